What follows belongs to an exercise in optimizing a design on an open flow for small area, a short achievable clock period and few clock cycles per item; a production flow would make more cautious choices.
Where RTL was checked, it was by simulation tests only, not by an equivalence proof against the original.
The runs stand in the order in which they began. Some may have run side by side, so a run need not build on the results above it, and the first need not be the original design.
Some runs may be left out. An edit can pass the tests and still lose a function that they never use.
The RTL of run 6 was laid out without a check of its function.

==> flow/design.v <==
module oxdon_rs_dec (
    input  wire       clk,
    input  wire       rst,           
    input  wire       in_valid,
    input  wire [9:0] in_sym,
    output wire       in_ready,
    output reg        err_valid,
    output reg  [9:0] err_pos,       
    output reg  [9:0] err_val,       
    output reg        cw_done,
    output reg        cw_fail,
    output reg  [4:0] cw_nerr
);
    localparam integer T    = 15;
    localparam integer NPAR = 2 * T;      
    function [9:0] gf_mul;
        input [9:0] a;
        input [9:0] b;
        integer i;
        reg [9:0] p, x;
        begin
            p = 10'd0;
            x = a;
            for (i = 0; i < 10; i = i + 1) begin
                if (b[i]) p = p ^ x;
                x = {x[8:0], 1'b0} ^ (x[9] ? 10'h009 : 10'h000);
            end
            gf_mul = p;
        end
    endfunction
    function [9:0] gf_pow_alpha;
        input integer n;
        integer i;
        reg [9:0] x;
        begin
            x = 10'd1;
            for (i = 0; i < n; i = i + 1)
                x = {x[8:0], 1'b0} ^ (x[9] ? 10'h009 : 10'h000);
            gf_pow_alpha = x;
        end
    endfunction
    function [9:0] gf_inv;
        input [9:0] a;
        integer i;
        reg [9:0] sq, r;
        begin
            sq = a;
            r  = 10'd1;
            for (i = 1; i < 10; i = i + 1) begin
                sq = gf_mul(sq, sq);           
                r  = gf_mul(r, sq);
            end
            gf_inv = r;
        end
    endfunction
    reg [9:0] syn [0:NPAR-1];
    reg [9:0] in_cnt;
    reg       syn_full;                   
    wire      syn_take;                   
    assign in_ready = !syn_full;
    wire in_fire = in_valid && in_ready;
    genvar gj;
    generate
        for (gj = 0; gj < NPAR; gj = gj + 1) begin : g_syn
            localparam [9:0] AJ = gf_pow_alpha(gj);
            always @(posedge clk) begin
                if (rst)
                    syn[gj] <= 10'd0;
                else if (in_fire)
                    syn[gj] <= (in_cnt == 10'd0 ? 10'd0 : gf_mul(syn[gj], AJ)) ^ in_sym;
            end
        end
    endgenerate
    always @(posedge clk) begin
        if (rst) begin
            in_cnt   <= 10'd0;
            syn_full <= 1'b0;
        end else begin
            if (in_fire) begin
                if (in_cnt == 10'd543) begin
                    in_cnt   <= 10'd0;
                    syn_full <= 1'b1;
                end else begin
                    in_cnt <= in_cnt + 10'd1;
                end
            end else if (syn_take) begin
                syn_full <= 1'b0;
            end
        end
    end
    localparam [2:0] S_IDLE  = 3'd0;
    localparam [2:0] S_BM    = 3'd1;
    localparam [2:0] S_OMEGA = 3'd2;
    localparam [2:0] S_CHIEN = 3'd3;
    localparam [2:0] S_DONE  = 3'd4;
    reg [2:0] state;
    reg [9:0] s_cp [0:NPAR-1];            
    reg [9:0] win  [0:T];                 
    reg [9:0] lam  [0:T];                 
    reg [9:0] bb   [0:T];                 
    reg [9:0] om   [0:T-1];               
    reg [9:0] gam;
    reg [5:0] len;                        
    reg [5:0] step;                       
    reg [9:0] pos;                        
    reg [9:0] ch_l [0:T];                 
    reg [9:0] ch_w [0:T-1];               
    reg [4:0] roots;
    assign syn_take = (state == S_IDLE) && syn_full;
    reg [9:0] disc;
    integer di;
    always @(*) begin
        disc = 10'd0;
        for (di = 0; di <= T; di = di + 1)
            disc = disc ^ gf_mul(lam[di], win[di]);
    end
    reg [9:0] lam_nx [0:T];
    integer ui;
    always @(*) begin
        for (ui = 0; ui <= T; ui = ui + 1)
            lam_nx[ui] = gf_mul(gam, lam[ui]) ^ (ui == 0 ? 10'd0 : gf_mul(disc, bb[ui-1]));
    end
    wire bm_swap = (disc != 10'd0) && ({len, 1'b0} <= {1'b0, step});
    wire [5:0] nxt_idx = step + 6'd1;
    wire [9:0] syn_nx  = (nxt_idx < 6'd30) ? s_cp[nxt_idx[4:0]] : 10'd0;
    reg [9:0] ch_sum, ch_odd, ch_om;
    integer ci;
    always @(*) begin
        ch_sum = 10'd0;
        ch_odd = 10'd0;
        ch_om  = 10'd0;
        for (ci = 0; ci <= T; ci = ci + 1) begin
            ch_sum = ch_sum ^ ch_l[ci];
            if (ci % 2 == 1) ch_odd = ch_odd ^ ch_l[ci];
        end
        for (ci = 0; ci < T; ci = ci + 1)
            ch_om = ch_om ^ ch_w[ci];
    end
    wire       ch_root = (ch_sum == 10'd0);
    wire [9:0] ch_val  = gf_mul(ch_om, gf_inv(ch_odd));
    reg [9:0] ch_l_nx [0:T];
    reg [9:0] ch_w_nx [0:T-1];
    genvar gi;
    generate
        for (gi = 0; gi <= T; gi = gi + 1) begin : g_chien_l
            localparam [9:0] AINV = gf_pow_alpha((1023 - gi) % 1023);
            always @(*) ch_l_nx[gi] = gf_mul(ch_l[gi], AINV);
        end
        for (gi = 0; gi < T; gi = gi + 1) begin : g_chien_w
            localparam [9:0] AINV = gf_pow_alpha((1023 - gi) % 1023);
            always @(*) ch_w_nx[gi] = gf_mul(ch_w[gi], AINV);
        end
    endgenerate
    integer k;
    always @(posedge clk) begin
        if (rst) begin
            state     <= S_IDLE;
            err_valid <= 1'b0;
            err_pos   <= 10'd0;
            err_val   <= 10'd0;
            cw_done   <= 1'b0;
            cw_fail   <= 1'b0;
            cw_nerr   <= 5'd0;
            gam       <= 10'd0;
            len       <= 6'd0;
            step      <= 6'd0;
            pos       <= 10'd0;
            roots     <= 5'd0;
            for (k = 0; k < NPAR; k = k + 1) s_cp[k] <= 10'd0;
            for (k = 0; k <= T; k = k + 1) begin
                win[k]  <= 10'd0;
                lam[k]  <= 10'd0;
                bb[k]   <= 10'd0;
                ch_l[k] <= 10'd0;
            end
            for (k = 0; k < T; k = k + 1) begin
                om[k]   <= 10'd0;
                ch_w[k] <= 10'd0;
            end
        end else begin
            err_valid <= 1'b0;
            cw_done   <= 1'b0;
            case (state)
                S_IDLE: begin
                    if (syn_full) begin
                        for (k = 0; k < NPAR; k = k + 1) s_cp[k] <= syn[k];
                        for (k = 0; k <= T; k = k + 1) begin
                            win[k] <= (k == 0) ? syn[0] : 10'd0;
                            lam[k] <= (k == 0) ? 10'd1 : 10'd0;
                            bb[k]  <= (k == 0) ? 10'd1 : 10'd0;
                        end
                        gam   <= 10'd1;
                        len   <= 6'd0;
                        step  <= 6'd0;
                        state <= S_BM;
                    end
                end
                S_BM: begin
                    for (k = 0; k <= T; k = k + 1) lam[k] <= lam_nx[k];
                    if (bm_swap) begin
                        for (k = 0; k <= T; k = k + 1) bb[k] <= lam[k];
                        gam <= disc;
                        len <= step + 6'd1 - len;
                    end else begin
                        bb[0] <= 10'd0;
                        for (k = 1; k <= T; k = k + 1) bb[k] <= bb[k-1];
                    end
                    win[0] <= syn_nx;
                    for (k = 1; k <= T; k = k + 1) win[k] <= win[k-1];
                    if (step == 6'd29) begin
                        for (k = 0; k <= T; k = k + 1)
                            win[k] <= (k == 0) ? s_cp[0] : 10'd0;
                        step  <= 6'd0;
                        state <= S_OMEGA;
                    end else begin
                        step <= step + 6'd1;
                    end
                end
                S_OMEGA: begin
                    if (len > 6'd15) begin
                        cw_done <= 1'b1;
                        cw_fail <= 1'b1;
                        cw_nerr <= 5'd0;
                        state   <= S_IDLE;
                    end else begin
                        om[step[3:0]] <= disc;
                        win[0] <= syn_nx;
                        for (k = 1; k <= T; k = k + 1) win[k] <= win[k-1];
                        if (step == 6'd14) begin
                            state <= S_CHIEN;
                            pos   <= 10'd0;
                            roots <= 5'd0;
                            for (k = 0; k <= T; k = k + 1) ch_l[k] <= lam[k];
                            for (k = 0; k < T - 1; k = k + 1) ch_w[k] <= om[k];
                            ch_w[T-1] <= disc;
                        end else begin
                            step <= step + 6'd1;
                        end
                    end
                end
                S_CHIEN: begin
                    for (k = 0; k <= T; k = k + 1) ch_l[k] <= ch_l_nx[k];
                    for (k = 0; k < T; k = k + 1) ch_w[k] <= ch_w_nx[k];
                    if (ch_root) begin
                        err_valid <= 1'b1;
                        err_pos   <= 10'd543 - pos;
                        err_val   <= ch_val;
                        roots     <= roots + 5'd1;
                    end
                    if (pos == 10'd543)
                        state <= S_DONE;
                    else
                        pos <= pos + 10'd1;
                end
                S_DONE: begin
                    cw_done <= 1'b1;
                    cw_fail <= ({1'b0, roots} != len);
                    cw_nerr <= roots;
                    state   <= S_IDLE;
                end
                default: state <= S_IDLE;
            endcase
        end
    end
endmodule
==> flow/run.sh <==
#!/bin/bash
# synth_recipe.tcl (not shown) runs the flow's synth.tcl, then flattens the netlist and writes it again
# the make line also repeats each setting of config.mk as NAME=value (left out here)
make -C /OpenROAD-flow-scripts/flow DESIGN_CONFIG=/design/flow/config.mk WORK_HOME=/design/flow/orfs CLKGATE_MAP_FILE= SYNTH_SCRIPT=/design/flow/synth_recipe.tcl finish
==> flow/config.mk <==
export PLATFORM = sky130hd
export DESIGN_NAME = oxdon_rs_dec
export DESIGN_NICKNAME = oxdon_rs_dec
export VERILOG_FILES = /design/flow/design.v
export SDC_FILE = /design/flow/constraint.sdc
export NUM_CORES = 4
export LEC_CHECK = 0
export CAP_MARGIN = 20
export CORE_MARGIN = 2
export CORE_UTILIZATION = 25
export PLACE_DENSITY = 0.3
export SLEW_MARGIN = 20
==> flow/constraint.sdc <==
create_clock -name core_clock -period 20.0 [get_ports {clk}]
set_input_delay 4.0000 -clock core_clock [delete_from_list [all_inputs] [get_ports {clk}]]
set_output_delay 4.0000 -clock core_clock [all_outputs]
set_load 0.01 [all_outputs]
==> results.json, run 1 <==
{
  "status": "no timing/DRC/antenna violations",
  "setup_violations": 0,
  "cp.required_ns": 20.90,
  "synth_compound_area_frac": 0.1168,
  "relSlewSlack": 0.1324,
  "dieArea_um2": 641200,
  "overflow": 0,
  "ys_ff_latch": 1599,
  "first_pass_iters": 6,
  "async_flop_share": 0,
  "yosysWarnings": 11,
  "first_iter_violations": 18580,
  "chipWidth_um": 800.8,
  "crit_path_max_fanout": 17,
  "clock.fmax_mhz": 52.89,
  "startpoint_type": "register",
  "crit_arrival_ns": 19.81,
  "antenna_found_initial": 94,
  "placementRows": 292,
  "cts_tree": "done",
  "layout.nets": 21990,
  "ys_types": 112,
  "ioPinCount": 42,
  "slowest_stage": "xnor3_2",
  "synth_comb_area_leader": "XOR/XNOR gates",
  "die_y_um": 800.8,
  "clk_latency_ns": 1.01,
  "rsz0062_at_grt": "no",
  "postRouteWirelength_mm": 977.4,
  "regToRegSetupSlack_ns": 1.09,
  "multi_input_area_um2": 118100,
  "hold_class": "register to register",
  "cts_hold_buf": 0,
  "drive_gt1_frac": 0.07843,
  "muxShareOfSynthArea": 0.01063,
  "cts_sinks": 1599,
  "syn_inst": 22710,
  "clk_pin_slew_ns": 0.06,
  "drt-vias-per-instance": 5.107,
  "synthAdderAreaFrac": 0.003027,
  "crit_type": "register to register",
  "worstSetupEndpointType": "register",
  "cap_violations": 0,
  "fin_crit_sh": 0.9454,
  "dp_hpwl_mm": 649.8,
  "cts_buffer_depth": 4,
  "grtUsageTotal": 0.2911,
  "syn2layout_area_growth_pct": 12.27,
  "numCtsBuffers": 224,
  "cpLargestDelayFamily": "XOR/XNOR gates",
  "routabilityCongestion": 0.9917,
  "critPathMostFrequentCell": "xnor3_1",
  "port_buffers": 41,
  "fin_setup_tns_ns": 0,
  "synth_ff_type": "dfxtp_1",
  "syn_nets": 22760,
  "fin_skew_ns": 0.1042,
  "yosysSeqAreaShare": 0.2105,
  "dr_total_vias": 155900,
  "cp_slowest_stage_delay_ns": 0.70,
  "grt_pass1_wl_mm": 1324,
  "synthSimpleGateAreaFrac": 0.2367,
  "fillers": 69150,
  "detail_route.wl_per_cell_um": 32.01,
  "path_buf_inv": 5,
  "min_period_ns": 18.91,
  "synthXorXnorAreaFrac": 0.3722,
  "initial_core_util": 0.2510,
  "avgSynthCellArea_um2": 6.988,
  "final-hold-violation-count": 0,
  "grt_max_degree": 166,
  "synth_edf_count": 140,
  "htree_levels": 4,
  "drt_drc_violations_left": 0,
  "core_um2": 632400,
  "slew_viol_final": 0,
  "ant_nets": 0,
  "syn-cell-area_um2": 158700,
  "seqCellArea_um2": 33540,
  "grt_pass1_vias": 145600,
  "root_buffer": "clkbuf_16",
  "fin_util": 0.2818,
  "worst_slew_pin_slew_ns": 1.297
}
## registers in the layout, indices dropped and copies added (netlist names), 140 cells and up
name  cells
ch_w    150
lam     160
s_cp    300
win     160
bb      150
syn     300
om      140
ch_l    160
## final cells by class
cell class	instances	area share
clock buffers	314	0.03651
diodes	30	0.0004213
clock inverters	98	0.007836
flip-flops and latches	1599	0.1882
well taps	8379	0.05884
multi-input cells	19030	0.6627
inverters	89	0.001896
repair buffers	989	0.04355
## what timing repair did
action,4_1_cts,5_1_grt
endpoints found under the setup margin,0,10
setup buffers,0,0
gates resized for setup,0,17
## logic make-up after synthesis
family	Yosys count
AND/OR/NAND/NOR	9439
multiplexers	159
adder cells (fa/ha/maj)	38
buffers and inverters	2080
AO/OA/AOI/OAI	3000
XOR/XNOR	6398
flip-flops	1599
## path summary, 6_finish.rpt
path	startpoint	end	depth (start not counted)
max	ch_l[15][0]	err_val[7]	62
min	win[9][9]	win[9][9]	2
max reg2reg	ch_l[15][0]	err_val[7]	62
min reg2reg	win[9][9]	win[9][9]	2
## cell usage in the layout, fill, tap and decap left out, types with 37 or more instances in the layout
master           count
dfxtp_2             70
a311oi_1           144
nor2b_1            111
clkdlybuf4s50_1     39
nand4_1             41
o21ai_0            417
clkbuf_16          226
nor3_1             192
nand2b_1            95
a21oi_1           1322
inv_1               61
mux2i_1             85
buf_4              930
xnor2_1           4774
clkinv_2            42
xor2_1            1339
dfxtp_1           1379
mux2_2              70
o211ai_1           133
a22oi_1            331
a211oi_1           299
xnor3_1            141
nor4_1              37
clkbuf_8            52
nor2_1            1676
or3_1               65
xnor2_2             70
o22ai_1             41
nand3_1            365
nand2_1           6671
edfxtp_1           140
## stage by stage
stage / hold slack [ns] / setup WS [ns] / area (um2) / cells
after floorplan: 0.4357 / 2.517 / 158700 / 22710
after global placement: 0.4404 / 0.02144 / 170100 / 30090
after detailed placement: 0.4438 / 0.002208 / 170100 / 30090
after CTS: 0.4515 / 0.02957 / 178000 / 30500
after global routing: 0.4671 / 0.01823 / 178100 / 30500
final: 0.4488 / 1.091 / 178200 / 30530
## routing by layer
layer / vias up / GRT usage / wire length [um]
met2: 6169 / 0.4492 / 422100
met4: 20 / 0.08917 / 35340
met3: 1238 / 0.04055 / 67050
li1: 70970 / - / -
met5: - / 0 / 139
met1: 77530 / 0.4170 / 452800
## cells in the mapped netlist (49+ instances only)
cell type | number | area, um2
buf_2 | 49 | 245.2
nor2b_1 | 112 | 700.7
nand2b_1 | 99 | 619.3
nand2_1 | 6682 | 25080
edfxtp_1 | 140 | 4204
nand3_1 | 367 | 1837
a211oi_1 | 301 | 2260
inv_1 | 69 | 259.0
or3_1 | 65 | 406.6
a21oi_1 | 1323 | 6621
nor2_1 | 1687 | 6332
xor2_1 | 1357 | 11890
buf_1 | 291 | 1092
o211ai_1 | 133 | 998.5
xnor2_1 | 4803 | 42070
mux2i_1 | 85 | 850.8
nor3_1 | 193 | 965.9
a22oi_1 | 331 | 2485
dfxtp_1 | 1459 | 29210
xnor3_1 | 144 | 3243
o21ai_0 | 417 | 2087
a311oi_1 | 144 | 1261
mux2_2 | 70 | 788.3
clkbuf_1 | 1628 | 6111
## worst register-to-register path: cells and delay by family (launching register included)
family | cells | cell delay [ns]
XOR/XNOR | 38 | 13.20
AND/OR/NAND/NOR | 10 | 1.72
buffers and inverters | 5 | 1.10
adder cells (fa/ha/maj) | 2 | 0.88
AO/OA/AOI/OAI | 5 | 0.84
multiplexers | 2 | 0.74
flip-flops | 1 | 0.46
Testbench counts, summed over its fixed seeds: cycles 193,480, codewords 320.
Power of run 1 is left out: the tool's default activity adds up to more than one toggle a clock period on the data nets, which glitch-free logic cannot reach.
==> inputs of run 2 (changes only) <==
==> flow/design.v (replaced) <==
module oxdon_rs_dec (
    input  wire       clk,
    input  wire       rst,           
    input  wire       in_valid,
    input  wire [9:0] in_sym,
    output wire       in_ready,
    output reg        err_valid,
    output reg  [9:0] err_pos,       
    output reg  [9:0] err_val,       
    output reg        cw_done,
    output reg        cw_fail,
    output reg  [4:0] cw_nerr
);
    localparam integer T    = 15;
    localparam integer NPAR = 2 * T;      
    localparam [4:0] LAM = 5'd1;
    function [9:0] phi;
        input [9:0] x;
        begin
            phi[0] = ^(x & 10'h177);
            phi[1] = ^(x & 10'h188);
            phi[2] = ^(x & 10'h3e4);
            phi[3] = ^(x & 10'h2c0);
            phi[4] = ^(x & 10'h184);
            phi[5] = ^(x & 10'h0f0);
            phi[6] = ^(x & 10'h12a);
            phi[7] = ^(x & 10'h136);
            phi[8] = ^(x & 10'h070);
            phi[9] = ^(x & 10'h3bc);
        end
    endfunction
    function [9:0] phiinv;
        input [9:0] x;
        begin
            phiinv[0] = ^(x & 10'h06f);
            phiinv[1] = ^(x & 10'h05e);
            phiinv[2] = ^(x & 10'h22a);
            phiinv[3] = ^(x & 10'h238);
            phiinv[4] = ^(x & 10'h0d2);
            phiinv[5] = ^(x & 10'h13c);
            phiinv[6] = ^(x & 10'h0ee);
            phiinv[7] = ^(x & 10'h120);
            phiinv[8] = ^(x & 10'h31a);
            phiinv[9] = ^(x & 10'h1c6);
        end
    endfunction
    function [4:0] inv5;
        input [4:0] a;
        begin
            case (a)
                5'd0: inv5 = 5'd0;
                5'd1: inv5 = 5'd1;
                5'd2: inv5 = 5'd18;
                5'd3: inv5 = 5'd28;
                5'd4: inv5 = 5'd9;
                5'd5: inv5 = 5'd23;
                5'd6: inv5 = 5'd14;
                5'd7: inv5 = 5'd12;
                5'd8: inv5 = 5'd22;
                5'd9: inv5 = 5'd4;
                5'd10: inv5 = 5'd25;
                5'd11: inv5 = 5'd16;
                5'd12: inv5 = 5'd7;
                5'd13: inv5 = 5'd15;
                5'd14: inv5 = 5'd6;
                5'd15: inv5 = 5'd13;
                5'd16: inv5 = 5'd11;
                5'd17: inv5 = 5'd24;
                5'd18: inv5 = 5'd2;
                5'd19: inv5 = 5'd29;
                5'd20: inv5 = 5'd30;
                5'd21: inv5 = 5'd26;
                5'd22: inv5 = 5'd8;
                5'd23: inv5 = 5'd5;
                5'd24: inv5 = 5'd17;
                5'd25: inv5 = 5'd10;
                5'd26: inv5 = 5'd21;
                5'd27: inv5 = 5'd31;
                5'd28: inv5 = 5'd3;
                5'd29: inv5 = 5'd19;
                5'd30: inv5 = 5'd20;
                5'd31: inv5 = 5'd27;
                default: inv5 = 5'd0;
            endcase
        end
    endfunction
    function [9:0] gf_mul;
        input [9:0] a;
        input [9:0] b;
        integer i;
        reg [9:0] p, x;
        begin
            p = 10'd0;
            x = a;
            for (i = 0; i < 10; i = i + 1) begin
                if (b[i]) p = p ^ x;
                x = {x[8:0], 1'b0} ^ (x[9] ? 10'h009 : 10'h000);
            end
            gf_mul = p;
        end
    endfunction
    function [9:0] gf_pow_alpha;
        input integer n;
        integer i;
        reg [9:0] x;
        begin
            x = 10'd1;
            for (i = 0; i < n; i = i + 1)
                x = {x[8:0], 1'b0} ^ (x[9] ? 10'h009 : 10'h000);
            gf_pow_alpha = x;
        end
    endfunction
    function [99:0] gf_cmat;
        input [9:0] c;
        integer i, k;
        reg [9:0] col;
        begin
            gf_cmat = 100'd0;
            for (i = 0; i < 10; i = i + 1) begin
                col = gf_mul(10'd1 << i, c);
                for (k = 0; k < 10; k = k + 1)
                    gf_cmat[10 * k + i] = col[k];
            end
        end
    endfunction
    function [9:0] gf_mat;
        input [9:0]  x;
        input [99:0] m;
        integer k;
        begin
            for (k = 0; k < 10; k = k + 1)
                gf_mat[k] = ^(x & m[10 * k +: 10]);
        end
    endfunction
    function [4:0] mul5;
        input [4:0] a;
        input [4:0] b;
        integer i;
        reg [4:0] p, x;
        begin
            p = 5'd0;
            x = a;
            for (i = 0; i < 5; i = i + 1) begin
                if (b[i]) p = p ^ x;
                x = {x[3:0], 1'b0} ^ (x[4] ? 5'h05 : 5'h00);
            end
            mul5 = p;
        end
    endfunction
    function [9:0] cmul;
        input [9:0] a;
        input [9:0] b;
        reg [4:0] p1, p0, pm;
        begin
            p1 = mul5(a[9:5], b[9:5]);
            p0 = mul5(a[4:0], b[4:0]);
            pm = mul5(a[9:5] ^ a[4:0], b[9:5] ^ b[4:0]);
            cmul = {pm ^ p0, p0 ^ mul5(LAM, p1)};
        end
    endfunction
    reg  [9:0] syn [0:NPAR-1];
    reg  [9:0] in_cnt;
    reg        syn_full;                  
    reg        in_rdy;
    wire       copy;                      
    assign in_ready = in_rdy;
    wire fire  = in_valid && in_rdy;
    wire first = (in_cnt == 10'd0);
    wire last  = (in_cnt == 10'd543);
    genvar gj;
    generate
        for (gj = 0; gj < NPAR; gj = gj + 1) begin : g_syn
            localparam [99:0] MJ = gf_cmat(gf_pow_alpha(gj));
            always @(posedge clk)
                if (fire)
                    syn[gj] <= (first ? 10'd0 : gf_mat(syn[gj], MJ)) ^ in_sym;
        end
    endgenerate
    localparam [2:0] S_IDLE  = 3'd0;
    localparam [2:0] S_SETUP = 3'd1;
    localparam [2:0] S_STEP  = 3'd2;
    localparam [2:0] S_DRAIN = 3'd3;
    localparam [2:0] S_ZERO  = 3'd4;
    localparam [2:0] S_CHIEN = 3'd5;
    localparam [2:0] S_FLUSH = 3'd6;
    localparam [2:0] S_DONE  = 3'd7;
    reg [2:0] st;
    reg       om_ph;                      
    reg [9:0] s_cp [0:NPAR-1];            
    reg [9:0] la [0:T];                   
    reg [9:0] bb [0:T];                   
    reg [9:0] gam, dl, acc;
    reg [4:0] r;                          
    reg [4:0] L;                          
    reg [4:0] ln;                         
    reg [4:0] m;                          
    reg [3:0] i;                          
    reg [4:0] ks;                         
    reg [5:0] jb;                         
    reg       swp, upd, vq, fl;
    reg [9:0] nq, sq;
    reg [3:0] oi;                         
    reg [9:0] kpos;                       
    reg [4:0] roots;
    reg [1:0] fcnt;
    reg  s_pend;
    wire be_free = (st == S_IDLE) || (st == S_CHIEN) || (st == S_FLUSH) || (st == S_DONE);
    assign copy  = syn_full && !s_pend && be_free;
    wire start   = (st == S_IDLE) && s_pend;
    wire copy_ok_n = !((s_pend && st != S_IDLE) || copy) &&
                     ((st == S_CHIEN) || (st == S_FLUSH) || (st == S_DONE) ||
                      (st == S_IDLE && !s_pend));
    wire [9:0] a_rd  = (i <= L[3:0] && !L[4]) ? la[i] : 10'd0;
    wire [9:0] b_rd  = jb[5] ? 10'd0 : bb[jb[3:0]];
    wire [9:0] nw    = upd ? (gf_mul(gam, a_rd) ^ gf_mul(dl, b_rd)) : a_rd;
    wire [9:0] s_rd  = (ks < 5'd30) ? s_cp[ks] : 10'd0;
    wire [9:0] acc_n = acc ^ gf_mul(nq, sq);
    wire       upd_c = (dl != 10'd0);
    wire       swp_c = upd_c && ({L, 1'b0} <= {1'b0, r});
    wire [4:0] ln_c  = swp_c ? (r + 5'd1 - L) : L;
    reg [9:0] sum_l, sum_o, sum_w;
    integer ci;
    always @(*) begin
        sum_l = 10'd0;
        sum_o = 10'd0;
        sum_w = 10'd0;
        for (ci = 0; ci <= T; ci = ci + 1) begin
            sum_l = sum_l ^ la[ci];
            if (ci % 2 == 1) sum_o = sum_o ^ la[ci];
        end
        for (ci = 0; ci < T; ci = ci + 1)
            sum_w = sum_w ^ bb[ci];
    end
    wire ch_root = (sum_l == 10'd0);
    wire ch_last = (kpos == 10'd0) || (ch_root && (roots + 5'd1 == L));
    reg [9:0] la_st [0:T];
    reg [9:0] bb_st [0:T];
    genvar gi;
    generate
        for (gi = 0; gi <= T; gi = gi + 1) begin : g_chien
            localparam [99:0] MI = gf_cmat(gf_pow_alpha((1023 - gi) % 1023));
            always @(*) begin
                la_st[gi] = gf_mat(la[gi], MI);
                bb_st[gi] = gf_mat(bb[gi], MI);
            end
        end
    endgenerate
    wire       in_chien = (st == S_CHIEN);
    wire       bm_step  = (st == S_STEP);
    integer k;
    always @(posedge clk) begin
        if (copy)
            for (k = 0; k < NPAR; k = k + 1) s_cp[k] <= syn[k];
        if (start) begin
            la[0] <= 10'd1;
            bb[0] <= 10'd1;
        end
        for (k = 0; k <= T; k = k + 1) begin
            if (in_chien)
                la[k] <= la_st[k];
            else if (bm_step && upd && i == k)
                la[k] <= nw;
            else if (st == S_ZERO && {1'b0, oi} + 5'd1 == k)
                la[k] <= 10'd0;
        end
        for (k = 0; k <= T; k = k + 1) begin
            if (in_chien)
                bb[k] <= bb_st[k];
            else if (bm_step && swp && i == k)
                bb[k] <= a_rd;
            else if (st == S_DRAIN && om_ph && oi == k)
                bb[k] <= acc_n;
            else if (st == S_ZERO && oi == k)
                bb[k] <= 10'd0;
        end
    end
    always @(posedge clk) begin
        nq <= nw;
        sq <= s_rd;
        if (st == S_SETUP)
            acc <= 10'd0;
        else if (vq)
            acc <= acc_n;
    end
    always @(posedge clk) begin
        if (rst) begin
            st       <= S_IDLE;
            in_cnt   <= 10'd0;
            syn_full <= 1'b0;
            in_rdy   <= 1'b1;
            s_pend   <= 1'b0;
            vq       <= 1'b0;
            cw_done  <= 1'b0;
        end else begin
            if (fire)
                in_cnt <= last ? 10'd0 : in_cnt + 10'd1;
            syn_full <= (syn_full && !copy) || (fire && last);
            in_rdy   <= !((syn_full && !copy) || (fire && last)) || copy_ok_n;
            s_pend   <= (s_pend && !start) || copy;
            vq       <= bm_step;
            cw_done  <= 1'b0;
            case (st)
                S_IDLE: begin
                    if (start) begin
                        gam   <= 10'd1;
                        dl    <= s_cp[0];
                        L     <= 5'd0;
                        m     <= 5'd0;
                        r     <= 5'd0;
                        om_ph <= 1'b0;
                        fl    <= 1'b0;
                        st    <= S_SETUP;
                    end
                end
                S_SETUP: begin
                    if (!om_ph) begin
                        if (ln_c > 5'd15) begin
                            fl <= 1'b1;
                            st <= S_DONE;
                        end else begin
                            upd <= upd_c;
                            swp <= swp_c;
                            ln  <= ln_c;
                            i   <= ln_c[3:0];
                            ks  <= r + 5'd1 - ln_c;
                            jb  <= {1'b0, ln_c} - 6'd1 - {1'b0, m};
                            st  <= S_STEP;
                        end
                    end else if (L == 5'd0) begin
                        st <= S_DONE;                  
                    end else if ({1'b0, oi} >= L) begin
                        st <= S_ZERO;
                    end else begin
                        upd <= 1'b0;
                        swp <= 1'b0;
                        i   <= oi;
                        ks  <= 5'd0;
                        jb  <= 6'h3f;
                        st  <= S_STEP;
                    end
                end
                S_STEP: begin
                    i  <= i - 4'd1;
                    ks <= ks + 5'd1;
                    jb <= jb - 6'd1;
                    if (i == 4'd0) st <= S_DRAIN;
                end
                S_DRAIN: begin
                    dl <= acc_n;
                    if (!om_ph) begin
                        if (swp) begin
                            gam <= dl;
                            m   <= 5'd0;
                        end else begin
                            m   <= m + 5'd1;
                        end
                        L <= ln;
                        if (r == 5'd29) begin
                            om_ph <= 1'b1;
                            oi    <= 4'd0;
                        end
                        r  <= r + 5'd1;
                        st <= S_SETUP;
                    end else begin
                        oi <= oi + 4'd1;
                        st <= (oi == 4'd14) ? S_CHIEN : S_SETUP;
                    end
                    kpos  <= 10'd543;
                    roots <= 5'd0;
                end
                S_ZERO: begin
                    oi <= oi + 4'd1;
                    if (oi == 4'd14) st <= S_CHIEN;
                    kpos  <= 10'd543;
                    roots <= 5'd0;
                end
                S_CHIEN: begin
                    kpos  <= kpos - 10'd1;
                    roots <= roots + {4'd0, ch_root};
                    fcnt  <= 2'd0;
                    if (ch_last) st <= S_FLUSH;
                end
                S_FLUSH: begin
                    kpos <= kpos - 10'd1;
                    fcnt <= fcnt + 2'd1;
                    if (fcnt == 2'd1) st <= S_DONE;
                end
                S_DONE: begin
                    cw_done <= 1'b1;
                    cw_fail <= fl || (roots != L);
                    cw_nerr <= roots;
                    st      <= S_IDLE;
                end
                default: st <= S_IDLE;
            endcase
        end
    end
    reg        f1_v, f2_v;
    reg [9:0]  f1_a, f1_w, f2_u;
    reg [4:0]  f2_d;
    wire [4:0] fa1 = f1_a[9:5];
    wire [4:0] fa0 = f1_a[4:0];
    wire [4:0] fdel = mul5(fa0, fa0) ^ mul5(fa0, fa1) ^ mul5(LAM, mul5(fa1, fa1));
    wire [9:0] fe  = {mul5(f2_u[9:5], f2_d), mul5(f2_u[4:0], f2_d)};
    always @(posedge clk) begin
        f1_a    <= phi(sum_o);
        f1_w    <= phi(sum_w);
        f2_d    <= inv5(fdel);
        f2_u    <= cmul(f1_w, {fa1, fa0 ^ fa1});
        err_pos <= kpos + 10'd2;
        err_val <= phiinv(fe);
        if (rst) begin
            f1_v      <= 1'b0;
            f2_v      <= 1'b0;
            err_valid <= 1'b0;
        end else begin
            f1_v      <= in_chien && ch_root;
            f2_v      <= f1_v;
            err_valid <= f2_v;
        end
    end
endmodule
==> run 2 against run 1 <==
Still clean. Synthesized cell count shrank 73%. Clock skew shrank 0.059 ns. Final cell count shrank 68%. Core utilization grew 0.65 points. Sequential share of layout area grew 24 points. Register-to-register slack gained 13 ns. Global-route usage shrank 8.0 points. Worst hold slack lost 0.020 ns. Critical endpoint is now syn[9][0].
==> results.json, run 2 <==
{
  "async_flop_share": 0,
  "placed_cell_area_um2": 70810,
  "detail_route.wl_per_cell_um": 29.80,
  "startpoint_type": "input pin",
  "crit_arrival_ns": 7.40,
  "design_area_um2": 75750,
  "yosysWarnings": 7,
  "worst-r2r-cell-count": 12,
  "status": "no timing/DRC/antenna violations",
  "fillers": 27240,
  "clk_latency_ns": 0.81,
  "cts_resized": 0,
  "cts_tree": "done",
  "yosysSeqAreaShare": 0.4885,
  "cap_violations": 0,
  "relSlewSlack": 0.2452,
  "slew_viol_final": 0,
  "fin_cells": 9703,
  "layout.nets": 6150,
  "grt_pass1_wl_mm": 403.3,
  "setup_violations": 0,
  "muxShareOfSynthArea": 0.01274,
  "ioPinCount": 42,
  "crit_path_max_fanout": 67,
  "grt_pass1_vias": 47700,
  "dieArea_um2": 268900,
  "rsz0062_at_grt": "no",
  "cts_sinks": 1112,
  "avgSynthCellArea_um2": 10.83,
  "drt_drc_violations_left": 0,
  "synth_comb_area_leader": "XOR/XNOR gates",
  "dpl.cell_count": 9420,
  "ys_types": 93,
  "min_from": "kpos[0]",
  "grt_max_degree": 131,
  "final-hold-violation-count": 0,
  "antenna_found_initial": 10,
  "first_pass_iters": 8,
  "ys_ff_latch": 1112,
  "dr_total_vias": 47320,
  "syn_inst": 6109,
  "grtUsageTotal": 0.2106,
  "synth_ff_type": "edfxtp_1",
  "hold_class": "register to register",
  "synthTopCellsByCount": "1178 x xnor2_1, 1006 x edfxtp_1, 839 x nand2_1",
  "syn_nets": 6195,
  "dp_hpwl_mm": 196.7,
  "placementRows": 188,
  "htree_levels": 4,
  "initial_core_util": 0.2519,
  "worst_slew_pin_slew_ns": 1.124,
  "synthAdderAreaFrac": 0.01414,
  "top_regs": "s_cp (300), syn (300)",
  "hold_depth": 0,
  "holdPathEnd": "err_pos[0]",
  "postRouteWirelength_mm": 289.2,
  "crit_type": "input pin to register",
  "regToRegSetupSlack_ns": 14.04,
  "port_buffers": 41,
  "routabilityCongestion": 0.8381,
  "synthXorXnorAreaFrac": 0.2365,
  "synth_compound_area_frac": 0.1181,
  "worstSetupEndpointType": "register",
  "layout_commonest_cell": "xnor2_1",
  "clock.fmax_mhz": 143.0,
  "numCtsBuffers": 150,
  "drive_gt1_frac": 0.08068,
  "r2r_start": "i[2]",
  "timing.rr.end": "la[3][6]",
  "core_um2": 262700,
  "chipWidth_um": 518.5,
  "netlist_top_cells_area": "edfxtp_1 46%, xnor2_1 16%, xor2_1 7.0%, nand2_1 4.8%, dfxtp_1 3.2%",
  "drt-vias-per-instance": 4.877,
  "syn-cell-area_um2": 66190,
  "synth_edf_count": 1006,
  "die_y_um": 518.5,
  "cp.required_ns": 20.41,
  "ant_nets": 0,
  "first_iter_violations": 4154,
  "yosysMostFrequentCell": "xnor2_1",
  "cts_buffer_depth": 3,
  "cts_hold_buf": 0,
  "clk_pin_slew_ns": 0.06,
  "synth_top_area_share": 0.4564,
  "synth_top_area_cell": "edfxtp_1",
  "overflow": 0,
  "post_cts_buffers": 0,
  "fin_crit_sh": 0.3496,
  "fin_setup_tns_ns": 0,
  "syn2layout_area_growth_pct": 14.44,
  "final_cell_mix": "1168 x xnor2_1, 1006 x edfxtp_1, 839 x nand2_1, 531 x xor2_1, 234 x nor2_1",
  "min_period_ns": 6.993,
  "fin_skew_ns": 0.04531,
  "fin_util": 0.2883,
  "synthSimpleGateAreaFrac": 0.09733,
  "root_buffer": "clkbuf_16"
}
run 2: cell count changes after synthesis, moves of 262 or more:
| cell | change |
|---|---|
| nor2_1 | -1441 |
| buf_1 | -262 |
| xnor2_1 | -3625 |
| clkbuf_1 | -1330 |
| edfxtp_1 | +866 |
| xor2_1 | -825 |
| nand3_1 | -283 |
| a211oi_1 | -276 |
| a21oi_1 | -1162 |
| nand2_1 | -5843 |
| dfxtp_1 | -1353 |
run 2: final cells by class:
type	instances	area, um2	share of cell area
flip-flops and latches	1112	32330	0.4268
well taps	3515	4398	0.05806
multi-input cells	4470	32070	0.4234
clock inverters	71	815.8	0.01077
clock buffers	202	4049	0.05345
diodes	3	7.507	0.00009910
repair buffers	201	1595	0.02106
inverters	129	484.2	0.006392
run 2: per-stage QoR:
step	hold WS (ns)	setup slack (ns)
after floorplan	0.3915	5.947
after global placement	0.4288	12.05
after detailed placement	0.4310	12.09
after CTS	0.4312	12.96
after global routing	0.4519	12.85
final	0.4290	13.01
run 2: worst max-delay path, stage by stage:
cell and delay (ns):
clkdlybuf4s50_1 0.46, and2_4 0.42, buf_4 0.57, buf_4 0.82, buf_4 0.92
run 2: layer usage:
layer	track usage	wire length (um)
met5	0	0
met4	0.05235	7495
met3	0.02351	10060
met2	0.3655	142800
met1	0.2774	128800
run 2: logic make-up after synthesis:
logic type,Yosys count
XOR/XNOR,1741
AO/OA/AOI/OAI,1106
buffers and inverters,527
multiplexers,74
AND/OR/NAND/NOR,1476
flip-flops,1112
adder cells (fa/ha/maj),73
run 2: worst max-delay path by stage:
stage	startpoint	slack, ns	to
floorplan	in_valid	5.95	in_cnt[0]
finish	in_valid	13.01	syn[9][0]
detailed placement	in_valid	12.09	syn[1][8]
global placement	in_valid	12.05	syn[1][8]
global route	in_valid	12.85	syn[3][5]
CTS	in_valid	12.96	syn[9][0]
Testbench counts for the RTL of run 2, summed over its fixed seeds: cycles 183,270, codewords 320.
Power of run 2 is not shown: the default activity estimate is doubtful for this run.
==> inputs of run 3 (changes only) <==
--- a/flow/design.v
+++ b/flow/design.v
@@ -158,51 +158,56 @@
             cmul = {pm ^ p0, p0 ^ mul5(LAM, p1)};
         end
     endfunction
+    reg        v_q, first_q, last_q;
+    reg  [9:0] s_q;
+    reg  [9:0] in_cnt;                    
+    reg        in_rdy;
+    wire       take = in_valid && in_rdy;
+    wire       last = (in_cnt == 10'd543);
+    assign in_ready = in_rdy;
+    always @(posedge clk) begin
+        s_q     <= in_sym;
+        first_q <= (in_cnt == 10'd0);
+        last_q  <= last;
+    end
     reg  [9:0] syn [0:NPAR-1];
-    reg  [9:0] in_cnt;
     reg        syn_full;                  
-    reg        in_rdy;
     wire       copy;                      
-    assign in_ready = in_rdy;
-    wire fire  = in_valid && in_rdy;
-    wire first = (in_cnt == 10'd0);
-    wire last  = (in_cnt == 10'd543);
     genvar gj;
     generate
         for (gj = 0; gj < NPAR; gj = gj + 1) begin : g_syn
             localparam [99:0] MJ = gf_cmat(gf_pow_alpha(gj));
             always @(posedge clk)
-                if (fire)
-                    syn[gj] <= (first ? 10'd0 : gf_mat(syn[gj], MJ)) ^ in_sym;
+                if (v_q)
+                    syn[gj] <= (first_q ? 10'd0 : gf_mat(syn[gj], MJ)) ^ s_q;
         end
     endgenerate
     localparam [2:0] S_IDLE  = 3'd0;
-    localparam [2:0] S_SETUP = 3'd1;
+    localparam [2:0] S_SETUP = 3'd1;      
     localparam [2:0] S_STEP  = 3'd2;
-    localparam [2:0] S_DRAIN = 3'd3;
-    localparam [2:0] S_ZERO  = 3'd4;
+    localparam [2:0] S_DRAIN = 3'd3;      
     localparam [2:0] S_CHIEN = 3'd5;
     localparam [2:0] S_FLUSH = 3'd6;
     localparam [2:0] S_DONE  = 3'd7;
-    reg [2:0] st;
-    reg       om_ph;                      
-    reg [9:0] s_cp [0:NPAR-1];            
-    reg [9:0] la [0:T];                   
-    reg [9:0] bb [0:T];                   
-    reg [9:0] gam, dl, acc;
-    reg [4:0] r;                          
-    reg [4:0] L;                          
-    reg [4:0] ln;                         
-    reg [4:0] m;                          
-    reg [3:0] i;                          
-    reg [4:0] ks;                         
-    reg [5:0] jb;                         
-    reg       swp, upd, vq, fl;
-    reg [9:0] nq, sq;
-    reg [3:0] oi;                         
-    reg [9:0] kpos;                       
-    reg [4:0] roots;
-    reg [1:0] fcnt;
+    reg [2:0]  st;
+    reg        om_ph;                     
+    reg [9:0]  s_cp [0:NPAR-1];           
+    reg [9:0]  la [0:T];                  
+    reg [9:0]  bb [0:T];                  
+    reg [9:0]  gam, dl, acc;
+    reg [4:0]  r;                         
+    reg [4:0]  L;                         
+    reg [4:0]  ln;                        
+    reg [4:0]  m;                         
+    reg [T:0]  i_oh;                      
+    reg [T:0]  j_oh;                      
+    reg [4:0]  ks;                        
+    reg        swp, upd, vq, fl;
+    reg [9:0]  nq, sq;
+    reg [3:0]  oi;                        
+    reg [9:0]  kpos;                      
+    reg [4:0]  roots;
+    reg [1:0]  fcnt;
     reg  s_pend;
     wire be_free = (st == S_IDLE) || (st == S_CHIEN) || (st == S_FLUSH) || (st == S_DONE);
     assign copy  = syn_full && !s_pend && be_free;
@@ -210,14 +215,27 @@
     wire copy_ok_n = !((s_pend && st != S_IDLE) || copy) &&
                      ((st == S_CHIEN) || (st == S_FLUSH) || (st == S_DONE) ||
                       (st == S_IDLE && !s_pend));
-    wire [9:0] a_rd  = (i <= L[3:0] && !L[4]) ? la[i] : 10'd0;
-    wire [9:0] b_rd  = jb[5] ? 10'd0 : bb[jb[3:0]];
+    reg [9:0] a_rd, b_rd;
+    integer q;
+    always @(*) begin
+        a_rd = 10'd0;
+        b_rd = 10'd0;
+        for (q = 0; q <= T; q = q + 1) begin
+            if (i_oh[q] && q <= L) a_rd = a_rd | la[q];
+            if (j_oh[q])           b_rd = b_rd | bb[q];
+        end
+    end
     wire [9:0] nw    = upd ? (gf_mul(gam, a_rd) ^ gf_mul(dl, b_rd)) : a_rd;
     wire [9:0] s_rd  = (ks < 5'd30) ? s_cp[ks] : 10'd0;
     wire [9:0] acc_n = acc ^ gf_mul(nq, sq);
-    wire       upd_c = (dl != 10'd0);
-    wire       swp_c = upd_c && ({L, 1'b0} <= {1'b0, r});
-    wire [4:0] ln_c  = swp_c ? (r + 5'd1 - L) : L;
+    wire [4:0] m_n   = swp ? 5'd0 : m + 5'd1;
+    wire [4:0] r_n   = r + 5'd1;
+    wire       upd_c = (acc_n != 10'd0);
+    wire       swp_c = upd_c && ({ln, 1'b0} <= {1'b0, r_n});
+    wire [4:0] ln_c  = swp_c ? (r_n + 5'd1 - ln) : ln;
+    wire [5:0] jb_c  = {1'b0, ln_c} - 6'd1 - {1'b0, m_n};
+    wire [3:0] oi_n  = om_ph ? oi + 4'd1 : 4'd0;
+    wire       om_end = (st == S_DRAIN) && om_ph && ({1'b0, oi_n} == L);
     reg [9:0] sum_l, sum_o, sum_w;
     integer ci;
     always @(*) begin
@@ -238,7 +256,7 @@
     genvar gi;
     generate
         for (gi = 0; gi <= T; gi = gi + 1) begin : g_chien
-            localparam [99:0] MI = gf_cmat(gf_pow_alpha((1023 - gi) % 1023));
+            localparam [99:0] MI = gf_cmat(gf_pow_alpha(T - gi));
             always @(*) begin
                 la_st[gi] = gf_mat(la[gi], MI);
                 bb_st[gi] = gf_mat(bb[gi], MI);
@@ -258,33 +276,36 @@
         for (k = 0; k <= T; k = k + 1) begin
             if (in_chien)
                 la[k] <= la_st[k];
-            else if (bm_step && upd && i == k)
+            else if (bm_step && upd && i_oh[k])
                 la[k] <= nw;
-            else if (st == S_ZERO && {1'b0, oi} + 5'd1 == k)
+            else if (om_end && k > L)
                 la[k] <= 10'd0;
         end
         for (k = 0; k <= T; k = k + 1) begin
             if (in_chien)
                 bb[k] <= bb_st[k];
-            else if (bm_step && swp && i == k)
+            else if (bm_step && swp && i_oh[k])
                 bb[k] <= a_rd;
             else if (st == S_DRAIN && om_ph && oi == k)
                 bb[k] <= acc_n;
-            else if (st == S_ZERO && oi == k)
+            else if (om_end && k >= L)
                 bb[k] <= 10'd0;
         end
     end
     always @(posedge clk) begin
         nq <= nw;
         sq <= s_rd;
-        if (st == S_SETUP)
+        if (st == S_DRAIN || st == S_SETUP)
             acc <= 10'd0;
         else if (vq)
             acc <= acc_n;
     end
+    wire       syn_full_n = (syn_full && !copy) || (v_q && last_q);
+    wire [9:0] in_cnt_n   = take ? (last ? 10'd0 : in_cnt + 10'd1) : in_cnt;
     always @(posedge clk) begin
         if (rst) begin
             st       <= S_IDLE;
+            v_q      <= 1'b0;
             in_cnt   <= 10'd0;
             syn_full <= 1'b0;
             in_rdy   <= 1'b1;
@@ -292,10 +313,11 @@
             vq       <= 1'b0;
             cw_done  <= 1'b0;
         end else begin
-            if (fire)
-                in_cnt <= last ? 10'd0 : in_cnt + 10'd1;
-            syn_full <= (syn_full && !copy) || (fire && last);
-            in_rdy   <= !((syn_full && !copy) || (fire && last)) || copy_ok_n;
+            v_q      <= take;
+            in_cnt   <= in_cnt_n;
+            syn_full <= syn_full_n;
+            in_rdy   <= (in_cnt_n != 10'd0) || copy_ok_n ||
+                        !(syn_full_n || (take && last));
             s_pend   <= (s_pend && !start) || copy;
             vq       <= bm_step;
             cw_done  <= 1'b0;
@@ -309,71 +331,65 @@
                         r     <= 5'd0;
                         om_ph <= 1'b0;
                         fl    <= 1'b0;
+                        roots <= 5'd0;
                         st    <= S_SETUP;
                     end
                 end
                 S_SETUP: begin
-                    if (!om_ph) begin
-                        if (ln_c > 5'd15) begin
-                            fl <= 1'b1;
-                            st <= S_DONE;
-                        end else begin
-                            upd <= upd_c;
-                            swp <= swp_c;
-                            ln  <= ln_c;
-                            i   <= ln_c[3:0];
-                            ks  <= r + 5'd1 - ln_c;
-                            jb  <= {1'b0, ln_c} - 6'd1 - {1'b0, m};
-                            st  <= S_STEP;
-                        end
-                    end else if (L == 5'd0) begin
-                        st <= S_DONE;                  
-                    end else if ({1'b0, oi} >= L) begin
-                        st <= S_ZERO;
-                    end else begin
-                        upd <= 1'b0;
-                        swp <= 1'b0;
-                        i   <= oi;
-                        ks  <= 5'd0;
-                        jb  <= 6'h3f;
-                        st  <= S_STEP;
-                    end
+                    upd  <= (dl != 10'd0);
+                    swp  <= (dl != 10'd0);
+                    ln   <= {4'd0, dl != 10'd0};
+                    i_oh <= (dl != 10'd0) ? 16'd2 : 16'd1;
+                    j_oh <= (dl != 10'd0) ? 16'd1 : 16'd0;
+                    ks   <= (dl != 10'd0) ? 5'd0 : 5'd1;
+                    st   <= S_STEP;
                 end
                 S_STEP: begin
-                    i  <= i - 4'd1;
-                    ks <= ks + 5'd1;
-                    jb <= jb - 6'd1;
-                    if (i == 4'd0) st <= S_DRAIN;
+                    i_oh <= i_oh >> 1;
+                    j_oh <= j_oh >> 1;
+                    ks   <= ks + 5'd1;
+                    if (i_oh[0]) st <= S_DRAIN;
                 end
                 S_DRAIN: begin
                     dl <= acc_n;
                     if (!om_ph) begin
-                        if (swp) begin
-                            gam <= dl;
-                            m   <= 5'd0;
-                        end else begin
-                            m   <= m + 5'd1;
-                        end
+                        if (swp) gam <= dl;
+                        m <= m_n;
                         L <= ln;
-                        if (r == 5'd29) begin
-                            om_ph <= 1'b1;
-                            oi    <= 4'd0;
+                        r <= r_n;
+                    end
+                    oi <= oi_n;
+                    if (!om_ph && r != 5'd29) begin
+                        if (ln_c > 5'd15) begin
+                            fl <= 1'b1;
+                            st <= S_DONE;
+                        end else begin
+                            upd  <= upd_c;
+                            swp  <= swp_c;
+                            ln   <= ln_c;
+                            i_oh <= 16'd1 << ln_c[3:0];
+                            j_oh <= jb_c[5] ? 16'd0 : (16'd1 << jb_c[3:0]);
+                            ks   <= r_n + 5'd1 - ln_c;
+                            st   <= S_STEP;
                         end
-                        r  <= r + 5'd1;
-                        st <= S_SETUP;
                     end else begin
-                        oi <= oi + 4'd1;
-                        st <= (oi == 4'd14) ? S_CHIEN : S_SETUP;
+                        om_ph <= 1'b1;
+                        if (!om_ph && ln == 5'd0)
+                            st <= S_DONE;              
+                        else if (om_end)
+                            st <= S_CHIEN;
+                        else begin
+                            upd  <= 1'b0;
+                            swp  <= 1'b0;
+                            i_oh <= 16'd1 << oi_n;
+                            j_oh <= 16'd0;
+                            ks   <= 5'd0;
+                            st   <= S_STEP;
+                        end
                     end
                     kpos  <= 10'd543;
                     roots <= 5'd0;
                 end
-                S_ZERO: begin
-                    oi <= oi + 4'd1;
-                    if (oi == 4'd14) st <= S_CHIEN;
-                    kpos  <= 10'd543;
-                    roots <= 5'd0;
-                end
                 S_CHIEN: begin
                     kpos  <= kpos - 10'd1;
                     roots <= roots + {4'd0, ch_root};
==> run 3 against run 2 <==
Still clean. Sequential cell count increased by 35. Die area grew 0.69%. Worst hold slack improved by 0.020 ns. Maximum frequency is 17% higher. Via count is 0.85% higher. Core utilization decreased by 0.11 points. Largest cell class unchanged.
==> results.json, run 3 <==
{
  "overflow": 0,
  "fin_cells": 9663,
  "fillers": 27330,
  "drt_drc_violations_left": 0,
  "grt_max_degree": 146,
  "post_cts_buffers": 0,
  "startpoint_type": "register",
  "ys_types": 95,
  "final-hold-violation-count": 0,
  "synth_ff_type": "edfxtp_1",
  "synth_top_area_share": 0.4632,
  "chipWidth_um": 520.3,
  "detail_route.wl_per_cell_um": 30.31,
  "ant_nets": 0,
  "placementRows": 189,
  "cts_tree": "done",
  "netlist_top_cells_area": "edfxtp_1 46%, xnor2_1 15%, xor2_1 7.3%, dfxtp_1 3.6%, nand2_1 3.1%",
  "cpLargestDelayFamily": "XOR/XNOR gates",
  "slowest_stage": "dfxtp_1",
  "yosysWarnings": 7,
  "fin_util": 0.2872,
  "slew_viol_final": 0,
  "syn2layout_area_growth_pct": 14.23,
  "yosysSeqAreaShare": 0.4989,
  "dpl.cell_count": 9387,
  "crit_arrival_ns": 6.50,
  "cp_cell_sequence": "xor2_2, nor2_1, a2111oi_0, xnor3_1, xnor3_1, buf_4, nor3_2, a31oi_4, mux2i_1, ha_1, inv_1, fa_1, xnor2_1, nor2_1, a221o_1",
  "cts_sinks": 1147,
  "async_flop_share": 0,
  "first_iter_violations": 4131,
  "initial_core_util": 0.2514,
  "grt_pass1_vias": 47890,
  "cp.required_ns": 20.53,
  "cp_slowest_stage_delay_ns": 0.91,
  "status": "no timing/DRC/antenna violations",
  "crit_path_max_fanout": 16,
  "min_period_ns": 5.965,
  "drive_gt1_frac": 0.07701,
  "cts_hold_buf": 0,
  "postRouteWirelength_mm": 292.9,
  "crit_type": "register to register",
  "fin_setup_tns_ns": 0,
  "synth_edf_count": 1028,
  "fin_skew_ns": 0.06296,
  "grtUsageTotal": 0.2122,
  "setup_violations": 0,
  "clk_pin_slew_ns": 0.07,
  "port_buffers": 41,
  "dp_hpwl_mm": 201.0,
  "clk_latency_ns": 0.83,
  "layout.nets": 6077,
  "relSlewSlack": 0.2161,
  "core_um2": 265100,
  "die_y_um": 520.3,
  "synthTopCellsByCount": "1147 x xnor2_1, 1028 x edfxtp_1, 555 x xor2_1",
  "cap_violations": 0,
  "worstSetupEndpointType": "register",
  "avgSynthCellArea_um2": 10.93,
  "ys_ff_latch": 1147,
  "cts_buffer_depth": 3,
  "clock.fmax_mhz": 167.6,
  "syn-cell-area_um2": 66650,
  "fin_crit_sh": 0.2983,
  "ioPinCount": 42,
  "routabilityCongestion": 0.8691,
  "htree_levels": 4,
  "syn_inst": 6098,
  "layout_commonest_cell": "xnor2_1",
  "hold_class": "register to register",
  "rsz0062_at_grt": "no",
  "numCtsBuffers": 154,
  "first_pass_iters": 6,
  "final_cell_mix": "1139 x xnor2_1, 1028 x edfxtp_1, 554 x xor2_1, 541 x nand2_1, 495 x nor2_1",
  "syn_nets": 6165,
  "synth_top_area_cell": "edfxtp_1",
  "grt_pass1_wl_mm": 406.7,
  "drt-vias-per-instance": 4.939,
  "path_buf_inv": 2,
  "antenna_found_initial": 9,
  "root_buffer": "clkbuf_16",
  "yosysMostFrequentCell": "xnor2_1",
  "worst_slew_pin_slew_ns": 1.170,
  "dr_total_vias": 47720,
  "dieArea_um2": 270700,
  "top_regs": "s_cp (300), syn (300)",
  "cts_resized": 0
}
==> run 3: worst register-to-register path: cells and delay by family, from the launching register on <==
| family | cells | cell delay (ns) |
|---|---|---|
| AO/OA/AOI/OAI | 3 | 1.18 |
| flip-flops | 1 | 0.91 |
| AND/OR/NAND/NOR | 3 | 0.39 |
| buffers and inverters | 2 | 0.47 |
| XOR/XNOR | 4 | 1.41 |
| multiplexers | 1 | 0.61 |
| adder cells (fa/ha/maj) | 2 | 0.72 |
==> run 3: final timing paths <==
path / from / end / slack [ns] / depth (start not counted)
hold / removal: syn[4][5] / s_cp[4][5] / 0.45 / 0
setup reg to reg: nq[2] / j_oh[0] / 14.03 / 15
hold reg to reg: syn[4][5] / s_cp[4][5] / 0.45 / 0
setup / recovery: nq[2] / j_oh[0] / 14.03 / 15
==> run 3: final cells by class <==
class,count,area [um2],area share
flip-flops and latches,1147,33290,0.4373
repair buffers,185,1511,0.01985
well taps,3533,4420,0.05806
clock buffers,217,4347,0.05709
inverters,70,270.3,0.003550
diodes,1,2.502,0.00003287
clock inverters,58,740.7,0.009729
multi-input cells,4452,31550,0.4144
==> run 3: per-layer routing <==
metal,vias up,track usage,share of wire
li1,21550,-,-
met1,24620,0.2768,0.44
met2,1204,0.3695,0.50
met3,343,0.02291,0.035
met4,2,0.05927,0.029
met5,-,0,0.000044
==> run 3: kinds of logic after synthesis <==
group / count (synthesis) / synth area share
adder cells (fa/ha/maj): 55 / 0.01063
XOR/XNOR: 1726 / 0.2313
multiplexers: 38 / 0.006120
AND/OR/NAND/NOR: 1479 / 0.09880
buffers and inverters: 499 / 0.03075
AO/OA/AOI/OAI: 1154 / 0.1235
flip-flops: 1147 / 0.4989
==> run 3: through the flow <==
step | area, um2 | setup slack, ns | hold WS (ns)
after floorplan | 66650 | 11.43 | 0.3923
after global placement | 71000 | 13.52 | 0.4379
after detailed placement | 71020 | 13.66 | 0.4378
after CTS | 76110 | 13.98 | 0.4478
after global routing | 76130 | 13.68 | 0.4576
final | 76130 | 14.03 | 0.4495
Testbench counts for the RTL of run 3, summed over its fixed seeds: cycles 180,081, codewords 320.
Power of run 3 is not shown: the default activity estimate is doubtful for this run.
==> inputs of run 4 (changes only) <==
--- a/flow/design.v
+++ b/flow/design.v
@@ -207,7 +207,6 @@
     reg [3:0]  oi;                        
     reg [9:0]  kpos;                      
     reg [4:0]  roots;
-    reg [1:0]  fcnt;
     reg  s_pend;
     wire be_free = (st == S_IDLE) || (st == S_CHIEN) || (st == S_FLUSH) || (st == S_DONE);
     assign copy  = syn_full && !s_pend && be_free;
@@ -232,8 +231,13 @@
     wire [4:0] r_n   = r + 5'd1;
     wire       upd_c = (acc_n != 10'd0);
     wire       swp_c = upd_c && ({ln, 1'b0} <= {1'b0, r_n});
-    wire [4:0] ln_c  = swp_c ? (r_n + 5'd1 - ln) : ln;
-    wire [5:0] jb_c  = {1'b0, ln_c} - 6'd1 - {1'b0, m_n};
+    wire [4:0] lnA   = r_n + 5'd1 - ln;
+    wire [5:0] jbA   = {1'b0, lnA} - 6'd1 - {1'b0, m_n};
+    wire [5:0] jbB   = {1'b0, ln} - 6'd1 - {1'b0, m_n};
+    wire [T:0] iA    = 16'd1 << lnA[3:0];
+    wire [T:0] iB    = 16'd1 << ln[3:0];
+    wire [T:0] jA    = jbA[5] ? 16'd0 : (16'd1 << jbA[3:0]);
+    wire [T:0] jB    = jbB[5] ? 16'd0 : (16'd1 << jbB[3:0]);
     wire [3:0] oi_n  = om_ph ? oi + 4'd1 : 4'd0;
     wire       om_end = (st == S_DRAIN) && om_ph && ({1'b0, oi_n} == L);
     reg [9:0] sum_l, sum_o, sum_w;
@@ -360,16 +364,16 @@
                     end
                     oi <= oi_n;
                     if (!om_ph && r != 5'd29) begin
-                        if (ln_c > 5'd15) begin
+                        if (swp_c && lnA > 5'd15) begin
                             fl <= 1'b1;
                             st <= S_DONE;
                         end else begin
                             upd  <= upd_c;
                             swp  <= swp_c;
-                            ln   <= ln_c;
-                            i_oh <= 16'd1 << ln_c[3:0];
-                            j_oh <= jb_c[5] ? 16'd0 : (16'd1 << jb_c[3:0]);
-                            ks   <= r_n + 5'd1 - ln_c;
+                            ln   <= swp_c ? lnA : ln;
+                            i_oh <= swp_c ? iA : iB;
+                            j_oh <= swp_c ? jA : jB;
+                            ks   <= swp_c ? ln : lnA;      
                             st   <= S_STEP;
                         end
                     end else begin
@@ -393,13 +397,11 @@
                 S_CHIEN: begin
                     kpos  <= kpos - 10'd1;
                     roots <= roots + {4'd0, ch_root};
-                    fcnt  <= 2'd0;
                     if (ch_last) st <= S_FLUSH;
                 end
                 S_FLUSH: begin
                     kpos <= kpos - 10'd1;
-                    fcnt <= fcnt + 2'd1;
-                    if (fcnt == 2'd1) st <= S_DONE;
+                    st   <= S_DONE;
                 end
                 S_DONE: begin
                     cw_done <= 1'b1;
@@ -411,27 +413,25 @@
             endcase
         end
     end
-    reg        f1_v, f2_v;
-    reg [9:0]  f1_a, f1_w, f2_u;
+    reg        f2_v;
+    reg [9:0]  f2_u;
     reg [4:0]  f2_d;
+    wire [9:0] f1_a = phi(sum_o);
+    wire [9:0] f1_w = phi(sum_w);
     wire [4:0] fa1 = f1_a[9:5];
     wire [4:0] fa0 = f1_a[4:0];
     wire [4:0] fdel = mul5(fa0, fa0) ^ mul5(fa0, fa1) ^ mul5(LAM, mul5(fa1, fa1));
     wire [9:0] fe  = {mul5(f2_u[9:5], f2_d), mul5(f2_u[4:0], f2_d)};
     always @(posedge clk) begin
-        f1_a    <= phi(sum_o);
-        f1_w    <= phi(sum_w);
         f2_d    <= inv5(fdel);
         f2_u    <= cmul(f1_w, {fa1, fa0 ^ fa1});
-        err_pos <= kpos + 10'd2;
+        err_pos <= kpos + 10'd1;
         err_val <= phiinv(fe);
         if (rst) begin
-            f1_v      <= 1'b0;
             f2_v      <= 1'b0;
             err_valid <= 1'b0;
         end else begin
-            f1_v      <= in_chien && ch_root;
-            f2_v      <= f1_v;
+            f2_v      <= in_chien && ch_root;
             err_valid <= f2_v;
         end
     end
==> run 4 against run 3 <==
Clock skew fell by 0.0052 ns. Routed wire length fell by 0.79%. Still clean. Final cell count decreased by 0.26%. Worst hold slack lost 0.0090 ns. Critical endpoint is now f2_d[1]. Synthesized cell count decreased by 0.98%. Sequential cell count is 23 lower. Non-clock buffer count grew 1. Core utilization is essentially flat. Via count decreased by 0.95%. Clock-buffer cell count rose by 4. Highest routed layer is now met4.
==> results.json, run 4 <==
{
  "syn_nets": 6107,
  "port_buffers": 41,
  "startpoint_type": "register",
  "netlist_top_cells_area": "edfxtp_1 46%, xnor2_1 14%, xor2_1 7.2%, nand2_1 3.0%, nor2_1 3.0%",
  "fillers": 27200,
  "drive_gt1_frac": 0.07738,
  "drt-vias-per-instance": 4.904,
  "dr_total_vias": 47270,
  "grt_pass1_vias": 47640,
  "dieArea_um2": 269800,
  "root_buffer": "clkbuf_16",
  "slowest_stage": "xnor2_2",
  "clock.fmax_mhz": 167.8,
  "avgSynthCellArea_um2": 11.00,
  "cap_violations": 0,
  "clk_latency_ns": 0.87,
  "syn-cell-area_um2": 66420,
  "yosysWarnings": 7,
  "cpLargestDelayFamily": "XOR/XNOR gates",
  "status": "no timing/DRC/antenna violations",
  "htree_levels": 4,
  "grt_pass1_wl_mm": 404.1,
  "crit_type": "register to register",
  "synth_edf_count": 1026,
  "cp_cell_sequence": "xnor2_1, xnor2_1, xnor2_2, xnor2_1, xnor2_2, xnor2_4, inv_4, ha_1, mux2i_1, xnor2_1, xnor2_1, xnor3_1, inv_1, ha_1, mux4_1, nor2b_1, a31o_1",
  "post_cts_buffers": 0,
  "cp_slowest_stage_delay_ns": 0.78,
  "crit_arrival_ns": 6.67,
  "synth_top_area_cell": "edfxtp_1",
  "drt_drc_violations_left": 0,
  "chipWidth_um": 519.4,
  "clk_pin_slew_ns": 0.06,
  "antenna_found_initial": 2,
  "cts_tree": "done",
  "crit_path_max_fanout": 13,
  "initial_core_util": 0.2510,
  "worstSetupEndpointType": "register",
  "fin_skew_ns": 0.05778,
  "worst_slew_pin_slew_ns": 1.237,
  "synthTopCellsByCount": "1089 x xnor2_1, 1026 x edfxtp_1, 543 x xor2_1",
  "ys_ff_latch": 1124,
  "min_period_ns": 5.961,
  "synth_top_area_share": 0.4639,
  "fin_util": 0.2869,
  "die_y_um": 519.4,
  "fin_crit_sh": 0.2981,
  "core_um2": 264600,
  "yosysMostFrequentCell": "xnor2_1",
  "postRouteWirelength_mm": 290.6,
  "async_flop_share": 0,
  "cts_resized": 0,
  "grtUsageTotal": 0.2104,
  "final_cell_mix": "1075 x xnor2_1, 1026 x edfxtp_1, 543 x xor2_1, 535 x nand2_1, 513 x nor2_1",
  "first_iter_violations": 4043,
  "placementRows": 189,
  "setup_violations": 0,
  "ys_types": 90,
  "overflow": 0,
  "critPathMostFrequentCell": "xnor2_1",
  "ant_nets": 0,
  "final-hold-violation-count": 0,
  "detail_route.wl_per_cell_um": 30.15,
  "dp_hpwl_mm": 198.7,
  "cts_sinks": 1124,
  "top_regs": "s_cp (300), syn (300)",
  "routabilityCongestion": 0.8565,
  "hold_class": "register to register",
  "synth_ff_type": "edfxtp_1",
  "rsz0062_at_grt": "no",
  "numCtsBuffers": 161,
  "cts_hold_buf": 0,
  "syn_inst": 6038,
  "fin_setup_tns_ns": 0,
  "layout.nets": 6050,
  "cts_buffer_depth": 4,
  "grt_max_degree": 172,
  "first_pass_iters": 7,
  "yosysSeqAreaShare": 0.4934,
  "cp.required_ns": 20.71,
  "slew_viol_final": 0,
  "syn2layout_area_growth_pct": 14.29,
  "path_buf_inv": 2,
  "layout_commonest_cell": "xnor2_1",
  "relSlewSlack": 0.1746,
  "ioPinCount": 42
}
==> run 4: final timing paths <==
| check | depth (start not counted) | slack (ns) | to | startpoint |
|---|---|---|---|---|
| max reg2reg | 17 | 14.04 | f2_d[1] | la[9][9] |
| min | 0 | 0.44 | s_cp[4][3] | syn[4][3] |
| min reg2reg | 0 | 0.44 | s_cp[4][3] | syn[4][3] |
| max | 17 | 14.04 | f2_d[1] | la[9][9] |
==> run 4: cells by family after synthesis <==
| logic type | share of synthesized area |
|---|---|
| AOI/OAI and AO/OA | 0.1197 |
| buffers and inverters | 0.02794 |
| muxes | 0.007799 |
| xor gates and xnor gates | 0.2383 |
| DFF | 0.4934 |
| adders and majority gates | 0.01089 |
| and+or+nand+nor | 0.1020 |
==> run 4: area by class of cell <==
class,count,area (um2),share of cell area
clock inverter,61,429.2,0.005653
inverter,68,262.8,0.003461
multi-input combinational,4440,32020,0.4219
tap,3533,4420,0.05823
sequential,1124,32800,0.4321
antenna,5,12.51,0.0001648
clock buffer,221,4431,0.05836
timing repair buffer,186,1534,0.02021
==> run 4: per-layer routing <==
layer  track usage  routed length, um
met3       0.02160               9787
met2        0.3618             142700
met1        0.2751             128000
met4       0.06903              10140
met5             0                  0
==> run 4: worst reg2reg max path, stage by stage, from the launching register on <==
cell and delay [ns]:
edfxtp_1 0.48, xnor2_1 0.37, xnor2_1 0.18, xnor2_2 0.69
xnor2_1 0.32, xnor2_2 0.78, xnor2_4 0.25, inv_4 0.10
ha_1 0.30, mux2i_1 0.16, xnor2_1 0.16, xnor2_1 0.17
xnor3_1 0.52, inv_1 0.27, ha_1 0.27, mux4_1 0.48
nor2b_1 0.14, a31o_1 0.19
==> run 4: through the flow <==
stage / worst slack, ns / std cells / instance area (um2) / hold WS, ns
2_1_floorplan: 5.617 / 6038 / 66420 / 0.4138
3_3_place_gp: 13.32 / 9349 / 71000 / 0.4340
3_5_place_dp: 13.51 / 9351 / 71040 / 0.4341
4_1_cts: 14.04 / 9633 / 75900 / 0.4451
5_1_grt: 13.76 / 9634 / 75900 / 0.4493
6_report: 14.04 / 9638 / 75910 / 0.4405
Testbench counts for the RTL of run 4, summed over its fixed seeds: cycles 180,032, codewords 320.
Power of run 4 is not shown: the default activity estimate is doubtful for this run.
==> inputs of run 5 (changes only) <==
--- a/flow/config.mk
+++ b/flow/config.mk
@@ -7,6 +7,6 @@
 export LEC_CHECK = 0
 export CAP_MARGIN = 20
 export CORE_MARGIN = 2
-export CORE_UTILIZATION = 25
-export PLACE_DENSITY = 0.3
+export CORE_UTILIZATION = 50
+export PLACE_DENSITY = 0.6
 export SLEW_MARGIN = 20
==> run 5 against run 4 <==
Still clean. Maximum frequency is 0.51% higher. Routed wire length is 23% lower. Area after synthesis stayed put. Global-route usage is 11 points higher. Non-clock buffer count is 32 lower. Register-to-register slack better by 0.03 ns. Clock-buffer cell count is 40 lower. Sequential share of layout area is 1.8 points higher. Critical path depth is 5 lower. Critical path type unchanged. Critical endpoint is now la[0][3].
==> results.json, run 5 <==
{
  "root_buffer": "clkbuf_16",
  "antenna_found_initial": 2,
  "fin_setup_tns_ns": 0,
  "fillers": 11200,
  "yosysWarnings": 7,
  "fin_skew_ns": 0.03581,
  "netlist_top_cells_area": "edfxtp_1 46%, xnor2_1 14%, xor2_1 7.2%, nand2_1 3.0%, nor2_1 3.0%",
  "synth_comb_area_leader": "XOR/XNOR gates",
  "clk_latency_ns": 0.80,
  "placementRows": 133,
  "grt_pass1_wl_mm": 323.7,
  "drt-vias-per-instance": 6.234,
  "placed_cell_area_um2": 68520,
  "diodes": 0,
  "final_cell_mix": "1075 x xnor2_1, 1026 x edfxtp_1, 543 x xor2_1, 535 x nand2_1, 522 x nor2_1",
  "die_y_um": 368.5,
  "grt_max_degree": 166,
  "yosysMostFrequentCell": "xnor2_1",
  "fin_crit_sh": 0.2965,
  "first_iter_violations": 6122,
  "grtUsageTotal": 0.3238,
  "worst_slew_pin_slew_ns": 1.212,
  "dp_hpwl_mm": 151.7,
  "yosysSeqAreaShare": 0.4934,
  "numCtsBuffers": 132,
  "htree_levels": 4,
  "status": "no timing/DRC/antenna violations",
  "final-hold-violation-count": 0,
  "slew_viol_final": 0,
  "core_um2": 131600,
  "synthSimpleGateAreaFrac": 0.1020,
  "synthXorXnorAreaFrac": 0.2383,
  "rsz0062_at_grt": "no",
  "first_pass_iters": 10,
  "hold_class": "register to register",
  "cts_hold_buf": 0,
  "synth_ff_type": "edfxtp_1",
  "synthAdderAreaFrac": 0.01089,
  "syn-cell-area_um2": 66420,
  "drive_gt1_frac": 0.06855,
  "port_buffers": 41,
  "syn_inst": 6038,
  "cts_sinks": 1124,
  "dieArea_um2": 135800,
  "layout.nets": 5989,
  "clk_pin_slew_ns": 0.06,
  "startpoint_type": "register",
  "ioPinCount": 42,
  "cap_violations": 0,
  "relSlewSlack": 0.1889,
  "crit_arrival_ns": 6.43,
  "ant_nets": 0,
  "ys_types": 90,
  "layout_commonest_cell": "xnor2_1",
  "routabilityCongestion": 1.018,
  "syn2layout_area_growth_pct": 9.743,
  "synth_edf_count": 1026,
  "drt_drc_violations_left": 0,
  "synth_top_area_cell": "edfxtp_1",
  "overflow": 0,
  "worstSetupEndpointType": "register",
  "clock.fmax_mhz": 168.6,
  "cts_tree": "done",
  "muxShareOfSynthArea": 0.007799,
  "postRouteWirelength_mm": 223.1,
  "async_flop_share": 0,
  "design_area_um2": 72890,
  "min_period_ns": 5.931,
  "grt_pass1_vias": 46230,
  "dr_total_vias": 48500,
  "top_regs": "s_cp (300), syn (300)",
  "cts_resized": 0,
  "ys_ff_latch": 1124,
  "setup_violations": 0,
  "synthTopCellsByCount": "1089 x xnor2_1, 1026 x edfxtp_1, 543 x xor2_1",
  "syn_nets": 6107,
  "cts_buffer_depth": 3,
  "crit_path_max_fanout": 20,
  "detail_route.wl_per_cell_um": 28.67,
  "avgSynthCellArea_um2": 11.00,
  "crit_type": "register to register",
  "seqCellArea_um2": 32790,
  "post_cts_buffers": 0,
  "multi_input_area_um2": 32020,
  "cp.required_ns": 20.50,
  "synth_compound_area_frac": 0.1197,
  "chipWidth_um": 368.5,
  "initial_core_util": 0.5046,
  "synth_top_area_share": 0.4639
}
[run 5: cell types whose count changed in the layout (fill, tap and decap cells not counted), moves of 6 or more]
cell       delta
nor2_2        -9
clkbuf_8      +6
buf_4        -31
clkbuf_1     -14
clkinv_1     -17
clkbuf_16    -32
nor2_1        +9
[run 5: logic make-up (layout without fill, tap and decap cells)]
family          after synthesis  count (layout)
xor+xnor                   1705            1705
buf+inv                     474             461
fa+ha+maj                    56              56
flops                      1124            1124
compound gates             1112            1112
simple gates               1521            1521
mux                          46              46
[run 5: per-stage QoR]
step	hold slack (ns)	utilization	worst slack (ns)	cells
after detailed placement	0.4358	0.5206	13.60	7540
final	0.4464	0.5537	14.07	7780
after global routing	0.4599	0.5537	13.85	7780
after floorplan	0.4138	-	5.617	6038
after global placement	0.4311	0.5204	13.50	7539
after CTS	0.4458	0.5536	14.22	7779
[run 5: worst max-delay path, cell delays in order (launching register included)]
cell      delay [ns]
edfxtp_1        0.69
or3_1           0.53
o21a_1          0.36
a222oi_1        0.38
and3_1          0.73
nand2_1         0.93
nand2_1         0.31
xnor2_1         0.16
xnor2_1         0.15
xnor2_1         0.15
xnor2_1         0.16
xnor2_4         0.84
o22ai_1         0.21
[run 5: per-layer routing]
metal,share of wire,vias up,GRT usage
li1,-,21350,-
met1,0.39,23880,0.4220
met5,0.000049,-,0
met2,0.46,2643,0.5056
met3,0.086,633,0.05310
met4,0.073,2,0.2008
[run 5: path summary, 6_finish.rpt]
| check | startpoint | to | slack (ns) | cells after the start |
|---|---|---|---|---|
| worst max-delay path | L[2] | la[0][3] | 14.07 | 12 |
| worst min-delay path | syn[3][5] | s_cp[3][5] | 0.45 | 0 |
| worst max register to register | L[2] | la[0][3] | 14.07 | 12 |
| worst min register to register | syn[3][5] | s_cp[3][5] | 0.45 | 0 |
[run 5: layout make-up]
| type | count | area share |
|---|---|---|
| Clock buffer | 181 | 0.05021 |
| Clock inverter | 58 | 0.009441 |
| Inverter | 68 | 0.003605 |
| Multi-Input combinational cell | 4440 | 0.4393 |
| Sequential cell | 1124 | 0.4499 |
| Tap cell | 1755 | 0.03013 |
| Timing Repair Buffer | 154 | 0.01746 |
Power of run 5 is not shown: the default activity estimate is doubtful for this run.
==> inputs of run 6 (changes only) <==
--- a/flow/design.v
+++ b/flow/design.v
@@ -220,7 +220,7 @@
         a_rd = 10'd0;
         b_rd = 10'd0;
         for (q = 0; q <= T; q = q + 1) begin
-            if (i_oh[q] && q <= L) a_rd = a_rd | la[q];
+            if (i_oh[q])           a_rd = a_rd | la[q];
             if (j_oh[q])           b_rd = b_rd | bb[q];
         end
     end
@@ -240,21 +240,22 @@
     wire [T:0] jB    = jbB[5] ? 16'd0 : (16'd1 << jbB[3:0]);
     wire [3:0] oi_n  = om_ph ? oi + 4'd1 : 4'd0;
     wire       om_end = (st == S_DRAIN) && om_ph && ({1'b0, oi_n} == L);
-    reg [9:0] sum_l, sum_o, sum_w;
+    reg [9:0] sum_e, sum_o, sum_w;
     integer ci;
     always @(*) begin
-        sum_l = 10'd0;
+        sum_e = 10'd0;
         sum_o = 10'd0;
         sum_w = 10'd0;
         for (ci = 0; ci <= T; ci = ci + 1) begin
-            sum_l = sum_l ^ la[ci];
             if (ci % 2 == 1) sum_o = sum_o ^ la[ci];
+            else             sum_e = sum_e ^ la[ci];
         end
         for (ci = 0; ci < T; ci = ci + 1)
             sum_w = sum_w ^ bb[ci];
     end
+    wire [9:0] sum_l = sum_e ^ sum_o;
     wire ch_root = (sum_l == 10'd0);
-    wire ch_last = (kpos == 10'd0) || (ch_root && (roots + 5'd1 == L));
+    wire ch_last = (kpos == 10'd1) || (ch_root && (roots + 5'd1 == L));
     reg [9:0] la_st [0:T];
     reg [9:0] bb_st [0:T];
     genvar gi;
@@ -273,17 +274,15 @@
     always @(posedge clk) begin
         if (copy)
             for (k = 0; k < NPAR; k = k + 1) s_cp[k] <= syn[k];
-        if (start) begin
-            la[0] <= 10'd1;
+        if (start)
             bb[0] <= 10'd1;
-        end
         for (k = 0; k <= T; k = k + 1) begin
             if (in_chien)
                 la[k] <= la_st[k];
             else if (bm_step && upd && i_oh[k])
                 la[k] <= nw;
-            else if (om_end && k > L)
-                la[k] <= 10'd0;
+            else if (start)
+                la[k] <= (k == 0) ? 10'd1 : 10'd0;
         end
         for (k = 0; k <= T; k = k + 1) begin
             if (in_chien)
@@ -391,7 +390,7 @@
                             st   <= S_STEP;
                         end
                     end
-                    kpos  <= 10'd543;
+                    kpos  <= 10'd544;
                     roots <= 5'd0;
                 end
                 S_CHIEN: begin
@@ -421,11 +420,12 @@
     wire [4:0] fa1 = f1_a[9:5];
     wire [4:0] fa0 = f1_a[4:0];
     wire [4:0] fdel = mul5(fa0, fa0) ^ mul5(fa0, fa1) ^ mul5(LAM, mul5(fa1, fa1));
-    wire [9:0] fe  = {mul5(f2_u[9:5], f2_d), mul5(f2_u[4:0], f2_d)};
+    wire [4:0] fdi = inv5(f2_d);
+    wire [9:0] fe  = {mul5(f2_u[9:5], fdi), mul5(f2_u[4:0], fdi)};
     always @(posedge clk) begin
-        f2_d    <= inv5(fdel);
+        f2_d    <= fdel;
         f2_u    <= cmul(f1_w, {fa1, fa0 ^ fa1});
-        err_pos <= kpos + 10'd1;
+        err_pos <= kpos;
         err_val <= phiinv(fe);
         if (rst) begin
             f2_v      <= 1'b0;
==> flow/flow/run.sh (new file) <==
#!/bin/bash
# Layout flow: the standard layout (standard.sh: ORFS synthesis through
# finish, unchanged), except that the buffers global placement puts on the
# input and output ports are sky130_fd_sc_hd__buf_2 cells rather than the
# buffer buffer_ports picks by default (a slow delay cell on this platform).
# make's full output goes to flow_standard.log in the work folder; ORFS keeps
# each step's own log under orfs/logs/.
set -euo pipefail
export BUFFER_PORTS_ARGS="-buffer_cell sky130_fd_sc_hd__buf_2"
bash standard.sh > flow_standard.log 2>&1
==> flow/standard.sh (new file) <==
#!/bin/bash
# synth_recipe.tcl (not shown) runs the flow's synth.tcl, then flattens the netlist and writes it again
# the make line also repeats each setting of config.mk as NAME=value (left out here)
make -C /OpenROAD-flow-scripts/flow DESIGN_CONFIG=/design/flow/config.mk WORK_HOME=/design/flow/orfs CLKGATE_MAP_FILE= SYNTH_SCRIPT=/design/flow/synth_recipe.tcl "${@:-finish}"
--- a/flow/config.mk
+++ b/flow/config.mk
@@ -7,6 +7,6 @@
 export LEC_CHECK = 0
 export CAP_MARGIN = 20
 export CORE_MARGIN = 2
-export CORE_UTILIZATION = 50
-export PLACE_DENSITY = 0.6
+export CORE_UTILIZATION = 25
+export PLACE_DENSITY = 0.3
 export SLEW_MARGIN = 20
removed: flow/run.sh
==> run 6 against run 5 <==
Critical path depth increased by 3. Global-route usage down 11 points. Non-clock buffer count up 37. First-iteration DRC count fell by 31%. Register-to-register slack improved by 0.11 ns. Core utilization fell by 27 points. Largest cell class unchanged.
==> results.json, run 6 <==
{
  "status": "no timing/DRC/antenna violations",
  "dr_total_vias": 46370,
  "drt-vias-per-instance": 4.853,
  "root_buffer": "clkbuf_16",
  "placementRows": 188,
  "slowest_stage": "xnor3_1",
  "grtUsageTotal": 0.2116,
  "layout.nets": 5975,
  "final-hold-violation-count": 0,
  "postRouteWirelength_mm": 286.1,
  "synth_top_area_share": 0.4691,
  "worstSetupPathDepth": 15,
  "syn2layout_area_growth_pct": 14.69,
  "syn-cell-area_um2": 65680,
  "cts_resized": 0,
  "drive_gt1_frac": 0.08431,
  "routabilityCongestion": 0.8585,
  "setup_violations": 0,
  "ys_ff_latch": 1124,
  "synth_top_area_cell": "edfxtp_1",
  "clock.fmax_mhz": 171.9,
  "detail_route.wl_per_cell_um": 29.95,
  "clk_latency_ns": 0.84,
  "ant_nets": 0,
  "crit_type": "register to register",
  "startpoint_type": "register",
  "port_buffers": 41,
  "cts_sinks": 1124,
  "slew_viol_final": 0,
  "cts_buffer_depth": 3,
  "worst_slew_pin_slew_ns": 1.107,
  "crit_path_max_fanout": 12,
  "hold_depth": 0,
  "drt_drc_violations_left": 0,
  "cp_slowest_stage_delay_ns": 0.72,
  "yosysMostFrequentCell": "xnor2_1",
  "initial_core_util": 0.2509,
  "final_cell_mix": "1163 x xnor2_1, 1026 x edfxtp_1, 508 x nand2_1, 507 x xor2_1, 480 x nor2_1",
  "async_flop_share": 0,
  "path_buf_inv": 1,
  "syn_inst": 5972,
  "core_um2": 261800,
  "fin_skew_ns": 0.06901,
  "cts_tree": "done",
  "antenna_found_initial": 5,
  "hold_class": "register to register",
  "rsz0062_at_grt": "no",
  "grt_max_degree": 167,
  "synth_ff_type": "edfxtp_1",
  "top_regs": "s_cp (300), syn (300)",
  "yosysWarnings": 7,
  "first_iter_violations": 4217,
  "die_y_um": 516.6,
  "relSlewSlack": 0.2621,
  "dp_hpwl_mm": 197.3,
  "cpLargestDelayFamily": "XOR/XNOR gates",
  "worstSetupEndpointType": "register",
  "avgSynthCellArea_um2": 11.00,
  "ys_types": 78,
  "netlist_top_cells_area": "edfxtp_1 47%, xnor2_1 16%, xor2_1 6.8%, dfxtp_1 3.0%, nand2_1 2.9%",
  "layout_commonest_cell": "xnor2_1",
  "overflow": 0,
  "ioPinCount": 42,
  "worst-r2r-cell-count": 15,
  "min_period_ns": 5.817,
  "dieArea_um2": 266900,
  "grt_pass1_vias": 46390,
  "fin_setup_tns_ns": 0,
  "yosysSeqAreaShare": 0.4989,
  "cts_hold_buf": 0,
  "fin_crit_sh": 0.2909,
  "numCtsBuffers": 152,
  "post_cts_buffers": 0,
  "cp_cell_sequence": "xnor2_1, xnor2_1, xnor2_2, xnor3_1, xnor3_1, inv_1, ha_1, xor2_1, nand3_1, and3_1, nor3_1, o21a_1, or2_1, mux2_4, mux4_2",
  "grt_pass1_wl_mm": 396.7,
  "synthTopCellsByCount": "1172 x xnor2_1, 1026 x edfxtp_1, 509 x xor2_1",
  "clk_pin_slew_ns": 0.06,
  "cp.required_ns": 20.69,
  "synth_edf_count": 1026,
  "chipWidth_um": 516.6,
  "syn_nets": 6040,
  "crit_arrival_ns": 6.50,
  "cap_violations": 0,
  "htree_levels": 4,
  "first_pass_iters": 9
}
==> run 6: changes by cell type after synthesis, sizes merged, moves of 17 or more <==
cell    change
inv        +23
a22oi      -17
xor2       -37
clkbuf     +56
nor2       -26
a32o       -38
a221oi     +30
xnor2      +68
nand2      -28
a21oi      -36
o21ai      +29
nand3      -36
a22o       +41
buf        -52
==> run 6: area by class of cell <==
class / count / area [um2]
Antenna cell: 2 / 5.005
Clock buffer: 197 / 4086
Clock inverter: 87 / 996.0
Fill cell: 27110 / 186500
Inverter: 92 / 345.3
Multi-Input combinational cell: 4346 / 31330
Sequential cell: 1124 / 32810
Tap cell: 3515 / 4398
Timing Repair Buffer: 191 / 1364
==> run 6: cell families (layout without fill, tap and decap cells) <==
logic type,Yosys count,in the layout,synth area share
xor+xnor,1728,1728,0.2397
simple gates,1434,1434,0.09703
flops,1124,1124,0.4989
compound gates,1073,1073,0.1151
buf+inv,502,567,0.02903
fa+ha+maj,57,57,0.01112
mux,54,54,0.009048
other cells,0,2,0
==> run 6: worst paths after layout <==
check	slack [ns]	end	start
min reg2reg	0.41	err_pos[3]	kpos[3]
max	14.18	fdi[0]	la[11][6]
max reg2reg	14.18	fdi[0]	la[11][6]
min	0.41	err_pos[3]	kpos[3]
==> run 6: metrics by stage <==
| stage | hold slack [ns] | utilization | instances | cell area (um2) | setup slack, ns |
|---|---|---|---|---|---|
| global route | 0.4316 | 0.2877 | 9553 | 75330 | 13.86 |
| detailed placement | 0.4017 | 0.2682 | 9267 | 70220 | 13.68 |
| CTS | 0.4157 | 0.2876 | 9551 | 75300 | 14.04 |
| global placement | 0.4017 | 0.2681 | 9266 | 70190 | 13.62 |
| finish | 0.4143 | 0.2877 | 9554 | 75330 | 14.18 |
| floorplan | 0.3707 | - | 5972 | 65680 | 5.668 |
==> run 6: worst register-to-register path, stage by stage (launching register included) <==
cell and delay (ns):
edfxtp_1 0.50, xnor2_1 0.32, xnor2_1 0.22, xnor2_2 0.46
xnor3_1 0.62, xnor3_1 0.73, inv_1 0.14, ha_1 0.24
xor2_1 0.27, nand3_1 0.13, and3_1 0.23, nor3_1 0.28
o21a_1 0.38, or2_1 0.37, mux2_4 0.33, mux4_2 0.47
==> run 6: per-layer routing <==
metal | share of wire | wire [um] | vias to the layer above | track usage
met2 | 0.49 | 141200 | 1267 | 0.3641
li1 | - | - | 21100 | -
met1 | 0.44 | 125700 | 23710 | 0.2768
met3 | 0.038 | 10790 | 297 | 0.02594
met5 | 0 | 0 | - | 0
met4 | 0.029 | 8423 | 0 | 0.06035
Power of run 6 is not shown: the default activity estimate is doubtful for this run.
==> inputs of run 7 (changes only) <==
--- a/flow/design.v
+++ b/flow/design.v
@@ -44,44 +44,11 @@
             phiinv[9] = ^(x & 10'h1c6);
         end
     endfunction
+    localparam [159:0] INV5_TAB = 160'hdd263fd5512a35ee8b0b699e78649663ae9e4820;
     function [4:0] inv5;
         input [4:0] a;
         begin
-            case (a)
-                5'd0: inv5 = 5'd0;
-                5'd1: inv5 = 5'd1;
-                5'd2: inv5 = 5'd18;
-                5'd3: inv5 = 5'd28;
-                5'd4: inv5 = 5'd9;
-                5'd5: inv5 = 5'd23;
-                5'd6: inv5 = 5'd14;
-                5'd7: inv5 = 5'd12;
-                5'd8: inv5 = 5'd22;
-                5'd9: inv5 = 5'd4;
-                5'd10: inv5 = 5'd25;
-                5'd11: inv5 = 5'd16;
-                5'd12: inv5 = 5'd7;
-                5'd13: inv5 = 5'd15;
-                5'd14: inv5 = 5'd6;
-                5'd15: inv5 = 5'd13;
-                5'd16: inv5 = 5'd11;
-                5'd17: inv5 = 5'd24;
-                5'd18: inv5 = 5'd2;
-                5'd19: inv5 = 5'd29;
-                5'd20: inv5 = 5'd30;
-                5'd21: inv5 = 5'd26;
-                5'd22: inv5 = 5'd8;
-                5'd23: inv5 = 5'd5;
-                5'd24: inv5 = 5'd17;
-                5'd25: inv5 = 5'd10;
-                5'd26: inv5 = 5'd21;
-                5'd27: inv5 = 5'd31;
-                5'd28: inv5 = 5'd3;
-                5'd29: inv5 = 5'd19;
-                5'd30: inv5 = 5'd20;
-                5'd31: inv5 = 5'd27;
-                default: inv5 = 5'd0;
-            endcase
+            inv5 = INV5_TAB[5 * a +: 5];
         end
     endfunction
     function [9:0] gf_mul;
@@ -306,21 +273,12 @@
     wire       syn_full_n = (syn_full && !copy) || (v_q && last_q);
     wire [9:0] in_cnt_n   = take ? (last ? 10'd0 : in_cnt + 10'd1) : in_cnt;
     always @(posedge clk) begin
-        if (rst) begin
-            st       <= S_IDLE;
-            v_q      <= 1'b0;
-            in_cnt   <= 10'd0;
-            syn_full <= 1'b0;
-            in_rdy   <= 1'b1;
-            s_pend   <= 1'b0;
-            vq       <= 1'b0;
-            cw_done  <= 1'b0;
-        end else begin
+        begin
             v_q      <= take;
             in_cnt   <= in_cnt_n;
             syn_full <= syn_full_n;
-            in_rdy   <= (in_cnt_n != 10'd0) || copy_ok_n ||
-                        !(syn_full_n || (take && last));
+            in_rdy   <= (in_cnt != 10'd0 && !last) || copy_ok_n ||
+                        !(syn_full_n || last);
             s_pend   <= (s_pend && !start) || copy;
             vq       <= bm_step;
             cw_done  <= 1'b0;
@@ -411,6 +369,16 @@
                 default: st <= S_IDLE;
             endcase
         end
+        if (rst) begin
+            st       <= S_IDLE;
+            v_q      <= 1'b0;
+            in_cnt   <= 10'd0;
+            syn_full <= 1'b0;
+            in_rdy   <= 1'b1;
+            s_pend   <= 1'b0;
+            vq       <= 1'b0;
+            cw_done  <= 1'b0;
+        end
     end
     reg        f2_v;
     reg [9:0]  f2_u;
--- a/flow/config.mk
+++ b/flow/config.mk
@@ -7,6 +7,6 @@
 export LEC_CHECK = 0
 export CAP_MARGIN = 20
 export CORE_MARGIN = 2
-export CORE_UTILIZATION = 25
-export PLACE_DENSITY = 0.3
+export CORE_UTILIZATION = 50
+export PLACE_DENSITY = 0.6
 export SLEW_MARGIN = 20
==> run 7 against run 6 <==
Die area decreased by 50%. Maximum frequency down 10%. Final cell count down 20%. Still clean on timing, DRC and antenna. Global-route usage increased by 9.6 points. Critical path depth decreased by 3. Synthesized cell count fell by 0.30%. Routed wire length down 26%. First-iteration DRC count is 46% higher. Worst hold slack got worse by 0.0092 ns. Non-clock buffer count down 49. Largest cell class unchanged. Register-to-register slack worse by 0.68 ns.
==> results.json, run 7 <==
{
  "postRouteWirelength_mm": 211.0,
  "hold_class": "register to register",
  "holdPathEnd": "err_pos[3]",
  "cp_slowest_stage_delay_ns": 0.96,
  "clk_pin_slew_ns": 0.06,
  "ys_types": 86,
  "critPathMostFrequentCell": "nor2_1",
  "ant_nets": 0,
  "dp_hpwl_mm": 141.5,
  "die_y_um": 366.6,
  "syn_inst": 5954,
  "synth_top_area_cell": "edfxtp_1",
  "crit_type": "register to register",
  "relSlewSlack": 0.1919,
  "syn-cell-area_um2": 65740,
  "yosysWarnings": 7,
  "min_period_ns": 6.496,
  "slew_viol_final": 0,
  "synth_edf_count": 1026,
  "async_flop_share": 0,
  "first_pass_iters": 7,
  "drive_gt1_frac": 0.07159,
  "synthTopCellsByCount": "1124 x xnor2_1, 1026 x edfxtp_1, 548 x nand2_1",
  "holdWs_ns": 0.4051,
  "grt_max_degree": 177,
  "grtUsageTotal": 0.3079,
  "avgSynthCellArea_um2": 11.04,
  "ys_ff_latch": 1124,
  "detail_route.wl_per_cell_um": 27.48,
  "drt-vias-per-instance": 6.117,
  "cp_cell_sequence": "xor2_1, nor2_1, a2111oi_1, xnor2_1, xnor2_4, nor2_1, nand4b_1, nand2_1, o21ai_0, o311ai_0, nor3b_2, buf_4",
  "cts_resized": 0,
  "final-hold-violation-count": 0,
  "placed_cell_area_um2": 67490,
  "clk_latency_ns": 0.79,
  "slowest_stage": "nor3b_2",
  "post_cts_buffers": 0,
  "startpoint_type": "register",
  "core_um2": 131000,
  "worstSetupEndpointType": "register",
  "cts_sinks": 1124,
  "port_buffers": 41,
  "fin_setup_tns_ns": 0,
  "overflow": 0,
  "crit_arrival_ns": 6.93,
  "r2r_start": "nq[6]",
  "syn_nets": 6022,
  "grt_pass1_vias": 45120,
  "numCtsBuffers": 131,
  "setup_violations": 0,
  "yosysSeqAreaShare": 0.4985,
  "syn2layout_area_growth_pct": 9.168,
  "cp.required_ns": 20.43,
  "ioPinCount": 42,
  "final_cell_mix": "1118 x xnor2_1, 1026 x edfxtp_1, 548 x nand2_1, 517 x xor2_1, 508 x nor2_1",
  "design_area_um2": 71760,
  "rsz0062_at_grt": "no",
  "placementRows": 133,
  "initial_core_util": 0.5019,
  "regToRegSetupSlack_ns": 13.50,
  "hold_depth": 0,
  "dr_total_vias": 46980,
  "antenna_found_initial": 3,
  "yosysMostFrequentCell": "xnor2_1",
  "worst_slew_pin_slew_ns": 1.202,
  "htree_levels": 4,
  "layout.nets": 5884,
  "netlist_top_cells_area": "edfxtp_1 47%, xnor2_1 15%, xor2_1 6.9%, nand2_1 3.1%, dfxtp_1 3.0%",
  "dieArea_um2": 134400,
  "cap_violations": 0,
  "min_from": "kpos[3]",
  "synth_ff_type": "edfxtp_1",
  "cts_buffer_depth": 3,
  "clock.fmax_mhz": 153.9,
  "fin_util": 0.5480,
  "chipWidth_um": 366.6,
  "top_regs": "s_cp (300), syn (300)",
  "drt_drc_violations_left": 0,
  "crit_path_max_fanout": 26,
  "status": "no timing/DRC/antenna violations",
  "first_iter_violations": 6164,
  "timing.rr.end": "j_oh[10]",
  "cts_hold_buf": 0,
  "synth_top_area_share": 0.4687,
  "worst-r2r-cell-count": 12,
  "fin_crit_sh": 0.3248,
  "cts_tree": "done",
  "fin_skew_ns": 0.05676,
  "grt_pass1_wl_mm": 308.7,
  "root_buffer": "clkbuf_16",
  "routabilityCongestion": 0.9878,
  "layout_commonest_cell": "xnor2_1"
}
[run 7: how the worst max path moves through the flow]
stage	startpoint	to	cells past startpoint
6_report	nq[6]	j_oh[10]	12
2_1_floorplan	st[1]	s_cp[0][0]	4
4_1_cts	nq[6]	j_oh[6]	12
3_3_place_gp	nq[6]	j_oh[8]	12
3_5_place_dp	nq[6]	j_oh[8]	12
5_1_grt	nq[6]	j_oh[10]	12
[run 7: worst max-delay path: cells and delay by family, from the launching register on]
family          cells  cell delay (ns)
compound gates      3             1.15
xor+xnor            3             1.22
buf+inv             1             0.47
flops               1             0.84
simple gates        5             2.43
[run 7: layout make-up]
cell class / instances / area, um2
inverter: 91 / 341.6
clock inverter: 71 / 688.2
timing repair buffer: 142 / 988.4
tap: 1755 / 2196
antenna: 1 / 2.502
multi-input combinational: 4326 / 31190
sequential: 1124 / 32790
clock buffer: 169 / 3568
fill: 11490 / 59200
[run 7: through the flow]
stage,instances,worst slack (ns)
2_1_floorplan,5954,5.653
3_3_place_gp,7438,13.82
3_5_place_dp,7438,13.70
4_1_cts,7678,13.70
5_1_grt,7678,13.20
6_report,7679,13.50
[run 7: logic make-up (layout without fill, tap and decap cells)]
family          Yosys count  after routing  share of synthesized area
xor+xnor               1713           1713                     0.2428
compound gates         1062           1062                     0.1138
flops                  1124           1124                     0.4985
fa+ha+maj                55             55                    0.01081
mux                      42             42                   0.007480
other cells               0              1                          0
simple gates           1454           1454                    0.09715
buf+inv                 504            473                    0.02944
[run 7: per-layer routing]
| metal | vias up | global-route usage | share of wire | wire, um |
|---|---|---|---|---|
| met5 | - | 0 | 0.000066 | 14 |
| met4 | 2 | 0.1421 | 0.050 | 10620 |
| met3 | 559 | 0.05166 | 0.081 | 17030 |
| met2 | 2298 | 0.4882 | 0.46 | 97780 |
| met1 | 23270 | 0.4138 | 0.41 | 85580 |
| li1 | 20850 | - | - | - |
Testbench counts for the RTL of run 7, summed over its fixed seeds: cycles 180,032, codewords 320.
Power of run 7 is not shown: the default activity estimate is doubtful for this run.
==> inputs of run 8 (changes only) <==
==> flow/flow/run.sh (replaced) <==
#!/bin/bash
# Layout flow: the standard layout (standard.sh: ORFS synthesis through
# finish, unchanged), except that
#  - the buffers global placement puts on the input and output ports are
#    sky130_fd_sc_hd__buf_2 cells rather than the buffer buffer_ports picks by
#    default (a slow delay cell on this platform);
set -euo pipefail
export BUFFER_PORTS_ARGS="-buffer_cell sky130_fd_sc_hd__buf_2"
export SETUP_SLACK_MARGIN=14.6
bash standard.sh > flow_standard.log 2>&1
==> run 8 against run 7 <==
Area after synthesis unchanged. First-iteration DRC count up 5.1%. Die area unchanged. Worst hold slack better by 0.0055 ns. Final area up 0.23%. Clock skew down 0.015 ns. Maximum frequency up 23%. Worst setup slack better by 1.2 ns.
==> results.json, run 8 <==
{
  "grtUsageTotal": 0.3123,
  "dp_hpwl_mm": 142.6,
  "slew_viol_final": 0,
  "synth_ff_type": "edfxtp_1",
  "crit_arrival_ns": 1.28,
  "r2r_start": "nq[1]",
  "ioPinCount": 42,
  "startpoint_type": "register",
  "cts_tree": "done",
  "top_regs": "s_cp (300), syn (300)",
  "dpl.cell_count": 7458,
  "timing.rr.end": "j_oh[0]",
  "yosysWarnings": 7,
  "synth_top_area_share": 0.4687,
  "initial_core_util": 0.5019,
  "drt_drc_violations_left": 0,
  "crit_type": "register to output pin",
  "numCtsBuffers": 130,
  "cpLargestDelayFamily": "flip-flops",
  "drive_gt1_frac": 0.07420,
  "clock.fmax_mhz": 189.2,
  "first_pass_iters": 8,
  "postRouteWirelength_mm": 213.7,
  "chipWidth_um": 366.6,
  "async_flop_share": 0,
  "regToRegSetupSlack_ns": 14.88,
  "hold_class": "register to register",
  "port_buffers": 41,
  "status": "no timing/DRC/antenna violations",
  "synth_edf_count": 1026,
  "core_um2": 131000,
  "yosysSeqAreaShare": 0.4985,
  "crit_end": "cw_nerr[3]",
  "dieArea_um2": 134400,
  "worstSetupEndpointType": "output pin",
  "final_cell_mix": "1117 x xnor2_1, 1026 x edfxtp_1, 547 x nand2_1, 517 x xor2_1, 508 x nor2_1",
  "setup_ws_ns": 14.72,
  "detail_route.wl_per_cell_um": 27.76,
  "syn_inst": 5954,
  "cap_violations": 0,
  "htree_levels": 4,
  "dr_total_vias": 47380,
  "fin_skew_ns": 0.04211,
  "fin_setup_tns_ns": 0,
  "final-hold-violation-count": 0,
  "syn-cell-area_um2": 65740,
  "path_buf_inv": 1,
  "synthTopCellsByCount": "1124 x xnor2_1, 1026 x edfxtp_1, 548 x nand2_1",
  "worst_slew_pin_slew_ns": 1.228,
  "min_from": "kpos[7]",
  "ys_ff_latch": 1124,
  "clk_pin_slew_ns": 0.05,
  "grt_pass1_wl_mm": 312.7,
  "antenna_found_initial": 3,
  "fin_crit_sh": 0.2642,
  "cp_cell_sequence": "buf_2",
  "yosysMostFrequentCell": "xnor2_1",
  "worstSetupPathDepth": 1,
  "relSlewSlack": 0.1815,
  "first_iter_violations": 6477,
  "cts_sinks": 1124,
  "grt_max_degree": 161,
  "syn_nets": 6022,
  "grt_pass1_vias": 45110,
  "root_buffer": "clkbuf_16",
  "layout.nets": 5908,
  "layout_commonest_cell": "xnor2_1",
  "fin_util": 0.5492,
  "ant_nets": 0,
  "clk_latency_ns": 0.80,
  "placementRows": 133,
  "avgSynthCellArea_um2": 11.04,
  "drt-vias-per-instance": 6.154,
  "ys_types": 86,
  "overflow": 0,
  "synth_top_area_cell": "edfxtp_1",
  "fin_cells": 7698,
  "slowest_stage": "edfxtp_1",
  "die_y_um": 366.6,
  "startpoint": "cw_nerr[3]",
  "dp_worst_setup_slack_ns": 14.37,
  "cp_slowest_stage_delay_ns": 0.37,
  "rsz0062_at_grt": "no",
  "worst-r2r-cell-count": 13,
  "cts_buffer_depth": 3,
  "min_period_ns": 5.284,
  "setup_violations": 0,
  "crit_path_max_fanout": 1,
  "diodes": 0,
  "syn2layout_area_growth_pct": 9.418,
  "cp.required_ns": 16.00,
  "routabilityCongestion": 0.9943,
  "netlist_top_cells_area": "edfxtp_1 47%, xnor2_1 15%, xor2_1 6.9%, nand2_1 3.1%, dfxtp_1 3.0%"
}
[run 8: cell types whose count changed in the layout (fill, tap and decap cells not counted), sizes merged]
cell      previous run  this run
diode                1         0
buf                142       167
bufinv               7         9
clkbuf             169       177
clkinvlp             4         3
inv                 95        96
clkinv              56        41
[run 8: how the worst min path moves through the flow]
stage	cells past startpoint	to	slack [ns]
floorplan	0	err_pos[3]	0.37
global placement	0	err_pos[3]	0.40
detailed placement	0	err_pos[7]	0.41
CTS	0	err_pos[7]	0.41
global route	0	err_pos[3]	0.42
finish	0	err_pos[7]	0.41
[run 8: stage by stage]
| stage | cell area (um2) | hold slack [ns] |
|---|---|---|
| finish | 71930 | 0.4106 |
| global route | 71930 | 0.4243 |
| CTS | 71860 | 0.4137 |
| detailed placement | 67610 | 0.4057 |
| global placement | 67610 | 0.3979 |
| floorplan | 65780 | 0.3707 |
[run 8: metal layers]
metal / part of all wire / track usage
met5: 0.00013 / 0
met4: 0.051 / 0.1434
met3: 0.086 / 0.05004
met2: 0.46 / 0.4897
met1: 0.40 / 0.4262
[run 8: area by class of cell]
class | count | area, um2
multi-input combinational | 4326 | 31160
sequential | 1124 | 32800
fill | 11430 | 59040
tap | 1755 | 2196
clock buffer | 177 | 3561
clock inverter | 58 | 686.9
inverter | 91 | 341.6
timing repair buffer | 167 | 1184
[run 8: repair_timing]
| action | CTS | global route |
|---|---|---|
| setup buffers | 0 | 4 |
| hold buffers | 0 | 0 |
| pin swaps | 0 | 1 |
| resized for setup | 3 | 5 |
| endpoints found under the setup margin | 32 | 41 |
[run 8: cell families after synthesis]
logic type	count (synthesis)	share of synthesized area
fa+ha+maj	55	0.01081
buf+inv	504	0.02944
mux	42	0.007480
simple gates	1454	0.09715
flops	1124	0.4985
compound gates	1062	0.1138
xor+xnor	1713	0.2428
Power of run 8 is not shown: the default activity estimate is doubtful for this run.
==> inputs of run 9 (changes only) <==
--- a/flow/design.v
+++ b/flow/design.v
@@ -154,7 +154,6 @@
     localparam [2:0] S_STEP  = 3'd2;
     localparam [2:0] S_DRAIN = 3'd3;      
     localparam [2:0] S_CHIEN = 3'd5;
-    localparam [2:0] S_FLUSH = 3'd6;
     localparam [2:0] S_DONE  = 3'd7;
     reg [2:0]  st;
     reg        om_ph;                     
@@ -175,11 +174,11 @@
     reg [9:0]  kpos;                      
     reg [4:0]  roots;
     reg  s_pend;
-    wire be_free = (st == S_IDLE) || (st == S_CHIEN) || (st == S_FLUSH) || (st == S_DONE);
+    wire be_free = (st == S_IDLE) || (st == S_CHIEN) || (st == S_DONE);
     assign copy  = syn_full && !s_pend && be_free;
-    wire start   = (st == S_IDLE) && s_pend;
+    wire start   = (st == S_IDLE || st == S_DONE) && s_pend;
     wire copy_ok_n = !((s_pend && st != S_IDLE) || copy) &&
-                     ((st == S_CHIEN) || (st == S_FLUSH) || (st == S_DONE) ||
+                     ((st == S_CHIEN) || (st == S_DONE) ||
                       (st == S_IDLE && !s_pend));
     reg [9:0] a_rd, b_rd;
     integer q;
@@ -206,6 +205,7 @@
     wire [T:0] jA    = jbA[5] ? 16'd0 : (16'd1 << jbA[3:0]);
     wire [T:0] jB    = jbB[5] ? 16'd0 : (16'd1 << jbB[3:0]);
     wire [3:0] oi_n  = om_ph ? oi + 4'd1 : 4'd0;
+    wire       bm_nx = !om_ph && r != 5'd29;       
     wire       om_end = (st == S_DRAIN) && om_ph && ({1'b0, oi_n} == L);
     reg [9:0] sum_e, sum_o, sum_w;
     integer ci;
@@ -237,29 +237,32 @@
     endgenerate
     wire       in_chien = (st == S_CHIEN);
     wire       bm_step  = (st == S_STEP);
+    wire [9:0] la_bus = start ? 10'd1 : nw;
+    wire [9:0] bb_bus = start ? 10'd1 : om_ph ? acc_n : a_rd;
+    reg  [T:0] la_we, bb_we;
+    integer w;
+    always @(*) begin
+        for (w = 0; w <= T; w = w + 1) begin
+            la_we[w] = start || (bm_step && upd && i_oh[w]);
+            bb_we[w] = (start && w == 0) || (bm_step && swp && i_oh[w]) ||
+                       (st == S_DRAIN && om_ph && oi == w) || (om_end && w >= L);
+        end
+    end
     integer k;
     always @(posedge clk) begin
         if (copy)
             for (k = 0; k < NPAR; k = k + 1) s_cp[k] <= syn[k];
-        if (start)
-            bb[0] <= 10'd1;
         for (k = 0; k <= T; k = k + 1) begin
             if (in_chien)
                 la[k] <= la_st[k];
-            else if (bm_step && upd && i_oh[k])
-                la[k] <= nw;
-            else if (start)
-                la[k] <= (k == 0) ? 10'd1 : 10'd0;
+            else if (la_we[k])
+                la[k] <= la_bus & {10{k == 0 || !start}};
         end
         for (k = 0; k <= T; k = k + 1) begin
             if (in_chien)
                 bb[k] <= bb_st[k];
-            else if (bm_step && swp && i_oh[k])
-                bb[k] <= a_rd;
-            else if (st == S_DRAIN && om_ph && oi == k)
-                bb[k] <= acc_n;
-            else if (om_end && k >= L)
-                bb[k] <= 10'd0;
+            else if (bb_we[k])
+                bb[k] <= bb_bus & {10{!(om_end && k >= L && k != oi)}};
         end
     end
     always @(posedge clk) begin
@@ -283,19 +286,7 @@
             vq       <= bm_step;
             cw_done  <= 1'b0;
             case (st)
-                S_IDLE: begin
-                    if (start) begin
-                        gam   <= 10'd1;
-                        dl    <= s_cp[0];
-                        L     <= 5'd0;
-                        m     <= 5'd0;
-                        r     <= 5'd0;
-                        om_ph <= 1'b0;
-                        fl    <= 1'b0;
-                        roots <= 5'd0;
-                        st    <= S_SETUP;
-                    end
-                end
+                S_IDLE: ;
                 S_SETUP: begin
                     upd  <= (dl != 10'd0);
                     swp  <= (dl != 10'd0);
@@ -320,18 +311,18 @@
                         r <= r_n;
                     end
                     oi <= oi_n;
-                    if (!om_ph && r != 5'd29) begin
+                    upd  <= bm_nx && upd_c;
+                    swp  <= bm_nx && swp_c;
+                    ln   <= swp_c ? lnA : ln;
+                    i_oh <= !bm_nx ? (16'd1 << oi_n) : swp_c ? iA : iB;
+                    j_oh <= !bm_nx ? 16'd0 : swp_c ? jA : jB;
+                    ks   <= !bm_nx ? 5'd0 : swp_c ? ln : lnA;    
+                    if (bm_nx) begin
                         if (swp_c && lnA > 5'd15) begin
                             fl <= 1'b1;
                             st <= S_DONE;
                         end else begin
-                            upd  <= upd_c;
-                            swp  <= swp_c;
-                            ln   <= swp_c ? lnA : ln;
-                            i_oh <= swp_c ? iA : iB;
-                            j_oh <= swp_c ? jA : jB;
-                            ks   <= swp_c ? ln : lnA;      
-                            st   <= S_STEP;
+                            st <= S_STEP;
                         end
                     end else begin
                         om_ph <= 1'b1;
@@ -339,14 +330,8 @@
                             st <= S_DONE;              
                         else if (om_end)
                             st <= S_CHIEN;
-                        else begin
-                            upd  <= 1'b0;
-                            swp  <= 1'b0;
-                            i_oh <= 16'd1 << oi_n;
-                            j_oh <= 16'd0;
-                            ks   <= 5'd0;
-                            st   <= S_STEP;
-                        end
+                        else
+                            st <= S_STEP;
                     end
                     kpos  <= 10'd544;
                     roots <= 5'd0;
@@ -354,11 +339,7 @@
                 S_CHIEN: begin
                     kpos  <= kpos - 10'd1;
                     roots <= roots + {4'd0, ch_root};
-                    if (ch_last) st <= S_FLUSH;
-                end
-                S_FLUSH: begin
-                    kpos <= kpos - 10'd1;
-                    st   <= S_DONE;
+                    if (ch_last) st <= S_DONE;
                 end
                 S_DONE: begin
                     cw_done <= 1'b1;
@@ -368,6 +349,17 @@
                 end
                 default: st <= S_IDLE;
             endcase
+            if (start) begin
+                gam   <= 10'd1;
+                dl    <= s_cp[0];
+                L     <= 5'd0;
+                m     <= 5'd0;
+                r     <= 5'd0;
+                om_ph <= 1'b0;
+                fl    <= 1'b0;
+                roots <= 5'd0;
+                st    <= S_SETUP;
+            end
         end
         if (rst) begin
             st       <= S_IDLE;
--- a/flow/config.mk
+++ b/flow/config.mk
@@ -8,5 +8,8 @@
 export CAP_MARGIN = 20
 export CORE_MARGIN = 2
 export CORE_UTILIZATION = 50
+export CTS_BUF_LIST = sky130_fd_sc_hd__clkbuf_16
+export CTS_CLUSTER_DIAMETER = 80
+export CTS_CLUSTER_SIZE = 20
 export PLACE_DENSITY = 0.6
 export SLEW_MARGIN = 20
==> run 9 against run 8 <==
Worst setup slack worse by 0.022 ns. Critical path type unchanged. Die area down 2.3%. Largest cell class unchanged. Global-route usage down 0.17 points. Maximum frequency down 0.41%. Routed wire length down 3.5%. Still clean. Worst hold slack better by 0.0023 ns. Register-to-register slack about the same. Via count down 5.8%. Synthesized cell count down 2.8%. Sequential share of layout area up 2.0 points. Clock skew down 0.0034 ns. Sequential cell count unchanged.
==> results.json, run 9 <==
{
  "ys_types": 79,
  "ioPinCount": 42,
  "hold_class": "register to register",
  "rsz0062_at_grt": "no",
  "final-hold-violation-count": 0,
  "worst-r2r-cell-count": 14,
  "yosysMostFrequentCell": "xnor2_1",
  "yosysWarnings": 7,
  "drt-vias-per-instance": 6.065,
  "initial_core_util": 0.5033,
  "multi_input_area_um2": 30260,
  "hold_depth": 0,
  "first_pass_iters": 7,
  "antenna_found_initial": 0,
  "r2r_start": "la[3][2]",
  "numCtsBuffers": 75,
  "avgSynthCellArea_um2": 11.09,
  "ys_ff_latch": 1124,
  "cp.required_ns": 16.00,
  "timing.rr.end": "f2_u[8]",
  "fin_skew_ns": 0.03870,
  "slew_viol_final": 0,
  "syn-cell-area_um2": 64180,
  "synth_ff_type": "edfxtp_1",
  "worst_slew_pin_slew_ns": 1.221,
  "port_buffers": 41,
  "synth_top_area_cell": "edfxtp_1",
  "placementRows": 131,
  "layout.nets": 5711,
  "min_period_ns": 5.306,
  "setup_violations": 0,
  "drive_gt1_frac": 0.05740,
  "clk_latency_ns": 0.70,
  "min_from": "kpos[3]",
  "netlist_top_cells_area": "edfxtp_1 47%, xnor2_1 15%, xor2_1 6.9%, dfxtp_1 4.1%, nand2_1 3.6%",
  "cap_violations": 0,
  "fin_crit_sh": 0.2653,
  "dp_hpwl_mm": 141.8,
  "syn_inst": 5786,
  "fin_setup_tns_ns": 0,
  "crit_arrival_ns": 1.31,
  "ant_nets": 0,
  "crit_type": "register to output pin",
  "htree_levels": 3,
  "cts_buffer_depth": 3,
  "regToRegSetupSlack_ns": 14.87,
  "die_y_um": 362.3,
  "syn_nets": 5854,
  "core_um2": 127500,
  "clk_pin_slew_ns": 0.09,
  "relSlewSlack": 0.1859,
  "layout_commonest_cell": "xnor2_1",
  "syn2layout_area_growth_pct": 6.420,
  "root_buffer": "clkbuf_16",
  "top_regs": "s_cp (300), syn (300)",
  "detail_route.wl_per_cell_um": 28.01,
  "drt_drc_violations_left": 0,
  "path_buf_inv": 1,
  "cts_tree": "done",
  "async_flop_share": 0,
  "cp_cell_sequence": "buf_2",
  "final_cell_mix": "1114 x xnor2_1, 994 x edfxtp_1, 607 x nand2_1, 511 x nor2_1, 502 x xor2_1",
  "grt_pass1_vias": 42910,
  "postRouteWirelength_mm": 206.1,
  "overflow": 0,
  "synth_edf_count": 994,
  "slowest_stage": "dfxtp_2",
  "post_cts_buffers": 0,
  "worstSetupEndpointType": "output pin",
  "cts_sinks": 1124,
  "fillers": 11230,
  "startpoint": "err_valid",
  "startpoint_type": "register",
  "cp_slowest_stage_delay_ns": 0.43,
  "grt_max_degree": 105,
  "clock.fmax_mhz": 188.5,
  "yosysSeqAreaShare": 0.5057,
  "dieArea_um2": 131200,
  "chipWidth_um": 362.3,
  "diodes": 0,
  "cpLargestDelayFamily": "flip-flops",
  "crit_path_max_fanout": 1,
  "seqCellArea_um2": 32470,
  "grt_pass1_wl_mm": 301.0,
  "holdPathEnd": "err_pos[3]",
  "synth_top_area_share": 0.4651,
  "routabilityCongestion": 1.017,
  "synthTopCellsByCount": "1116 x xnor2_1, 994 x edfxtp_1, 608 x nand2_1",
  "status": "no timing/DRC/antenna violations",
  "dr_total_vias": 44630,
  "grtUsageTotal": 0.3106,
  "first_iter_violations": 5271
}
==> run 9: changes by cell type in the layout (fill, tap and decap cells not counted), moves of 35 or more <==
cell,previous run,this run
nand2_1,547,607
buf_4,122,81
o21ai_0,157,247
clkbuf_1,35,0
a221oi_1,169,114
dfxtp_1,81,116
a22oi_1,169,116
a21oi_1,177,129
clkbuf_16,131,79
==> run 9: kinds of logic (layout without fill, tap and decap cells) <==
kind of cell    Yosys count  after routing  share of synthesized area
fa+ha+maj                55             55                    0.01107
xor+xnor               1698           1698                     0.2482
buf+inv                 408            319                    0.02449
flops                  1124           1124                     0.5057
compound gates          995            995                     0.1053
mux                      34             34                   0.006434
simple gates           1472           1472                    0.09881
==> run 9: final cells by class <==
| type | count | area share |
|---|---|---|
| well taps | 1662 | 0.03045 |
| clock buffers | 79 | 0.02895 |
| multi-input cells | 4254 | 0.4431 |
| inverters | 63 | 0.003499 |
| repair buffers | 125 | 0.01264 |
| flip-flops and latches | 1124 | 0.4755 |
| clock inverters | 52 | 0.005899 |
==> run 9: per-stage QoR <==
stage | setup slack, ns | instance area [um2] | util | instances | hold slack [ns]
4_1_cts | 14.61 | 68230 | 0.5350 | 7358 | 0.4143
5_1_grt | 14.65 | 68300 | 0.5356 | 7359 | 0.4261
6_report | 14.69 | 68300 | 0.5356 | 7359 | 0.4129
3_3_place_gp | 14.55 | 65850 | 0.5164 | 7227 | 0.3914
3_5_place_dp | 14.64 | 65850 | 0.5164 | 7227 | 0.3964
2_1_floorplan | 14.22 | 64210 | - | 5786 | 0.3710
==> run 9: routing by layer <==
layer | track usage | vias to the layer above | wire length (um)
met1 | 0.4050 | 22140 | 81800
met5 | 0 | - | 0
met3 | 0.04035 | 506 | 14540
met4 | 0.1577 | 0 | 12090
met2 | 0.5098 | 2049 | 97680
li1 | - | 19940 | -
==> run 9: how the worst max path moves through the flow <==
| stage | end | slack [ns] | depth (start not counted) |
|---|---|---|---|
| after global routing | bb[1][9] | 14.65 | 13 |
| final | err_valid | 14.69 | 1 |
| after CTS | s_cp[24][8] | 14.61 | 8 |
| after detailed placement | s_cp[27][8] | 14.64 | 8 |
| after floorplan | s_cp[0][0] | 14.22 | 5 |
| after global placement | bb[3][2] | 14.55 | 12 |
==> run 9: timing repair <==
item | CTS | global route
endpoints found under the setup margin | 2 | 123
gates resized for setup | 2 | 5
hold endpoints to repair | 0 | 0
hold buffers | 0 | 0
Testbench counts for the RTL of run 9, summed over its fixed seeds: cycles 179,939, codewords 320.
Power of run 9 is not shown: the default activity estimate is doubtful for this run.
==> inputs of run 10 (changes only) <==
--- a/flow/config.mk
+++ b/flow/config.mk
@@ -8,8 +8,8 @@
 export CAP_MARGIN = 20
 export CORE_MARGIN = 2
 export CORE_UTILIZATION = 50
-export CTS_BUF_LIST = sky130_fd_sc_hd__clkbuf_16
-export CTS_CLUSTER_DIAMETER = 80
-export CTS_CLUSTER_SIZE = 20
+export CTS_BUF_LIST = sky130_fd_sc_hd__clkbuf_8
+export CTS_CLUSTER_DIAMETER = 60
+export CTS_CLUSTER_SIZE = 12
 export PLACE_DENSITY = 0.6
 export SLEW_MARGIN = 20
==> run 10 against run 9 <==
Still clean. Die area unchanged. Worst hold slack improved by 0.0024 ns. Core utilization up 0.12 points. Worst setup slack got worse by 0.15 ns. Largest cell class unchanged.
==> results.json, run 10 <==
{
  "status": "no timing/DRC/antenna violations",
  "setup_violations": 0,
  "cap_violations": 0,
  "rsz0062_at_grt": "yes",
  "syn_inst": 5786,
  "min_period_ns": 5.454,
  "startpoint_type": "register",
  "grtUsageTotal": 0.3119,
  "synth_top_area_cell": "edfxtp_1",
  "ys_types": 79,
  "crit_arrival_ns": 1.45,
  "ant_nets": 0,
  "antenna_found_initial": 2,
  "fin_setup_tns_ns": 0,
  "htree_levels": 3,
  "overflow": 0,
  "detail_route.wl_per_cell_um": 27.74,
  "fin_util": 0.5368,
  "port_buffers": 41,
  "core_um2": 127500,
  "dieArea_um2": 131200,
  "clk_latency_ns": 0.92,
  "fin_skew_ns": 0.07109,
  "grt_pass1_vias": 43250,
  "drive_gt1_frac": 0.06872,
  "initial_core_util": 0.5033,
  "grt_pass1_wl_mm": 302.4,
  "relSlewSlack": 0.1927,
  "syn2layout_area_growth_pct": 6.660,
  "die_y_um": 362.3,
  "synthTopCellsByCount": "1116 x xnor2_1, 994 x edfxtp_1, 608 x nand2_1",
  "synth_ff_type": "edfxtp_1",
  "clock.fmax_mhz": 183.4,
  "crit_path_max_fanout": 1,
  "top_regs": "s_cp (300), syn (300)",
  "drt-vias-per-instance": 6.025,
  "routabilityCongestion": 1.017,
  "worst_slew_pin_slew_ns": 1.206,
  "slew_viol_final": 0,
  "syn_nets": 5854,
  "dp_hpwl_mm": 141.8,
  "avgSynthCellArea_um2": 11.09,
  "cts_buffer_depth": 3,
  "yosysMostFrequentCell": "xnor2_1",
  "hold_class": "register to register",
  "first_iter_violations": 5312,
  "layout_commonest_cell": "xnor2_1",
  "holdWs_ns": 0.4153,
  "dp_worst_setup_slack_ns": 14.64,
  "slowest_stage": "edfxtp_1",
  "placementRows": 131,
  "cp.required_ns": 16.00,
  "chipWidth_um": 362.3,
  "worstSetupEndpointType": "output pin",
  "async_flop_share": 0,
  "first_pass_iters": 6,
  "clk_pin_slew_ns": 0.08,
  "grt_max_degree": 105,
  "ys_ff_latch": 1124,
  "cts_tree": "done",
  "numCtsBuffers": 120,
  "dr_total_vias": 44930,
  "crit_type": "register to output pin",
  "root_buffer": "clkbuf_8",
  "fillers": 11210,
  "final_cell_mix": "1114 x xnor2_1, 994 x edfxtp_1, 607 x nand2_1, 511 x nor2_1, 502 x xor2_1",
  "syn-cell-area_um2": 64180,
  "cts_sinks": 1124,
  "ioPinCount": 42,
  "drt_drc_violations_left": 0,
  "yosysWarnings": 7,
  "yosysSeqAreaShare": 0.5057,
  "netlist_top_cells_area": "edfxtp_1 47%, xnor2_1 15%, xor2_1 6.9%, dfxtp_1 4.1%, nand2_1 3.6%",
  "layout.nets": 5757,
  "path_buf_inv": 1,
  "synth_edf_count": 994,
  "synth_top_area_share": 0.4651,
  "postRouteWirelength_mm": 206.9,
  "cp_slowest_stage_delay_ns": 0.40,
  "cp_cell_sequence": "buf_2",
  "cts_hold_buf": 0,
  "final-hold-violation-count": 0,
  "setup_ws_ns": 14.55,
  "fin_crit_sh": 0.2727,
  "cpLargestDelayFamily": "flip-flops"
}
==> run 10: cell counts after synthesis <==
No cell type changed its count.
==> run 10: metrics by stage <==
stage	instances	cell area (um2)
4_1_cts	7453	68350
2_1_floorplan	5786	64210
5_1_grt	7457	68450
6_report	7457	68450
3_3_place_gp	7227	65850
3_5_place_dp	7227	65850
==> run 10: layout make-up <==
cell class | instances | area, um2 | share of cell area
tap | 1662 | 2079 | 0.03038
multi-input combinational | 4254 | 30260 | 0.4421
antenna | 3 | 7.507 | 0.0001097
clock buffer | 126 | 1734 | 0.02533
inverter | 63 | 239.0 | 0.003491
timing repair buffer | 126 | 902.1 | 0.01318
clock inverter | 99 | 744.5 | 0.01088
sequential | 1124 | 32480 | 0.4745
==> run 10: cells by family (layout without fill, tap and decap cells) <==
family / count (synthesis) / count (layout) / synth area share
adder cells (fa/ha/maj): 55 / 55 / 0.01107
AO/OA/AOI/OAI: 995 / 995 / 0.1053
XOR/XNOR: 1698 / 1698 / 0.2482
buffers and inverters: 408 / 414 / 0.02449
other: 0 / 3 / 0
multiplexers: 34 / 34 / 0.006434
flip-flops: 1124 / 1124 / 0.5057
AND/OR/NAND/NOR: 1472 / 1472 / 0.09881
==> run 10: worst paths after layout <==
path	start	endpoint	slack [ns]	cells after the start
max reg2reg	la[13][5]	f2_u[8]	14.89	14
max	cw_fail	cw_fail	14.55	1
min	kpos[3]	err_pos[3]	0.42	0
min reg2reg	kpos[3]	err_pos[3]	0.42	0
==> run 10: routing by layer <==
metal  track usage  vias up  share of wire
met5             0        -              0
met4        0.1620        0          0.061
met2        0.5082     2112           0.47
met1        0.4034    22220           0.40
li1              -    20050              -
met3       0.04818      544          0.073
==> run 10: repair_timing <==
action / CTS / global route
resized for setup: 7 / 10
setup endpoints to repair: 11 / 143
cloned: 0 / 0
pin swaps: 0 / 0
setup buffers: 1 / 0
Power of run 10 is not shown: the default activity estimate is doubtful for this run.
==> inputs of run 11 (changes only) <==
--- a/flow/design.v
+++ b/flow/design.v
@@ -139,7 +139,7 @@
     end
     reg  [9:0] syn [0:NPAR-1];
     reg        syn_full;                  
-    wire       copy;                      
+    reg        copy;                      
     genvar gj;
     generate
         for (gj = 0; gj < NPAR; gj = gj + 1) begin : g_syn
@@ -174,8 +174,6 @@
     reg [9:0]  kpos;                      
     reg [4:0]  roots;
     reg  s_pend;
-    wire be_free = (st == S_IDLE) || (st == S_CHIEN) || (st == S_DONE);
-    assign copy  = syn_full && !s_pend && be_free;
     wire start   = (st == S_IDLE || st == S_DONE) && s_pend;
     wire copy_ok_n = !((s_pend && st != S_IDLE) || copy) &&
                      ((st == S_CHIEN) || (st == S_DONE) ||
@@ -283,6 +281,7 @@
             in_rdy   <= (in_cnt != 10'd0 && !last) || copy_ok_n ||
                         !(syn_full_n || last);
             s_pend   <= (s_pend && !start) || copy;
+            copy     <= syn_full_n && copy_ok_n;
             vq       <= bm_step;
             cw_done  <= 1'b0;
             case (st)
@@ -343,8 +342,6 @@
                 end
                 S_DONE: begin
                     cw_done <= 1'b1;
-                    cw_fail <= fl || (roots != L);
-                    cw_nerr <= roots;
                     st      <= S_IDLE;
                 end
                 default: st <= S_IDLE;
@@ -368,6 +365,7 @@
             syn_full <= 1'b0;
             in_rdy   <= 1'b1;
             s_pend   <= 1'b0;
+            copy     <= 1'b0;
             vq       <= 1'b0;
             cw_done  <= 1'b0;
         end
@@ -386,6 +384,8 @@
         f2_d    <= fdel;
         f2_u    <= cmul(f1_w, {fa1, fa0 ^ fa1});
         err_pos <= kpos;
+        cw_fail <= fl || (roots != L);
+        cw_nerr <= roots;
         err_val <= phiinv(fe);
         if (rst) begin
             f2_v      <= 1'b0;
--- a/flow/flow/run.sh
+++ b/flow/flow/run.sh
@@ -6,5 +6,5 @@
 #    default (a slow delay cell on this platform);
 set -euo pipefail
 export BUFFER_PORTS_ARGS="-buffer_cell sky130_fd_sc_hd__buf_2"
-export SETUP_SLACK_MARGIN=14.6
+export SETUP_SLACK_MARGIN=14.7
 bash standard.sh > flow_standard.log 2>&1
--- a/flow/config.mk
+++ b/flow/config.mk
@@ -8,8 +8,8 @@
 export CAP_MARGIN = 20
 export CORE_MARGIN = 2
 export CORE_UTILIZATION = 50
-export CTS_BUF_LIST = sky130_fd_sc_hd__clkbuf_8
-export CTS_CLUSTER_DIAMETER = 60
-export CTS_CLUSTER_SIZE = 12
+export CTS_BUF_LIST = sky130_fd_sc_hd__clkbuf_16
+export CTS_CLUSTER_DIAMETER = 80
+export CTS_CLUSTER_SIZE = 20
 export PLACE_DENSITY = 0.6
 export SLEW_MARGIN = 20
==> run 11 against run 10 <==
Still clean. Clock-buffer cell count decreased by 46. Synthesized cell count decreased by 0.43%. Die area decreased by 0.32%. Sequential cell count increased by 1. Core utilization about the same. First-iteration DRC count increased by 7.1%. Critical path depth unchanged. Global-route usage decreased by 0.31 points. Area after synthesis decreased by 0.32%. Via count decreased by 0.37%. Final area decreased by 0.35%.
==> results.json, run 11 <==
{
  "status": "no timing/DRC/antenna violations",
  "ioPinCount": 42,
  "cts_sinks": 1125,
  "clock.fmax_mhz": 190.3,
  "netlist_top_cells_area": "edfxtp_1 46%, xnor2_1 15%, xor2_1 7.1%, dfxtp_1 4.3%, nand2_1 3.4%",
  "first_iter_violations": 5691,
  "fin_skew_ns": 0.05074,
  "top_regs": "s_cp (300), syn (300)",
  "drt-vias-per-instance": 6.096,
  "path_buf_inv": 1,
  "syn_nets": 5829,
  "syn-cell-area_um2": 63970,
  "fin_setup_tns_ns": 0,
  "rsz0062_at_grt": "no",
  "ys_ff_latch": 1125,
  "yosysMostFrequentCell": "xnor2_1",
  "htree_levels": 3,
  "dr_total_vias": 44760,
  "slowest_stage": "dfxtp_4",
  "relSlewSlack": 0.1781,
  "yosysWarnings": 7,
  "syn_inst": 5761,
  "crit_path_max_fanout": 1,
  "synth_top_area_cell": "edfxtp_1",
  "placed_cell_area_um2": 65680,
  "met3WireLength_mm": 15.59,
  "syn2layout_area_growth_pct": 6.635,
  "placementRows": 131,
  "drive_gt1_frac": 0.05721,
  "layout.nets": 5691,
  "cts_tree": "done",
  "async_flop_share": 0,
  "postRouteWirelength_mm": 204.7,
  "yosysSeqAreaShare": 0.5067,
  "dieArea_um2": 130800,
  "cp_cell_sequence": "buf_4",
  "worstSetupEndpointType": "output pin",
  "cts_buffer_depth": 3,
  "hold_class": "register to register",
  "worst_slew_pin_slew_ns": 1.227,
  "crit_arrival_ns": 1.26,
  "wl_met2_mm": 96.03,
  "crit_type": "register to output pin",
  "cp.required_ns": 16.00,
  "setup_violations": 0,
  "initial_core_util": 0.5029,
  "grt_pass1_vias": 42360,
  "startpoint_type": "register",
  "drt_drc_violations_left": 0,
  "clk_latency_ns": 0.73,
  "cpLargestDelayFamily": "flip-flops",
  "synth_edf_count": 988,
  "fin_crit_sh": 0.2628,
  "grt_pass1_wl_mm": 298.6,
  "first_pass_iters": 9,
  "synth_top_area_share": 0.4638,
  "chipWidth_um": 361.7,
  "synth_ff_type": "edfxtp_1",
  "clk_pin_slew_ns": 0.08,
  "cp_slowest_stage_delay_ns": 0.40,
  "cap_violations": 0,
  "grt_max_degree": 171,
  "port_buffers": 41,
  "drt-met1-wl_mm": 81.20,
  "antenna_found_initial": 1,
  "synthTopCellsByCount": "1120 x xnor2_1, 988 x edfxtp_1, 584 x nand2_1",
  "dp_hpwl_mm": 140.9,
  "detail_route.wl_per_cell_um": 27.88,
  "slew_viol_final": 0,
  "numCtsBuffers": 78,
  "root_buffer": "clkbuf_16",
  "top_layer": "met4",
  "avgSynthCellArea_um2": 11.10,
  "overflow": 0,
  "final-hold-violation-count": 0,
  "die_y_um": 361.7,
  "core_um2": 127200,
  "final_cell_mix": "1118 x xnor2_1, 988 x edfxtp_1, 584 x nand2_1, 516 x xor2_1, 508 x nor2_1",
  "min_period_ns": 5.256,
  "diodes": 0,
  "ant_nets": 0,
  "layout_commonest_cell": "xnor2_1",
  "grtUsageTotal": 0.3088,
  "ys_types": 80,
  "routabilityCongestion": 1.009,
  "design_area_um2": 68210,
  "cts_hold_buf": 0
}
-- run 11: changes by cell type in the layout (fill, tap and decap cells not counted), moves of 11 or more --
cell       change
nand2_1       -23
inv_1         -27
o21ai_0       -11
xor2_1        +14
clkbuf_16     +80
clkbuf_8     -126
-- run 11: cell families after synthesis --
family	share of synthesized area
AND/OR/NAND/NOR	0.09827
buffers and inverters	0.02488
flip-flops	0.5067
adder cells (fa/ha/maj)	0.01111
multiplexers	0.005770
AO/OA/AOI/OAI	0.1059
XOR/XNOR	0.2474
-- run 11: routing by layer --
layer	track usage	vias up
met1	0.4071	22160
li1	-	19890
met5	0	-
met3	0.04213	470
met4	0.1473	0
met2	0.5046	2248
-- run 11: timing repair --
item	in CTS	in global routing
resized for setup	4	6
pin swaps	0	1
gates cloned	0	0
setup endpoints to repair	4	71
setup buffers	0	3
-- run 11: cell type report --
cell class,instances,area [um2]
multi-input cells,4221,30060
fillers,11100,58980
well taps,1662,2079
repair buffers,131,928.4
clock inverters,58,454.2
flip-flops and latches,1125,32440
inverters,66,247.7
clock buffers,80,2002
-- run 11: metrics by stage --
stage | setup slack, ns | std cells | util | hold WS [ns]
CTS | 14.65 | 7338 | 0.5357 | 0.4076
global placement | 14.82 | 7199 | 0.5162 | 0.3898
floorplan | 15.06 | 5761 | - | 0.3291
global route | 14.70 | 7343 | 0.5363 | 0.4307
detailed placement | 14.73 | 7200 | 0.5164 | 0.3871
finish | 14.74 | 7343 | 0.5363 | 0.4027
-- run 11: worst paths after layout --
kind | start | to | slack, ns | cells past startpoint
hold / removal | kpos[1] | err_pos[1] | 0.40 | 0
hold reg to reg | kpos[1] | err_pos[1] | 0.40 | 0
setup / recovery | cw_done | cw_done | 14.74 | 1
setup reg to reg | j_oh[5] | la[9][6] | 14.91 | 11
Testbench counts for the RTL of run 11, summed over its fixed seeds: cycles 179,939, codewords 320.
Power of run 11 is not shown: the default activity estimate is doubtful for this run.
==> inputs of run 12 (changes only) <==
--- a/flow/flow/run.sh
+++ b/flow/flow/run.sh
@@ -4,7 +4,12 @@
 #  - the buffers global placement puts on the input and output ports are
 #    sky130_fd_sc_hd__buf_2 cells rather than the buffer buffer_ports picks by
 #    default (a slow delay cell on this platform);
+#  - clock tree synthesis clusters up to 22 sinks (80 um across) per leaf buffer and adds no
+#    dummy loads.
+# make's full output goes to flow_standard.log in the work folder; ORFS keeps
+# each step's own log under orfs/logs/.
 set -euo pipefail
 export BUFFER_PORTS_ARGS="-buffer_cell sky130_fd_sc_hd__buf_2"
 export SETUP_SLACK_MARGIN=14.7
+export CTS_ARGS="-sink_clustering_enable -repair_clock_nets -sink_clustering_size 22 -sink_clustering_max_diameter 80 -buf_list sky130_fd_sc_hd__clkbuf_16 -dont_use_dummy_load"
 bash standard.sh > flow_standard.log 2>&1
--- a/flow/config.mk
+++ b/flow/config.mk
@@ -8,8 +8,5 @@
 export CAP_MARGIN = 20
 export CORE_MARGIN = 2
 export CORE_UTILIZATION = 50
-export CTS_BUF_LIST = sky130_fd_sc_hd__clkbuf_16
-export CTS_CLUSTER_DIAMETER = 80
-export CTS_CLUSTER_SIZE = 20
 export PLACE_DENSITY = 0.6
 export SLEW_MARGIN = 20
==> run 12 against run 11 <==
Routed wire length hardly changed. Via count is 0.42% lower. Critical path depth stayed put. Clock-buffer cell count is 7 lower.
==> results.json, run 12 <==
{
  "chipWidth_um": 361.7,
  "top_regs": "s_cp (300), syn (300)",
  "cp.required_ns": 16.00,
  "postRouteWirelength_mm": 204.6,
  "setup_ws_ns": 14.74,
  "syn_nets": 5829,
  "ioPinCount": 42,
  "yosysSeqAreaShare": 0.5067,
  "ys_types": 80,
  "hold_class": "register to register",
  "setup_violations": 0,
  "drt-vias-per-instance": 6.126,
  "slew_viol_final": 0,
  "regToRegSetupSlack_ns": 14.92,
  "min_period_ns": 5.259,
  "top_layer": "met4",
  "fillers": 11120,
  "diodes": 0,
  "crit_type": "register to output pin",
  "first_pass_iters": 6,
  "synth_top_area_cell": "edfxtp_1",
  "yosysMostFrequentCell": "xnor2_1",
  "async_flop_share": 0,
  "dp_hpwl_mm": 140.9,
  "synth_edf_count": 988,
  "cp_cell_sequence": "buf_2",
  "drive_gt1_frac": 0.05076,
  "final_cell_mix": "1118 x xnor2_1, 988 x edfxtp_1, 584 x nand2_1, 516 x xor2_1, 508 x nor2_1",
  "initial_core_util": 0.5029,
  "crit_path_max_fanout": 1,
  "overflow": 0,
  "port_buffers": 41,
  "numCtsBuffers": 73,
  "cap_violations": 0,
  "drt_drc_violations_left": 0,
  "clock.fmax_mhz": 190.1,
  "slowest_stage": "dfxtp_2",
  "dieArea_um2": 130800,
  "dp_worst_setup_slack_ns": 14.73,
  "fin_crit_sh": 0.2630,
  "core_um2": 127200,
  "ant_nets": 0,
  "routabilityCongestion": 1.009,
  "root_buffer": "clkbuf_16",
  "antenna_found_initial": 0,
  "worst_slew_pin_slew_ns": 1.179,
  "grtUsageTotal": 0.3081,
  "die_y_um": 361.7,
  "detail_route.wl_per_cell_um": 28.12,
  "cp_slowest_stage_delay_ns": 0.42,
  "synth_top_area_share": 0.4638,
  "netlist_top_cells_area": "edfxtp_1 46%, xnor2_1 15%, xor2_1 7.1%, dfxtp_1 4.3%, nand2_1 3.4%",
  "holdWs_ns": 0.4018,
  "path_buf_inv": 1,
  "clk_pin_slew_ns": 0.08,
  "synthTopCellsByCount": "1120 x xnor2_1, 988 x edfxtp_1, 584 x nand2_1",
  "final-hold-violation-count": 0,
  "fin_skew_ns": 0.08038,
  "layout.nets": 5685,
  "fin_util": 0.5313,
  "grt_pass1_vias": 42250,
  "syn-cell-area_um2": 63970,
  "multi_input_area_um2": 30060,
  "dr_total_vias": 44580,
  "cts_buffer_depth": 3,
  "yosysWarnings": 7,
  "avgSynthCellArea_um2": 11.10,
  "cts_tree": "done",
  "relSlewSlack": 0.2139,
  "cts_sinks": 1125,
  "syn_inst": 5761,
  "grt_max_degree": 171,
  "synth_ff_type": "edfxtp_1",
  "grt_pass1_wl_mm": 298.0,
  "htree_levels": 3,
  "ys_ff_latch": 1125,
  "fin_setup_tns_ns": 0,
  "rsz0062_at_grt": "no",
  "crit_arrival_ns": 1.26,
  "placementRows": 131,
  "syn2layout_area_growth_pct": 5.631,
  "status": "no timing/DRC/antenna violations",
  "drt-met1-wl_mm": 81.36,
  "met3WireLength_mm": 15.34,
  "startpoint_type": "register",
  "worstSetupEndpointType": "output pin",
  "clk_latency_ns": 0.71,
  "cpLargestDelayFamily": "flip-flops",
  "layout_commonest_cell": "xnor2_1",
  "first_iter_violations": 5389,
  "seqCellArea_um2": 32440,
  "cts_hold_buf": 0,
  "wl_met2_mm": 96.04
}
## run 12: changes by cell type in the layout (fill, tap and decap cells not counted), moves of 4 or more
cell / previous run / this run
clkbuf_16: 80 / 73
clkinv_2: 4 / 0
clkinv_8: 5 / 0
inv_1: 88 / 63
inv_6: 8 / 0
inv_8: 6 / 0
## run 12: path summary, 6_finish.rpt
path	endpoint	startpoint	cells past startpoint
max	cw_done	cw_done	1
max reg2reg	la[3][8]	i_oh[3]	11
min reg2reg	err_pos[1]	kpos[1]	0
min	err_pos[1]	kpos[1]	0
## run 12: routing by layer
| layer | global-route usage | vias up |
|---|---|---|
| li1 | - | 19810 |
| met1 | 0.4079 | 22090 |
| met2 | 0.5033 | 2235 |
| met3 | 0.03898 | 444 |
| met4 | 0.1480 | 0 |
| met5 | 0 | - |
## run 12: layout make-up
class	count	area share
clock buffers	73	0.02703
inverters	66	0.003666
multi-input cells	4221	0.4448
flip-flops and latches	1125	0.4801
well taps	1662	0.03077
repair buffers	130	0.01359
## run 12: timing repair
action / 4_1_cts / 5_1_grt
pin swaps: 0 / 1
gates resized for setup: 4 / 4
endpoints found under the setup margin: 4 / 61
setup buffers: 0 / 3
## run 12: through the flow
stage	cells	cell area (um2)
5_1_grt	7277	67570
6_report	7277	67570
3_5_place_dp	7200	65680
2_1_floorplan	5761	63970
4_1_cts	7273	67510
3_3_place_gp	7199	65660
## run 12: logic make-up after synthesis
logic type               synth area share
AO/OA/AOI/OAI                      0.1059
AND/OR/NAND/NOR                   0.09827
multiplexers                     0.005770
adder cells (fa/ha/maj)           0.01111
buffers and inverters             0.02488
XOR/XNOR                           0.2474
flip-flops                         0.5067
Power of run 12 is not shown: the default activity estimate is doubtful for this run.
==> inputs of run 13 (changes only) <==
--- a/flow/config.mk
+++ b/flow/config.mk
@@ -7,6 +7,6 @@
 export LEC_CHECK = 0
 export CAP_MARGIN = 20
 export CORE_MARGIN = 2
-export CORE_UTILIZATION = 50
-export PLACE_DENSITY = 0.6
+export CORE_UTILIZATION = 62
+export PLACE_DENSITY = 0.72
 export SLEW_MARGIN = 20
==> run 13 against run 12 <==
Still clean on timing, DRC and antenna. Worst setup slack improved by 0.024 ns. Worst hold slack improved by 0.013 ns. Via count grew 0.90%. Clock-buffer cell count decreased by 12. Non-clock buffer count decreased by 10. Sequential cell count stayed put. Final area is 1.1% lower. Clock skew fell by 0.017 ns. Register-to-register slack lost 0.13 ns. Critical path type unchanged. Critical endpoint unchanged. Largest cell class unchanged.
==> results.json, run 13 <==
{
  "relSlewSlack": 0.2481,
  "grt_pass1_wl_mm": 286.1,
  "antenna_found_initial": 0,
  "cp_cell_sequence": "buf_2",
  "syn2layout_area_growth_pct": 4.483,
  "yosysMostFrequentCell": "xnor2_1",
  "setup_violations": 0,
  "hold_depth": 0,
  "drt_drc_violations_left": 0,
  "worst-r2r-cell-count": 11,
  "cts_buffer_depth": 3,
  "initial_core_util": 0.6269,
  "layout.nets": 5663,
  "ys_ff_latch": 1125,
  "multi_input_area_um2": 30080,
  "yosysWarnings": 7,
  "fin_skew_ns": 0.06368,
  "chipWidth_um": 325.2,
  "path_buf_inv": 1,
  "synthTopCellsByCount": "1120 x xnor2_1, 988 x edfxtp_1, 584 x nand2_1",
  "netlist_top_cells_area": "edfxtp_1 46%, xnor2_1 15%, xor2_1 7.1%, dfxtp_1 4.3%, nand2_1 3.4%",
  "detail_route.wl_per_cell_um": 28.01,
  "syn-cell-area_um2": 63970,
  "yosysSeqAreaShare": 0.5067,
  "dieArea_um2": 105800,
  "numCtsBuffers": 61,
  "fin_cells": 6963,
  "htree_levels": 2,
  "core_um2": 102000,
  "grt_pass1_vias": 42440,
  "cap_violations": 0,
  "min_from": "kpos[1]",
  "crit_arrival_ns": 1.24,
  "setup_ws_ns": 14.76,
  "hold_class": "register to register",
  "dp_hpwl_mm": 135.2,
  "async_flop_share": 0,
  "worst_slew_pin_slew_ns": 1.124,
  "grt_max_degree": 179,
  "min_period_ns": 5.235,
  "timing.rr.end": "la[9][5]",
  "crit_path_max_fanout": 1,
  "root_buffer": "clkbuf_16",
  "startpoint_type": "register",
  "postRouteWirelength_mm": 195.0,
  "clock.fmax_mhz": 191.0,
  "first_pass_iters": 6,
  "cp_slowest_stage_delay_ns": 0.37,
  "rsz0062_at_grt": "yes",
  "crit_type": "register to output pin",
  "dpl.cell_count": 6899,
  "holdPathEnd": "err_pos[1]",
  "layout_commonest_cell": "xnor2_1",
  "die_y_um": 325.2,
  "synth_edf_count": 988,
  "synth_top_area_cell": "edfxtp_1",
  "clk_pin_slew_ns": 0.09,
  "fin_setup_tns_ns": 0,
  "final-hold-violation-count": 0,
  "top_regs": "s_cp (300), syn (300)",
  "cts_sinks": 1125,
  "placementRows": 117,
  "syn_inst": 5761,
  "slew_viol_final": 0,
  "slowest_stage": "dfxtp_1",
  "port_buffers": 41,
  "avgSynthCellArea_um2": 11.10,
  "synth_top_area_share": 0.4638,
  "dp_worst_setup_slack_ns": 14.53,
  "ant_nets": 0,
  "ioPinCount": 42,
  "fillers": 7987,
  "cp.required_ns": 16.00,
  "drt-vias-per-instance": 6.460,
  "post_cts_buffers": 0,
  "fin_crit_sh": 0.2618,
  "overflow": 0,
  "syn_nets": 5829,
  "worstSetupEndpointType": "output pin",
  "regToRegSetupSlack_ns": 14.79,
  "seqCellArea_um2": 32440,
  "r2r_start": "i_oh[4]",
  "ys_types": 80,
  "holdWs_ns": 0.4149,
  "drive_gt1_frac": 0.04649,
  "cpLargestDelayFamily": "flip-flops",
  "routabilityCongestion": 1.031,
  "grtUsageTotal": 0.3631,
  "first_iter_violations": 6239,
  "status": "no timing/DRC/antenna violations",
  "synth_ff_type": "edfxtp_1",
  "final_cell_mix": "1117 x xnor2_1, 988 x edfxtp_1, 584 x nand2_1, 516 x xor2_1, 509 x nor2_1",
  "dr_total_vias": 44980,
  "cts_tree": "done",
  "clk_latency_ns": 0.72
}
run 13: cell types whose count changed in the layout (fill, tap and decap cells not counted), moves of 2 or more:
cell | previous run | this run
clkbuf_16 | 73 | 61
buf_4 | 86 | 77
dfxtp_2 | 15 | 9
dfxtp_1 | 119 | 124
diode_2 | 0 | 2
run 13: timing repair:
item,in CTS,in global routing
pin swaps,0,1
gates resized for setup,1,7
hold buffers,0,0
endpoints found under the setup margin,10,131
run 13: cell families (layout without fill, tap and decap cells):
kind of cell | after synthesis | count (layout) | share of synthesized area
adder cells (fa/ha/maj) | 55 | 55 | 0.01111
AND/OR/NAND/NOR | 1451 | 1451 | 0.09827
XOR/XNOR | 1704 | 1704 | 0.2474
multiplexers | 30 | 30 | 0.005770
AO/OA/AOI/OAI | 981 | 981 | 0.1059
other | 0 | 2 | 0
flip-flops | 1125 | 1125 | 0.5067
buffers and inverters | 415 | 247 | 0.02488
run 13: metrics by stage:
step	instance area (um2)	utilization
finish	66840	0.6550
global route	66830	0.6550
CTS	66760	0.6543
detailed placement	65230	0.6393
global placement	65220	0.6392
floorplan	63970	-
run 13: layout make-up:
class / instances / share of cell area
tap: 1368 / 0.02561
antenna: 2 / 0.00007488
inverter: 66 / 0.003707
sequential: 1125 / 0.4853
timing repair buffer: 120 / 0.01243
multi-input combinational: 4221 / 0.4500
clock buffer: 61 / 0.02284
run 13: worst max-delay path by stage:
stage	endpoint	start	cells after the start
2_1_floorplan	in_cnt[5]	in_valid	5
3_3_place_gp	bb[3][0]	st[0]	11
3_5_place_dp	bb[3][0]	st[0]	11
4_1_cts	cw_done	cw_done	1
5_1_grt	bb[3][8]	st[0]	11
6_report	cw_done	cw_done	1
run 13: worst reg2reg max path, delay by kind of cell (launching register included):
| kind | cells | cell delay, ns |
|---|---|---|
| flip-flops | 1 | 0.62 |
| AO/OA/AOI/OAI | 4 | 1.61 |
| XOR/XNOR | 4 | 0.89 |
| AND/OR/NAND/NOR | 3 | 1.88 |
run 13: routing by layer:
layer | global-route usage | part of all wire | vias to the layer above
met5 | 0 | 0 | -
met4 | 0.1912 | 0.065 | 0
met3 | 0.05695 | 0.092 | 554
met2 | 0.5881 | 0.47 | 2586
met1 | 0.4733 | 0.37 | 22080
li1 | - | - | 19760
Power of run 13 is not shown: the default activity estimate is doubtful for this run.
==> inputs of run 14 (changes only) <==
--- a/flow/flow/run.sh
+++ b/flow/flow/run.sh
@@ -10,6 +10,6 @@
 # each step's own log under orfs/logs/.
 set -euo pipefail
 export BUFFER_PORTS_ARGS="-buffer_cell sky130_fd_sc_hd__buf_2"
-export SETUP_SLACK_MARGIN=14.7
+export SETUP_SLACK_MARGIN=14.85
 export CTS_ARGS="-sink_clustering_enable -repair_clock_nets -sink_clustering_size 22 -sink_clustering_max_diameter 80 -buf_list sky130_fd_sc_hd__clkbuf_16 -dont_use_dummy_load"
 bash standard.sh > flow_standard.log 2>&1
--- a/flow/config.mk
+++ b/flow/config.mk
@@ -7,6 +7,6 @@
 export LEC_CHECK = 0
 export CAP_MARGIN = 20
 export CORE_MARGIN = 2
-export CORE_UTILIZATION = 62
-export PLACE_DENSITY = 0.72
+export CORE_UTILIZATION = 50
+export PLACE_DENSITY = 0.6
 export SLEW_MARGIN = 20
==> run 14 against run 13 <==
Sequential share of layout area down 0.57 points. Die area up 24%. Global-route usage down 5.5 points. Synthesized cell count unchanged. Worst setup slack better by 0.042 ns. Register-to-register slack better by 0.19 ns. Critical endpoint is now cw_nerr[4]. Non-clock buffer count up 10. Clock skew up 0.017 ns. Critical path depth unchanged. Core utilization down 12 points.
==> results.json, run 14 <==
{
  "min_period_ns": 5.194,
  "clock.fmax_mhz": 192.5,
  "cp_cell_sequence": "buf_6",
  "grtUsageTotal": 0.3082,
  "slowest_stage": "dfxtp_4",
  "grt_pass1_wl_mm": 298.0,
  "htree_levels": 3,
  "cts_tree": "done",
  "drt-vias-per-instance": 6.113,
  "postRouteWirelength_mm": 204.4,
  "die_y_um": 361.7,
  "layout_commonest_cell": "xnor2_1",
  "hold_depth": 0,
  "ys_ff_latch": 1125,
  "relSlewSlack": 0.2211,
  "slew_viol_final": 0,
  "detail_route.wl_per_cell_um": 28.09,
  "crit_path_max_fanout": 1,
  "final-hold-violation-count": 0,
  "yosysWarnings": 7,
  "fin_skew_ns": 0.08091,
  "cp_slowest_stage_delay_ns": 0.37,
  "ioPinCount": 42,
  "layout.nets": 5685,
  "cpLargestDelayFamily": "flip-flops",
  "synth_top_area_share": 0.4638,
  "min_from": "kpos[1]",
  "crit_type": "register to output pin",
  "drive_gt1_frac": 0.05307,
  "overflow": 0,
  "regToRegSetupSlack_ns": 14.98,
  "hold_class": "register to register",
  "dp_worst_setup_slack_ns": 14.73,
  "worstSetupEndpointType": "output pin",
  "grt_pass1_vias": 42280,
  "grt_max_degree": 171,
  "drt_drc_violations_left": 0,
  "core_um2": 127200,
  "syn2layout_area_growth_pct": 5.801,
  "placementRows": 131,
  "fin_crit_sh": 0.2597,
  "yosysSeqAreaShare": 0.5067,
  "fin_setup_tns_ns": 0,
  "dp_hpwl_mm": 140.9,
  "holdPathEnd": "err_pos[1]",
  "avgSynthCellArea_um2": 11.10,
  "crit_arrival_ns": 1.19,
  "initial_core_util": 0.5029,
  "dr_total_vias": 44490,
  "routabilityCongestion": 1.009,
  "path_buf_inv": 1,
  "synth_edf_count": 988,
  "first_iter_violations": 5571,
  "synthTopCellsByCount": "1120 x xnor2_1, 988 x edfxtp_1, 584 x nand2_1",
  "top_regs": "s_cp (300), syn (300)",
  "netlist_top_cells_area": "edfxtp_1 46%, xnor2_1 15%, xor2_1 7.1%, dfxtp_1 4.3%, nand2_1 3.4%",
  "clk_latency_ns": 0.71,
  "status": "no timing/DRC/antenna violations",
  "cp.required_ns": 16.00,
  "startpoint_type": "register",
  "ant_nets": 0,
  "diodes": 0,
  "root_buffer": "clkbuf_16",
  "dieArea_um2": 130800,
  "rsz0062_at_grt": "yes",
  "clk_pin_slew_ns": 0.09,
  "cap_violations": 0,
  "cts_sinks": 1125,
  "numCtsBuffers": 73,
  "port_buffers": 41,
  "antenna_found_initial": 0,
  "yosysMostFrequentCell": "xnor2_1",
  "worst-r2r-cell-count": 11,
  "cts_buffer_depth": 3,
  "setup_violations": 0,
  "setup_ws_ns": 14.81,
  "r2r_start": "i_oh[6]",
  "worst_slew_pin_slew_ns": 1.163,
  "synth_top_area_cell": "edfxtp_1",
  "syn_nets": 5829,
  "final_cell_mix": "1115 x xnor2_1, 988 x edfxtp_1, 583 x nand2_1, 516 x xor2_1, 508 x nor2_1",
  "synth_ff_type": "edfxtp_1",
  "syn_inst": 5761,
  "design_area_um2": 67680,
  "ys_types": 80,
  "placed_cell_area_um2": 65680,
  "chipWidth_um": 361.7,
  "async_flop_share": 0,
  "timing.rr.end": "la[3][2]",
  "syn-cell-area_um2": 63970,
  "first_pass_iters": 6
}
## run 14: cell types whose count changed in the layout (fill, tap and decap cells not counted), moves of 9 or more
cell       before  now
buf_4          77   86
dfxtp_2         9   20
buf_6           0   10
buf_2          41   31
dfxtp_1       124  111
clkbuf_16      61   73
## run 14: area by class of cell
type | instances | area, um2
inverter | 66 | 247.7
sequential | 1125 | 32460
clock buffer | 73 | 1827
timing repair buffer | 130 | 980.9
tap | 1662 | 2079
fill | 11100 | 59510
multi-input combinational | 4221 | 30090
## run 14: logic make-up after synthesis
family / share of synthesized area
adders and majority gates: 0.01111
and+or+nand+nor: 0.09827
xor gates and xnor gates: 0.2474
muxes: 0.005770
DFF: 0.5067
buffers and inverters: 0.02488
AOI/OAI and AO/OA: 0.1059
## run 14: layer usage
layer | track usage | share of wire | up-vias
met3 | 0.03922 | 0.072 | 449
met5 | 0 | 0 | -
met2 | 0.5034 | 0.47 | 2112
met4 | 0.1487 | 0.058 | 0
met1 | 0.4075 | 0.40 | 22110
li1 | - | - | 19810
## run 14: repair_timing
| action | in CTS | in global routing |
|---|---|---|
| cloned | 0 | 0 |
| setup buffers | 0 | 3 |
| setup endpoints to repair | 16 | 124 |
| pin swaps | 0 | 1 |
| hold buffers | 0 | 0 |
| resized for setup | 27 | 12 |
## run 14: metrics by stage
step	hold WS (ns)	utilization	cells
after floorplan	0.3291	-	5761
after detailed placement	0.3871	0.5164	7200
after CTS	0.4068	0.5313	7273
after global routing	0.4298	0.5321	7277
after global placement	0.3898	0.5162	7199
final	0.4018	0.5321	7277
## run 14: how the worst max path moves through the flow
stage | end | depth (start not counted) | from | slack [ns]
floorplan | in_cnt[5] | 5 | in_valid | 15.06
global placement | in_cnt[9] | 7 | in_valid | 14.82
detailed placement | f2_u[8] | 13 | la[3][5] | 14.73
CTS | cw_done | 1 | cw_done | 14.72
global route | cw_nerr[1] | 1 | cw_nerr[1] | 14.77
finish | cw_nerr[4] | 1 | cw_nerr[4] | 14.81
## run 14: worst register-to-register path, stage by stage (launching register included)
cell and delay [ns]:
edfxtp_1 0.77, a22o_1 0.33, a221oi_1 0.41, nand4_1 0.76
nand2_1 0.31, xnor2_1 0.16, xnor2_1 0.16, xnor3_1 0.36
xnor2_1 0.13, a21oi_1 0.32, and2_1 0.91, o21bai_1 0.23
Power of run 14 is not shown: the default activity estimate is doubtful for this run.
==> inputs of run 15 (changes only) <==
--- a/flow/flow/run.sh
+++ b/flow/flow/run.sh
@@ -10,6 +10,6 @@
 # each step's own log under orfs/logs/.
 set -euo pipefail
 export BUFFER_PORTS_ARGS="-buffer_cell sky130_fd_sc_hd__buf_2"
-export SETUP_SLACK_MARGIN=14.85
+export SETUP_SLACK_MARGIN=15.0
 export CTS_ARGS="-sink_clustering_enable -repair_clock_nets -sink_clustering_size 22 -sink_clustering_max_diameter 80 -buf_list sky130_fd_sc_hd__clkbuf_16 -dont_use_dummy_load"
 bash standard.sh > flow_standard.log 2>&1
==> run 15 against run 14 <==
Area after synthesis is the same. Clock-buffer cell count stayed put. Worst hold slack about the same. Register-to-register slack improved by 0.11 ns. Sequential share of layout area down 0.10 points. Sequential cell count is the same. Final area is 0.22% higher. Maximum frequency about the same. Routed wire length increased by 0.12%. Global-route usage about the same. Critical path type unchanged. Largest cell class unchanged.
==> results.json, run 15 <==
{
  "syn-cell-area_um2": 63970,
  "status": "no timing/DRC/antenna violations",
  "synth_comb_area_leader": "XOR/XNOR gates",
  "grt_pass1_wl_mm": 298.0,
  "port_buffers": 41,
  "fin_setup_tns_ns": 0,
  "routabilityCongestion": 1.009,
  "antenna_found_initial": 0,
  "overflow": 0,
  "first_pass_iters": 8,
  "die_y_um": 361.7,
  "crit_arrival_ns": 1.19,
  "layout.nets": 5701,
  "slowest_stage": "dfxtp_4",
  "synthAdderAreaFrac": 0.01111,
  "clk_latency_ns": 0.71,
  "synthSimpleGateAreaFrac": 0.09827,
  "diodes": 0,
  "drive_gt1_frac": 0.05701,
  "postRouteWirelength_mm": 204.7,
  "dr_total_vias": 44570,
  "initial_core_util": 0.5029,
  "fin_crit_sh": 0.2597,
  "dp_hpwl_mm": 140.9,
  "muxShareOfSynthArea": 0.005770,
  "startpoint_type": "register",
  "fillers": 11090,
  "numCtsBuffers": 73,
  "relSlewSlack": 0.2143,
  "cts_tree": "done",
  "hold_class": "register to register",
  "crit_type": "register to output pin",
  "cts_sinks": 1125,
  "final_cell_mix": "1115 x xnor2_1, 988 x edfxtp_1, 580 x nand2_1, 516 x xor2_1, 508 x nor2_1",
  "yosysWarnings": 7,
  "clk_pin_slew_ns": 0.09,
  "rsz0062_at_grt": "yes",
  "path_buf_inv": 1,
  "ant_nets": 0,
  "slew_viol_final": 0,
  "detail_route.wl_per_cell_um": 28.06,
  "grt_max_degree": 171,
  "top_regs": "s_cp (300), syn (300)",
  "ioPinCount": 42,
  "cp_slowest_stage_delay_ns": 0.37,
  "dieArea_um2": 130800,
  "synthTopCellsByCount": "1120 x xnor2_1, 988 x edfxtp_1, 584 x nand2_1",
  "syn2layout_area_growth_pct": 6.032,
  "cp_cell_sequence": "buf_6",
  "root_buffer": "clkbuf_16",
  "ys_ff_latch": 1125,
  "fin_skew_ns": 0.08011,
  "cts_hold_buf": 0,
  "placementRows": 131,
  "clock.fmax_mhz": 192.5,
  "core_um2": 127200,
  "layout_commonest_cell": "xnor2_1",
  "chipWidth_um": 361.7,
  "first_iter_violations": 5519,
  "synth_top_area_share": 0.4638,
  "drt-vias-per-instance": 6.111,
  "synth_ff_type": "edfxtp_1",
  "final-hold-violation-count": 0,
  "min_period_ns": 5.194,
  "grtUsageTotal": 0.3082,
  "syn_inst": 5761,
  "grt_pass1_vias": 42280,
  "cap_violations": 0,
  "drt_drc_violations_left": 0,
  "synth_edf_count": 988,
  "avgSynthCellArea_um2": 11.10,
  "yosysMostFrequentCell": "xnor2_1",
  "synth_top_area_cell": "edfxtp_1",
  "yosysSeqAreaShare": 0.5067,
  "cpLargestDelayFamily": "flip-flops",
  "ys_types": 80,
  "syn_nets": 5829,
  "worstSetupEndpointType": "output pin",
  "crit_path_max_fanout": 1,
  "cp.required_ns": 16.00,
  "netlist_top_cells_area": "edfxtp_1 46%, xnor2_1 15%, xor2_1 7.1%, dfxtp_1 4.3%, nand2_1 3.4%",
  "cts_buffer_depth": 3,
  "htree_levels": 3,
  "setup_violations": 0,
  "synthXorXnorAreaFrac": 0.2474,
  "worst_slew_pin_slew_ns": 1.173,
  "async_flop_share": 0,
  "synth_compound_area_frac": 0.1059
}
run 15: cell counts after synthesis:
Identical to the previous run, type by type.
run 15: timing repair:
action,4_1_cts,5_1_grt
setup buffers,0,19
pin swaps,1,5
gates resized for setup,30,18
setup endpoints to repair,56,153
run 15: metal layers:
metal | part of all wire | vias up | track usage
met1 | 0.40 | 22140 | 0.4073
li1 | - | 19820 | -
met4 | 0.060 | 0 | 0.1489
met3 | 0.070 | 473 | 0.03976
met2 | 0.47 | 2131 | 0.5031
met5 | 0 | - | 0
run 15: logic make-up after synthesis:
kind of cell | Yosys count
simple gates | 1451
xor+xnor | 1704
fa+ha+maj | 55
mux | 30
compound gates | 981
buf+inv | 415
flops | 1125
run 15: layout make-up:
type,count,area [um2],area share
Timing Repair Buffer,146,1114,0.01642
Tap cell,1662,2079,0.03066
Clock buffer,73,1827,0.02693
Multi-Input combinational cell,4221,30100,0.4437
Sequential cell,1125,32460,0.4786
Inverter,66,251.5,0.003708
run 15: worst paths after layout:
check,endpoint,depth (start not counted),startpoint,slack (ns)
max,cw_nerr[4],1,cw_nerr[4],14.81
min,err_pos[1],0,kpos[1],0.40
max reg2reg,la[5][1],11,i_oh[4],15.09
min reg2reg,err_pos[1],0,kpos[1],0.40
run 15: stage by stage:
| stage | cells | util | cell area [um2] | setup WS, ns | hold WS (ns) |
|---|---|---|---|---|---|
| global route | 7293 | 0.5333 | 67830 | 14.77 | 0.4298 |
| global placement | 7199 | 0.5162 | 65660 | 14.82 | 0.3898 |
| detailed placement | 7200 | 0.5164 | 65680 | 14.73 | 0.3871 |
| finish | 7293 | 0.5333 | 67830 | 14.81 | 0.4018 |
| floorplan | 5761 | - | 63970 | 15.06 | 0.3291 |
| CTS | 7273 | 0.5314 | 67590 | 14.72 | 0.4068 |
Power of run 15 is not shown: the default activity estimate is doubtful for this run.
==> inputs of run 16 (changes only) <==
--- a/flow/flow/run.sh
+++ b/flow/flow/run.sh
@@ -10,6 +10,6 @@
 # each step's own log under orfs/logs/.
 set -euo pipefail
 export BUFFER_PORTS_ARGS="-buffer_cell sky130_fd_sc_hd__buf_2"
-export SETUP_SLACK_MARGIN=15.0
+export SETUP_SLACK_MARGIN=15.2
 export CTS_ARGS="-sink_clustering_enable -repair_clock_nets -sink_clustering_size 22 -sink_clustering_max_diameter 80 -buf_list sky130_fd_sc_hd__clkbuf_16 -dont_use_dummy_load"
 bash standard.sh > flow_standard.log 2>&1
==> run 16 against run 15 <==
Sequential share of layout area down 0.090 points. Global-route usage hardly changed. Sequential cell count unchanged. Worst hold slack worse by 0.0040 ns. Clock-buffer cell count increased by 1.
==> results.json, run 16 <==
{
  "status": "no timing/DRC/antenna violations",
  "initial_core_util": 0.5029,
  "async_flop_share": 0,
  "core_um2": 127200,
  "fin_crit_sh": 0.2596,
  "fin_cells": 7297,
  "layout.nets": 5704,
  "numCtsBuffers": 74,
  "htree_levels": 3,
  "clock.fmax_mhz": 192.6,
  "placed_cell_area_um2": 65700,
  "layout_commonest_cell": "xnor2_1",
  "yosysWarnings": 7,
  "yosysMostFrequentCell": "xnor2_1",
  "setup_violations": 0,
  "dieArea_um2": 130800,
  "synthTopCellsByCount": "1120 x xnor2_1, 988 x edfxtp_1, 584 x nand2_1",
  "cts_hold_buf": 0,
  "chipWidth_um": 361.7,
  "dpl.cell_count": 7200,
  "synth_top_area_cell": "edfxtp_1",
  "first_iter_violations": 5789,
  "syn_inst": 5761,
  "ys_ff_latch": 1125,
  "final-hold-violation-count": 0,
  "clk_pin_slew_ns": 0.08,
  "grtUsageTotal": 0.3080,
  "worstSetupEndpointType": "output pin",
  "detail_route.wl_per_cell_um": 28.03,
  "startpoint_type": "register",
  "busiest_layer": "met2",
  "synth_ff_type": "edfxtp_1",
  "clk_latency_ns": 0.71,
  "overflow": 0,
  "worst-r2r-cell-count": 10,
  "syn2layout_area_growth_pct": 6.249,
  "cp_cell_sequence": "buf_6",
  "slew_viol_final": 0,
  "cp.required_ns": 16.00,
  "grt_pass1_wl_mm": 298.4,
  "cts_buffer_depth": 3,
  "drt-vias-per-instance": 6.127,
  "hold_class": "register to register",
  "avgSynthCellArea_um2": 11.10,
  "routabilityCongestion": 1.009,
  "postRouteWirelength_mm": 204.5,
  "crit_path_max_fanout": 1,
  "final_cell_mix": "1114 x xnor2_1, 988 x edfxtp_1, 575 x nand2_1, 514 x xor2_1, 502 x nor2_1",
  "first_pass_iters": 9,
  "relSlewSlack": 0.1565,
  "ioPinCount": 42,
  "hold_depth": 0,
  "dp_hpwl_mm": 140.1,
  "path_buf_inv": 1,
  "crit_type": "register to output pin",
  "die_y_um": 361.7,
  "top_regs": "s_cp (300), syn (300)",
  "synth_top_area_share": 0.4638,
  "drt_drc_violations_left": 0,
  "cpLargestDelayFamily": "flip-flops",
  "rsz0062_at_grt": "yes",
  "yosysSeqAreaShare": 0.5067,
  "setup_ws_ns": 14.81,
  "port_buffers": 41,
  "syn-cell-area_um2": 63970,
  "worstSetupPathDepth": 1,
  "cap_violations": 0,
  "antenna_found_initial": 2,
  "fin_setup_tns_ns": 0,
  "grtUsageMet3": 0.04154,
  "worst_slew_pin_slew_ns": 1.261,
  "dr_total_vias": 44710,
  "root_buffer": "clkbuf_16",
  "fin_skew_ns": 0.07055,
  "grt_max_degree": 166,
  "min_period_ns": 5.192,
  "syn_nets": 5829,
  "ys_types": 80,
  "design_area_um2": 67970,
  "crit_arrival_ns": 1.19,
  "slowest_stage": "dfxtp_4",
  "drive_gt1_frac": 0.06106,
  "met1_usage": 0.4112,
  "cts_tree": "done",
  "synth_edf_count": 988,
  "grt_pass1_vias": 42610,
  "cp_slowest_stage_delay_ns": 0.40,
  "netlist_top_cells_area": "edfxtp_1 46%, xnor2_1 15%, xor2_1 7.1%, dfxtp_1 4.3%, nand2_1 3.4%",
  "placementRows": 131,
  "cts_sinks": 1125,
  "ant_nets": 0,
  "dp_worst_setup_slack_ns": 14.63,
  "grtUsageMet2": 0.5003
}
==> run 16: timing repair <==
action	CTS	global route
setup buffers	3	17
endpoints found under the setup margin	92	227
endpoints found under the hold margin	0	0
gates resized for setup	36	26
pin swaps	1	5
==> run 16: kinds of logic (layout without fill, tap and decap cells) <==
kind of cell | count (synthesis) | after routing | synth area share
AND/OR/NAND/NOR | 1451 | 1451 | 0.09827
adder cells (fa/ha/maj) | 55 | 55 | 0.01111
buffers and inverters | 415 | 288 | 0.02488
multiplexers | 30 | 30 | 0.005770
other | 0 | 1 | 0
flip-flops | 1125 | 1125 | 0.5067
XOR/XNOR | 1704 | 1704 | 0.2474
AO/OA/AOI/OAI | 981 | 981 | 0.1059
==> run 16: layout make-up <==
cell class	instances	area (um2)
well taps	1662	2079
repair buffers	148	1130
multi-input cells	4221	30180
flip-flops and latches	1125	32460
diodes	1	2.502
inverters	66	257.7
clock buffers	74	1852
fillers	11150	59230
==> run 16: path summary, 6_finish.rpt <==
kind | from | endpoint | slack (ns)
max | cw_done | cw_done | 14.81
min | kpos[1] | err_pos[1] | 0.40
max reg2reg | i_oh[5] | la[1][0] | 15.35
min reg2reg | kpos[1] | err_pos[1] | 0.40
==> run 16: layer usage <==
| layer | part of all wire | vias up | wire, um |
|---|---|---|---|
| li1 | - | 19860 | - |
| met1 | 0.40 | 22180 | 81440 |
| met2 | 0.47 | 2229 | 95870 |
| met3 | 0.080 | 447 | 16280 |
| met4 | 0.053 | 0 | 10910 |
| met5 | 0 | - | 0 |
==> run 16: per-stage QoR <==
stage | hold slack (ns) | util
global route | 0.4408 | 0.5343
floorplan | 0.3291 | -
CTS | 0.4040 | 0.5321
detailed placement | 0.3859 | 0.5165
finish | 0.3977 | 0.5344
global placement | 0.3864 | 0.5164
Power of run 16 is not shown: the default activity estimate is doubtful for this run.

-- port drivers added, routing unchanged --
How much do the figures lean on ideal ports? The routed layouts below were timed once more, with nothing changed but the port constraints. Step 1, drivers: a clkbuf_16 drives clk and a buf_2 each remaining input, both assumed. Step 2 moves the port delays by t, midway between the first and last clock arrival at a register: inputs arrive t later, outputs are due t later. That takes back most of the time a late clock gives input paths. a / b / c = ideal ports / drivers / drivers and shift; a / b = the first two.
run | shift t [ns] | setup slack, ns | latest minus earliest clock arrival (ns) | worst data-port slew with drivers (ns)
run 1 | 1.087 | 1.091 / 1.091 / 1.091 | 0.121 / 0.122 | 0.08
run 2 | 0.881 | 13.007 / 13.070 / 12.189 | 0.049 / 0.049 | 0.03
run 3 | 0.889 | 14.035 / 14.035 / 13.592 | 0.063 / 0.063 | 0.03
run 4 | 0.923 | 14.039 / 14.039 / 13.479 | 0.066 / 0.066 | 0.03
run 5 | 0.863 | 14.069 / 14.069 / 13.578 | 0.039 / 0.038 | 0.03
run 6 | 0.898 | 14.183 / 14.183 / 13.694 | 0.077 / 0.076 | 0.03
run 7 | 0.835 | 13.504 / 13.504 / 13.504 | 0.057 / 0.057 | 0.03
run 8 | 0.854 | 14.716 / 14.643 / 14.687 | 0.042 / 0.042 | 0.03
run 9 | 0.760 | 14.694 / 14.618 / 14.813 | 0.038 / 0.039 | 0.03
run 10 | 0.955 | 14.547 / 14.474 / 14.823 | 0.071 / 0.071 | 0.03
run 11 | 0.778 | 14.744 / 14.674 / 14.805 | 0.050 / 0.051 | 0.04
run 12 | 0.738 | 14.741 / 14.673 / 14.819 | 0.089 / 0.089 | 0.04
run 13 | 0.774 | 14.765 / 14.686 / 14.790 | 0.069 / 0.069 | 0.03
run 14 | 0.739 | 14.806 / 14.739 / 14.817 | 0.087 / 0.086 | 0.04
run 15 | 0.740 | 14.806 / 14.739 / 14.814 | 0.086 / 0.087 | 0.04
run 16 | 0.748 | 14.808 / 14.733 / 14.905 | 0.076 / 0.076 | 0.03
After both steps setup and hold are still met in every run listed. For run 2, which loses most, drivers alone change the setup slack by +0.063 ns; drivers and shift together by -0.818 ns.
